This design comes from an exercise in tuning for small area, a short achievable clock period and few clock cycles per item on the open sky130 flow, not from production work. Where RTL was checked, it was by simulation tests only, not by an equivalence proof against the original. Runs are listed by start time; runs that overlapped did not see each other's results, and the first one shown may already differ from the original design. Some runs may be left out. An edit can pass the tests and still lose a function that they never use. Function not checked in run 13: the RTL went through the layout flow alone.

## design/flow/design.v

```verilog
module aes_sbox (
    input  wire [7:0] a,
    output wire [7:0] y
);
  wire U0 = a[7], U1 = a[6], U2 = a[5], U3 = a[4];
  wire U4 = a[3], U5 = a[2], U6 = a[1], U7 = a[0];
  wire T1, T2, T3, T4, T5, T6, T7, T8, T9, T10, T11, T12, T13, T14, T15, T16, T17, T18, T19, T20, T21, T22, T23, T24, T25, T26, T27, M1, M2, M3, M4, M5, M6, M7, M8, M9, M10, M11, M12, M13, M14, M15, M16, M17, M18, M19, M20, M21, M22, M23, M24, M25, M26, M27, M28, M29, M30, M31, M32, M33, M34, M35, M36, M37, M38, M39, M40, M41, M42, M43, M44, M45, M46, M47, M48, M49, M50, M51, M52, M53, M54, M55, M56, M57, M58, M59, M60, M61, M62, M63, L0, L1, L2, L3, L4, L5, L6, L7, L8, L9, L10, L11, L12, L13, L14, L15, L16, L17, L18, L19, L20, L21, L22, L23, L24, L25, L26, L27, L28, L29;
  sb_xor2 g_T1 (.a(U0), .b(U3), .y(T1));
  sb_xor2 g_T2 (.a(U0), .b(U5), .y(T2));
  sb_xor2 g_T3 (.a(U0), .b(U6), .y(T3));
  sb_xor2 g_T4 (.a(U3), .b(U5), .y(T4));
  sb_xor2 g_T5 (.a(U4), .b(U6), .y(T5));
  sb_xor2 g_T6 (.a(T1), .b(T5), .y(T6));
  sb_xor2 g_T7 (.a(U1), .b(U2), .y(T7));
  sb_xor2 g_T8 (.a(U7), .b(T6), .y(T8));
  sb_xor2 g_T9 (.a(U7), .b(T7), .y(T9));
  sb_xor2 g_T10 (.a(T6), .b(T7), .y(T10));
  sb_xor2 g_T11 (.a(U1), .b(U5), .y(T11));
  sb_xor2 g_T12 (.a(U2), .b(U5), .y(T12));
  sb_xor2 g_T13 (.a(T3), .b(T4), .y(T13));
  sb_xor2 g_T14 (.a(T6), .b(T11), .y(T14));
  sb_xor2 g_T15 (.a(T5), .b(T11), .y(T15));
  sb_xor2 g_T16 (.a(T5), .b(T12), .y(T16));
  sb_xor2 g_T17 (.a(T9), .b(T16), .y(T17));
  sb_xor2 g_T18 (.a(U3), .b(U7), .y(T18));
  sb_xor2 g_T19 (.a(T7), .b(T18), .y(T19));
  sb_xor2 g_T20 (.a(T1), .b(T19), .y(T20));
  sb_xor2 g_T21 (.a(U6), .b(U7), .y(T21));
  sb_xor2 g_T22 (.a(T7), .b(T21), .y(T22));
  sb_xor2 g_T23 (.a(T2), .b(T22), .y(T23));
  sb_xor2 g_T24 (.a(T2), .b(T10), .y(T24));
  sb_xor2 g_T25 (.a(T20), .b(T17), .y(T25));
  sb_xor2 g_T26 (.a(T3), .b(T16), .y(T26));
  sb_xor2 g_T27 (.a(T1), .b(T12), .y(T27));
  sb_and2 g_M1 (.a(T13), .b(T6), .y(M1));
  sb_and2 g_M2 (.a(T23), .b(T8), .y(M2));
  sb_xor2 g_M3 (.a(T14), .b(M1), .y(M3));
  sb_and2 g_M4 (.a(T19), .b(U7), .y(M4));
  sb_xor2 g_M5 (.a(M4), .b(M1), .y(M5));
  sb_and2 g_M6 (.a(T3), .b(T16), .y(M6));
  sb_and2 g_M7 (.a(T22), .b(T9), .y(M7));
  sb_xor2 g_M8 (.a(T26), .b(M6), .y(M8));
  sb_and2 g_M9 (.a(T20), .b(T17), .y(M9));
  sb_xor2 g_M10 (.a(M9), .b(M6), .y(M10));
  sb_and2 g_M11 (.a(T1), .b(T15), .y(M11));
  sb_and2 g_M12 (.a(T4), .b(T27), .y(M12));
  sb_xor2 g_M13 (.a(M12), .b(M11), .y(M13));
  sb_and2 g_M14 (.a(T2), .b(T10), .y(M14));
  sb_xor2 g_M15 (.a(M14), .b(M11), .y(M15));
  sb_xor2 g_M16 (.a(M3), .b(M2), .y(M16));
  sb_xor2 g_M17 (.a(M5), .b(T24), .y(M17));
  sb_xor2 g_M18 (.a(M8), .b(M7), .y(M18));
  sb_xor2 g_M19 (.a(M10), .b(M15), .y(M19));
  sb_xor2 g_M20 (.a(M16), .b(M13), .y(M20));
  sb_xor2 g_M21 (.a(M17), .b(M15), .y(M21));
  sb_xor2 g_M22 (.a(M18), .b(M13), .y(M22));
  sb_xor2 g_M23 (.a(M19), .b(T25), .y(M23));
  sb_xor2 g_M24 (.a(M22), .b(M23), .y(M24));
  sb_and2 g_M25 (.a(M22), .b(M20), .y(M25));
  sb_xor2 g_M26 (.a(M21), .b(M25), .y(M26));
  sb_xor2 g_M27 (.a(M20), .b(M21), .y(M27));
  sb_xor2 g_M28 (.a(M23), .b(M25), .y(M28));
  sb_and2 g_M29 (.a(M28), .b(M27), .y(M29));
  sb_and2 g_M30 (.a(M26), .b(M24), .y(M30));
  sb_and2 g_M31 (.a(M20), .b(M23), .y(M31));
  sb_and2 g_M32 (.a(M27), .b(M31), .y(M32));
  sb_xor2 g_M33 (.a(M27), .b(M25), .y(M33));
  sb_and2 g_M34 (.a(M21), .b(M22), .y(M34));
  sb_and2 g_M35 (.a(M24), .b(M34), .y(M35));
  sb_xor2 g_M36 (.a(M24), .b(M25), .y(M36));
  sb_xor2 g_M37 (.a(M21), .b(M29), .y(M37));
  sb_xor2 g_M38 (.a(M32), .b(M33), .y(M38));
  sb_xor2 g_M39 (.a(M23), .b(M30), .y(M39));
  sb_xor2 g_M40 (.a(M35), .b(M36), .y(M40));
  sb_xor2 g_M41 (.a(M38), .b(M40), .y(M41));
  sb_xor2 g_M42 (.a(M37), .b(M39), .y(M42));
  sb_xor2 g_M43 (.a(M37), .b(M38), .y(M43));
  sb_xor2 g_M44 (.a(M39), .b(M40), .y(M44));
  sb_xor2 g_M45 (.a(M42), .b(M41), .y(M45));
  sb_and2 g_M46 (.a(M44), .b(T6), .y(M46));
  sb_and2 g_M47 (.a(M40), .b(T8), .y(M47));
  sb_and2 g_M48 (.a(M39), .b(U7), .y(M48));
  sb_and2 g_M49 (.a(M43), .b(T16), .y(M49));
  sb_and2 g_M50 (.a(M38), .b(T9), .y(M50));
  sb_and2 g_M51 (.a(M37), .b(T17), .y(M51));
  sb_and2 g_M52 (.a(M42), .b(T15), .y(M52));
  sb_and2 g_M53 (.a(M45), .b(T27), .y(M53));
  sb_and2 g_M54 (.a(M41), .b(T10), .y(M54));
  sb_and2 g_M55 (.a(M44), .b(T13), .y(M55));
  sb_and2 g_M56 (.a(M40), .b(T23), .y(M56));
  sb_and2 g_M57 (.a(M39), .b(T19), .y(M57));
  sb_and2 g_M58 (.a(M43), .b(T3), .y(M58));
  sb_and2 g_M59 (.a(M38), .b(T22), .y(M59));
  sb_and2 g_M60 (.a(M37), .b(T20), .y(M60));
  sb_and2 g_M61 (.a(M42), .b(T1), .y(M61));
  sb_and2 g_M62 (.a(M45), .b(T4), .y(M62));
  sb_and2 g_M63 (.a(M41), .b(T2), .y(M63));
  sb_xor2 g_L0 (.a(M61), .b(M62), .y(L0));
  sb_xor2 g_L1 (.a(M50), .b(M56), .y(L1));
  sb_xor2 g_L2 (.a(M46), .b(M48), .y(L2));
  sb_xor2 g_L3 (.a(M47), .b(M55), .y(L3));
  sb_xor2 g_L4 (.a(M54), .b(M58), .y(L4));
  sb_xor2 g_L5 (.a(M49), .b(M61), .y(L5));
  sb_xor2 g_L6 (.a(M62), .b(L5), .y(L6));
  sb_xor2 g_L7 (.a(M46), .b(L3), .y(L7));
  sb_xor2 g_L8 (.a(M51), .b(M59), .y(L8));
  sb_xor2 g_L9 (.a(M52), .b(M53), .y(L9));
  sb_xor2 g_L10 (.a(M53), .b(L4), .y(L10));
  sb_xor2 g_L11 (.a(M60), .b(L2), .y(L11));
  sb_xor2 g_L12 (.a(M48), .b(M51), .y(L12));
  sb_xor2 g_L13 (.a(M50), .b(L0), .y(L13));
  sb_xor2 g_L14 (.a(M52), .b(M61), .y(L14));
  sb_xor2 g_L15 (.a(M55), .b(L1), .y(L15));
  sb_xor2 g_L16 (.a(M56), .b(L0), .y(L16));
  sb_xor2 g_L17 (.a(M57), .b(L1), .y(L17));
  sb_xor2 g_L18 (.a(M58), .b(L8), .y(L18));
  sb_xor2 g_L19 (.a(M63), .b(L4), .y(L19));
  sb_xor2 g_L20 (.a(L0), .b(L1), .y(L20));
  sb_xor2 g_L21 (.a(L1), .b(L7), .y(L21));
  sb_xor2 g_L22 (.a(L3), .b(L12), .y(L22));
  sb_xor2 g_L23 (.a(L18), .b(L2), .y(L23));
  sb_xor2 g_L24 (.a(L15), .b(L9), .y(L24));
  sb_xor2 g_L25 (.a(L6), .b(L10), .y(L25));
  sb_xor2 g_L26 (.a(L7), .b(L9), .y(L26));
  sb_xor2 g_L27 (.a(L8), .b(L10), .y(L27));
  sb_xor2 g_L28 (.a(L11), .b(L14), .y(L28));
  sb_xor2 g_L29 (.a(L11), .b(L17), .y(L29));
  sb_xor2 g_y7 (.a(L6), .b(L24), .y(y[7]));
  sb_xnor2 g_y6 (.a(L16), .b(L26), .y(y[6]));
  sb_xnor2 g_y5 (.a(L19), .b(L28), .y(y[5]));
  sb_xor2 g_y4 (.a(L6), .b(L21), .y(y[4]));
  sb_xor2 g_y3 (.a(L20), .b(L22), .y(y[3]));
  sb_xor2 g_y2 (.a(L25), .b(L29), .y(y[2]));
  sb_xnor2 g_y1 (.a(L13), .b(L27), .y(y[1]));
  sb_xnor2 g_y0 (.a(L6), .b(L23), .y(y[0]));
endmodule
module sb_xor2 (input wire a, input wire b, output wire y);
  assign y = a ^ b;
endmodule
module sb_xnor2 (input wire a, input wire b, output wire y);
  assign y = ~(a ^ b);
endmodule
module sb_and2 (input wire a, input wire b, output wire y);
  assign y = a & b;
endmodule
module aes_round (
    input  wire [127:0] state_in,
    output wire [127:0] shifted,     
    output wire [127:0] mixed        
);
  wire [127:0] sub;
  genvar gi;
  generate
    for (gi = 0; gi < 16; gi = gi + 1) begin : g_sbox
      aes_sbox u_sbox (.a(state_in[127-8*gi -: 8]), .y(sub[127-8*gi -: 8]));
    end
  endgenerate
  generate
    for (gi = 0; gi < 16; gi = gi + 1) begin : g_shift
      localparam integer ROW = gi % 4;
      localparam integer COL = gi / 4;
      localparam integer SRC = 4 * ((COL + ROW) % 4) + ROW;
      assign shifted[127-8*gi -: 8] = sub[127-8*SRC -: 8];
    end
  endgenerate
  function [7:0] xtime(input [7:0] b);
    xtime = {b[6:0], 1'b0} ^ (b[7] ? 8'h1b : 8'h00);
  endfunction
  generate
    for (gi = 0; gi < 4; gi = gi + 1) begin : g_mix
      wire [7:0] s0 = shifted[127-32*gi -: 8];
      wire [7:0] s1 = shifted[119-32*gi -: 8];
      wire [7:0] s2 = shifted[111-32*gi -: 8];
      wire [7:0] s3 = shifted[103-32*gi -: 8];
      wire [7:0] t  = s0 ^ s1 ^ s2 ^ s3;
      assign mixed[127-32*gi -: 8] = s0 ^ t ^ xtime(s0 ^ s1);
      assign mixed[119-32*gi -: 8] = s1 ^ t ^ xtime(s1 ^ s2);
      assign mixed[111-32*gi -: 8] = s2 ^ t ^ xtime(s2 ^ s3);
      assign mixed[103-32*gi -: 8] = s3 ^ t ^ xtime(s3 ^ s0);
    end
  endgenerate
endmodule
module aes256_key_step (
    input  wire [127:0] prev,
    input  wire [127:0] cur,
    input  wire         even,    
    input  wire [7:0]   rcon,
    output wire [127:0] next
);
  wire [31:0] last_w = cur[31:0];
  wire [31:0] rot_w  = even ? {last_w[23:0], last_w[31:24]} : last_w;
  wire [31:0] sub_w;
  genvar gi;
  generate
    for (gi = 0; gi < 4; gi = gi + 1) begin : g_sbox
      aes_sbox u_sbox (.a(rot_w[31-8*gi -: 8]), .y(sub_w[31-8*gi -: 8]));
    end
  endgenerate
  wire [31:0] t  = sub_w ^ (even ? {rcon, 24'h0} : 32'h0);
  wire [31:0] p0 = prev[127:96];
  wire [31:0] p1 = p0 ^ prev[95:64];
  wire [31:0] p2 = p1 ^ prev[63:32];
  wire [31:0] p3 = p2 ^ prev[31:0];
  assign next = {p0 ^ t, p1 ^ t, p2 ^ t, p3 ^ t};
endmodule
module qvk_xts_enc (
    input  wire         clk,
    input  wire         rst,
    input  wire [255:0] key1,
    input  wire [255:0] key2,
    input  wire         in_valid,
    output wire         in_ready,
    input  wire         in_first,
    input  wire [127:0] in_tweak,
    input  wire [127:0] in_data,
    output wire         out_valid,
    input  wire         out_ready,
    output wire [127:0] out_data
);
  function [127:0] byte_rev(input [127:0] v);
    integer i;
    for (i = 0; i < 16; i = i + 1)
      byte_rev[127-8*i -: 8] = v[8*i +: 8];
  endfunction
  function [127:0] mul_alpha(input [127:0] t);
    reg [127:0] le;
    begin
      le = byte_rev(t);
      le = {le[126:0], 1'b0} ^ (le[127] ? 128'h87 : 128'h0);
      mul_alpha = byte_rev(le);
    end
  endfunction
  function [127:0] div_alpha(input [127:0] t);
    reg [127:0] le;
    begin
      le = byte_rev(t);
      le = {1'b0, le[127:1]} ^ (le[0] ? {1'b1, 119'h0, 8'h43} : 128'h0);
      div_alpha = byte_rev(le);
    end
  endfunction
  reg         busy;        
  reg         twk;         
  reg [3:0]   rnd;         
  reg [127:0] state;
  reg [255:0] kreg;        
  reg [127:0] tval;
  reg         out_valid_r;
  reg [127:0] out_data_r;
  wire last     = (rnd == 4'd14);
  wire fin_twk  = busy && last && twk;
  wire fin_data = busy && last && !twk && (!out_valid_r || out_ready);
  wire adv      = busy && !last;
  assign in_ready = !busy || (last && !twk && !out_valid_r);
  wire accept     = in_valid && in_ready;
  wire [127:0] shifted, mixed;
  aes_round u_round (
      .state_in(state),
      .shifted (shifted),
      .mixed   (mixed)
  );
  wire [127:0] fin = shifted ^ kreg[127:0];    
  wire [4:0]   nxt  = {1'b0, rnd} + 5'd1;
  wire         even = !nxt[0];
  wire [7:0]   rcon = 8'h01 << (nxt[4:1] - 4'd1);
  wire [127:0] key_next;
  aes256_key_step u_key (
      .prev(kreg[255:128]),
      .cur (kreg[127:0]),
      .even(even),
      .rcon(rcon),
      .next(key_next)
  );
  always @(posedge clk) begin
    if (rst) begin
      busy        <= 1'b0;
      twk         <= 1'b0;
      out_valid_r <= 1'b0;
    end else begin
      if (out_valid_r && out_ready)
        out_valid_r <= 1'b0;
      if (fin_data) begin
        out_valid_r <= 1'b1;
        out_data_r  <= fin ^ div_alpha(tval);
        busy        <= 1'b0;
      end
      if (accept) begin
        busy <= 1'b1;
        rnd  <= 4'd1;
        if (in_first) begin
          twk   <= 1'b1;
          state <= byte_rev(in_tweak) ^ key2[255:128];
          kreg  <= key2;
          tval  <= in_data;
        end else begin
          twk   <= 1'b0;
          state <= in_data ^ tval ^ key1[255:128];
          kreg  <= key1;
          tval  <= mul_alpha(tval);
        end
      end else if (fin_twk) begin
        twk   <= 1'b0;
        rnd   <= 4'd1;
        state <= tval ^ fin ^ key1[255:128];
        kreg  <= key1;
        tval  <= mul_alpha(fin);
      end else if (adv) begin
        state <= mixed ^ kreg[127:0];
        kreg  <= {kreg[127:0], key_next};
        rnd   <= rnd + 4'd1;
      end
    end
  end
  assign out_valid = out_valid_r;
  assign out_data  = out_data_r;
endmodule
```

## design/flow/run.sh

```bash
#!/bin/bash
# synth_recipe.tcl (not shown) runs the flow's synth.tcl, then flattens the netlist and writes it again
# the make line also repeats each setting of config.mk as NAME=value (left out here)
make -C /OpenROAD-flow-scripts/flow DESIGN_CONFIG=/design/flow/config.mk WORK_HOME=/design/flow/orfs CLKGATE_MAP_FILE= SYNTH_SCRIPT=/design/flow/synth_recipe.tcl finish
```

## design/flow/config.mk

```make
export PLATFORM = sky130hd
export DESIGN_NAME = qvk_xts_enc
export DESIGN_NICKNAME = qvk_xts_enc
export VERILOG_FILES = /design/flow/design.v
export SDC_FILE = /design/flow/constraint.sdc
export NUM_CORES = 4
export LEC_CHECK = 0
export CAP_MARGIN = 20
export CORE_MARGIN = 2
export CORE_UTILIZATION = 40
export SLEW_MARGIN = 20
export SYNTH_HIERARCHICAL = 1
export SYNTH_MINIMUM_KEEP_SIZE = 0
```

## design/flow/constraint.sdc

```tcl
create_clock -name core_clock -period 7.0 [get_ports {clk}]
set_input_delay 1.4000 -clock core_clock [delete_from_list [all_inputs] [get_ports {clk}]]
set_output_delay 1.4000 -clock core_clock [all_outputs]
set_load 0.01 [all_outputs]
```

==> flow_metrics.env, run 1 <==
export IMPL_holdBufCountCts=0
export IMPL_fmax_mhz=149
export IMPL_wl_met2_mm=145
export IMPL_netlist_instances=7305
export IMPL_io_buffers=902
export IMPL_arrival_ps=7160
export IMPL_wl_met1_mm=126
export IMPL_mappedNetlistArea_sq_um=70900
export IMPL_cpPeakStageDelay_ps=740
export IMPL_numPlacedInstances=10600
export IMPL_maxCapViolations=0
export IMPL_dr_first_iter_drc_count=5948
export IMPL_period_minus_slack_ps=6710
export IMPL_synth_seq_area_share_pct=27.4
export IMPL_dp_hpwl_mm=254
export IMPL_highest_layer="met5"
export IMPL_r2r_slack_ps=290
export IMPL_start_kind="register"
export IMPL_worst_path_max_fanout=5
export IMPL_ctsLongestPathBuffers=3
export IMPL_die_h_um=425
export IMPL_finalSetupViolations=0
export IMPL_syn2layout_area_growth_pct=25.1
export IMPL_cp_buffers_inverters=1
export IMPL_tightest_slew_ps=1150
export IMPL_crit_family="XOR/XNOR gates"
export IMPL_cts_tree="done"
export IMPL_crit_top_cell="xor2_1"
export IMPL_final_core_util_pct=50.4
export IMPL_grt_ovfl_total=0
export IMPL_reg2reg_to="kreg[92]"
export IMPL_cts_clk_slew_worst_paths_ps=60
export IMPL_numCtsBuffers=87
export IMPL_synth_xor_area_share_pct=43.8
export IMPL_holdWs_ps=615
export IMPL_globalplace_congestion=1.00
export IMPL_hp_class="register to register"
export IMPL_cts_sinks=647
export IMPL_synthAdderAreaFrac_pct=0.0353
export IMPL_whs_endpoint="out_data_r[75]"
export IMPL_report_final_slew_viol_count=0
export IMPL_grt_pass1_wl_mm=433
export IMPL_post_drt_wl_per_cell_um=29.2
export IMPL_grt_pass1_vias=58200
export IMPL_endpoint_kind="register"
export IMPL_ys_types=46
export IMPL_syn_num_nets=8080
export IMPL_firstDrtPassIters=8
export IMPL_fin_cells=10800
export IMPL_start_util_pct=40.3
export IMPL_critPathKind="register to register"
export IMPL_ant_nets=0
export IMPL_skew_ps=31.5
export IMPL_synth_comb_area_leader="XOR/XNOR gates"
export IMPL_synthFlopType="edfxtp_1"
export IMPL_status="timing/DRC/antenna clean"
export IMPL_min_path_cells=1
export IMPL_h_tree_depth=3
export IMPL_final_common_cell="xor2_1"
export IMPL_rr_worst_depth=22
export IMPL_hp_start="tval[76]"
export IMPL_layout_common_cells="2191 x xor2_1, 901 x clkdlybuf4s50_1, 681 x and2_1"
export IMPL_avgViaCountPerCell=5.53
export IMPL_clockRootBuffer="clkbuf_16"
export IMPL_synth_edff_count=644
export IMPL_dieArea_sq_um=181000
export IMPL_drt_wl_total_mm=315
export IMPL_fin_nets=9132
export IMPL_vias=59700
export IMPL_crit_slowest_cell="edfxtp_1"
export IMPL_pin_count=903
export IMPL_route_detailed_drc=0
export IMPL_route_met3_wl_mm=21.3
export IMPL_clk_insertion_delay_late_ps=730
export IMPL_yosys_area_share_simple_pct=15.1
export IMPL_final_layout_size_suffix_gt1_share_pct=9.21
export IMPL_async_flop_share_pct=0
export IMPL_grt_usage_pct=33.4
export IMPL_cp_required_ps=7450
export IMPL_grt_max_degree=185
export IMPL_r2r_start="kreg[30]"
export IMPL_yosys_warnings=8
export IMPL_synth_seq_cells=647
export IMPL_row_count=154
export IMPL_antenna_found_initial=44
export IMPL_synthMuxAreaShare_pct=0.508
export IMPL_chipWidth_um=425
export IMPL_coreArea_sq_um=176000
export IMPL_fin_crit_sh_pct=95.8
export IMPL_synth_compound_area_share_pct=10.7
export IMPL_max_slew_margin_pct=23.7
export IMPL_path_cells="mux2_2 > xor2_4 > xor2_1 > xor2_1 > and2_1 > xor2_1 > xor2_1 > xor2_1 > xor2_1 > xor2_1 > xor2_2 > xor2_1 > and2_1 > xor2_1 > xor2_1 > xor2_1 > xor2_1 > buf_4 > xnor2_1 > xnor3_1 > nand2_1 > a31oi_1"
export IMPL_syn_avg_cell_area_sq_um=9.70
export IMPL_finalHoldViolCount=0
==> modules after synthesis (local to each module, per instance), a selection <==
module           times used  flops+latches  area, sq um
aes256_key_step           1              0         3110
qvk_xts_enc               1            647        41900
aes_round                 1              0         5200
sb_xnor2                 80              0         8.76
sb_xor2                1800              0         8.76
sb_and2                 680              0         6.26
==> timing repair <==
action / CTS / global route
gates resized for setup: 5 / 146
setup endpoints to repair: 4 / 149
setup buffers: 0 / 11
gates cloned: 0 / 0
pin swaps: 0 / 11
==> Yosys cell counts, types with 2 or more instances <==
library cell / number / area (sq um)
inv_1: 3 / 11.3
dfxtp_1: 3 / 60.1
o22ai_1: 128 / 801
xor2_1: 2284 / 20000
ha_1: 2 / 25.0
clkbuf_2: 4 / 20.0
xor3_1: 62 / 1470
edfxtp_1: 644 / 19300
and2_4: 5 / 43.8
nor2b_1: 382 / 2390
buf_2: 75 / 375
nand2b_1: 2 / 12.5
nand2_1: 518 / 1940
mux2_2: 32 / 360
a211oi_1: 385 / 2890
o21ai_0: 132 / 661
nand3_1: 129 / 646
xnor3_1: 169 / 3810
buf_1: 11 / 41.3
clkbuf_1: 218 / 818
nor3_1: 4 / 20.0
xnor2_1: 550 / 4820
a21oi_1: 129 / 646
or3_1: 125 / 782
xor3_2: 24 / 601
nand4_1: 2 / 12.5
a31oi_1: 257 / 1610
buf_6: 38 / 428
o211ai_1: 125 / 938
xnor2_2: 11 / 179
and2_1: 683 / 4270
xnor2_4: 5 / 138
buf_4: 8 / 60.1
nor2_1: 144 / 541
==> cells by family after synthesis <==
family,Yosys count
AOI/OAI and AO/OA,1159
xor gates and xnor gates,3107
adders and majority gates,2
buffers and inverters,358
DFF,647
muxes,32
and+or+nand+nor,2000
==> final cells by class <==
| type | count | area [sq um] |
|---|---|---|
| Multi-Input combinational cell | 6300 | 50900 |
| Fill cell | 16500 | 87400 |
| Clock buffer | 108 | 2290 |
| Sequential cell | 647 | 19400 |
| Clock inverter | 50 | 717 |
| Timing Repair Buffer | 1317 | 12400 |
| Inverter | 4 | 22.5 |
| Tap cell | 2340 | 2930 |
| Antenna cell | 23 | 57.6 |
==> how the worst max path moves through the flow <==
stage / startpoint / to / slack, ps / cells after the start
floorplan: in_valid / kreg[0] / -620 / 2
global placement: rnd[0] / kreg[13] / -190 / 22
detailed placement: state[20] / state[41] / -180 / 21
CTS: rnd[0] / kreg[13] / 6 / 22
global route: rnd[0] / kreg[77] / -30 / 24
finish: kreg[30] / kreg[92] / 290 / 22
==> flip-flops by register name (all words and copies together), names as in the netlist <==
register	cells
out_data_r	128
state	128
rnd	4
busy	1
twk	1
tval	128
kreg	256
out_valid_r	1
==> through the flow <==
| step | TNS, ps | worst slack, ps | area (sq um) |
|---|---|---|---|
| 2_1_floorplan | -240310 | -619 | 70900 |
| 3_3_place_gp | -270 | -186 | 84400 |
| 3_5_place_dp | -425 | -183 | 84500 |
| 4_1_cts | 0 | 5.67 | 87500 |
| 5_1_grt | -100 | -33.1 | 88700 |
| 6_report | 0 | 293 | 88700 |
==> worst reg2reg max path, delay by kind of cell (launching register included) <==
kind,cells,cell delay (ps)
buf+inv,1,150
xor+xnor,16,4520
flops,1,740
mux,1,360
simple gates,3,580
compound gates,1,110
==> per-layer routing <==
metal  GRT usage [%]  vias up
met5               0        -
met4            20.8       18
met3            4.96      661
met2            53.4     2541
met1            42.4    29300
li1                -    27200
Testbench counts, summed over its fixed seeds: cycles 64,776, blocks 4,608.
Power of run 1 is not shown: default switching activity piles up to over one toggle a cycle in this logic, so the estimate is an artifact.
==> inputs of run 2 (changes only) <==
--- a/design/flow/design.v
+++ b/design/flow/design.v
@@ -1,4 +1,4 @@
-module aes_sbox (
+module aes_sbox_a (
     input  wire [7:0] a,
-    output wire [7:0] y
+    output wire [3:0] q      
 );
@@ -6,3 +6,3 @@
   wire U4 = a[3], U5 = a[2], U6 = a[1], U7 = a[0];
-  wire T1, T2, T3, T4, T5, T6, T7, T8, T9, T10, T11, T12, T13, T14, T15, T16, T17, T18, T19, T20, T21, T22, T23, T24, T25, T26, T27, M1, M2, M3, M4, M5, M6, M7, M8, M9, M10, M11, M12, M13, M14, M15, M16, M17, M18, M19, M20, M21, M22, M23, M24, M25, M26, M27, M28, M29, M30, M31, M32, M33, M34, M35, M36, M37, M38, M39, M40, M41, M42, M43, M44, M45, M46, M47, M48, M49, M50, M51, M52, M53, M54, M55, M56, M57, M58, M59, M60, M61, M62, M63, L0, L1, L2, L3, L4, L5, L6, L7, L8, L9, L10, L11, L12, L13, L14, L15, L16, L17, L18, L19, L20, L21, L22, L23, L24, L25, L26, L27, L28, L29;
+  wire T1, T2, T3, T4, T5, T6, T7, T8, T9, T10, T11, T12, T13, T14, T15, T16, T17, T18, T19, T20, T21, T22, T23, T24, T25, T26, T27, M1, M2, M3, M4, M5, M6, M7, M8, M9, M10, M11, M12, M13, M14, M15, M16, M17, M18, M19, M20, M21, M22, M23, M24, M25, M26, M27, M28, M29, M30, M31, M32, M33, M34, M35, M36, M37, M38, M39, M40;
   sb_xor2 g_T1 (.a(U0), .b(U3), .y(T1));
@@ -74,2 +74,36 @@
   sb_xor2 g_M40 (.a(M35), .b(M36), .y(M40));
+  assign q = {M37, M38, M39, M40};
+endmodule
+module aes_sbox_b (
+    input  wire [7:0] a,
+    input  wire [3:0] q,     
+    output wire [7:0] y
+);
+  wire U0 = a[7], U1 = a[6], U2 = a[5], U3 = a[4];
+  wire U4 = a[3], U5 = a[2], U6 = a[1], U7 = a[0];
+  wire M37 = q[3], M38 = q[2], M39 = q[1], M40 = q[0];
+  wire T1, T2, T3, T4, T5, T6, T7, T8, T9, T10, T11, T12, T13, T15, T16, T17, T18, T19, T20, T21, T22, T23, T27, M41, M42, M43, M44, M45, M46, M47, M48, M49, M50, M51, M52, M53, M54, M55, M56, M57, M58, M59, M60, M61, M62, M63, L0, L1, L2, L3, L4, L5, L6, L7, L8, L9, L10, L11, L12, L13, L14, L15, L16, L17, L18, L19, L20, L21, L22, L23, L24, L25, L26, L27, L28, L29;
+  sb_xor2 g_T1 (.a(U0), .b(U3), .y(T1));
+  sb_xor2 g_T2 (.a(U0), .b(U5), .y(T2));
+  sb_xor2 g_T3 (.a(U0), .b(U6), .y(T3));
+  sb_xor2 g_T4 (.a(U3), .b(U5), .y(T4));
+  sb_xor2 g_T5 (.a(U4), .b(U6), .y(T5));
+  sb_xor2 g_T6 (.a(T1), .b(T5), .y(T6));
+  sb_xor2 g_T7 (.a(U1), .b(U2), .y(T7));
+  sb_xor2 g_T8 (.a(U7), .b(T6), .y(T8));
+  sb_xor2 g_T9 (.a(U7), .b(T7), .y(T9));
+  sb_xor2 g_T10 (.a(T6), .b(T7), .y(T10));
+  sb_xor2 g_T11 (.a(U1), .b(U5), .y(T11));
+  sb_xor2 g_T12 (.a(U2), .b(U5), .y(T12));
+  sb_xor2 g_T13 (.a(T3), .b(T4), .y(T13));
+  sb_xor2 g_T15 (.a(T5), .b(T11), .y(T15));
+  sb_xor2 g_T16 (.a(T5), .b(T12), .y(T16));
+  sb_xor2 g_T17 (.a(T9), .b(T16), .y(T17));
+  sb_xor2 g_T18 (.a(U3), .b(U7), .y(T18));
+  sb_xor2 g_T19 (.a(T7), .b(T18), .y(T19));
+  sb_xor2 g_T20 (.a(T1), .b(T19), .y(T20));
+  sb_xor2 g_T21 (.a(U6), .b(U7), .y(T21));
+  sb_xor2 g_T22 (.a(T7), .b(T21), .y(T22));
+  sb_xor2 g_T23 (.a(T2), .b(T22), .y(T23));
+  sb_xor2 g_T27 (.a(T1), .b(T12), .y(T27));
   sb_xor2 g_M41 (.a(M38), .b(M40), .y(M41));
@@ -136,2 +170,10 @@
 endmodule
+module aes_sbox (
+    input  wire [7:0] a,
+    output wire [7:0] y
+);
+  wire [3:0] q;
+  aes_sbox_a u_a (.a(a), .q(q));
+  aes_sbox_b u_b (.a(a), .q(q), .y(y));
+endmodule
 module sb_xor2 (input wire a, input wire b, output wire y);
@@ -145,4 +187,17 @@
 endmodule
-module aes_round (
+module aes_stage_a (
     input  wire [127:0] state_in,
+    output wire [63:0]  q            
+);
+  genvar gi;
+  generate
+    for (gi = 0; gi < 16; gi = gi + 1) begin : g_sbox
+      aes_sbox_a u_sbox (.a(state_in[127-8*gi -: 8]), .q(q[63-4*gi -: 4]));
+    end
+  endgenerate
+endmodule
+module aes_stage_b (
+    input  wire [127:0] u,           
+    input  wire [63:0]  q,           
+    input  wire [127:0] round_key,
     output wire [127:0] shifted,     
@@ -154,3 +209,4 @@
     for (gi = 0; gi < 16; gi = gi + 1) begin : g_sbox
-      aes_sbox u_sbox (.a(state_in[127-8*gi -: 8]), .y(sub[127-8*gi -: 8]));
+      aes_sbox_b u_sbox (.a(u[127-8*gi -: 8]), .q(q[63-4*gi -: 4]),
+                         .y(sub[127-8*gi -: 8]));
     end
@@ -174,7 +230,6 @@
       wire [7:0] s3 = shifted[103-32*gi -: 8];
-      wire [7:0] t  = s0 ^ s1 ^ s2 ^ s3;
-      assign mixed[127-32*gi -: 8] = s0 ^ t ^ xtime(s0 ^ s1);
-      assign mixed[119-32*gi -: 8] = s1 ^ t ^ xtime(s1 ^ s2);
-      assign mixed[111-32*gi -: 8] = s2 ^ t ^ xtime(s2 ^ s3);
-      assign mixed[103-32*gi -: 8] = s3 ^ t ^ xtime(s3 ^ s0);
+      assign mixed[127-32*gi -: 8] = xtime(s0 ^ s1) ^ s1 ^ s2 ^ s3 ^ round_key[127-32*gi -: 8];
+      assign mixed[119-32*gi -: 8] = xtime(s1 ^ s2) ^ s2 ^ s3 ^ s0 ^ round_key[119-32*gi -: 8];
+      assign mixed[111-32*gi -: 8] = xtime(s2 ^ s3) ^ s3 ^ s0 ^ s1 ^ round_key[111-32*gi -: 8];
+      assign mixed[103-32*gi -: 8] = xtime(s3 ^ s0) ^ s0 ^ s1 ^ s2 ^ round_key[103-32*gi -: 8];
     end
@@ -185,2 +240,3 @@
     input  wire [127:0] cur,
+    input  wire [15:0]  q,       
     input  wire         even,    
@@ -190,3 +246,2 @@
   wire [31:0] last_w = cur[31:0];
-  wire [31:0] rot_w  = even ? {last_w[23:0], last_w[31:24]} : last_w;
   wire [31:0] sub_w;
@@ -195,6 +250,7 @@
     for (gi = 0; gi < 4; gi = gi + 1) begin : g_sbox
-      aes_sbox u_sbox (.a(rot_w[31-8*gi -: 8]), .y(sub_w[31-8*gi -: 8]));
+      aes_sbox_b u_sbox (.a(last_w[31-8*gi -: 8]), .q(q[15-4*gi -: 4]),
+                         .y(sub_w[31-8*gi -: 8]));
     end
   endgenerate
-  wire [31:0] t  = sub_w ^ (even ? {rcon, 24'h0} : 32'h0);
+  wire [31:0] t = even ? ({sub_w[23:0], sub_w[31:24]} ^ {rcon, 24'h0}) : sub_w;
   wire [31:0] p0 = prev[127:96];
@@ -205,2 +261,13 @@
 endmodule
+module aes256_key_stage_a (
+    input  wire [31:0] w,
+    output wire [15:0] q
+);
+  genvar gi;
+  generate
+    for (gi = 0; gi < 4; gi = gi + 1) begin : g_sbox
+      aes_sbox_a u_sbox (.a(w[31-8*gi -: 8]), .q(q[15-4*gi -: 4]));
+    end
+  endgenerate
+endmodule
 module qvk_xts_enc (
@@ -241,23 +308,43 @@
   reg         busy;        
+  reg [4:0]   pc;          
   reg         twk;         
-  reg [3:0]   rnd;         
-  reg [127:0] state;
+  reg         has_y;       
+  reg         yfin;        
+  reg         tsh;         
+  reg         tw_fresh;    
+  reg [127:0] state;       
+  reg [127:0] mu;          
+  reg [63:0]  mq;          
   reg [255:0] kreg;        
-  reg [127:0] tval;
+  reg [15:0]  kq;          
+  reg [127:0] tval;        
   reg         out_valid_r;
   reg [127:0] out_data_r;
-  wire last     = (rnd == 4'd14);
-  wire fin_twk  = busy && last && twk;
-  wire fin_data = busy && last && !twk && (!out_valid_r || out_ready);
-  wire adv      = busy && !last;
-  assign in_ready = !busy || (last && !twk && !out_valid_r);
-  wire accept     = in_valid && in_ready;
+  wire xfin    = busy && (pc == 5'd27);
+  wire stall_x = xfin && !twk && out_valid_r && !out_ready;
+  wire stall_y = yfin && out_valid_r && !out_ready;
+  wire stall   = stall_x || stall_y;
+  wire x_open = (!busy || (xfin && !twk)) && !out_valid_r;
+  wire y_open = busy && (pc == 5'd0) && !twk && !stall_y;
+  assign in_ready = x_open ? (!in_first || tw_fresh) : (y_open && !in_first);
+  wire x_acc   = in_valid && x_open && (!in_first || tw_fresh);
+  wire y_acc   = in_valid && y_open && !in_first;
+  wire t_start = in_valid && x_open && in_first && !tw_fresh;
+  wire p_start = x_acc || t_start;
+  wire [63:0]  qa;
+  aes_stage_a u_a (.state_in(state), .q(qa));
   wire [127:0] shifted, mixed;
-  aes_round u_round (
-      .state_in(state),
-      .shifted (shifted),
-      .mixed   (mixed)
+  aes_stage_b u_b (
+      .u        (mu),
+      .q        (mq),
+      .round_key(kreg[127:0]),
+      .shifted  (shifted),
+      .mixed    (mixed)
   );
-  wire [127:0] fin = shifted ^ kreg[127:0];    
-  wire [4:0]   nxt  = {1'b0, rnd} + 5'd1;
+  wire [127:0] fin  = shifted ^ kreg[127:0];         
+  wire         d2   = xfin ? has_y : tsh;
+  wire [127:0] tfin = div_alpha(d2 ? div_alpha(tval) : tval);
+  wire [15:0]  kqa;
+  aes256_key_stage_a u_ka (.w(kreg[31:0]), .q(kqa));
+  wire [4:0]   nxt  = {1'b0, pc[4:1]} + 5'd1;
   wire         even = !nxt[0];
@@ -268,2 +355,3 @@
       .cur (kreg[127:0]),
+      .q   (kq),
       .even(even),
@@ -272,2 +360,4 @@
   );
+  wire k_load = busy && (pc == 5'd0);
+  wire k_step = busy && !pc[0] && (pc >= 5'd2) && (pc <= 5'd26);
   always @(posedge clk) begin
@@ -276,2 +366,4 @@
       twk         <= 1'b0;
+      yfin        <= 1'b0;
+      tw_fresh    <= 1'b0;
       out_valid_r <= 1'b0;
@@ -280,31 +372,45 @@
         out_valid_r <= 1'b0;
-      if (fin_data) begin
-        out_valid_r <= 1'b1;
-        out_data_r  <= fin ^ div_alpha(tval);
-        busy        <= 1'b0;
-      end
-      if (accept) begin
-        busy <= 1'b1;
-        rnd  <= 4'd1;
-        if (in_first) begin
-          twk   <= 1'b1;
+      if (!stall) begin
+        mu <= state;
+        mq <= qa;
+        kq <= kqa;
+        if ((xfin && !twk) || yfin) begin
+          out_valid_r <= 1'b1;
+          out_data_r  <= fin ^ tfin;
+        end
+        if (xfin && twk) begin
+          tval     <= fin;
+          tw_fresh <= 1'b1;
+        end
+        yfin <= xfin && has_y;
+        if (xfin)
+          tsh <= x_acc;
+        if (x_acc)
+          state <= in_data ^ tval ^ key1[255:128];
+        else if (t_start)
           state <= byte_rev(in_tweak) ^ key2[255:128];
-          kreg  <= key2;
-          tval  <= in_data;
-        end else begin
-          twk   <= 1'b0;
+        else if (y_acc)
           state <= in_data ^ tval ^ key1[255:128];
-          kreg  <= key1;
-          tval  <= mul_alpha(tval);
+        else
+          state <= mixed;
+        if (x_acc || y_acc)
+          tval <= mul_alpha(tval);
+        if (x_acc && in_first)
+          tw_fresh <= 1'b0;
+        if (p_start) begin
+          busy  <= 1'b1;
+          pc    <= 5'd0;
+          twk   <= t_start;
+          has_y <= 1'b0;
+        end else if (busy) begin
+          pc <= pc + 5'd1;
+          if (xfin)
+            busy <= 1'b0;
         end
-      end else if (fin_twk) begin
-        twk   <= 1'b0;
-        rnd   <= 4'd1;
-        state <= tval ^ fin ^ key1[255:128];
-        kreg  <= key1;
-        tval  <= mul_alpha(fin);
-      end else if (adv) begin
-        state <= mixed ^ kreg[127:0];
-        kreg  <= {kreg[127:0], key_next};
-        rnd   <= rnd + 4'd1;
+        if (y_acc)
+          has_y <= 1'b1;
+        if (k_load)
+          kreg <= twk ? key2 : key1;
+        else if (k_step)
+          kreg <= {kreg[127:0], key_next};
       end
==> run 2 against run 1 <==
Against the previous run:
- first-iteration DRC count down 19%
- non-clock buffer count down 360
- final cell count down 3.1%
- synthesized area up 5.9%
- sequential share of layout area up 6.8 points
- final area up 1.3%
- synthesized cell count down 3.3%
- fmax up 41%
- clock skew about the same
- still clean on timing, DRC and antenna
- die area up 5.8%
- critical path depth down 9
==> flow_metrics.env, run 2 <==
export IMPL_status="timing/DRC/antenna clean"
export IMPL_arrival_ps=5210
export IMPL_dp_hpwl_mm=241
export IMPL_vias=53400
export IMPL_final_common_cell="xor2_1"
export IMPL_cpPeakStageDelay_ps=650
export IMPL_r2r_slack_ps=2250
export IMPL_worst_path_max_fanout=7
export IMPL_tightest_slew_ps=1310
export IMPL_top_register="kreg"
export IMPL_dieArea_sq_um=191000
export IMPL_cts_setup_buffers=0
export IMPL_synth_seq_cells=860
export IMPL_endpoint_kind="register"
export IMPL_fin_cells=10500
export IMPL_path_cells="xor2_1 > xor2_1 > xor2_1 > and2_1 > xor2_1 > xor2_1 > xor2_1 > xor2_1 > mux2i_2 > xnor3_1 > xor3_1 > nor2_1 > a21oi_1"
export IMPL_route_detailed_drc=0
export IMPL_cts_resized=0
export IMPL_cp_buffers_inverters=0
export IMPL_grt_ovfl_total=0
export IMPL_syn2layout_area_growth_pct=19.8
export IMPL_start_kind="register"
export IMPL_cts_clk_slew_worst_paths_ps=60
export IMPL_h_tree_depth=3
export IMPL_reg2reg_to="kreg[15]"
export IMPL_row_count=159
export IMPL_ctsLongestPathBuffers=3
export IMPL_firstDrtPassIters=6
export IMPL_critPathKind="register to register"
export IMPL_antenna_found_initial=18
export IMPL_finalHoldViolCount=0
export IMPL_cts_sinks=860
export IMPL_layout_common_cells="2521 x xor2_1, 1117 x xnor2_1, 902 x clkdlybuf4s50_1"
export IMPL_io_buffers=902
export IMPL_async_flop_share_pct=0
export IMPL_max_slew_margin_pct=12.8
export IMPL_yosys_warnings=8
export IMPL_holdBufCountCts=0
export IMPL_clockRootBuffer="clkbuf_16"
export IMPL_hp_class="register to register"
export IMPL_synthFlopType="edfxtp_1"
export IMPL_mappedNetlistArea_sq_um=75100
export IMPL_crit_slowest_cell="xnor3_1"
export IMPL_drt_wl_total_mm=292
export IMPL_grt_pass1_wl_mm=401
export IMPL_clk_insertion_delay_late_ps=770
export IMPL_yosysMostFrequentCell="xor2_1"
export IMPL_post_drt_wl_per_cell_um=27.9
export IMPL_final_core_util_pct=48.0
export IMPL_fin_crit_sh_pct=67.8
export IMPL_synth_top_area_share_pct=34.2
export IMPL_place_area_sq_um=86300
export IMPL_final_area_sq_um=89900
export IMPL_synth_seq_area_share_pct=34.3
export IMPL_netlist_top_cell_by_area="edfxtp_1"
export IMPL_synth_edff_count=855
export IMPL_report_final_slew_viol_count=0
export IMPL_whs_endpoint="mu[91]"
export IMPL_rsz0062_at_grt="false"
export IMPL_crit_top_cell="xor2_1"
export IMPL_maxCapViolations=0
export IMPL_holdWs_ps=470
export IMPL_grt_usage_pct=29.5
export IMPL_skew_ps=31.5
export IMPL_start_util_pct=40.1
export IMPL_ant_nets=0
export IMPL_hp_start="state[91]"
export IMPL_finalSetupViolations=0
export IMPL_dr_first_iter_drc_count=4844
export IMPL_r2r_start="kreg[13]"
export IMPL_fmax_mhz=211
export IMPL_crit_family="XOR/XNOR gates"
export IMPL_coreArea_sq_um=187000
export IMPL_fin_nets=8646
export IMPL_cts_tree="done"
export IMPL_period_minus_slack_ps=4750
export IMPL_largest_reg_flops=256
export IMPL_chipWidth_um=437
export IMPL_die_h_um=437
export IMPL_grt_pass1_vias=53500
export IMPL_min_path_cells=0
export IMPL_synthTopCellsByCount="2521 x xor2_1, 1120 x xnor2_1, 855 x edfxtp_1"
export IMPL_avgViaCountPerCell=5.11
export IMPL_numCtsBuffers=107
export IMPL_globalplace_congestion=0.969
export IMPL_rr_worst_depth=13
export IMPL_final_layout_size_suffix_gt1_share_pct=3.66
export IMPL_netlist_instances=7067
export IMPL_syn_avg_cell_area_sq_um=10.6
export IMPL_grt_max_degree=226
export IMPL_pin_count=903
export IMPL_ys_types=52
export IMPL_syn_num_nets=7846
export IMPL_numPlacedInstances=10300
export IMPL_cp_required_ps=7460
export IMPL_netlist_top_cells_area="edfxtp_1 34%, xor2_1 29%, xnor2_1 13%, and2_1 5.7%, mux2i_1 5.1%"
## run 2: cell types whose count changed after synthesis, moves of 153 or more
cell | before | now
nor2b_1 | 382 | 7
a31oi_1 | 257 | 2
nand2_1 | 518 | 9
a211oi_1 | 385 | 0
xnor2_1 | 550 | 1120
nor2_1 | 144 | 550
mux2i_1 | 0 | 383
clkbuf_1 | 218 | 65
edfxtp_1 | 644 | 855
a21oi_1 | 129 | 389
xor2_1 | 2284 | 2521
## run 2: per-module statistics from Yosys (local to each module, per instance), a selection
module           copies in the design  cells  area, sq um
qvk_xts_enc                         1   3201        42000
sb_xor2                          2260      1         8.76
sb_xnor2                           80      1         8.76
aes256_key_step                     1    205         2690
sb_and2                           680      1         6.26
aes_stage_b                         1    561         5040
aes_sbox_a                         20      4         30.0
## run 2: kinds of logic (layout without fill, tap and decap cells)
group | Yosys count | in the layout | share of synthesized area [%]
flops | 860 | 860 | 34.3
xor+xnor | 3713 | 3713 | 44.6
fa+ha+maj | 6 | 6 | 0.100
other cells | 0 | 8 | 0
simple gates | 1269 | 1269 | 8.75
mux | 408 | 408 | 5.56
compound gates | 539 | 539 | 4.55
buf+inv | 272 | 1157 | 2.14
## run 2: routing by layer
| layer | track usage (%) | up-vias | share of wire [%] |
|---|---|---|---|
| met5 | 0 | - | 0.0048 |
| met4 | 15.2 | 2 | 5.9 |
| met1 | 36.9 | 26200 | 41 |
| li1 | - | 24900 | - |
| met3 | 3.52 | 414 | 5.2 |
| met2 | 49.9 | 1880 | 48 |
## run 2: cell type report
class                      count  area, sq um
clock inverter                75          823
sequential                   860        25800
inverter                       6         26.3
tap                         2495         3120
timing repair buffer         957         9600
multi-input combinational   5935        47800
antenna                        8         20.0
clock buffer                 119         2740
fill                       17200        97300
## run 2: how the worst max path moves through the flow
stage / start / slack [ps] / to / cells past startpoint
2_1_floorplan: out_ready / -340 / kq[0] / 3
3_3_place_gp: in_valid / 2280 / state[26] / 7
3_5_place_dp: in_valid / 2210 / state[26] / 7
4_1_cts: pc[1] / 2250 / in_ready / 6
5_1_grt: pc[1] / 2110 / in_ready / 6
6_report: kreg[13] / 2250 / kreg[15] / 13
## run 2: stage by stage
step                      worst slack, ps  setup TNS, ps
after floorplan                      -342        -114900
after global placement               2280              0
after detailed placement             2210              0
after CTS                            2250              0
after global routing                 2110              0
final                                2250              0
Testbench counts for the RTL of run 2, summed over its fixed seeds: cycles 65,052, blocks 4,608.
Power of run 2 is left out for the same reason.
==> inputs of run 3 (changes only) <==
--- a/design/flow/design.v
+++ b/design/flow/design.v
@@ -221,15 +221,43 @@
   endgenerate
-  function [7:0] xtime(input [7:0] b);
-    xtime = {b[6:0], 1'b0} ^ (b[7] ? 8'h1b : 8'h00);
-  endfunction
   generate
     for (gi = 0; gi < 4; gi = gi + 1) begin : g_mix
-      wire [7:0] s0 = shifted[127-32*gi -: 8];
-      wire [7:0] s1 = shifted[119-32*gi -: 8];
-      wire [7:0] s2 = shifted[111-32*gi -: 8];
-      wire [7:0] s3 = shifted[103-32*gi -: 8];
-      assign mixed[127-32*gi -: 8] = xtime(s0 ^ s1) ^ s1 ^ s2 ^ s3 ^ round_key[127-32*gi -: 8];
-      assign mixed[119-32*gi -: 8] = xtime(s1 ^ s2) ^ s2 ^ s3 ^ s0 ^ round_key[119-32*gi -: 8];
-      assign mixed[111-32*gi -: 8] = xtime(s2 ^ s3) ^ s3 ^ s0 ^ s1 ^ round_key[111-32*gi -: 8];
-      assign mixed[103-32*gi -: 8] = xtime(s3 ^ s0) ^ s0 ^ s1 ^ s2 ^ round_key[103-32*gi -: 8];
+      aes_mixadd u_mix (
+          .a(shifted[127-32*gi -: 32]),
+          .k(round_key[127-32*gi -: 32]),
+          .b(mixed[127-32*gi -: 32])
+      );
+    end
+  endgenerate
+endmodule
+module aes_mixadd (
+    input  wire [31:0] a,
+    input  wire [31:0] k,
+    output wire [31:0] b
+);
+  wire [7:0] ab [0:3];     
+  wire [7:0] kb [0:3];     
+  wire [7:0] t  [0:3];     
+  wire [7:0] xt [0:3];     
+  wire [7:0] u  [0:3];     
+  wire [7:0] w  [0:3];     
+  genvar i, j;
+  generate
+    for (i = 0; i < 4; i = i + 1) begin : g_byte
+      assign ab[i] = a[31-8*i -: 8];
+      assign kb[i] = k[31-8*i -: 8];
+    end
+    for (i = 0; i < 4; i = i + 1) begin : g_col
+      for (j = 0; j < 8; j = j + 1) begin : g_bit
+        sb_xor2 g_t (.a(ab[i][j]), .b(ab[(i+1)%4][j]), .y(t[i][j]));
+        sb_xor2 g_u (.a(ab[(i+1)%4][j]), .b(kb[i][j]), .y(u[i][j]));
+        sb_xor2 g_w (.a(u[i][j]), .b(t[(i+2)%4][j]), .y(w[i][j]));
+        sb_xor2 g_b (.a(xt[i][j]), .b(w[i][j]), .y(b[31-8*i-7+j]));
+        if (j == 0) begin : g_x0
+          assign xt[i][0] = t[i][7];
+        end else if (j == 1 || j == 3 || j == 4) begin : g_xr
+          sb_xor2 g_x (.a(t[i][j-1]), .b(t[i][7]), .y(xt[i][j]));
+        end else begin : g_xs
+          assign xt[i][j] = t[i][j-1];
+        end
+      end
     end
@@ -239,10 +267,8 @@
     input  wire [127:0] prev,
-    input  wire [127:0] cur,
+    input  wire [31:0]  u,       
     input  wire [15:0]  q,       
-    input  wire         even,    
-    input  wire [7:0]   rcon,
+    input  wire [7:0]   rc,      
     output wire [127:0] next
 );
-  wire [31:0] last_w = cur[31:0];
-  wire [31:0] sub_w;
+  wire [31:0] t;
   genvar gi;
@@ -250,8 +276,7 @@
     for (gi = 0; gi < 4; gi = gi + 1) begin : g_sbox
-      aes_sbox_b u_sbox (.a(last_w[31-8*gi -: 8]), .q(q[15-4*gi -: 4]),
-                         .y(sub_w[31-8*gi -: 8]));
+      aes_sbox_b u_sbox (.a(u[31-8*gi -: 8]), .q(q[15-4*gi -: 4]),
+                         .y(t[31-8*gi -: 8]));
     end
   endgenerate
-  wire [31:0] t = even ? ({sub_w[23:0], sub_w[31:24]} ^ {rcon, 24'h0}) : sub_w;
-  wire [31:0] p0 = prev[127:96];
+  wire [31:0] p0 = prev[127:96] ^ {rc, 24'h0};
   wire [31:0] p1 = p0 ^ prev[95:64];
@@ -259,3 +284,10 @@
   wire [31:0] p3 = p2 ^ prev[31:0];
-  assign next = {p0 ^ t, p1 ^ t, p2 ^ t, p3 ^ t};
+  generate
+    for (gi = 0; gi < 32; gi = gi + 1) begin : g_add
+      sb_xor2 g_0 (.a(t[gi]), .b(p0[gi]), .y(next[96+gi]));
+      sb_xor2 g_1 (.a(t[gi]), .b(p1[gi]), .y(next[64+gi]));
+      sb_xor2 g_2 (.a(t[gi]), .b(p2[gi]), .y(next[32+gi]));
+      sb_xor2 g_3 (.a(t[gi]), .b(p3[gi]), .y(next[gi]));
+    end
+  endgenerate
 endmodule
@@ -309,2 +341,5 @@
   reg [4:0]   pc;          
+  reg         xf;          
+  reg         p0;          
+  reg         ks;          
   reg         twk;         
@@ -318,2 +353,3 @@
   reg [255:0] kreg;        
+  reg [31:0]  ku;          
   reg [15:0]  kq;          
@@ -322,3 +358,3 @@
   reg [127:0] out_data_r;
-  wire xfin    = busy && (pc == 5'd27);
+  wire xfin    = xf;
   wire stall_x = xfin && !twk && out_valid_r && !out_ready;
@@ -327,3 +363,3 @@
   wire x_open = (!busy || (xfin && !twk)) && !out_valid_r;
-  wire y_open = busy && (pc == 5'd0) && !twk && !stall_y;
+  wire y_open = p0 && !twk && !stall_y;
   assign in_ready = x_open ? (!in_first || tw_fresh) : (y_open && !in_first);
@@ -346,7 +382,7 @@
   wire [127:0] tfin = div_alpha(d2 ? div_alpha(tval) : tval);
+  wire [31:0]  kw   = pc[1] ? kreg[31:0] : {kreg[23:0], kreg[31:24]};
   wire [15:0]  kqa;
-  aes256_key_stage_a u_ka (.w(kreg[31:0]), .q(kqa));
+  aes256_key_stage_a u_ka (.w(kw), .q(kqa));
   wire [4:0]   nxt  = {1'b0, pc[4:1]} + 5'd1;
-  wire         even = !nxt[0];
-  wire [7:0]   rcon = 8'h01 << (nxt[4:1] - 4'd1);
+  wire [7:0]   rc   = nxt[0] ? 8'h00 : (8'h01 << (nxt[4:1] - 4'd1));
   wire [127:0] key_next;
@@ -354,10 +390,9 @@
       .prev(kreg[255:128]),
-      .cur (kreg[127:0]),
+      .u   (ku),
       .q   (kq),
-      .even(even),
-      .rcon(rcon),
+      .rc  (rc),
       .next(key_next)
   );
-  wire k_load = busy && (pc == 5'd0);
-  wire k_step = busy && !pc[0] && (pc >= 5'd2) && (pc <= 5'd26);
+  wire       busy_n = stall ? busy : (p_start || (busy && !xf));
+  wire [4:0] pc_n   = stall ? pc : p_start ? 5'd0 : busy ? pc + 5'd1 : pc;
   always @(posedge clk) begin
@@ -365,2 +400,5 @@
       busy        <= 1'b0;
+      xf          <= 1'b0;
+      p0          <= 1'b0;
+      ks          <= 1'b0;
       twk         <= 1'b0;
@@ -372,2 +410,7 @@
         out_valid_r <= 1'b0;
+      busy <= busy_n;
+      pc   <= pc_n;
+      xf   <= busy_n && (pc_n == 5'd27);
+      p0   <= busy_n && (pc_n == 5'd0);
+      ks   <= busy_n && !pc_n[0] && (pc_n >= 5'd2) && (pc_n <= 5'd26);
       if (!stall) begin
@@ -375,3 +418,2 @@
         mq <= qa;
-        kq <= kqa;
         if ((xfin && !twk) || yfin) begin
@@ -387,3 +429,3 @@
           tsh <= x_acc;
-        if (x_acc)
+        if (x_acc || y_acc)
           state <= in_data ^ tval ^ key1[255:128];
@@ -391,4 +433,2 @@
           state <= byte_rev(in_tweak) ^ key2[255:128];
-        else if (y_acc)
-          state <= in_data ^ tval ^ key1[255:128];
         else
@@ -400,10 +440,4 @@
         if (p_start) begin
-          busy  <= 1'b1;
-          pc    <= 5'd0;
           twk   <= t_start;
           has_y <= 1'b0;
-        end else if (busy) begin
-          pc <= pc + 5'd1;
-          if (xfin)
-            busy <= 1'b0;
         end
@@ -411,5 +445,5 @@
           has_y <= 1'b1;
-        if (k_load)
+        if (p0)
           kreg <= twk ? key2 : key1;
-        else if (k_step)
+        else if (ks)
           kreg <= {kreg[127:0], key_next};
@@ -417,2 +451,4 @@
     end
+    ku <= kw;
+    kq <= kqa;
   end
--- a/design/flow/config.mk
+++ b/design/flow/config.mk
@@ -10,2 +10,3 @@
 export CORE_UTILIZATION = 40
+export SETUP_SLACK_MARGIN = 3.3
 export SLEW_MARGIN = 20
==> run 3 against run 2 <==
Against the previous run:
- core utilization up 7.0 points
- sequential share of layout area is 3.8 points lower
- final area increased by 18%
- fmax increased by 21%
- highest routed layer unchanged
==> flow_metrics.env, run 3 <==
export IMPL_yosysMostFrequentCell="xor2_1"
export IMPL_worst_path_max_fanout=5
export IMPL_maxCapViolations=0
export IMPL_netlist_top_cells_area="xor2_1 38%, edfxtp_1 33%, mux2i_1 8.3%, and2_1 5.5%, xnor2_1 4.6%"
export IMPL_period_minus_slack_ps=3920
export IMPL_ys_types=51
export IMPL_busiest_layer="met2"
export IMPL_fin_crit_sh_pct=56.0
export IMPL_firstDrtPassIters=7
export IMPL_largest_reg_flops=256
export IMPL_max_slew_margin_pct=23.6
export IMPL_vias=56300
export IMPL_gr_usage_met2_pct=50.8
export IMPL_cts_sinks=895
export IMPL_synthTopCellsByCount="3348 x xor2_1, 839 x edfxtp_1, 680 x and2_1"
export IMPL_endpoint_kind="register"
export IMPL_rr_worst_depth=15
export IMPL_n_fill_cell=16300
export IMPL_dieArea_sq_um=197000
export IMPL_fin_nets=9297
export IMPL_synth_seq_cells=895
export IMPL_antenna_found_initial=27
export IMPL_row_count=161
export IMPL_pin_count=903
export IMPL_fmax_mhz=255
export IMPL_synth_top_area_share_pct=37.9
export IMPL_netlist_top_cell_by_area="xor2_1"
export IMPL_globalplace_congestion=0.943
export IMPL_rsz0062_at_grt="true"
export IMPL_skew_ps=29.5
export IMPL_numCtsBuffers=111
export IMPL_post_drt_wl_per_cell_um=28.4
export IMPL_ant_nets=0
export IMPL_final_common_cell="xor2_1"
export IMPL_use_met3_pct=3.82
export IMPL_async_flop_share_pct=0
export IMPL_whs_endpoint="mu[67]"
export IMPL_start_util_pct=40.2
export IMPL_hp_start="state[67]"
export IMPL_clockRootBuffer="clkbuf_16"
export IMPL_report_final_slew_viol_count=0
export IMPL_cp_required_ps=7560
export IMPL_seq_area_sq_um=26300
export IMPL_coreArea_sq_um=192000
export IMPL_r2r_start="mu[85]"
export IMPL_holdWs_ps=479
export IMPL_status="timing/DRC/antenna clean"
export IMPL_r2r_slack_ps=3080
export IMPL_syn_avg_cell_area_sq_um=11.0
export IMPL_cts_clk_slew_worst_paths_ps=60
export IMPL_drt_wl_total_mm=317
export IMPL_mappedNetlistArea_sq_um=77300
export IMPL_dr_first_iter_drc_count=4767
export IMPL_chipWidth_um=444
export IMPL_grt_use_met1_pct=39.5
export IMPL_avgViaCountPerCell=5.05
export IMPL_top_register="kreg"
export IMPL_clk_insertion_delay_late_ps=770
export IMPL_finalHoldViolCount=0
export IMPL_final_layout_size_suffix_gt1_share_pct=22.1
export IMPL_critPathKind="register to register"
export IMPL_hp_class="register to register"
export IMPL_arrival_ps=4470
export IMPL_tightest_slew_ps=1110
export IMPL_dp_hpwl_mm=250
export IMPL_syn_num_nets=7814
export IMPL_syn2layout_area_growth_pct=36.9
export IMPL_synth_edff_count=839
export IMPL_synthFlopType="edfxtp_1"
export IMPL_multi_input_area_sq_um=57300
export IMPL_start_kind="register"
export IMPL_grt_ovfl_total=0
export IMPL_cts_tree="done"
export IMPL_min_path_cells=0
export IMPL_route_detailed_drc=0
export IMPL_ctsLongestPathBuffers=3
export IMPL_layout_common_cells="2648 x xor2_1, 899 x clkdlybuf4s50_1, 839 x edfxtp_1"
export IMPL_reg2reg_to="state[112]"
export IMPL_netlist_instances=7039
export IMPL_grt_pass1_vias=55800
export IMPL_finalSetupViolations=0
export IMPL_grt_usage_pct=30.5
export IMPL_die_h_um=444
export IMPL_grt_max_degree=187
export IMPL_h_tree_depth=3
export IMPL_synth_seq_area_share_pct=34.0
export IMPL_io_buffers=902
export IMPL_grt_pass1_wl_mm=424
export IMPL_yosys_warnings=8
==> run 3: changes by cell type in the layout (fill, tap and decap cells not counted), sizes merged, moves of 23 or more <==
cell / previous run / this run
a21oi: 398 / 265
dfxtp: 5 / 56
buf: 55 / 700
inv: 14 / 37
nor2: 550 / 284
mux2i: 407 / 639
mux2: 1 / 160
xnor2: 1132 / 404
xor3: 24 / 0
xor2: 2525 / 3356
a221o: 128 / 0
==> run 3: layout make-up <==
cell class	instances	share of cell area, %
antenna	14	0.0331
clock buffer	138	2.82
clock inverter	65	0.787
inverter	32	0.117
multi-input combinational	5881	54.2
sequential	895	24.9
tap	2526	2.99
timing repair buffer	1601	14.2
==> run 3: worst max-delay path by stage <==
stage	from	to	slack (ps)	depth (start not counted)
floorplan	out_ready	mq[0]	-80	4
global placement	mu[5]	state[119]	2080	13
detailed placement	out_ready	tval[51]	2060	7
CTS	mu[83]	state[104]	3110	14
global route	mu[85]	state[112]	2950	15
finish	mu[85]	state[112]	3080	15
==> run 3: logic make-up (layout without fill, tap and decap cells) <==
| group | after synthesis | in the layout | share of synthesized area [%] |
|---|---|---|---|
| xor gates and xnor gates | 3792 | 3792 | 43.6 |
| and+or+nand+nor | 998 | 999 | 7.15 |
| DFF | 895 | 895 | 34.0 |
| muxes | 799 | 799 | 11.1 |
| AOI/OAI and AO/OA | 289 | 289 | 1.96 |
| buffers and inverters | 264 | 1836 | 2.13 |
| adders and majority gates | 2 | 2 | 0.0324 |
| other | 0 | 14 | 0 |
==> run 3: repair_timing <==
action                                  4_1_cts  5_1_grt
setup buffers                               334      301
cloned                                        1        0
endpoints found under the setup margin      482      220
hold buffers                                  0        0
resized for setup                           455      674
pin swaps                                   233      351
==> run 3: stage by stage <==
| step | instance area (sq um) | setup TNS (ps) | instances | utilization [%] | setup slack (ps) |
|---|---|---|---|---|---|
| after floorplan | 77300 | -26780 | 7039 | - | -83.7 |
| after global placement | 88700 | 0 | 10300 | 46.1 | 2080 |
| after detailed placement | 88700 | 0 | 10300 | 46.1 | 2060 |
| after CTS | 98600 | 0 | 10800 | 51.3 | 3110 |
| after global routing | 106000 | 0 | 11100 | 55.0 | 2950 |
| final | 106000 | 0 | 11200 | 55.0 | 3080 |
==> run 3: metal layers <==
| metal | share of wire (%) | wire length [um] |
|---|---|---|
| met5 | 0.0082 | 26 |
| met4 | 5.3 | 16800 |
| met3 | 5.5 | 17300 |
| met2 | 48 | 153000 |
| met1 | 41 | 130000 |
==> run 3: critical path: stages, from the launching register on <==
cell and delay (ps):
edfxtp_1 470, xor2_2 280, buf_4 170, xor2_2 150
xor2_1 190, and2_4 210, xor2_4 240, xor2_1 220
xor2_1 260, xor2_2 160, buf_6 180, xor2_4 320
buf_4 180, xor2_1 260, mux2i_1 180, mux2i_1 250
==> run 3: Yosys stat by module, one instance, submodules excluded, a selection <==
module           cell area (sq um)  times used
aes256_key_step               1570           1
sb_xnor2                      8.76          80
sb_xor2                       8.76        2948
aes_sbox_a                    30.0          20
sb_and2                       6.26         680
qvk_xts_enc                  44400           1
Testbench counts for the RTL of run 3, summed over its fixed seeds: cycles 65,052, blocks 4,608.
Power of run 3 is left out for the same reason.
==> inputs of run 4 (changes only) <==
==> design/flow/flow/run.sh (new file) <==
#!/bin/bash
# Layout with the standard flow (standard.sh), changed in one way only:
# the input and output ports are buffered with sky130_fd_sc_hd__buf_1
# instead of the clkdlybuf4s50_1 delay cell the resizer picks by default.
# Every port still gets its own buffer. ORFS writes each step's log under
# orfs/logs; the make output as a whole goes to standard.log here.
set -euo pipefail
export BUFFER_PORTS_ARGS="-buffer_cell sky130_fd_sc_hd__buf_1"
bash standard.sh > standard.log 2>&1
==> design/flow/standard.sh (new file) <==
#!/bin/bash
# synth_recipe.tcl (not shown) runs the flow's synth.tcl, then flattens the netlist and writes it again
# the make line also repeats each setting of config.mk as NAME=value (left out here)
make -C /OpenROAD-flow-scripts/flow DESIGN_CONFIG=/design/flow/config.mk WORK_HOME=/design/flow/orfs CLKGATE_MAP_FILE= SYNTH_SCRIPT=/design/flow/synth_recipe.tcl "${@:-finish}"
--- a/design/flow/config.mk
+++ b/design/flow/config.mk
@@ -10,3 +10,3 @@
 export CORE_UTILIZATION = 40
-export SETUP_SLACK_MARGIN = 3.3
+export SETUP_SLACK_MARGIN = 3.5
 export SLEW_MARGIN = 20
removed: design/flow/run.sh
==> run 4 against run 3 <==
Against the previous run:
- register-to-register slack got worse by 140 ps
- final area grew 0.71%
- worst hold slack improved by 25 ps
- setup slack got worse by 140 ps
- synthesized area unchanged
- critical path depth is the same
- final cell count is 1.8% higher
- via count is 3.2% higher
- count of clock-buffer cells in the layout is 8 lower
- synthesized cell count did not move
- critical endpoint is now state[60]
- highest routed layer unchanged
==> flow_metrics.env, run 4 <==
export IMPL_yosys_warnings=8
export IMPL_critPathKind="register to register"
export IMPL_netlist_top_cells_area="xor2_1 38%, edfxtp_1 33%, mux2i_1 8.3%, and2_1 5.5%, xnor2_1 4.6%"
export IMPL_firstDrtPassIters=7
export IMPL_synth_xor_area_share_pct=43.6
export IMPL_endpoint_kind="register"
export IMPL_grt_usage_pct=31.0
export IMPL_fin_tns_setup_ps=0
export IMPL_grt_pass1_wl_mm=431
export IMPL_max_slew_margin_pct=22.2
export IMPL_avgViaCountPerCell=5.11
export IMPL_worst_path_max_fanout=4
export IMPL_synthFlopType="edfxtp_1"
export IMPL_maxCapViolations=0
export IMPL_ctsLongestPathBuffers=3
export IMPL_drt_wl_total_mm=328
export IMPL_fin_crit_sh_pct=57.9
export IMPL_pin_count=903
export IMPL_clk_insertion_delay_late_ps=770
export IMPL_cts_tree="done"
export IMPL_synth_seq_area_share_pct=34.0
export IMPL_route_detailed_drc=0
export IMPL_clockRootBuffer="clkbuf_16"
export IMPL_fin_nets=9499
export IMPL_holdBufCountCts=0
export IMPL_netlist_instances=7039
export IMPL_netlist_top_cell_by_area="xor2_1"
export IMPL_syn2layout_area_growth_pct=37.9
export IMPL_dieArea_sq_um=197000
export IMPL_ant_nets=0
export IMPL_whs_endpoint="mu[67]"
export IMPL_reg2reg_to="state[60]"
export IMPL_grt_ovfl_total=0
export IMPL_r2r_start="mu[17]"
export IMPL_synth_comb_area_leader="XOR/XNOR gates"
export IMPL_synthMuxAreaShare_pct=11.1
export IMPL_globalplace_congestion=1.00
export IMPL_syn_avg_cell_area_sq_um=11.0
export IMPL_final_area_sq_um=107000
export IMPL_async_flop_share_pct=0
export IMPL_finalSetupViolations=0
export IMPL_final_layout_size_suffix_gt1_share_pct=28.5
export IMPL_h_tree_depth=3
export IMPL_synth_seq_cells=895
export IMPL_fmax_mhz=247
export IMPL_antenna_found_initial=33
export IMPL_post_drt_wl_per_cell_um=28.9
export IMPL_hp_class="register to register"
export IMPL_cts_sinks=895
export IMPL_syn_num_nets=7814
export IMPL_synthTopCellsByCount="3348 x xor2_1, 839 x edfxtp_1, 680 x and2_1"
export IMPL_arrival_ps=4650
export IMPL_min_path_cells=0
export IMPL_tightest_slew_ps=1160
export IMPL_cp_required_ps=7590
export IMPL_dp_hpwl_mm=248
export IMPL_status="timing/DRC/antenna clean"
export IMPL_grt_max_degree=212
export IMPL_place_area_sq_um=83100
export IMPL_vias=58100
export IMPL_ys_types=51
export IMPL_coreArea_sq_um=192000
export IMPL_final_common_cell="xor2_1"
export IMPL_largest_reg_flops=256
export IMPL_rsz0062_at_grt="true"
export IMPL_r2r_slack_ps=2940
export IMPL_yosysMostFrequentCell="xor2_1"
export IMPL_die_h_um=444
export IMPL_synth_edff_count=839
export IMPL_start_util_pct=40.2
export IMPL_start_kind="register"
export IMPL_cts_clk_slew_worst_paths_ps=60
export IMPL_row_count=161
export IMPL_grt_pass1_vias=57600
export IMPL_numCtsBuffers=109
export IMPL_hp_start="state[67]"
export IMPL_top_register="kreg"
export IMPL_n_fill_cell=15900
export IMPL_layout_common_cells="2312 x xor2_1, 900 x buf_1, 839 x edfxtp_1"
export IMPL_synth_compound_area_share_pct=1.96
export IMPL_yosys_area_share_simple_pct=7.15
export IMPL_mappedNetlistArea_sq_um=77300
export IMPL_chipWidth_um=444
export IMPL_skew_ps=38.8
export IMPL_rr_worst_depth=15
export IMPL_report_final_slew_viol_count=0
export IMPL_synth_top_area_share_pct=37.9
export IMPL_period_minus_slack_ps=4060
export IMPL_synthAdderAreaFrac_pct=0.0324
export IMPL_io_buffers=902
export IMPL_dr_first_iter_drc_count=5174
export IMPL_holdWs_ps=504
export IMPL_finalHoldViolCount=0
run 4: changes by cell type in the layout (fill, tap and decap cells not counted), sizes merged:
cell	previous run	this run
buf	700	1805
clkdlybuf4s50	899	0
clkinv	31	51
clkbuf	139	131
bufinv	16	10
clkinvlp	13	9
inv	37	34
dlygate4sd2	1	0
nor2	284	283
run 4: cell type report:
class	instances	area (sq um)	share of cell area (%)
Multi-Input combinational cell	5880	61800	58.0
Clock inverter	72	699	0.656
Sequential cell	895	26300	24.7
Antenna cell	14	35.0	0.0329
Clock buffer	130	2870	2.69
Inverter	32	124	0.116
Timing Repair Buffer	1806	11600	10.9
Tap cell	2526	3160	2.97
run 4: metrics by stage:
stage | setup slack [ps] | cells | utilization [%]
after floorplan | -83.7 | 7039 | -
after global placement | 2000 | 10300 | 43.2
after detailed placement | 2030 | 10300 | 43.2
after CTS | 3320 | 11100 | 51.0
after global routing | 2930 | 11400 | 55.4
final | 2940 | 11400 | 55.4
run 4: kinds of logic after synthesis:
family          after synthesis
xor+xnor                   3792
simple gates                998
flops                       895
mux                         799
compound gates              289
buf+inv                     264
fa+ha+maj                     2
run 4: Yosys stat by module (local to each module, per instance), a selection:
module,flip-flops and latches,times used,cell area [sq um],cells inside
qvk_xts_enc,895,1,44400,3115
aes_sbox_a,0,20,30.0,4
sb_xnor2,0,80,8.76,1
sb_xor2,0,2948,8.76,1
aes256_key_step,0,1,1570,136
sb_and2,0,680,6.26,1
run 4: critical path, cell delays in order, from the launching register on:
cell      delay (ps)
edfxtp_1         470
xor2_2           240
buf_4            170
buf_4            110
xor2_1           130
and2_1           210
xor2_1           490
xor2_1           350
xor2_2           190
buf_6            170
xor2_4           270
buf_4            190
xor2_2           300
xor2_2           290
mux2i_1          120
mux2i_1          160
run 4: worst max-delay path by stage:
stage               slack [ps]          to  startpoint
detailed placement        2030  state[100]     mu[125]
global placement          2000  state[100]     mu[125]
global route              2930  state[110]      mu[84]
CTS                       3320  state[100]      mq[60]
finish                    2940   state[60]      mu[17]
floorplan                  -80       mq[0]   out_ready
run 4: repair_timing:
item	4_1_cts	5_1_grt
gates resized for setup	946	846
pin swaps	480	408
gates cloned	0	2
setup endpoints to repair	466	389
setup buffers	578	268
run 4: layer usage:
layer / part of all wire, % / vias up / global-route usage (%) / wire length [um]
met4: 7.9 / 20 / 18.4 / 25900
met1: 39 / 29400 / 39.4 / 129000
met5: 0.038 / - / 0 / 125
met3: 6.1 / 695 / 4.10 / 19900
li1: - / 25600 / - / -
met2: 47 / 2337 / 50.3 / 153000
Power of run 4 is left out for the same reason.
==> inputs of run 5 (changes only) <==
==> design/flow/design.v: back to that of run 2 <==
==> design/flow/run.sh (new file) <==
#!/bin/bash
# synth_recipe.tcl (not shown) runs the flow's synth.tcl, then flattens the netlist and writes it again
# the make line also repeats each setting of config.mk as NAME=value (left out here)
make -C /OpenROAD-flow-scripts/flow DESIGN_CONFIG=/design/flow/config.mk WORK_HOME=/design/flow/orfs CLKGATE_MAP_FILE= SYNTH_SCRIPT=/design/flow/synth_recipe.tcl finish
--- a/design/flow/config.mk
+++ b/design/flow/config.mk
@@ -10,3 +10,3 @@
 export CORE_UTILIZATION = 40
-export SETUP_SLACK_MARGIN = 3.5
+export SETUP_SLACK_MARGIN = 3.2
 export SLEW_MARGIN = 20
removed: design/flow/flow/run.sh
removed: design/flow/standard.sh
==> run 5 against run 4 <==
Against the previous run:
- final area shrank 7.6%
- via count shrank 3.6%
- register-to-register slack gained 200 ps
- clock skew shrank 0.77 ps
- core utilization shrank 2.8 points
- count of clock-buffer cells in the layout shrank 5
- sequential share of layout area grew 1.5 points
- die area shrank 2.9%
- global-route usage shrank 0.70 points
- non-clock buffer count shrank 386
- first-iteration DRC count shrank 5.9%
==> flow_metrics.env, run 5 <==
export IMPL_route_detailed_drc=0
export IMPL_endpoint_kind="register"
export IMPL_rsz0062_at_grt="true"
export IMPL_clk_insertion_delay_late_ps=780
export IMPL_synth_seq_cells=860
export IMPL_pin_count=903
export IMPL_firstDrtPassIters=6
export IMPL_finalHoldViolCount=0
export IMPL_syn_num_nets=7846
export IMPL_vias=56000
export IMPL_numCtsBuffers=104
export IMPL_gr_usage_met2_pct=51.5
export IMPL_async_flop_share_pct=0
export IMPL_top_register="kreg"
export IMPL_antenna_found_initial=28
export IMPL_globalplace_congestion=0.972
export IMPL_fin_crit_sh_pct=55.1
export IMPL_cts_sinks=860
export IMPL_avgViaCountPerCell=5.13
export IMPL_arrival_ps=4330
export IMPL_crit_family="XOR/XNOR gates"
export IMPL_h_tree_depth=3
export IMPL_grt_use_met1_pct=37.4
export IMPL_ctsLongestPathBuffers=3
export IMPL_grt_pass1_vias=55100
export IMPL_synthTopCellsByCount="2521 x xor2_1, 1120 x xnor2_1, 855 x edfxtp_1"
export IMPL_final_layout_size_suffix_gt1_share_pct=15.1
export IMPL_yosysMostFrequentCell="xor2_1"
export IMPL_synth_edff_count=855
export IMPL_skew_ps=38.0
export IMPL_cpPeakStageDelay_ps=460
export IMPL_row_count=159
export IMPL_fmax_mhz=259
export IMPL_path_cells="buf_4 > buf_4 > xor2_2 > xor2_1 > and2_1 > xor2_4 > xor2_4 > xor2_2 > xor2_2 > buf_4 > mux2i_4 > xnor3_2 > xor2_1 > nor2_2 > a21oi_1"
export IMPL_report_final_slew_viol_count=0
export IMPL_holdBufCountCts=0
export IMPL_cp_buffers_inverters=3
export IMPL_start_kind="register"
export IMPL_period_minus_slack_ps=3850
export IMPL_ys_types=52
export IMPL_grt_usage_pct=30.3
export IMPL_busiest_layer="met2"
export IMPL_die_h_um=437
export IMPL_yosys_warnings=8
export IMPL_layout_common_cells="2152 x xor2_1, 1018 x xnor2_1, 900 x clkdlybuf4s50_1"
export IMPL_clockRootBuffer="clkbuf_16"
export IMPL_final_common_cell="xor2_1"
export IMPL_cts_clk_slew_worst_paths_ps=70
export IMPL_syn2layout_area_growth_pct=31.1
export IMPL_maxCapViolations=0
export IMPL_worst_path_max_fanout=3
export IMPL_largest_reg_flops=256
export IMPL_grt_max_degree=185
export IMPL_grt_ovfl_total=0
export IMPL_synth_top_area_share_pct=34.2
export IMPL_synth_seq_area_share_pct=34.3
export IMPL_grt_pass1_wl_mm=411
export IMPL_tightest_slew_ps=1050
export IMPL_io_buffers=902
export IMPL_post_drt_wl_per_cell_um=27.8
export IMPL_r2r_slack_ps=3150
export IMPL_syn_avg_cell_area_sq_um=10.6
export IMPL_coreArea_sq_um=187000
export IMPL_netlist_top_cells_area="edfxtp_1 34%, xor2_1 29%, xnor2_1 13%, and2_1 5.7%, mux2i_1 5.1%"
export IMPL_critPathKind="register to register"
export IMPL_crit_slowest_cell="edfxtp_1"
export IMPL_final_core_util_pct=52.6
export IMPL_dp_hpwl_mm=244
export IMPL_n_fill_cell=16600
export IMPL_use_met3_pct=3.63
export IMPL_status="timing/DRC/antenna clean"
export IMPL_netlist_top_cell_by_area="edfxtp_1"
export IMPL_pre_cts_ws_ps=2430
export IMPL_drt_wl_total_mm=303
export IMPL_hp_class="register to register"
export IMPL_fin_nets=9106
export IMPL_ant_nets=0
export IMPL_netlist_instances=7067
export IMPL_finalSetupViolations=0
export IMPL_start_util_pct=40.1
export IMPL_synthFlopType="edfxtp_1"
export IMPL_cts_tree="done"
export IMPL_dieArea_sq_um=191000
export IMPL_fin_ws_ps=3150
export IMPL_dr_first_iter_drc_count=4867
export IMPL_mappedNetlistArea_sq_um=75100
export IMPL_chipWidth_um=437
export IMPL_cp_required_ps=7480
export IMPL_max_slew_margin_pct=27.9
[run 5: area by class of cell]
cell class              count  area [sq um]  share of cell area (%)
diodes                     16          40.0                  0.0407
clock buffers             125          2720                    2.77
clock inverters            66           668                   0.679
inverters                   6          26.3                  0.0267
multi-input cells        5935         52700                    53.5
flip-flops and latches    860         25800                    26.2
well taps                2495          3120                    3.17
repair buffers           1420         13400                    13.7
[run 5: logic make-up (layout without fill, tap and decap cells)]
family	after synthesis	in the layout	synth area share [%]
compound gates	539	539	4.55
xor+xnor	3713	3713	44.6
fa+ha+maj	6	6	0.100
buf+inv	272	1617	2.14
flops	860	860	34.3
mux	408	408	5.56
other cells	0	16	0
simple gates	1269	1269	8.75
[run 5: through the flow]
stage | instance area (sq um) | hold slack (ps) | instances | TNS, ps
floorplan | 75100 | 443 | 7067 | -92530
global placement | 86300 | 456 | 10300 | 0
detailed placement | 86300 | 467 | 10300 | 0
CTS | 94000 | 482 | 10700 | 0
global route | 98400 | 484 | 10900 | 0
finish | 98500 | 489 | 10900 | 0
[run 5: final timing paths]
check                                 from        to  cells past startpoint
worst min register to register  state[123]   mu[123]                      0
worst min-delay path            state[123]   mu[123]                      0
worst max-delay path               kreg[9]  kreg[52]                     15
worst max register to register     kreg[9]  kreg[52]                     15
[run 5: repair_timing]
action / in CTS / in global routing
setup endpoints to repair: 472 / 438
gates cloned: 2 / 1
resized for setup: 357 / 332
endpoints found under the hold margin: 0 / 0
setup buffers: 201 / 255
pin swaps: 95 / 255
[run 5: routing by layer]
| metal | vias to the layer above | part of all wire, % |
|---|---|---|
| met5 | - | 0.0046 |
| met4 | 2 | 6.1 |
| met3 | 483 | 5.3 |
| met2 | 2014 | 49 |
| met1 | 27900 | 40 |
| li1 | 25600 | - |
[run 5: per-module statistics from Yosys, one instance, submodules excluded, excerpt]
module	cell area [sq um]	cells inside	copies in the design
aes_sbox_a	30.0	4	20
sb_xnor2	8.76	1	80
qvk_xts_enc	42000	3201	1
sb_xor2	8.76	1	2260
aes_stage_b	5040	561	1
aes256_key_step	2690	205	1
sb_and2	6.26	1	680
Testbench counts for the RTL of run 5, summed over its fixed seeds: cycles 65,052, blocks 4,608.
Power of run 5 is left out for the same reason.
==> inputs of run 6 (changes only) <==
==> design/flow/design.v (replaced) <==
module aes_sbox_a (
    input  wire [7:0] a,
    output wire [8:0] q      
);
  wire U0 = a[7], U1 = a[6], U2 = a[5], U3 = a[4];
  wire U4 = a[3], U5 = a[2], U6 = a[1], U7 = a[0];
  wire M1, M2, M3, M4, M5, M6, M7, M8, M9, M10, M11, M12, M13, M14, M15, M16, M17, M18, M19, M20, M21, M22, M23, M24, M25, M26, M27, M28, M29, M30, M31, M32, M33, M34, M35, M36, M37, M38, M39, M40, T1, T2, T3, T4, T5, T6, T7, T8, T9, T10, T11, T12, T13, T14, T15, T16, T17, T18, T19, T20, T21, T22, T23, T24, T25, T26, T27;
  sb_xor2 g_T1 (.a(U0), .b(U3), .y(T1));
  sb_xor2 g_T2 (.a(U0), .b(U5), .y(T2));
  sb_xor2 g_T3 (.a(U0), .b(U6), .y(T3));
  sb_xor2 g_T4 (.a(U3), .b(U5), .y(T4));
  sb_xor2 g_T5 (.a(U4), .b(U6), .y(T5));
  sb_xor2 g_T6 (.a(T1), .b(T5), .y(T6));
  sb_xor2 g_T7 (.a(U1), .b(U2), .y(T7));
  sb_xor2 g_T8 (.a(U7), .b(T6), .y(T8));
  sb_xor2 g_T9 (.a(U7), .b(T7), .y(T9));
  sb_xor2 g_T10 (.a(T6), .b(T7), .y(T10));
  sb_xor2 g_T11 (.a(U1), .b(U5), .y(T11));
  sb_xor2 g_T12 (.a(U2), .b(U5), .y(T12));
  sb_xor2 g_T13 (.a(T3), .b(T4), .y(T13));
  sb_xor2 g_T14 (.a(T6), .b(T11), .y(T14));
  sb_xor2 g_T15 (.a(T5), .b(T11), .y(T15));
  sb_xor2 g_T16 (.a(T5), .b(T12), .y(T16));
  sb_xor2 g_T17 (.a(T9), .b(T16), .y(T17));
  sb_xor2 g_T18 (.a(U3), .b(U7), .y(T18));
  sb_xor2 g_T19 (.a(T7), .b(T18), .y(T19));
  sb_xor2 g_T20 (.a(T1), .b(T19), .y(T20));
  sb_xor2 g_T21 (.a(U6), .b(U7), .y(T21));
  sb_xor2 g_T22 (.a(T7), .b(T21), .y(T22));
  sb_xor2 g_T23 (.a(T2), .b(T22), .y(T23));
  sb_xor2 g_T24 (.a(T2), .b(T10), .y(T24));
  sb_xor2 g_T25 (.a(T20), .b(T17), .y(T25));
  sb_xor2 g_T26 (.a(T3), .b(T16), .y(T26));
  sb_xor2 g_T27 (.a(T1), .b(T12), .y(T27));
  sb_nand2 g_M1 (.a(T13), .b(T6), .y(M1));
  sb_nand2 g_M2 (.a(T23), .b(T8), .y(M2));
  sb_xnor2 g_M3 (.a(T14), .b(M1), .y(M3));
  sb_nand2 g_M4 (.a(T19), .b(U7), .y(M4));
  sb_xor2 g_M5 (.a(M4), .b(M1), .y(M5));
  sb_nand2 g_M6 (.a(T3), .b(T16), .y(M6));
  sb_nand2 g_M7 (.a(T22), .b(T9), .y(M7));
  sb_xnor2 g_M8 (.a(T26), .b(M6), .y(M8));
  sb_nand2 g_M9 (.a(T20), .b(T17), .y(M9));
  sb_xor2 g_M10 (.a(M9), .b(M6), .y(M10));
  sb_nand2 g_M11 (.a(T1), .b(T15), .y(M11));
  sb_nand2 g_M12 (.a(T4), .b(T27), .y(M12));
  sb_xor2 g_M13 (.a(M12), .b(M11), .y(M13));
  sb_nand2 g_M14 (.a(T2), .b(T10), .y(M14));
  sb_xor2 g_M15 (.a(M14), .b(M11), .y(M15));
  sb_xnor2 g_M16 (.a(M3), .b(M2), .y(M16));
  sb_xor2 g_M17 (.a(M5), .b(T24), .y(M17));
  sb_xnor2 g_M18 (.a(M8), .b(M7), .y(M18));
  sb_xor2 g_M19 (.a(M10), .b(M15), .y(M19));
  sb_xor2 g_M20 (.a(M16), .b(M13), .y(M20));
  sb_xor2 g_M21 (.a(M17), .b(M15), .y(M21));
  sb_xor2 g_M22 (.a(M18), .b(M13), .y(M22));
  sb_xor2 g_M23 (.a(M19), .b(T25), .y(M23));
  sb_xnor2 g_M24 (.a(M22), .b(M23), .y(M24));
  sb_nand2 g_M25 (.a(M22), .b(M20), .y(M25));
  sb_xor2 g_M26 (.a(M21), .b(M25), .y(M26));
  sb_xnor2 g_M27 (.a(M20), .b(M21), .y(M27));
  sb_xor2 g_M28 (.a(M23), .b(M25), .y(M28));
  sb_nor2 g_M29 (.a(M28), .b(M27), .y(M29));
  sb_nor2 g_M30 (.a(M26), .b(M24), .y(M30));
  sb_nand2 g_M31 (.a(M20), .b(M23), .y(M31));
  sb_nor2 g_M32 (.a(M27), .b(M31), .y(M32));
  sb_xor2 g_M33 (.a(M27), .b(M25), .y(M33));
  sb_nand2 g_M34 (.a(M21), .b(M22), .y(M34));
  sb_nor2 g_M35 (.a(M24), .b(M34), .y(M35));
  sb_xor2 g_M36 (.a(M24), .b(M25), .y(M36));
  sb_xor2 g_M37 (.a(M21), .b(M29), .y(M37));
  sb_xor2 g_M38 (.a(M32), .b(M33), .y(M38));
  sb_xor2 g_M39 (.a(M23), .b(M30), .y(M39));
  sb_xor2 g_M40 (.a(M35), .b(M36), .y(M40));
  assign q = {M37, M38, M39, M40, T8, T10, T17, T20, T23};
endmodule
module aes_sbox_b (
    input  wire [7:0] a,
    input  wire [8:0] q,     
    output wire [7:0] y
);
  wire U0 = a[7], U1 = a[6], U2 = a[5], U3 = a[4];
  wire U4 = a[3], U5 = a[2], U6 = a[1], U7 = a[0];
  wire M37 = q[8], M38 = q[7], M39 = q[6], M40 = q[5];
  wire T8 = q[4], T10 = q[3], T17 = q[2], T20 = q[1], T23 = q[0];
  wire L0, L1, L2, L3, L4, L5, L6, L7, L8, L9, L10, L11, L12, L13, L14, L15, L16, L17, L18, L19, L20, L21, L22, L23, L24, L25, L26, L27, L28, L29, M41, M42, M43, M44, M45, M46, M47, M48, M49, M50, M51, M52, M53, M54, M55, M56, M57, M58, M59, M60, M61, M62, M63, T1, T2, T3, T4, T5, T6, T7, T9, T11, T12, T13, T15, T16, T18, T19, T21, T22, T27;
  sb_xor2 g_T1 (.a(U0), .b(U3), .y(T1));
  sb_xor2 g_T2 (.a(U0), .b(U5), .y(T2));
  sb_xor2 g_T3 (.a(U0), .b(U6), .y(T3));
  sb_xor2 g_T4 (.a(U3), .b(U5), .y(T4));
  sb_xor2 g_T5 (.a(U4), .b(U6), .y(T5));
  sb_xor2 g_T6 (.a(T1), .b(T5), .y(T6));
  sb_xor2 g_T7 (.a(U1), .b(U2), .y(T7));
  sb_xor2 g_T9 (.a(U7), .b(T7), .y(T9));
  sb_xor2 g_T11 (.a(U1), .b(U5), .y(T11));
  sb_xor2 g_T12 (.a(U2), .b(U5), .y(T12));
  sb_xor2 g_T13 (.a(T3), .b(T4), .y(T13));
  sb_xor2 g_T15 (.a(T5), .b(T11), .y(T15));
  sb_xor2 g_T16 (.a(T5), .b(T12), .y(T16));
  sb_xor2 g_T18 (.a(U3), .b(U7), .y(T18));
  sb_xor2 g_T19 (.a(T7), .b(T18), .y(T19));
  sb_xor2 g_T21 (.a(U6), .b(U7), .y(T21));
  sb_xor2 g_T22 (.a(T7), .b(T21), .y(T22));
  sb_xor2 g_T27 (.a(T1), .b(T12), .y(T27));
  sb_xor2 g_M41 (.a(M38), .b(M40), .y(M41));
  sb_xor2 g_M42 (.a(M37), .b(M39), .y(M42));
  sb_xor2 g_M43 (.a(M37), .b(M38), .y(M43));
  sb_xor2 g_M44 (.a(M39), .b(M40), .y(M44));
  sb_xor2 g_M45 (.a(M42), .b(M41), .y(M45));
  sb_nand2 g_M46 (.a(M44), .b(T6), .y(M46));
  sb_nand2 g_M47 (.a(M40), .b(T8), .y(M47));
  sb_nand2 g_M48 (.a(M39), .b(U7), .y(M48));
  sb_nand2 g_M49 (.a(M43), .b(T16), .y(M49));
  sb_nand2 g_M50 (.a(M38), .b(T9), .y(M50));
  sb_nand2 g_M51 (.a(M37), .b(T17), .y(M51));
  sb_nand2 g_M52 (.a(M42), .b(T15), .y(M52));
  sb_nand2 g_M53 (.a(M45), .b(T27), .y(M53));
  sb_nand2 g_M54 (.a(M41), .b(T10), .y(M54));
  sb_nand2 g_M55 (.a(M44), .b(T13), .y(M55));
  sb_nand2 g_M56 (.a(M40), .b(T23), .y(M56));
  sb_nand2 g_M57 (.a(M39), .b(T19), .y(M57));
  sb_nand2 g_M58 (.a(M43), .b(T3), .y(M58));
  sb_nand2 g_M59 (.a(M38), .b(T22), .y(M59));
  sb_nand2 g_M60 (.a(M37), .b(T20), .y(M60));
  sb_nand2 g_M61 (.a(M42), .b(T1), .y(M61));
  sb_nand2 g_M62 (.a(M45), .b(T4), .y(M62));
  sb_nand2 g_M63 (.a(M41), .b(T2), .y(M63));
  sb_xor2 g_L0 (.a(M61), .b(M62), .y(L0));
  sb_xor2 g_L1 (.a(M50), .b(M56), .y(L1));
  sb_xor2 g_L2 (.a(M46), .b(M48), .y(L2));
  sb_xor2 g_L3 (.a(M47), .b(M55), .y(L3));
  sb_xor2 g_L4 (.a(M54), .b(M58), .y(L4));
  sb_xor2 g_L5 (.a(M49), .b(M61), .y(L5));
  sb_xnor2 g_L6 (.a(M62), .b(L5), .y(L6));
  sb_xnor2 g_L7 (.a(M46), .b(L3), .y(L7));
  sb_xor2 g_L8 (.a(M51), .b(M59), .y(L8));
  sb_xor2 g_L9 (.a(M52), .b(M53), .y(L9));
  sb_xnor2 g_L10 (.a(M53), .b(L4), .y(L10));
  sb_xnor2 g_L11 (.a(M60), .b(L2), .y(L11));
  sb_xor2 g_L12 (.a(M48), .b(M51), .y(L12));
  sb_xnor2 g_L13 (.a(M50), .b(L0), .y(L13));
  sb_xor2 g_L14 (.a(M52), .b(M61), .y(L14));
  sb_xnor2 g_L15 (.a(M55), .b(L1), .y(L15));
  sb_xnor2 g_L16 (.a(M56), .b(L0), .y(L16));
  sb_xnor2 g_L17 (.a(M57), .b(L1), .y(L17));
  sb_xnor2 g_L18 (.a(M58), .b(L8), .y(L18));
  sb_xnor2 g_L19 (.a(M63), .b(L4), .y(L19));
  sb_xor2 g_L20 (.a(L0), .b(L1), .y(L20));
  sb_xor2 g_L21 (.a(L1), .b(L7), .y(L21));
  sb_xor2 g_L22 (.a(L3), .b(L12), .y(L22));
  sb_xor2 g_L23 (.a(L18), .b(L2), .y(L23));
  sb_xor2 g_L24 (.a(L15), .b(L9), .y(L24));
  sb_xor2 g_L25 (.a(L6), .b(L10), .y(L25));
  sb_xor2 g_L26 (.a(L7), .b(L9), .y(L26));
  sb_xor2 g_L27 (.a(L8), .b(L10), .y(L27));
  sb_xor2 g_L28 (.a(L11), .b(L14), .y(L28));
  sb_xor2 g_L29 (.a(L11), .b(L17), .y(L29));
  sb_xor2 g_y7 (.a(L6), .b(L24), .y(y[7]));
  sb_xnor2 g_y6 (.a(L16), .b(L26), .y(y[6]));
  sb_xnor2 g_y5 (.a(L19), .b(L28), .y(y[5]));
  sb_xor2 g_y4 (.a(L6), .b(L21), .y(y[4]));
  sb_xor2 g_y3 (.a(L20), .b(L22), .y(y[3]));
  sb_xor2 g_y2 (.a(L25), .b(L29), .y(y[2]));
  sb_xnor2 g_y1 (.a(L13), .b(L27), .y(y[1]));
  sb_xnor2 g_y0 (.a(L6), .b(L23), .y(y[0]));
endmodule
module aes_sbox (
    input  wire [7:0] a,
    output wire [7:0] y
);
  wire [8:0] q;
  aes_sbox_a u_a (.a(a), .q(q));
  aes_sbox_b u_b (.a(a), .q(q), .y(y));
endmodule
module sb_xor2 (input wire a, input wire b, output wire y);
  assign y = a ^ b;
endmodule
module sb_xnor2 (input wire a, input wire b, output wire y);
  assign y = ~(a ^ b);
endmodule
module sb_nand2 (input wire a, input wire b, output wire y);
  assign y = ~(a & b);
endmodule
module sb_nor2 (input wire a, input wire b, output wire y);
  assign y = ~(a | b);
endmodule
module sb_inv (input wire a, output wire y);
  assign y = ~a;
endmodule
module aes_stage_a (
    input  wire [127:0] state_in,
    output wire [143:0] q            
);
  genvar gi;
  generate
    for (gi = 0; gi < 16; gi = gi + 1) begin : g_sbox
      aes_sbox_a u_sbox (.a(state_in[127-8*gi -: 8]), .q(q[143-9*gi -: 9]));
    end
  endgenerate
endmodule
module aes_stage_b (
    input  wire [127:0] u,           
    input  wire [143:0] q,           
    input  wire [127:0] round_key,
    output wire [127:0] shifted,     
    output wire [127:0] mixed        
);
  wire [127:0] sub;
  genvar gi;
  generate
    for (gi = 0; gi < 16; gi = gi + 1) begin : g_sbox
      aes_sbox_b u_sbox (.a(u[127-8*gi -: 8]), .q(q[143-9*gi -: 9]),
                         .y(sub[127-8*gi -: 8]));
    end
  endgenerate
  generate
    for (gi = 0; gi < 16; gi = gi + 1) begin : g_shift
      localparam integer ROW = gi % 4;
      localparam integer COL = gi / 4;
      localparam integer SRC = 4 * ((COL + ROW) % 4) + ROW;
      assign shifted[127-8*gi -: 8] = sub[127-8*SRC -: 8];
    end
  endgenerate
  generate
    for (gi = 0; gi < 4; gi = gi + 1) begin : g_mix
      aes_mixadd u_mix (
          .a(shifted[127-32*gi -: 32]),
          .k(round_key[127-32*gi -: 32]),
          .b(mixed[127-32*gi -: 32])
      );
    end
  endgenerate
endmodule
module aes_mixadd (
    input  wire [31:0] a,
    input  wire [31:0] k,
    output wire [31:0] b
);
  wire [7:0] ab [0:3];     
  wire [7:0] kb [0:3];     
  wire [7:0] t  [0:3];     
  wire [7:0] xt [0:3];     
  wire [7:0] u  [0:3];     
  wire [7:0] w  [0:3];     
  genvar i, j;
  generate
    for (i = 0; i < 4; i = i + 1) begin : g_byte
      assign ab[i] = a[31-8*i -: 8];
      assign kb[i] = k[31-8*i -: 8];
    end
    for (i = 0; i < 4; i = i + 1) begin : g_col
      for (j = 0; j < 8; j = j + 1) begin : g_bit
        sb_xor2 g_t (.a(ab[i][j]), .b(ab[(i+1)%4][j]), .y(t[i][j]));
        sb_xor2 g_u (.a(ab[(i+1)%4][j]), .b(kb[i][j]), .y(u[i][j]));
        sb_xor2 g_w (.a(u[i][j]), .b(t[(i+2)%4][j]), .y(w[i][j]));
        sb_xor2 g_b (.a(xt[i][j]), .b(w[i][j]), .y(b[31-8*i-7+j]));
        if (j == 0) begin : g_x0
          assign xt[i][0] = t[i][7];
        end else if (j == 1 || j == 3 || j == 4) begin : g_xr
          sb_xor2 g_x (.a(t[i][j-1]), .b(t[i][7]), .y(xt[i][j]));
        end else begin : g_xs
          assign xt[i][j] = t[i][j-1];
        end
      end
    end
  endgenerate
endmodule
module aes256_key_step (
    input  wire [127:0] prev,
    input  wire [31:0]  u,       
    input  wire [35:0]  q,       
    input  wire [7:0]   rc,      
    output wire [127:0] next
);
  wire [31:0] t;
  genvar gi;
  generate
    for (gi = 0; gi < 4; gi = gi + 1) begin : g_sbox
      aes_sbox_b u_sbox (.a(u[31-8*gi -: 8]), .q(q[35-9*gi -: 9]),
                         .y(t[31-8*gi -: 8]));
    end
  endgenerate
  wire [31:0] p0 = prev[127:96] ^ {rc, 24'h0};
  wire [31:0] p1 = p0 ^ prev[95:64];
  wire [31:0] p2 = p1 ^ prev[63:32];
  wire [31:0] p3 = p2 ^ prev[31:0];
  generate
    for (gi = 0; gi < 32; gi = gi + 1) begin : g_add
      sb_xor2 g_0 (.a(t[gi]), .b(p0[gi]), .y(next[96+gi]));
      sb_xor2 g_1 (.a(t[gi]), .b(p1[gi]), .y(next[64+gi]));
      sb_xor2 g_2 (.a(t[gi]), .b(p2[gi]), .y(next[32+gi]));
      sb_xor2 g_3 (.a(t[gi]), .b(p3[gi]), .y(next[gi]));
    end
  endgenerate
endmodule
module aes256_key_stage_a (
    input  wire [31:0] w,
    output wire [35:0] q
);
  genvar gi;
  generate
    for (gi = 0; gi < 4; gi = gi + 1) begin : g_sbox
      aes_sbox_a u_sbox (.a(w[31-8*gi -: 8]), .q(q[35-9*gi -: 9]));
    end
  endgenerate
endmodule
module qvk_xts_enc (
    input  wire         clk,
    input  wire         rst,
    input  wire [255:0] key1,
    input  wire [255:0] key2,
    input  wire         in_valid,
    output wire         in_ready,
    input  wire         in_first,
    input  wire [127:0] in_tweak,
    input  wire [127:0] in_data,
    output wire         out_valid,
    input  wire         out_ready,
    output wire [127:0] out_data
);
  function [127:0] byte_rev(input [127:0] v);
    integer i;
    for (i = 0; i < 16; i = i + 1)
      byte_rev[127-8*i -: 8] = v[8*i +: 8];
  endfunction
  function [127:0] mul_alpha(input [127:0] t);
    reg [127:0] le;
    begin
      le = byte_rev(t);
      le = {le[126:0], 1'b0} ^ (le[127] ? 128'h87 : 128'h0);
      mul_alpha = byte_rev(le);
    end
  endfunction
  function [127:0] div_alpha(input [127:0] t);
    reg [127:0] le;
    begin
      le = byte_rev(t);
      le = {1'b0, le[127:1]} ^ (le[0] ? {1'b1, 119'h0, 8'h43} : 128'h0);
      div_alpha = byte_rev(le);
    end
  endfunction
  reg         busy;        
  reg [4:0]   pc;          
  reg         xf;          
  reg         p0;          
  reg         ks;          
  reg         twk;         
  reg         has_y;       
  reg         yfin;        
  reg         tsh;         
  reg         tw_fresh;    
  reg [127:0] state;       
  reg [127:0] mu;          
  reg [143:0] mq;          
  reg [255:0] kreg;        
  reg [31:0]  ku;          
  reg [35:0]  kq;          
  reg [127:0] tval;        
  reg         out_valid_r;
  reg [127:0] out_data_r;
  wire xfin    = xf;
  wire stall_x = xfin && !twk && out_valid_r && !out_ready;
  wire stall_y = yfin && out_valid_r && !out_ready;
  wire stall   = stall_x || stall_y;
  wire x_open = (!busy || (xfin && !twk)) && !out_valid_r;
  wire y_open = p0 && !twk && !stall_y;
  assign in_ready = x_open ? (!in_first || tw_fresh) : (y_open && !in_first);
  wire x_acc   = in_valid && x_open && (!in_first || tw_fresh);
  wire y_acc   = in_valid && y_open && !in_first;
  wire t_start = in_valid && x_open && in_first && !tw_fresh;
  wire p_start = x_acc || t_start;
  wire [127:0] load = t_start ? byte_rev(in_tweak) ^ key2[255:128]
                              : in_data ^ tval ^ key1[255:128];
  wire [143:0] qa;
  aes_stage_a u_a (.state_in(state), .q(qa));
  wire [127:0] shifted, mixed;
  aes_stage_b u_b (
      .u        (mu),
      .q        (mq),
      .round_key(kreg[127:0]),
      .shifted  (shifted),
      .mixed    (mixed)
  );
  wire [127:0] fin  = shifted ^ kreg[127:0];         
  wire         d2   = xfin ? has_y : tsh;
  wire [127:0] tfin = div_alpha(d2 ? div_alpha(tval) : tval);
  wire [31:0]  kw   = pc[1] ? kreg[31:0] : {kreg[23:0], kreg[31:24]};
  wire [35:0]  kqa;
  aes256_key_stage_a u_ka (.w(kw), .q(kqa));
  wire [4:0]   nxt  = {1'b0, pc[4:1]} + 5'd1;
  wire [7:0]   rc   = nxt[0] ? 8'h00 : (8'h01 << (nxt[4:1] - 4'd1));
  wire [127:0] key_next;
  aes256_key_step u_key (
      .prev(kreg[255:128]),
      .u   (ku),
      .q   (kq),
      .rc  (rc),
      .next(key_next)
  );
  wire       busy_n = stall ? busy : (p_start || (busy && !xf));
  wire [4:0] pc_n   = stall ? pc : p_start ? 5'd0 : busy ? pc + 5'd1 : pc;
  always @(posedge clk) begin
    if (rst) begin
      busy        <= 1'b0;
      xf          <= 1'b0;
      p0          <= 1'b0;
      ks          <= 1'b0;
      twk         <= 1'b0;
      yfin        <= 1'b0;
      tw_fresh    <= 1'b0;
      out_valid_r <= 1'b0;
    end else begin
      if (out_valid_r && out_ready)
        out_valid_r <= 1'b0;
      busy <= busy_n;
      pc   <= pc_n;
      xf   <= busy_n && (pc_n == 5'd27);
      p0   <= busy_n && (pc_n == 5'd0);
      ks   <= busy_n && !pc_n[0] && (pc_n >= 5'd2) && (pc_n <= 5'd26);
      if (!stall) begin
        mu <= state;
        mq <= qa;
        if ((xfin && !twk) || yfin) begin
          out_valid_r <= 1'b1;
          out_data_r  <= fin ^ tfin;
        end
        if (xfin && twk) begin
          tval     <= fin;
          tw_fresh <= 1'b1;
        end
        yfin <= xfin && has_y;
        if (xfin)
          tsh <= x_acc;
        state <= (p_start || y_acc) ? load : mixed;
        if (x_acc || y_acc)
          tval <= mul_alpha(tval);
        if (x_acc && in_first)
          tw_fresh <= 1'b0;
        if (p_start) begin
          twk   <= t_start;
          has_y <= 1'b0;
        end
        if (y_acc)
          has_y <= 1'b1;
        if (p0)
          kreg <= twk ? key2 : key1;
        else if (ks)
          kreg <= {kreg[127:0], key_next};
      end
    end
    ku <= kw;
    kq <= kqa;
  end
  assign out_valid = out_valid_r;
  assign out_data  = out_data_r;
endmodule
==> run 6 against run 5 <==
Against the previous run:
- critical endpoint is now state[120]
- count of clock-buffer cells in the layout increased by 23
- via count decreased by 0.29%
- sequential share of layout area increased by 4.6 points
- final cell count decreased by 0.39%
- setup slack better by 41 ps
- largest cell class unchanged
- core utilization fell by 3.4 points
- synthesized area is 3.1% higher
- flip-flop and latch count up 135
- wire length is 0.29% lower
- critical path depth decreased by 3
- first-iteration DRC count increased by 12%
- synthesized cell count grew 5.0%
==> flow_metrics.env, run 6 <==
export IMPL_netlist_top_cell_by_area="edfxtp_1"
export IMPL_syn_avg_cell_area_sq_um=10.4
export IMPL_dp_hpwl_mm=246
export IMPL_route_detailed_drc=0
export IMPL_fmax_mhz=262
export IMPL_async_flop_share_pct=0
export IMPL_largest_reg_flops=256
export IMPL_dieArea_sq_um=197000
export IMPL_top_regs="kreg: 256 flops, mq: 144 flops"
export IMPL_final_common_cell="xor2_1"
export IMPL_final_layout_size_suffix_gt1_share_pct=8.48
export IMPL_yosys_warnings=8
export IMPL_status="timing/DRC/antenna clean"
export IMPL_avgViaCountPerCell=5.13
export IMPL_syn_num_nets=8195
export IMPL_tightest_slew_ps=1210
export IMPL_holdBufCountCts=0
export IMPL_numCtsBuffers=118
export IMPL_max_slew_margin_pct=18.7
export IMPL_cpPeakStageDelay_ps=740
export IMPL_mappedNetlistArea_sq_um=77400
export IMPL_cts_tree="done"
export IMPL_vias=55800
export IMPL_globalplace_congestion=0.978
export IMPL_netlist_instances=7420
export IMPL_finalHoldViolCount=0
export IMPL_cts_clk_slew_worst_paths_ps=60
export IMPL_crit_top_cell="xor2_1"
export IMPL_h_tree_depth=3
export IMPL_skew_ps=38.0
export IMPL_grt_pass1_wl_mm=413
export IMPL_clockRootBuffer="clkbuf_16"
export IMPL_maxCapViolations=0
export IMPL_grt_max_degree=200
export IMPL_arrival_ps=4400
export IMPL_endpoint_kind="register"
export IMPL_ctsLongestPathBuffers=3
export IMPL_crit_start="mu[5]"
export IMPL_fin_crit_sh_pct=54.5
export IMPL_syn2layout_area_growth_pct=22.3
export IMPL_drt_wl_total_mm=302
export IMPL_row_count=161
export IMPL_grt_ovfl_total=0
export IMPL_post_drt_wl_per_cell_um=27.8
export IMPL_worst_path_max_fanout=4
export IMPL_synth_top_area_share_pct=35.7
export IMPL_critPathKind="register to register"
export IMPL_netlist_top_cells_area="edfxtp_1 36%, xor2_1 33%, xnor2_1 8.2%, mux2i_1 4.9%, nand2_1 3.6%"
export IMPL_antenna_found_initial=32
export IMPL_chipWidth_um=444
export IMPL_io_buffers=902
export IMPL_synthTopCellsByCount="2928 x xor2_1, 919 x edfxtp_1, 737 x nand2_1"
export IMPL_report_final_slew_viol_count=0
export IMPL_period_minus_slack_ps=3810
export IMPL_grt_usage_pct=29.5
export IMPL_hp_class="register to register"
export IMPL_synth_seq_cells=995
export IMPL_coreArea_sq_um=192000
export IMPL_firstDrtPassIters=5
export IMPL_pin_count=903
export IMPL_dr_first_iter_drc_count=5464
export IMPL_ant_nets=0
export IMPL_synthFlopType="edfxtp_1"
export IMPL_start_kind="register"
export IMPL_die_h_um=444
export IMPL_fin_nets=9010
export IMPL_hp_start="state[123]"
export IMPL_ys_types=43
export IMPL_yosysMostFrequentCell="xor2_1"
export IMPL_top_register="kreg"
export IMPL_synth_seq_area_share_pct=37.6
export IMPL_synth_edff_count=919
export IMPL_cts_sinks=995
export IMPL_r2r_start="mu[5]"
export IMPL_cp_required_ps=7590
export IMPL_grt_pass1_vias=55500
export IMPL_fin_tns_setup_ps=0
export IMPL_path_cells="xor2_1 > xor2_1 > nand2_1 > xor2_1 > xnor2_1 > xor2_1 > xnor2_1 > xor2_1 > xor2_1 > xor2_1 > nand2_1 > o21ai_0"
export IMPL_crit_slowest_cell="xnor2_1"
export IMPL_layout_common_cells="2808 x xor2_1, 919 x edfxtp_1, 899 x clkdlybuf4s50_1"
export IMPL_clk_insertion_delay_late_ps=780
export IMPL_rsz0062_at_grt="true"
export IMPL_finalSetupViolations=0
export IMPL_start_util_pct=40.2
## run 6: changes by cell type after synthesis, moves of 64 or more
cell      before   now
xnor2_1     1120   724
and2_1       683     2
xor2_1      2521  2928
buf_4         98   182
dfxtp_1        5    76
a221o_1      128     0
edfxtp_1     855   919
o21ai_0        4   101
nand2_1        9   737
mux2_2         1   161
## run 6: per-module statistics from Yosys, one instance, submodules excluded, excerpt
module	cell area (sq um)	flip-flops and latches	cells inside	copies in the design
sb_nor2	3.75	0	1	80
qvk_xts_enc	46300	995	3496	1
sb_xnor2	8.76	0	1	400
sb_xor2	8.76	0	1	2528
aes_sbox_a	67.6	0	9	20
sb_nand2	3.75	0	1	600
aes256_key_step	1570	0	136	1
## run 6: path summary, 6_finish.rpt
| path | cells after the start | endpoint | slack, ps |
|---|---|---|---|
| hold reg to reg | 0 | mu[123] | 490 |
| hold / removal | 0 | mu[123] | 490 |
| setup / recovery | 12 | state[120] | 3190 |
| setup reg to reg | 12 | state[120] | 3190 |
## run 6: logic make-up after synthesis
| logic type | after synthesis | synth area share, % |
|---|---|---|
| xor+xnor | 3692 | 42.4 |
| simple gates | 1257 | 6.20 |
| flops | 995 | 37.6 |
| compound gates | 542 | 3.57 |
| mux | 542 | 7.27 |
| buf+inv | 390 | 2.86 |
| fa+ha+maj | 2 | 0.0323 |
## run 6: metrics by stage
| step | utilization [%] | hold WS, ps | cell area [sq um] | std cells | worst slack (ps) |
|---|---|---|---|---|---|
| 2_1_floorplan | - | 433 | 77400 | 7420 | -1230 |
| 3_3_place_gp | 45.9 | 467 | 88300 | 10600 | 2580 |
| 3_5_place_dp | 45.9 | 473 | 88300 | 10600 | 2460 |
| 4_1_cts | 48.3 | 481 | 92800 | 10800 | 3070 |
| 5_1_grt | 49.2 | 499 | 94600 | 10900 | 3080 |
| 6_report | 49.2 | 492 | 94600 | 10900 | 3190 |
## run 6: timing repair
action,CTS,global route
endpoints found under the setup margin,99,152
gates cloned,0,1
setup buffers,30,60
resized for setup,67,153
pin swaps,4,36
## run 6: final cells by class
cell class	count	area [sq um]
diodes	18	45.0
clock buffers	148	3190
clock inverters	73	631
fillers	17500	97700
inverters	30	116
multi-input cells	6036	47900
flip-flops and latches	995	29100
well taps	2526	3160
repair buffers	1054	10500
## run 6: per-layer routing
layer | GRT usage (%) | vias to the layer above | share of wire (%)
met4 | 14.4 | 8 | 5.3
met5 | 0 | - | 0.019
met3 | 4.13 | 425 | 5.9
met1 | 37.9 | 27600 | 41
li1 | - | 25800 | -
met2 | 48.5 | 1981 | 47
## run 6: critical path: cells and delay by family (launching register included)
family,cells,cell delay (ps)
AND/OR/NAND/NOR,2,160
XOR/XNOR,9,2940
flip-flops,1,420
AO/OA/AOI/OAI,1,100
Testbench counts for the RTL of run 6, summed over its fixed seeds: cycles 65,052, blocks 4,608.
Power of run 6 is left out for the same reason.
==> inputs of run 7 (changes only) <==
--- a/design/flow/config.mk
+++ b/design/flow/config.mk
@@ -9,4 +9,4 @@
 export CORE_MARGIN = 2
-export CORE_UTILIZATION = 40
-export SETUP_SLACK_MARGIN = 3.2
+export CORE_UTILIZATION = 55
+export SETUP_SLACK_MARGIN = 3.4
 export SLEW_MARGIN = 20
==> run 7 against run 6 <==
Against the previous run:
- first-iteration DRC count grew 12%
- final cell count fell by 5.0%
- final area increased by 2.1%
- flip-flop and latch count did not move
- register-to-register slack improved by 210 ps
- clock skew fell by 2.2 ps
- still clean
- synthesized cell count stayed put
==> flow_metrics.env, run 7 <==
export IMPL_fin_ws_ps=3300
export IMPL_ant_nets=0
export IMPL_fin_tns_setup_ps=0
export IMPL_dieArea_sq_um=144000
export IMPL_skew_ps=35.8
export IMPL_netlist_top_cells_area="edfxtp_1 36%, xor2_1 33%, xnor2_1 8.2%, mux2i_1 4.9%, nand2_1 3.6%"
export IMPL_final_common_cell="xor2_1"
export IMPL_numCtsBuffers=112
export IMPL_firstDrtPassIters=6
export IMPL_netlist_top_cell_by_area="edfxtp_1"
export IMPL_pin_count=903
export IMPL_worst_path_max_fanout=2
export IMPL_coreArea_sq_um=140000
export IMPL_report_final_slew_viol_count=0
export IMPL_holdBufCountCts=0
export IMPL_dr_first_iter_drc_count=6098
export IMPL_async_flop_share_pct=0
export IMPL_crit_start="out_ready"
export IMPL_fin_nets=9127
export IMPL_syn_num_nets=8195
export IMPL_crit_family="buffers and inverters"
export IMPL_h_tree_depth=3
export IMPL_top_register="kreg"
export IMPL_dp_hpwl_mm=219
export IMPL_final_area_sq_um=96600
export IMPL_crit_slowest_cell="nand3b_1"
export IMPL_finalSetupViolations=0
export IMPL_maxCapViolations=0
export IMPL_ctsLongestPathBuffers=3
export IMPL_ys_types=43
export IMPL_netlist_instances=7420
export IMPL_row_count=137
export IMPL_avgViaCountPerCell=5.53
export IMPL_grt_ovfl_total=0
export IMPL_fin_cells=10300
export IMPL_r2r_start="pc[1]"
export IMPL_syn_avg_cell_area_sq_um=10.4
export IMPL_yosys_warnings=8
export IMPL_fin_crit_sh_pct=52.8
export IMPL_cts_sinks=995
export IMPL_clockRootBuffer="clkbuf_16"
export IMPL_cp_required_ps=7590
export IMPL_rsz0062_at_grt="true"
export IMPL_synth_seq_area_share_pct=37.6
export IMPL_largest_reg_flops=256
export IMPL_io_buffers=902
export IMPL_start_kind="input pin"
export IMPL_top_regs="kreg: 256 flops, mq: 144 flops"
export IMPL_syn2layout_area_growth_pct=24.8
export IMPL_grt_pass1_wl_mm=375
export IMPL_pre_cts_ws_ps=2580
export IMPL_fmax_mhz=270
export IMPL_chipWidth_um=379
export IMPL_critPathKind="input pin to register"
export IMPL_yosysMostFrequentCell="xor2_1"
export IMPL_synthTopCellsByCount="2928 x xor2_1, 919 x edfxtp_1, 737 x nand2_1"
export IMPL_synth_edff_count=919
export IMPL_die_h_um=379
export IMPL_grt_usage_pct=36.5
export IMPL_globalplace_congestion=1.01
export IMPL_cts_clk_slew_worst_paths_ps=70
export IMPL_path_cells="buf_6 > nand3b_1 > buf_4 > buf_4 > buf_4 > buf_4 > buf_4 > buf_4 > buf_4 > buf_4 > buf_4 > buf_4 > buf_4 > buf_4 > buf_4 > buf_4 > buf_4 > buf_4 > buf_4 > buf_4 > buf_6 > a31oi_4 > a311oi_2"
export IMPL_grt_pass1_vias=54600
export IMPL_vias=57100
export IMPL_cpPeakStageDelay_ps=180
export IMPL_drt_wl_total_mm=276
export IMPL_arrival_ps=4290
export IMPL_mappedNetlistArea_sq_um=77400
export IMPL_final_layout_size_suffix_gt1_share_pct=12.1
export IMPL_hp_start="state[99]"
export IMPL_status="timing/DRC/antenna clean"
export IMPL_synth_top_area_share_pct=35.7
export IMPL_numPlacedInstances=9905
export IMPL_endpoint_kind="register"
export IMPL_max_slew_margin_pct=22.1
export IMPL_cts_tree="done"
export IMPL_layout_common_cells="2654 x xor2_1, 919 x edfxtp_1, 899 x clkdlybuf4s50_1"
export IMPL_period_minus_slack_ps=3700
export IMPL_synth_seq_cells=995
export IMPL_route_detailed_drc=0
export IMPL_antenna_found_initial=7
export IMPL_clk_insertion_delay_late_ps=740
export IMPL_grt_max_degree=180
export IMPL_place_area_sq_um=87500
export IMPL_hp_class="register to register"
export IMPL_cp_buffers_inverters=20
export IMPL_tightest_slew_ps=1160
export IMPL_synthFlopType="edfxtp_1"
export IMPL_post_drt_wl_per_cell_um=26.7
export IMPL_start_util_pct=55.5
export IMPL_finalHoldViolCount=0
export IMPL_crit_top_cell="buf_4"
-- run 7: changes by cell type in the layout (fill, tap and decap cells not counted), sizes merged --
cell,change
buf,+122
bufinv,+9
clkinv,-3
clkbuf,-8
diode,-14
clkinvlp,-3
dlymetal6s2s,-2
-- run 7: final cells by class --
class | count | area, sq um
Antenna cell | 4 | 10.0
Clock buffer | 138 | 3040
Clock inverter | 75 | 842
Fill cell | 10800 | 42900
Inverter | 30 | 116
Multi-Input combinational cell | 6036 | 49600
Sequential cell | 995 | 29100
Tap cell | 1876 | 2350
Timing Repair Buffer | 1176 | 11500
Timing Repair inverter | 1 | 5.00
-- run 7: final timing paths --
| path | to | slack, ps | cells after the start |
|---|---|---|---|
| setup / recovery | tw_fresh | 3300 | 23 |
| setup reg to reg | kq[14] | 3400 | 13 |
| hold reg to reg | mu[99] | 490 | 0 |
| hold / removal | mu[99] | 490 | 0 |
-- run 7: metal layers --
| layer | GRT usage [%] | up-vias | routed length [um] | share of wire (%) |
|---|---|---|---|---|
| li1 | - | 25900 | - | - |
| met1 | 49.2 | 27900 | 110000 | 40 |
| met2 | 57.0 | 2824 | 126000 | 46 |
| met3 | 6.54 | 528 | 24900 | 9.0 |
| met4 | 17.1 | 2 | 14500 | 5.3 |
| met5 | 0 | - | 14 | 0.0051 |
-- run 7: modules after synthesis (local to each module, per instance), a selection --
module / cells inside / cell area, sq um / flip-flops and latches / copies in the design
aes256_key_step: 136 / 1570 / 0 / 1
aes_sbox_a: 9 / 67.6 / 0 / 20
qvk_xts_enc: 3496 / 46300 / 995 / 1
sb_nand2: 1 / 3.75 / 0 / 600
sb_nor2: 1 / 3.75 / 0 / 80
sb_xnor2: 1 / 8.76 / 0 / 400
sb_xor2: 1 / 8.76 / 0 / 2528
-- run 7: through the flow --
stage / utilization, % / hold WS (ps)
global placement: 62.7 / 472
detailed placement: 62.7 / 470
floorplan: - / 433
global route: 69.2 / 503
finish: 69.2 / 492
CTS: 66.5 / 485
-- run 7: worst register-to-register path, stage by stage (launching register included) --
cell and delay (ps):
edfxtp_1 480, buf_12 150, clkbuf_16 190, mux2_2 430, xor2_4 260, xor2_1 260, xor2_1 330, nand2_1 150
xor2_2 200, xor2_2 190, xor2_2 300, xnor2_2 190, xor2_1 240, xor2_1 160
-- run 7: cells by family after synthesis --
group | count (synthesis) | share of synthesized area (%)
DFF | 995 | 37.6
and+or+nand+nor | 1257 | 6.20
buffers and inverters | 390 | 2.86
muxes | 542 | 7.27
adders and majority gates | 2 | 0.0323
xor gates and xnor gates | 3692 | 42.4
AOI/OAI and AO/OA | 542 | 3.57
-- run 7: repair_timing --
item	in CTS	in global routing
gates resized for setup	147	294
hold endpoints to repair	0	0
setup buffers	40	165
setup endpoints to repair	600	484
pin swaps	11	103
cloned	1	2
Power of run 7 is left out for the same reason.
==> inputs of run 8 (changes only) <==
--- a/design/flow/config.mk
+++ b/design/flow/config.mk
@@ -9,4 +9,4 @@
 export CORE_MARGIN = 2
-export CORE_UTILIZATION = 55
-export SETUP_SLACK_MARGIN = 3.4
+export CORE_UTILIZATION = 40
+export SETUP_SLACK_MARGIN = 3.6
 export SLEW_MARGIN = 20
==> run 8 against run 7 <==
Against the previous run:
- still clean on timing, DRC and antenna
- core utilization fell by 14 points
- flip-flop and latch count did not move
- setup slack improved by 25 ps
- global-route usage decreased by 6.5 points
- synthesized cell count is the same
- die area grew 37%
- wire length up 14%
- non-clock buffer count up 369
- sequential share of layout area is 2.5 points lower
==> flow_metrics.env, run 8 <==
export IMPL_syn_avg_cell_area_sq_um=10.4
export IMPL_antenna_found_initial=31
export IMPL_synthFlopType="edfxtp_1"
export IMPL_fin_tns_setup_ps=0
export IMPL_synth_seq_area_share_pct=37.6
export IMPL_whs_endpoint="mu[94]"
export IMPL_syn_num_nets=8195
export IMPL_mappedNetlistArea_sq_um=77400
export IMPL_h_tree_depth=3
export IMPL_pre_cts_ws_ps=2460
export IMPL_netlist_top_cell_by_area="edfxtp_1"
export IMPL_ctsLongestPathBuffers=3
export IMPL_finalHoldViolCount=0
export IMPL_r2r_slack_ps=3330
export IMPL_die_h_um=444
export IMPL_chipWidth_um=444
export IMPL_io_buffers=902
export IMPL_fmax_mhz=272
export IMPL_rsz0062_at_grt="true"
export IMPL_start_kind="register"
export IMPL_row_count=161
export IMPL_holdWs_ps=522
export IMPL_netlist_instances=7420
export IMPL_start_util_pct=40.2
export IMPL_max_slew_margin_pct=22.3
export IMPL_hp_start="state[94]"
export IMPL_fin_nets=9502
export IMPL_maxCapViolations=0
export IMPL_finalSetupViolations=0
export IMPL_dr_first_iter_drc_count=5505
export IMPL_cp_required_ps=7630
export IMPL_top_regs="kreg: 256 flops, mq: 144 flops"
export IMPL_final_common_cell="xor2_1"
export IMPL_final_core_util_pct=54.8
export IMPL_grt_pass1_vias=56800
export IMPL_arrival_ps=4300
export IMPL_dp_hpwl_mm=246
export IMPL_clockRootBuffer="clkbuf_16"
export IMPL_drt_wl_total_mm=314
export IMPL_worst_path_max_fanout=3
export IMPL_syn2layout_area_growth_pct=36.1
export IMPL_skew_ps=33.8
export IMPL_pin_count=903
export IMPL_cts_tree="done"
export IMPL_layout_common_cells="2240 x xor2_1, 919 x edfxtp_1, 899 x clkdlybuf4s50_1"
export IMPL_fin_ws_ps=3330
export IMPL_grt_ovfl_total=0
export IMPL_report_final_slew_viol_count=0
export IMPL_status="timing/DRC/antenna clean"
export IMPL_synth_seq_cells=995
export IMPL_vias=58000
export IMPL_avgViaCountPerCell=5.10
export IMPL_synth_top_area_share_pct=35.7
export IMPL_ys_types=43
export IMPL_dieArea_sq_um=197000
export IMPL_synthTopCellsByCount="2928 x xor2_1, 919 x edfxtp_1, 737 x nand2_1"
export IMPL_grt_usage_pct=30.0
export IMPL_grt_pass1_wl_mm=421
export IMPL_route_detailed_drc=0
export IMPL_coreArea_sq_um=192000
export IMPL_r2r_start="mu[76]"
export IMPL_numCtsBuffers=118
export IMPL_grt_max_degree=200
export IMPL_globalplace_congestion=0.978
export IMPL_tightest_slew_ps=1130
export IMPL_ant_nets=0
export IMPL_holdBufCountCts=0
export IMPL_synth_edff_count=919
export IMPL_cts_clk_slew_worst_paths_ps=60
export IMPL_final_layout_size_suffix_gt1_share_pct=21.7
export IMPL_hp_class="register to register"
export IMPL_period_minus_slack_ps=3670
export IMPL_fin_crit_sh_pct=52.5
export IMPL_async_flop_share_pct=0
export IMPL_netlist_top_cells_area="edfxtp_1 36%, xor2_1 33%, xnor2_1 8.2%, mux2i_1 4.9%, nand2_1 3.6%"
export IMPL_post_drt_wl_per_cell_um=27.6
export IMPL_reg2reg_to="state[28]"
export IMPL_clk_insertion_delay_late_ps=780
export IMPL_yosysMostFrequentCell="xor2_1"
export IMPL_cts_sinks=995
export IMPL_crit_start="mu[76]"
export IMPL_endpoint_kind="register"
export IMPL_yosys_warnings=8
export IMPL_rr_worst_depth=15
export IMPL_firstDrtPassIters=5
export IMPL_min_path_cells=0
export IMPL_critPathKind="register to register"
export IMPL_top_register="kreg"
export IMPL_largest_reg_flops=256
[run 8: cell counts after synthesis]
No cell type changed its count.
[run 8: metal layers]
| metal | share of wire, % | track usage (%) |
|---|---|---|
| met3 | 6.3 | 4.25 |
| met2 | 47 | 49.3 |
| met4 | 6.2 | 14.9 |
| met1 | 40 | 38.6 |
| met5 | 0.013 | 0 |
[run 8: per-module statistics from Yosys, one instance, submodules excluded, a selection]
module           cells inside  area (sq um)  flops+latches
qvk_xts_enc              3496         46300            995
aes_sbox_a                  9          67.6              0
sb_xnor2                    1          8.76              0
sb_nor2                     1          3.75              0
aes256_key_step           136          1570              0
sb_xor2                     1          8.76              0
[run 8: critical path: stages (launching register included)]
cell and delay, ps:
edfxtp_1 530, xor2_2 260, xor2_1 260, nand2_2 150
xor2_4 240, xnor2_4 280, buf_4 170, xor2_2 250
xor2_4 190, buf_12 140, buf_6 120, xor2_1 290
xor2_1 220, xor2_1 240, nand2_1 80, o21ai_1 90
[run 8: what timing repair did]
item                       CTS  global route
gates cloned                 1             3
pin swaps                  119           330
gates resized for setup    375           753
hold endpoints to repair     0             0
setup buffers              212           367
setup endpoints to repair  302           483
[run 8: cells by family (layout without fill, tap and decap cells)]
| family | Yosys count | after routing | synth area share (%) |
|---|---|---|---|
| adders and majority gates | 2 | 2 | 0.0323 |
| other | 0 | 17 | 0 |
| buffers and inverters | 390 | 1797 | 2.86 |
| and+or+nand+nor | 1257 | 1258 | 6.20 |
| AOI/OAI and AO/OA | 542 | 542 | 3.57 |
| muxes | 542 | 542 | 7.27 |
| xor gates and xnor gates | 3692 | 3692 | 42.4 |
| DFF | 995 | 995 | 37.6 |
[run 8: worst max path at each step]
| stage | slack, ps | depth (start not counted) | endpoint |
|---|---|---|---|
| after floorplan | -1230 | 4 | mq[0] |
| after global placement | 2580 | 9 | state[31] |
| after detailed placement | 2460 | 9 | state[31] |
| after CTS | 3390 | 4 | in_ready |
| after global routing | 3270 | 15 | state[28] |
| final | 3330 | 15 | state[28] |
[run 8: area by class of cell]
class,count,area [sq um]
fill,16400,87000
multi-input combinational,6036,54400
sequential,995,29100
timing repair buffer,1545,14700
clock buffer,148,3190
tap,2526,3160
clock inverter,73,631
inverter,30,116
antenna,17,42.5
timing repair inverter,1,5.00
[run 8: through the flow]
step                      instance area, sq um  std cells
after floorplan                          77400       7420
after global placement                   88300      10600
after detailed placement                 88300      10600
after CTS                                96800      11000
after global routing                    105000      11400
final                                   105000      11400
Power of run 8 is left out for the same reason.
==> inputs of run 9 (changes only) <==
--- a/design/flow/config.mk
+++ b/design/flow/config.mk
@@ -9,4 +9,4 @@
 export CORE_MARGIN = 2
-export CORE_UTILIZATION = 40
-export SETUP_SLACK_MARGIN = 3.6
+export CORE_UTILIZATION = 65
+export SETUP_SLACK_MARGIN = 3.3
 export SLEW_MARGIN = 20
==> run 9 against run 8 <==
Against the previous run:
- final cell count decreased by 13%
- non-clock buffer count decreased by 476
- fmax decreased by 2.9%
- synthesized area unchanged
- critical path depth increased by 8
- flip-flop and latch count unchanged
- synthesized cell count unchanged
- global-route usage increased by 12 points
- first-iteration DRC count increased by 39%
- largest cell class unchanged
- highest routed layer unchanged
==> flow_metrics.env, run 9 <==
export IMPL_n_fill_cell=7612
export IMPL_yosys_warnings=8
export IMPL_fin_crit_sh_pct=54.1
export IMPL_synth_top_area_share_pct=35.7
export IMPL_layout_common_cells="2758 x xor2_1, 919 x edfxtp_1, 899 x clkdlybuf4s50_1"
export IMPL_coreArea_sq_um=118000
export IMPL_syn2layout_area_growth_pct=21.3
export IMPL_fin_nets=9014
export IMPL_cts_tree="done"
export IMPL_start_util_pct=65.5
export IMPL_ys_types=43
export IMPL_endpoint_kind="register"
export IMPL_status="timing/DRC/antenna clean"
export IMPL_holdBufCountCts=0
export IMPL_cp_endpoint="tw_fresh"
export IMPL_globalplace_congestion=1.03
export IMPL_final_layout_size_suffix_gt1_share_pct=9.24
export IMPL_critPathKind="input pin to register"
export IMPL_path_cells="buf_4 > nand3b_1 > buf_4 > buf_4 > buf_4 > buf_4 > buf_4 > buf_4 > buf_4 > buf_4 > buf_4 > buf_4 > buf_6 > buf_6 > buf_4 > buf_4 > buf_4 > buf_4 > buf_4 > buf_6 > buf_6 > a31oi_4 > a311oi_2"
export IMPL_hp_class="register to register"
export IMPL_antenna_found_initial=8
export IMPL_synth_xor_area_share_pct=42.4
export IMPL_grt_max_degree=211
export IMPL_dr_first_iter_drc_count=7626
export IMPL_skew_ps=21.9
export IMPL_dp_hpwl_mm=212
export IMPL_seq_area_sq_um=29100
export IMPL_route_detailed_drc=0
export IMPL_crit_slowest_cell="nand3b_1"
export IMPL_multi_input_area_sq_um=48400
export IMPL_top_regs="kreg: 256 flops, mq: 144 flops"
export IMPL_netlist_instances=7420
export IMPL_firstDrtPassIters=7
export IMPL_die_h_um=349
export IMPL_arrival_ps=4350
export IMPL_row_count=126
export IMPL_cp_depth=23
export IMPL_clockRootBuffer="clkbuf_16"
export IMPL_top_register="kreg"
export IMPL_min_path_cells=0
export IMPL_r2r_start="mu[77]"
export IMPL_fmax_mhz=264
export IMPL_cts_sinks=995
export IMPL_tightest_slew_ps=1200
export IMPL_h_tree_depth=3
export IMPL_reg2reg_to="state[7]"
export IMPL_ant_nets=0
export IMPL_syn_avg_cell_area_sq_um=10.4
export IMPL_grt_usage_pct=42.4
export IMPL_crit_family="buffers and inverters"
export IMPL_drt_wl_total_mm=271
export IMPL_final_common_cell="xor2_1"
export IMPL_cp_required_ps=7560
export IMPL_synth_compound_area_share_pct=3.57
export IMPL_finalSetupViolations=0
export IMPL_grt_pass1_vias=56000
export IMPL_numCtsBuffers=108
export IMPL_post_drt_wl_per_cell_um=27.5
export IMPL_synthFlopType="edfxtp_1"
export IMPL_vias=58700
export IMPL_pin_count=903
export IMPL_chipWidth_um=349
export IMPL_netlist_top_cell_by_area="edfxtp_1"
export IMPL_clk_insertion_delay_late_ps=710
export IMPL_crit_top_cell="buf_4"
export IMPL_max_slew_margin_pct=19.7
export IMPL_avgViaCountPerCell=5.95
export IMPL_dieArea_sq_um=122000
export IMPL_finalHoldViolCount=0
export IMPL_largest_reg_flops=256
export IMPL_period_minus_slack_ps=3780
export IMPL_maxCapViolations=0
export IMPL_synthMuxAreaShare_pct=7.27
export IMPL_io_buffers=902
export IMPL_r2r_slack_ps=3290
export IMPL_synth_seq_cells=995
export IMPL_grt_pass1_wl_mm=374
export IMPL_worst_path_max_fanout=2
export IMPL_ctsLongestPathBuffers=3
export IMPL_synth_seq_area_share_pct=37.6
export IMPL_syn_num_nets=8195
export IMPL_report_final_slew_viol_count=0
export IMPL_mappedNetlistArea_sq_um=77400
export IMPL_cpPeakStageDelay_ps=230
export IMPL_rr_worst_depth=12
export IMPL_synth_comb_area_leader="XOR/XNOR gates"
export IMPL_yosys_area_share_simple_pct=6.20
export IMPL_cts_clk_slew_worst_paths_ps=60
export IMPL_cp_buffers_inverters=20
export IMPL_synthAdderAreaFrac_pct=0.0323
export IMPL_start_kind="input pin"
export IMPL_yosysMostFrequentCell="xor2_1"
export IMPL_synthTopCellsByCount="2928 x xor2_1, 919 x edfxtp_1, 737 x nand2_1"
export IMPL_rsz0062_at_grt="true"
export IMPL_grt_ovfl_total=0
export IMPL_holdWs_ps=503
export IMPL_netlist_top_cells_area="edfxtp_1 36%, xor2_1 33%, xnor2_1 8.2%, mux2i_1 4.9%, nand2_1 3.6%"
export IMPL_synth_edff_count=919
export IMPL_crit_start="out_ready"
export IMPL_async_flop_share_pct=0
[run 9: layout make-up]
type | count | share of cell area, %
Inverter | 30 | 0.124
Tap cell | 1536 | 2.05
Multi-Input combinational cell | 6035 | 51.6
Antenna cell | 5 | 0.0133
Sequential cell | 995 | 31.0
Clock buffer | 119 | 2.95
Clock inverter | 82 | 0.904
Timing Repair Buffer | 1069 | 11.3
[run 9: modules after synthesis, one instance, submodules excluded, a selection]
| module | area [sq um] | copies in the design |
|---|---|---|
| aes_sbox_a | 67.6 | 20 |
| aes256_key_step | 1570 | 1 |
| sb_xnor2 | 8.76 | 400 |
| sb_nand2 | 3.75 | 600 |
| sb_xor2 | 8.76 | 2528 |
| sb_nor2 | 3.75 | 80 |
| qvk_xts_enc | 46300 | 1 |
[run 9: worst min path at each step]
stage               startpoint  slack [ps]        to
global placement      tw_fresh         460  tw_fresh
CTS                   tw_fresh         490  tw_fresh
floorplan             tw_fresh         430  tw_fresh
detailed placement    tw_fresh         470  tw_fresh
global route         state[51]         510    mu[51]
finish               state[35]         500    mu[35]
[run 9: layer usage]
metal	part of all wire, %	vias up	track usage, %
met3	12	704	9.03
met2	45	3725	67.3
li1	-	25700	-
met5	0.0096	-	0
met1	37	28600	55.7
met4	6.0	4	19.7
[run 9: logic make-up after synthesis]
group	Yosys count
adder cells (fa/ha/maj)	2
AO/OA/AOI/OAI	542
flip-flops	995
multiplexers	542
AND/OR/NAND/NOR	1257
buffers and inverters	390
XOR/XNOR	3692
[run 9: per-stage QoR]
stage	utilization (%)	instance area, sq um	TNS [ps]	setup slack (ps)	cells
after floorplan	-	77400	-583010	-1230	7420
after global placement	73.7	87000	0	2040	9554
after detailed placement	73.7	87000	0	1920	9554
after CTS	77.6	91600	0	3240	9782
after global routing	79.4	93800	0	3180	9867
final	79.5	93800	0	3220	9871
[run 9: worst register-to-register path: cells and delay by family, from the launching register on]
family	cells	cell delay, ps
flip-flops	1	410
AO/OA/AOI/OAI	1	80
AND/OR/NAND/NOR	2	220
XOR/XNOR	9	2840
[run 9: repair_timing]
action | in CTS | in global routing
gates cloned | 2 | 0
endpoints found under the setup margin | 207 | 230
hold endpoints to repair | 0 | 0
gates resized for setup | 104 | 197
setup buffers | 25 | 83
pin swaps | 5 | 44
Power of run 9 is left out for the same reason.
==> inputs of run 10 (changes only) <==
==> design/flow/flow/run.sh (new file) <==
#!/bin/bash
# Layout with the standard flow (standard.sh), changed in one way only:
# the input and output ports are buffered with sky130_fd_sc_hd__buf_1
# instead of the clkdlybuf4s50_1 delay cell the resizer picks by default.
# Every port still gets its own buffer. ORFS writes each step's log under
# orfs/logs; the make output as a whole goes to standard.log here.
set -euo pipefail
export BUFFER_PORTS_ARGS="-buffer_cell sky130_fd_sc_hd__buf_1"
bash standard.sh > standard.log 2>&1
==> design/flow/standard.sh (new file) <==
#!/bin/bash
# synth_recipe.tcl (not shown) runs the flow's synth.tcl, then flattens the netlist and writes it again
# the make line also repeats each setting of config.mk as NAME=value (left out here)
make -C /OpenROAD-flow-scripts/flow DESIGN_CONFIG=/design/flow/config.mk WORK_HOME=/design/flow/orfs CLKGATE_MAP_FILE= SYNTH_SCRIPT=/design/flow/synth_recipe.tcl "${@:-finish}"
--- a/design/flow/config.mk
+++ b/design/flow/config.mk
@@ -9,4 +9,4 @@
 export CORE_MARGIN = 2
-export CORE_UTILIZATION = 65
-export SETUP_SLACK_MARGIN = 3.3
+export CORE_UTILIZATION = 55
+export SETUP_SLACK_MARGIN = 3.4
 export SLEW_MARGIN = 20
removed: design/flow/run.sh
==> run 10 against run 9 <==
Against the previous run:
- core utilization down 15 points
- sequential share of layout area increased by 1.2 points
- setup slack gained 150 ps
- synthesized cell count is the same
- global-route usage decreased by 6.0 points
- via count is 3.6% lower
- register-to-register slack improved by 70 ps
- fmax up 4.1%
- non-clock buffer count is 85 higher
- final area shrank 3.6%
==> flow_metrics.env, run 10 <==
export IMPL_rsz0062_at_grt="true"
export IMPL_clockRootBuffer="clkbuf_16"
export IMPL_critPathKind="register to register"
export IMPL_synthFlopType="edfxtp_1"
export IMPL_vias=56600
export IMPL_top_regs="kreg: 256 flops, mq: 144 flops"
export IMPL_cts_sinks=995
export IMPL_crit_family="XOR/XNOR gates"
export IMPL_maxCapViolations=0
export IMPL_avgViaCountPerCell=5.49
export IMPL_syn2layout_area_growth_pct=16.8
export IMPL_synth_edff_count=919
export IMPL_ys_types=43
export IMPL_row_count=137
export IMPL_finalSetupViolations=0
export IMPL_yosysMostFrequentCell="xor2_1"
export IMPL_globalplace_congestion=0.994
export IMPL_syn_num_nets=8195
export IMPL_chipWidth_um=379
export IMPL_pre_cts_ws_ps=3020
export IMPL_report_final_slew_viol_count=0
export IMPL_cpPeakStageDelay_ps=690
export IMPL_dp_hpwl_mm=218
export IMPL_synth_seq_cells=995
export IMPL_cts_clk_slew_worst_paths_ps=70
export IMPL_layout_common_cells="2678 x xor2_1, 919 x edfxtp_1, 900 x buf_1"
export IMPL_period_minus_slack_ps=3640
export IMPL_place_area_sq_um=81800
export IMPL_syn_avg_cell_area_sq_um=10.4
export IMPL_antenna_found_initial=13
export IMPL_dieArea_sq_um=144000
export IMPL_start_util_pct=55.5
export IMPL_async_flop_share_pct=0
export IMPL_start_kind="register"
export IMPL_arrival_ps=4210
export IMPL_grt_pass1_wl_mm=374
export IMPL_r2r_slack_ps=3360
export IMPL_largest_reg_flops=256
export IMPL_endpoint_kind="register"
export IMPL_mappedNetlistArea_sq_um=77400
export IMPL_final_layout_size_suffix_gt1_share_pct=11.5
export IMPL_fmax_mhz=275
export IMPL_synth_seq_area_share_pct=37.6
export IMPL_route_detailed_drc=0
export IMPL_netlist_top_cell_by_area="edfxtp_1"
export IMPL_hp_class="register to register"
export IMPL_final_area_sq_um=90400
export IMPL_ctsLongestPathBuffers=3
export IMPL_fin_nets=9105
export IMPL_top_register="kreg"
export IMPL_crit_top_cell="xor2_1"
export IMPL_io_buffers=902
export IMPL_fin_ws_ps=3360
export IMPL_synth_top_area_share_pct=35.7
export IMPL_h_tree_depth=3
export IMPL_skew_ps=44.8
export IMPL_coreArea_sq_um=140000
export IMPL_tightest_slew_ps=1270
export IMPL_cp_buffers_inverters=0
export IMPL_crit_slowest_cell="xor2_1"
export IMPL_fin_crit_sh_pct=51.9
export IMPL_grt_max_degree=198
export IMPL_grt_ovfl_total=0
export IMPL_finalHoldViolCount=0
export IMPL_netlist_instances=7420
export IMPL_firstDrtPassIters=6
export IMPL_final_core_util_pct=64.8
export IMPL_status="timing/DRC/antenna clean"
export IMPL_numCtsBuffers=114
export IMPL_drt_wl_total_mm=274
export IMPL_netlist_top_cells_area="edfxtp_1 36%, xor2_1 33%, xnor2_1 8.2%, mux2i_1 4.9%, nand2_1 3.6%"
export IMPL_ant_nets=0
export IMPL_die_h_um=379
export IMPL_synthTopCellsByCount="2928 x xor2_1, 919 x edfxtp_1, 737 x nand2_1"
export IMPL_path_cells="xor2_1 > xor2_1 > nand2_1 > xor2_1 > xnor2_1 > xor2_1 > xor2_1 > xor2_1 > nor2_1 > a21oi_1"
export IMPL_final_common_cell="xor2_1"
export IMPL_clk_insertion_delay_late_ps=750
export IMPL_n_fill_cell=11400
export IMPL_cts_tree="done"
export IMPL_worst_path_max_fanout=4
export IMPL_max_slew_margin_pct=14.7
export IMPL_pin_count=903
export IMPL_grt_pass1_vias=53600
export IMPL_holdWs_ps=522
export IMPL_post_drt_wl_per_cell_um=26.5
export IMPL_dr_first_iter_drc_count=5773
export IMPL_grt_usage_pct=36.5
export IMPL_cp_required_ps=7580
export IMPL_yosys_warnings=8
[run 10: cell counts after synthesis]
No cell type changed its count.
[run 10: layout make-up]
cell class	count	area [sq um]	share of cell area [%]
multi-input combinational	6035	49100	54.3
sequential	995	29100	32.2
timing repair buffer	1154	5560	6.15
clock buffer	132	3030	3.36
tap	1876	2350	2.60
clock inverter	81	1100	1.22
inverter	30	116	0.129
antenna	9	22.5	0.0249
[run 10: metrics by stage]
| step | cells | TNS (ps) |
|---|---|---|
| final | 10300 | 0 |
| after global routing | 10300 | 0 |
| after CTS | 10100 | 0 |
| after detailed placement | 9898 | 0 |
| after global placement | 9898 | 0 |
| after floorplan | 7420 | -583010 |
[run 10: repair_timing]
| item | 4_1_cts | 5_1_grt |
|---|---|---|
| hold buffers | 0 | 0 |
| gates resized for setup | 132 | 245 |
| pin swaps | 21 | 90 |
| setup buffers | 38 | 154 |
| endpoints found under the setup margin | 149 | 195 |
[run 10: path summary, 6_finish.rpt]
| path | startpoint | to | cells past startpoint |
|---|---|---|---|
| setup / recovery | ku[1] | kreg[2] | 10 |
| hold / removal | state[51] | mu[51] | 0 |
| setup reg to reg | ku[1] | kreg[2] | 10 |
| hold reg to reg | state[51] | mu[51] | 0 |
[run 10: cells by family after synthesis]
| kind of cell | count (synthesis) | share of synthesized area [%] |
|---|---|---|
| flip-flops | 995 | 37.6 |
| adder cells (fa/ha/maj) | 2 | 0.0323 |
| AO/OA/AOI/OAI | 542 | 3.57 |
| AND/OR/NAND/NOR | 1257 | 6.20 |
| multiplexers | 542 | 7.27 |
| buffers and inverters | 390 | 2.86 |
| XOR/XNOR | 3692 | 42.4 |
[run 10: Yosys stat by module, one instance, submodules excluded, a selection]
| module | area (sq um) | flip-flops and latches |
|---|---|---|
| qvk_xts_enc | 46300 | 995 |
| aes256_key_step | 1570 | 0 |
| aes_sbox_a | 67.6 | 0 |
| sb_xnor2 | 8.76 | 0 |
| sb_xor2 | 8.76 | 0 |
| sb_nand2 | 3.75 | 0 |
| sb_nor2 | 3.75 | 0 |
[run 10: layer usage]
metal  wire, um  share of wire, %  up-vias  GRT usage (%)
met5         29             0.011        -              0
met1     114000                42    27800           50.1
met4      11800               4.3        4           13.6
li1           -                 -    25800              -
met2     125000                46     2498           57.7
met3      22300               8.2      432           6.37
Power of run 10 is left out for the same reason.
==> inputs of run 11 (changes only) <==
--- a/design/flow/config.mk
+++ b/design/flow/config.mk
@@ -9,4 +9,4 @@
 export CORE_MARGIN = 2
-export CORE_UTILIZATION = 55
-export SETUP_SLACK_MARGIN = 3.4
+export CORE_UTILIZATION = 40
+export SETUP_SLACK_MARGIN = 3.2
 export SLEW_MARGIN = 20
==> run 11 against run 10 <==
Against the previous run:
- still clean on timing, DRC and antenna
- fmax decreased by 3.1%
- final cell count increased by 5.0%
- global-route usage decreased by 7.4 points
- critical path type unchanged
- highest routed layer unchanged
==> flow_metrics.env, run 11 <==
export IMPL_firstDrtPassIters=6
export IMPL_endpoint_kind="register"
export IMPL_syn2layout_area_growth_pct=14.0
export IMPL_ctsLongestPathBuffers=3
export IMPL_fmax_mhz=266
export IMPL_route_detailed_drc=0
export IMPL_h_tree_depth=3
export IMPL_critPathKind="register to register"
export IMPL_dr_first_iter_drc_count=5253
export IMPL_synth_xor_area_share_pct=42.4
export IMPL_final_common_cell="xor2_1"
export IMPL_pin_count=903
export IMPL_crit_family="XOR/XNOR gates"
export IMPL_synth_seq_area_share_pct=37.6
export IMPL_synth_edff_count=919
export IMPL_die_h_um=444
export IMPL_dp_hpwl_mm=245
export IMPL_fin_tns_setup_ps=0
export IMPL_clockRootBuffer="clkbuf_16"
export IMPL_vias=55400
export IMPL_ys_types=43
export IMPL_netlist_top_cell_by_area="edfxtp_1"
export IMPL_dieArea_sq_um=197000
export IMPL_yosys_area_share_simple_pct=6.20
export IMPL_maxCapViolations=0
export IMPL_mappedNetlistArea_sq_um=77400
export IMPL_synthMuxAreaShare_pct=7.27
export IMPL_layout_common_cells="2825 x xor2_1, 919 x edfxtp_1, 902 x buf_1"
export IMPL_row_count=161
export IMPL_tightest_slew_ps=1140
export IMPL_cp_required_ps=7480
export IMPL_cts_tree="done"
export IMPL_crit_top_cell="xor2_1"
export IMPL_yosys_warnings=8
export IMPL_arrival_ps=4240
export IMPL_status="timing/DRC/antenna clean"
export IMPL_final_core_util_pct=45.8
export IMPL_skew_ps=38.2
export IMPL_finalHoldViolCount=0
export IMPL_crit_slowest_cell="xor2_1"
export IMPL_coreArea_sq_um=192000
export IMPL_ant_nets=0
export IMPL_synthFlopType="edfxtp_1"
export IMPL_max_slew_margin_pct=24.1
export IMPL_netlist_instances=7420
export IMPL_grt_pass1_vias=54400
export IMPL_post_drt_wl_per_cell_um=27.6
export IMPL_cts_sinks=995
export IMPL_synthAdderAreaFrac_pct=0.0323
export IMPL_synthTopCellsByCount="2928 x xor2_1, 919 x edfxtp_1, 737 x nand2_1"
export IMPL_io_buffers=902
export IMPL_async_flop_share_pct=0
export IMPL_largest_reg_flops=256
export IMPL_avgViaCountPerCell=5.12
export IMPL_syn_avg_cell_area_sq_um=10.4
export IMPL_cp_buffers_inverters=0
export IMPL_antenna_found_initial=13
export IMPL_rsz0062_at_grt="true"
export IMPL_final_layout_size_suffix_gt1_share_pct=7.66
export IMPL_report_final_slew_viol_count=0
export IMPL_chipWidth_um=444
export IMPL_worst_path_max_fanout=5
export IMPL_path_cells="xor2_1 > xor2_1 > nand2_1 > xor2_1 > xnor2_1 > xor2_1 > xor2_1 > xor2_1 > xor2_1 > xor2_1 > nand2_1 > o21ai_0"
export IMPL_cpPeakStageDelay_ps=580
export IMPL_synth_seq_cells=995
export IMPL_cts_clk_slew_worst_paths_ps=60
export IMPL_globalplace_congestion=1.06
export IMPL_fin_crit_sh_pct=53.6
export IMPL_period_minus_slack_ps=3750
export IMPL_grt_max_degree=180
export IMPL_grt_usage_pct=29.1
export IMPL_syn_num_nets=8195
export IMPL_start_util_pct=40.2
export IMPL_numCtsBuffers=116
export IMPL_grt_ovfl_total=0
export IMPL_finalSetupViolations=0
export IMPL_grt_pass1_wl_mm=407
export IMPL_clk_insertion_delay_late_ps=760
export IMPL_yosysMostFrequentCell="xor2_1"
export IMPL_synth_compound_area_share_pct=3.57
export IMPL_pre_cts_ws_ps=2840
export IMPL_synth_top_area_share_pct=35.7
export IMPL_top_register="kreg"
export IMPL_drt_wl_total_mm=298
export IMPL_top_regs="kreg: 256 flops, mq: 144 flops"
export IMPL_synth_comb_area_leader="XOR/XNOR gates"
export IMPL_start_kind="register"
export IMPL_hp_class="register to register"
export IMPL_fin_nets=8964
export IMPL_netlist_top_cells_area="edfxtp_1 36%, xor2_1 33%, xnor2_1 8.2%, mux2i_1 4.9%, nand2_1 3.6%"
export IMPL_fin_ws_ps=3250
## run 11: cell count changes in the layout (fill, tap and decap cells not counted), moves of 4 or more
cell | previous run | this run
buf_4 | 230 | 84
bufinv_16 | 25 | 7
clkbuf_1 | 10 | 23
clkbuf_16 | 117 | 124
clkinv_2 | 19 | 26
clkinvlp_4 | 14 | 4
inv_4 | 0 | 4
xnor2_1 | 637 | 672
xnor2_2 | 80 | 50
xnor2_4 | 7 | 2
xor2_1 | 2678 | 2825
xor2_2 | 226 | 104
xor2_4 | 32 | 7
## run 11: what timing repair did
item	CTS	global route
setup endpoints to repair	52	183
setup buffers	0	32
hold buffers	0	0
pin swaps	0	17
resized for setup	23	131
## run 11: metrics by stage
| stage | cells | hold WS [ps] | cell area (sq um) |
|---|---|---|---|
| global placement | 10600 | 454 | 82800 |
| global route | 10800 | 495 | 88200 |
| finish | 10800 | 484 | 88200 |
| CTS | 10800 | 479 | 86800 |
| floorplan | 7420 | 433 | 77400 |
| detailed placement | 10600 | 469 | 82800 |
## run 11: worst reg2reg max path: cells and delay by family, from the launching register on
family                    cells  cell delay, ps
AOI/OAI and AO/OA             1              90
xor gates and xnor gates      9            2770
DFF                           1             410
and+or+nand+nor               2             190
## run 11: worst paths after layout
kind / slack, ps / from / cells after the start / to
worst max register to register: 3250 / mu[5] / 12 / state[119]
worst max-delay path: 3250 / mu[5] / 12 / state[119]
worst min-delay path: 480 / tw_fresh / 1 / tw_fresh
worst min register to register: 480 / tw_fresh / 1 / tw_fresh
## run 11: logic make-up after synthesis
logic type      count (synthesis)
mux                           542
compound gates                542
fa+ha+maj                       2
xor+xnor                     3692
simple gates                 1257
buf+inv                       390
flops                         995
## run 11: Yosys stat by module, one instance, submodules excluded, excerpt
module           copies in the design  flops+latches  cells inside
qvk_xts_enc                         1            995          3496
aes256_key_step                     1              0           136
aes_sbox_a                         20              0             9
sb_xnor2                          400              0             1
sb_xor2                          2528              0             1
sb_nand2                          600              0             1
sb_nor2                            80              0             1
## run 11: metal layers
layer / track usage [%] / vias up / wire [um]
li1: - / 25700 / -
met1: 37.9 / 27300 / 124000
met2: 48.2 / 2087 / 141000
met3: 3.42 / 423 / 17900
met4: 13.7 / 2 / 15900
met5: 0 / - / 13
## run 11: area by class of cell
| class | count | area, sq um |
|---|---|---|
| inverter | 30 | 116 |
| sequential | 995 | 29100 |
| clock buffer | 154 | 3290 |
| tap | 2526 | 3160 |
| multi-input combinational | 6035 | 47400 |
| timing repair buffer | 1011 | 4500 |
| fill | 18100 | 104000 |
| clock inverter | 66 | 599 |
| antenna | 6 | 15.0 |
Power of run 11 is left out for the same reason.
==> inputs of run 12 (changes only) <==
--- a/design/flow/config.mk
+++ b/design/flow/config.mk
@@ -9,4 +9,5 @@
 export CORE_MARGIN = 2
-export CORE_UTILIZATION = 40
-export SETUP_SLACK_MARGIN = 3.2
+export CORE_UTILIZATION = 55
+export CTS_BUF_LIST = sky130_fd_sc_hd__clkbuf_4 sky130_fd_sc_hd__clkbuf_8
+export SETUP_SLACK_MARGIN = 3.3
 export SLEW_MARGIN = 20
==> run 12 against run 11 <==
Against the previous run:
- highest routed layer unchanged
- fmax increased by 1.5%
- flip-flop and latch count unchanged
- register-to-register slack better by 60 ps
- setup slack better by 57 ps
- synthesized area stayed put
==> flow_metrics.env, run 12 <==
export IMPL_grt_usage_pct=36.6
export IMPL_chipWidth_um=379
export IMPL_synth_edff_count=919
export IMPL_synth_top_area_share_pct=35.7
export IMPL_synth_comb_area_leader="XOR/XNOR gates"
export IMPL_dp_hpwl_mm=218
export IMPL_netlist_top_cell_by_area="edfxtp_1"
export IMPL_largest_reg_flops=256
export IMPL_syn_avg_cell_area_sq_um=10.4
export IMPL_hp_class="register to register"
export IMPL_top_regs="kreg: 256 flops, mq: 144 flops"
export IMPL_yosysMostFrequentCell="xor2_1"
export IMPL_worst_path_max_fanout=4
export IMPL_synthFlopType="edfxtp_1"
export IMPL_yosys_area_share_simple_pct=6.20
export IMPL_clockRootBuffer="clkbuf_8"
export IMPL_min_path_cells=1
export IMPL_avgViaCountPerCell=5.47
export IMPL_antenna_found_initial=16
export IMPL_synth_seq_cells=995
export IMPL_row_count=137
export IMPL_maxCapViolations=0
export IMPL_gr_usage_met2_pct=57.0
export IMPL_use_met3_pct=6.49
export IMPL_pin_count=903
export IMPL_critPathKind="register to register"
export IMPL_whs_endpoint="tw_fresh"
export IMPL_finalHoldViolCount=0
export IMPL_synthMuxAreaShare_pct=7.27
export IMPL_clk_insertion_delay_late_ps=930
export IMPL_n_fill_cell=11700
export IMPL_hp_start="tw_fresh"
export IMPL_grt_use_met1_pct=50.2
export IMPL_cp_required_ps=7770
export IMPL_synthAdderAreaFrac_pct=0.0323
export IMPL_cts_clk_slew_worst_paths_ps=60
export IMPL_final_common_cell="xor2_1"
export IMPL_h_tree_depth=4
export IMPL_fin_crit_sh_pct=52.8
export IMPL_syn2layout_area_growth_pct=14.0
export IMPL_vias=56500
export IMPL_fmax_mhz=271
export IMPL_tightest_slew_ps=1250
export IMPL_yosys_warnings=8
export IMPL_globalplace_congestion=0.994
export IMPL_dieArea_sq_um=144000
export IMPL_synth_seq_area_share_pct=37.6
export IMPL_cts_sinks=995
export IMPL_synth_xor_area_share_pct=42.4
export IMPL_start_util_pct=55.5
export IMPL_ys_types=43
export IMPL_pre_cts_ws_ps=3020
export IMPL_fin_nets=9080
export IMPL_dr_first_iter_drc_count=5695
export IMPL_skew_ps=44.9
export IMPL_numCtsBuffers=177
export IMPL_coreArea_sq_um=140000
export IMPL_mappedNetlistArea_sq_um=77400
export IMPL_io_buffers=902
export IMPL_final_area_sq_um=88200
export IMPL_grt_pass1_vias=53800
export IMPL_layout_common_cells="2769 x xor2_1, 919 x edfxtp_1, 901 x buf_1"
export IMPL_busiest_layer="met2"
export IMPL_report_final_slew_viol_count=0
export IMPL_start_kind="register"
export IMPL_die_h_um=379
export IMPL_top_register="kreg"
export IMPL_r2r_start="mu[117]"
export IMPL_grt_max_degree=198
export IMPL_final_layout_size_suffix_gt1_share_pct=10.2
export IMPL_ctsLongestPathBuffers=3
export IMPL_syn_num_nets=8195
export IMPL_netlist_instances=7420
export IMPL_grt_ovfl_total=0
export IMPL_synthTopCellsByCount="2928 x xor2_1, 919 x edfxtp_1, 737 x nand2_1"
export IMPL_cts_tree="done"
export IMPL_r2r_slack_ps=3300
export IMPL_fin_tns_setup_ps=0
export IMPL_synth_compound_area_share_pct=3.57
export IMPL_status="timing/DRC/antenna clean"
export IMPL_grt_pass1_wl_mm=374
export IMPL_ant_nets=0
export IMPL_firstDrtPassIters=6
export IMPL_period_minus_slack_ps=3700
export IMPL_async_flop_share_pct=0
export IMPL_route_detailed_drc=0
export IMPL_rsz0062_at_grt="true"
export IMPL_post_drt_wl_per_cell_um=26.4
export IMPL_max_slew_margin_pct=16.4
export IMPL_fin_ws_ps=3300
export IMPL_endpoint_kind="register"
export IMPL_place_area_sq_um=81800
export IMPL_drt_wl_total_mm=273
export IMPL_finalSetupViolations=0
export IMPL_rr_worst_depth=12
export IMPL_netlist_top_cells_area="edfxtp_1 36%, xor2_1 33%, xnor2_1 8.2%, mux2i_1 4.9%, nand2_1 3.6%"
export IMPL_arrival_ps=4470
export IMPL_reg2reg_to="state[0]"
run 12: cell counts after synthesis:
Identical to the previous run, type by type.
run 12: logic make-up after synthesis:
group	Yosys count
AOI/OAI and AO/OA	542
and+or+nand+nor	1257
DFF	995
adders and majority gates	2
buffers and inverters	390
muxes	542
xor gates and xnor gates	3692
run 12: how the worst max path moves through the flow:
stage               startpoint  endpoint  slack [ps]  cells past startpoint
floorplan            out_ready     mq[0]       -1230                      4
global placement        mu[37]  state[1]        3090                     12
detailed placement       pc[1]    kq[14]        3020                     12
CTS                     mq[86]  state[1]        3250                     11
global route           mu[113]  state[0]        3170                     11
finish                 mu[117]  state[0]        3300                     12
run 12: routing by layer:
| metal | share of wire (%) | wire length [um] |
|---|---|---|
| met1 | 42 | 114000 |
| met2 | 45 | 124000 |
| met3 | 8.4 | 22900 |
| met4 | 4.4 | 12000 |
| met5 | 0.018 | 50 |
run 12: per-stage QoR:
step | hold WS, ps | utilization, % | cells
after floorplan | 433 | - | 7420
after global placement | 466 | 58.6 | 9898
after detailed placement | 472 | 58.6 | 9898
after CTS | 490 | 61.6 | 10200
after global routing | 504 | 63.2 | 10300
final | 493 | 63.2 | 10300
run 12: per-module statistics from Yosys, one instance, submodules excluded, excerpt:
module | copies in the design | flops+latches | cell area, sq um | cells inside
sb_xor2 | 2528 | 0 | 8.76 | 1
aes256_key_step | 1 | 0 | 1570 | 136
sb_xnor2 | 400 | 0 | 8.76 | 1
aes_sbox_a | 20 | 0 | 67.6 | 9
sb_nand2 | 600 | 0 | 3.75 | 1
qvk_xts_enc | 1 | 995 | 46300 | 3496
sb_nor2 | 80 | 0 | 3.75 | 1
run 12: worst max-delay path, stage by stage (launching register included):
cell      delay (ps)
edfxtp_1         410
xor2_1           340
xor2_1           210
nand2_1           80
xor2_1           260
xnor2_1          120
xor2_1           160
xnor2_1          750
xor2_1           390
xor2_1           240
xor2_1           360
nand2_1          120
o21ai_0           90
run 12: area by class of cell:
| type | instances | area [sq um] | share of cell area, % |
|---|---|---|---|
| inverter | 30 | 116 | 0.132 |
| clock buffer | 238 | 2980 | 3.37 |
| clock inverter | 77 | 523 | 0.593 |
| multi-input combinational | 6035 | 48200 | 54.7 |
| sequential | 995 | 29100 | 33.0 |
| timing repair buffer | 1066 | 4860 | 5.51 |
| antenna | 10 | 25.0 | 0.0284 |
| tap | 1876 | 2350 | 2.66 |
run 12: repair_timing:
| action | 4_1_cts | 5_1_grt |
|---|---|---|
| hold buffers | 0 | 0 |
| pin swaps | 2 | 52 |
| setup buffers | 2 | 102 |
| setup endpoints to repair | 114 | 177 |
| gates resized for setup | 82 | 178 |
Power of run 12 is left out for the same reason.
==> inputs of run 13 (changes only) <==
--- a/design/flow/design.v
+++ b/design/flow/design.v
@@ -2,3 +2,3 @@
     input  wire [7:0] a,
-    output wire [8:0] q      
+    output wire [3:0] q      
 );
@@ -74,3 +74,3 @@
   sb_xor2 g_M40 (.a(M35), .b(M36), .y(M40));
-  assign q = {M37, M38, M39, M40, T8, T10, T17, T20, T23};
+  assign q = {M37, M38, M39, M40};
 endmodule
@@ -78,3 +78,3 @@
     input  wire [7:0] a,
-    input  wire [8:0] q,     
+    input  wire [3:0] q,     
     output wire [7:0] y
@@ -83,5 +83,4 @@
   wire U4 = a[3], U5 = a[2], U6 = a[1], U7 = a[0];
-  wire M37 = q[8], M38 = q[7], M39 = q[6], M40 = q[5];
-  wire T8 = q[4], T10 = q[3], T17 = q[2], T20 = q[1], T23 = q[0];
-  wire L0, L1, L2, L3, L4, L5, L6, L7, L8, L9, L10, L11, L12, L13, L14, L15, L16, L17, L18, L19, L20, L21, L22, L23, L24, L25, L26, L27, L28, L29, M41, M42, M43, M44, M45, M46, M47, M48, M49, M50, M51, M52, M53, M54, M55, M56, M57, M58, M59, M60, M61, M62, M63, T1, T2, T3, T4, T5, T6, T7, T9, T11, T12, T13, T15, T16, T18, T19, T21, T22, T27;
+  wire M37 = q[3], M38 = q[2], M39 = q[1], M40 = q[0];
+  wire L0, L1, L2, L3, L4, L5, L6, L7, L8, L9, L10, L11, L12, L13, L14, L15, L16, L17, L18, L19, L20, L21, L22, L23, L24, L25, L26, L27, L28, L29, M41, M42, M43, M44, M45, M46, M47, M48, M49, M50, M51, M52, M53, M54, M55, M56, M57, M58, M59, M60, M61, M62, M63, T1, T2, T3, T4, T5, T6, T7, T8, T9, T10, T11, T12, T13, T15, T16, T17, T18, T19, T20, T21, T22, T23, T27;
   sb_xor2 g_T1 (.a(U0), .b(U3), .y(T1));
@@ -93,3 +92,5 @@
   sb_xor2 g_T7 (.a(U1), .b(U2), .y(T7));
+  sb_xor2 g_T8 (.a(U7), .b(T6), .y(T8));
   sb_xor2 g_T9 (.a(U7), .b(T7), .y(T9));
+  sb_xor2 g_T10 (.a(T6), .b(T7), .y(T10));
   sb_xor2 g_T11 (.a(U1), .b(U5), .y(T11));
@@ -99,6 +100,9 @@
   sb_xor2 g_T16 (.a(T5), .b(T12), .y(T16));
+  sb_xor2 g_T17 (.a(T9), .b(T16), .y(T17));
   sb_xor2 g_T18 (.a(U3), .b(U7), .y(T18));
   sb_xor2 g_T19 (.a(T7), .b(T18), .y(T19));
+  sb_xor2 g_T20 (.a(T1), .b(T19), .y(T20));
   sb_xor2 g_T21 (.a(U6), .b(U7), .y(T21));
   sb_xor2 g_T22 (.a(T7), .b(T21), .y(T22));
+  sb_xor2 g_T23 (.a(T2), .b(T22), .y(T23));
   sb_xor2 g_T27 (.a(T1), .b(T12), .y(T27));
@@ -170,3 +174,3 @@
 );
-  wire [8:0] q;
+  wire [3:0] q;
   aes_sbox_a u_a (.a(a), .q(q));
@@ -191,3 +195,3 @@
     input  wire [127:0] state_in,
-    output wire [143:0] q            
+    output wire [63:0]  q            
 );
@@ -196,3 +200,3 @@
     for (gi = 0; gi < 16; gi = gi + 1) begin : g_sbox
-      aes_sbox_a u_sbox (.a(state_in[127-8*gi -: 8]), .q(q[143-9*gi -: 9]));
+      aes_sbox_a u_sbox (.a(state_in[127-8*gi -: 8]), .q(q[63-4*gi -: 4]));
     end
@@ -202,3 +206,3 @@
     input  wire [127:0] u,           
-    input  wire [143:0] q,           
+    input  wire [63:0]  q,           
     input  wire [127:0] round_key,
@@ -211,3 +215,3 @@
     for (gi = 0; gi < 16; gi = gi + 1) begin : g_sbox
-      aes_sbox_b u_sbox (.a(u[127-8*gi -: 8]), .q(q[143-9*gi -: 9]),
+      aes_sbox_b u_sbox (.a(u[127-8*gi -: 8]), .q(q[63-4*gi -: 4]),
                          .y(sub[127-8*gi -: 8]));
@@ -270,3 +274,3 @@
     input  wire [31:0]  u,       
-    input  wire [35:0]  q,       
+    input  wire [15:0]  q,       
     input  wire [7:0]   rc,      
@@ -278,3 +282,3 @@
     for (gi = 0; gi < 4; gi = gi + 1) begin : g_sbox
-      aes_sbox_b u_sbox (.a(u[31-8*gi -: 8]), .q(q[35-9*gi -: 9]),
+      aes_sbox_b u_sbox (.a(u[31-8*gi -: 8]), .q(q[15-4*gi -: 4]),
                          .y(t[31-8*gi -: 8]));
@@ -297,3 +301,3 @@
     input  wire [31:0] w,
-    output wire [35:0] q
+    output wire [15:0] q
 );
@@ -302,3 +306,3 @@
     for (gi = 0; gi < 4; gi = gi + 1) begin : g_sbox
-      aes_sbox_a u_sbox (.a(w[31-8*gi -: 8]), .q(q[35-9*gi -: 9]));
+      aes_sbox_a u_sbox (.a(w[31-8*gi -: 8]), .q(q[15-4*gi -: 4]));
     end
@@ -353,6 +357,6 @@
   reg [127:0] mu;          
-  reg [143:0] mq;          
+  reg [63:0]  mq;          
   reg [255:0] kreg;        
   reg [31:0]  ku;          
-  reg [35:0]  kq;          
+  reg [15:0]  kq;          
   reg [127:0] tval;        
@@ -373,3 +377,3 @@
                               : in_data ^ tval ^ key1[255:128];
-  wire [143:0] qa;
+  wire [63:0]  qa;
   aes_stage_a u_a (.state_in(state), .q(qa));
@@ -387,3 +391,3 @@
   wire [31:0]  kw   = pc[1] ? kreg[31:0] : {kreg[23:0], kreg[31:24]};
-  wire [35:0]  kqa;
+  wire [15:0]  kqa;
   aes256_key_stage_a u_ka (.w(kw), .q(kqa));
--- a/design/flow/config.mk
+++ b/design/flow/config.mk
@@ -10,3 +10,2 @@
 export CORE_UTILIZATION = 55
-export CTS_BUF_LIST = sky130_fd_sc_hd__clkbuf_4 sky130_fd_sc_hd__clkbuf_8
 export SETUP_SLACK_MARGIN = 3.3
==> run 13 against run 12 <==
Against the previous run:
- die area fell by 3.4%
- still clean
- worst hold slack lost 15 ps
- flip-flop and latch count decreased by 100
- critical path depth rose by 2
- wire length shrank 1.6%
- register-to-register slack worse by 70 ps
- critical endpoint is now state[39]
- fmax shrank 1.8%
- final area is 0.88% higher
- sequential share of layout area down 3.4 points
==> flow_metrics.env, run 13 <==
export IMPL_rsz0062_at_grt="true"
export IMPL_fin_crit_sh_pct=53.8
export IMPL_clk_insertion_delay_late_ps=730
export IMPL_layout_common_cells="2739 x xor2_1, 902 x buf_1, 839 x edfxtp_1"
export IMPL_dp_hpwl_mm=213
export IMPL_syn_num_nets=8095
export IMPL_syn2layout_area_growth_pct=19.1
export IMPL_io_buffers=902
export IMPL_dr_first_iter_drc_count=5777
export IMPL_numCtsBuffers=105
export IMPL_row_count=135
export IMPL_use_met3_pct=6.01
export IMPL_seq_area_sq_um=26300
export IMPL_chipWidth_um=373
export IMPL_clockRootBuffer="clkbuf_16"
export IMPL_cp_required_ps=7530
export IMPL_dieArea_sq_um=139000
export IMPL_start_util_pct=55.3
export IMPL_max_slew_margin_pct=25.1
export IMPL_finalSetupViolations=0
export IMPL_fin_nets=9179
export IMPL_tightest_slew_ps=1120
export IMPL_hp_class="register to register"
export IMPL_critPathKind="register to register"
export IMPL_report_final_slew_viol_count=0
export IMPL_grt_max_degree=141
export IMPL_coreArea_sq_um=135000
export IMPL_ys_types=43
export IMPL_syn_avg_cell_area_sq_um=10.2
export IMPL_grt_usage_pct=37.0
export IMPL_grt_ovfl_total=0
export IMPL_netlist_instances=7320
export IMPL_mappedNetlistArea_sq_um=74700
export IMPL_netlist_top_cells_area="xor2_1 36%, edfxtp_1 34%, xnor2_1 8.5%, mux2i_1 5.1%, nand2_1 3.7%"
export IMPL_maxCapViolations=0
export IMPL_synthFlopType="edfxtp_1"
export IMPL_final_layout_size_suffix_gt1_share_pct=12.7
export IMPL_gr_usage_met2_pct=58.5
export IMPL_n_fill_cell=11000
export IMPL_synth_edff_count=839
export IMPL_synthTopCellsByCount="3028 x xor2_1, 839 x edfxtp_1, 737 x nand2_1"
export IMPL_grt_pass1_vias=53500
export IMPL_async_flop_share_pct=0
export IMPL_arrival_ps=4290
export IMPL_fin_tns_setup_ps=0
export IMPL_route_detailed_drc=0
export IMPL_ctsLongestPathBuffers=3
export IMPL_grt_pass1_wl_mm=368
export IMPL_post_drt_wl_per_cell_um=26.1
export IMPL_synth_seq_cells=895
export IMPL_ant_nets=0
export IMPL_largest_reg_flops=256
export IMPL_synth_top_area_share_pct=35.5
export IMPL_netlist_top_cell_by_area="xor2_1"
export IMPL_cts_tree="done"
export IMPL_grt_use_met1_pct=50.0
export IMPL_antenna_found_initial=11
export IMPL_die_h_um=373
export IMPL_yosysMostFrequentCell="xor2_1"
export IMPL_final_common_cell="xor2_1"
export IMPL_multi_input_area_sq_um=50800
export IMPL_start_kind="register"
export IMPL_status="timing/DRC/antenna clean"
export IMPL_drt_wl_total_mm=268
export IMPL_avgViaCountPerCell=5.50
export IMPL_top_register="kreg"
export IMPL_busiest_layer="met2"
export IMPL_cts_clk_slew_worst_paths_ps=60
export IMPL_fmax_mhz=266
export IMPL_finalHoldViolCount=0
export IMPL_skew_ps=30.0
export IMPL_h_tree_depth=3
export IMPL_worst_path_max_fanout=5
export IMPL_endpoint_kind="register"
export IMPL_synth_seq_area_share_pct=35.2
export IMPL_period_minus_slack_ps=3760
export IMPL_firstDrtPassIters=5
export IMPL_globalplace_congestion=1.03
export IMPL_vias=56500
export IMPL_cts_sinks=895
export IMPL_yosys_warnings=8
export IMPL_pin_count=903
run 13: cell types whose count changed after synthesis, sizes merged:
cell / before / now
buf: 260 / 160
xor2: 2936 / 3036
edfxtp: 919 / 839
dfxtp: 76 / 56
run 13: critical path, cell delays in order (launching register included):
cell	delay, ps
edfxtp_1	470
xor2_2	310
xor2_1	290
xor2_1	180
nand2_1	160
xor2_4	220
xnor2_2	210
xor2_1	240
xor2_2	200
buf_12	160
xor2_4	290
xor2_1	210
xor2_1	340
nand2_1	110
o21ai_1	180
run 13: repair_timing:
action,CTS,global route
gates resized for setup,220,258
pin swaps,26,137
setup buffers,69,207
hold buffers,0,0
cloned,0,0
endpoints found under the setup margin,191,207
run 13: worst paths after layout:
path / to / slack (ps) / from / depth (start not counted)
hold reg to reg: tw_fresh / 480 / tw_fresh / 1
setup / recovery: state[39] / 3240 / mu[21] / 14
hold / removal: tw_fresh / 480 / tw_fresh / 1
setup reg to reg: state[39] / 3240 / mu[21] / 14
run 13: routing by layer:
layer / wire, um / share of wire (%)
met5: 12 / 0.0045
met2: 122000 / 46
met3: 21200 / 7.9
met4: 13300 / 5.0
met1: 111000 / 42
run 13: final cells by class:
class / count / share of cell area, %
clock buffers: 130 / 3.09
diodes: 6 / 0.0169
well taps: 1781 / 2.50
flip-flops and latches: 895 / 29.6
inverters: 30 / 0.131
clock inverters: 62 / 0.658
multi-input cells: 6135 / 57.1
repair buffers: 1237 / 6.88
run 13: per-stage QoR:
step / cells / instance area, sq um / hold WS (ps) / setup WS (ps) / util (%)
6_report: 10300 / 89000 / 478 / 3240 / 65.8
5_1_grt: 10300 / 89000 / 490 / 3100 / 65.8
4_1_cts: 10100 / 85300 / 471 / 3300 / 63.1
3_5_place_dp: 9802 / 79700 / 454 / 2660 / 59.0
3_3_place_gp: 9802 / 79600 / 460 / 2640 / 58.9
2_1_floorplan: 7320 / 74700 / 433 / -22.8 / -
run 13: cells by family (layout without fill, tap and decap cells):
| family | count (synthesis) | count (layout) | share of synthesized area (%) |
|---|---|---|---|
| adders and majority gates | 2 | 2 | 0.0335 |
| DFF | 895 | 895 | 35.2 |
| other | 0 | 6 | 0 |
| muxes | 542 | 542 | 7.53 |
| xor gates and xnor gates | 3792 | 3792 | 45.1 |
| AOI/OAI and AO/OA | 542 | 542 | 3.69 |
| and+or+nand+nor | 1257 | 1257 | 6.43 |
| buffers and inverters | 290 | 1459 | 1.96 |
run 13: Yosys stat by module, one instance, submodules excluded, excerpt:
| module | cells | copies in the design | cell area [sq um] |
|---|---|---|---|
| aes256_key_step | 136 | 1 | 1570 |
| aes_sbox_a | 4 | 20 | 30.0 |
| qvk_xts_enc | 3396 | 1 | 43500 |
| sb_nand2 | 1 | 600 | 3.75 |
| sb_nor2 | 1 | 80 | 3.75 |
| sb_xnor2 | 1 | 400 | 8.76 |
| sb_xor2 | 1 | 2628 | 8.76 |
Power of run 13 is left out for the same reason.
==> inputs of run 14 (changes only) <==
--- a/design/flow/design.v
+++ b/design/flow/design.v
@@ -2,3 +2,3 @@
     input  wire [7:0] a,
-    output wire [3:0] q      
+    output wire [8:0] q      
 );
@@ -74,3 +74,3 @@
   sb_xor2 g_M40 (.a(M35), .b(M36), .y(M40));
-  assign q = {M37, M38, M39, M40};
+  assign q = {M37, M38, M39, M40, T8, T10, T17, T20, T23};
 endmodule
@@ -78,3 +78,3 @@
     input  wire [7:0] a,
-    input  wire [3:0] q,     
+    input  wire [8:0] q,     
     output wire [7:0] y
@@ -83,4 +83,5 @@
   wire U4 = a[3], U5 = a[2], U6 = a[1], U7 = a[0];
-  wire M37 = q[3], M38 = q[2], M39 = q[1], M40 = q[0];
-  wire L0, L1, L2, L3, L4, L5, L6, L7, L8, L9, L10, L11, L12, L13, L14, L15, L16, L17, L18, L19, L20, L21, L22, L23, L24, L25, L26, L27, L28, L29, M41, M42, M43, M44, M45, M46, M47, M48, M49, M50, M51, M52, M53, M54, M55, M56, M57, M58, M59, M60, M61, M62, M63, T1, T2, T3, T4, T5, T6, T7, T8, T9, T10, T11, T12, T13, T15, T16, T17, T18, T19, T20, T21, T22, T23, T27;
+  wire M37 = q[8], M38 = q[7], M39 = q[6], M40 = q[5];
+  wire T8 = q[4], T10 = q[3], T17 = q[2], T20 = q[1], T23 = q[0];
+  wire L0, L1, L2, L3, L4, L5, L6, L7, L8, L9, L10, L11, L12, L13, L14, L15, L16, L17, L18, L19, L20, L21, L22, L23, L24, L25, L26, L27, L28, L29, M41, M42, M43, M44, M45, M46, M47, M48, M49, M50, M51, M52, M53, M54, M55, M56, M57, M58, M59, M60, M61, M62, M63, T1, T2, T3, T4, T5, T6, T7, T9, T11, T12, T13, T15, T16, T18, T19, T21, T22, T27;
   sb_xor2 g_T1 (.a(U0), .b(U3), .y(T1));
@@ -92,5 +93,3 @@
   sb_xor2 g_T7 (.a(U1), .b(U2), .y(T7));
-  sb_xor2 g_T8 (.a(U7), .b(T6), .y(T8));
   sb_xor2 g_T9 (.a(U7), .b(T7), .y(T9));
-  sb_xor2 g_T10 (.a(T6), .b(T7), .y(T10));
   sb_xor2 g_T11 (.a(U1), .b(U5), .y(T11));
@@ -100,9 +99,6 @@
   sb_xor2 g_T16 (.a(T5), .b(T12), .y(T16));
-  sb_xor2 g_T17 (.a(T9), .b(T16), .y(T17));
   sb_xor2 g_T18 (.a(U3), .b(U7), .y(T18));
   sb_xor2 g_T19 (.a(T7), .b(T18), .y(T19));
-  sb_xor2 g_T20 (.a(T1), .b(T19), .y(T20));
   sb_xor2 g_T21 (.a(U6), .b(U7), .y(T21));
   sb_xor2 g_T22 (.a(T7), .b(T21), .y(T22));
-  sb_xor2 g_T23 (.a(T2), .b(T22), .y(T23));
   sb_xor2 g_T27 (.a(T1), .b(T12), .y(T27));
@@ -174,3 +170,3 @@
 );
-  wire [3:0] q;
+  wire [8:0] q;
   aes_sbox_a u_a (.a(a), .q(q));
@@ -195,3 +191,3 @@
     input  wire [127:0] state_in,
-    output wire [63:0]  q            
+    output wire [143:0] q            
 );
@@ -200,3 +196,3 @@
     for (gi = 0; gi < 16; gi = gi + 1) begin : g_sbox
-      aes_sbox_a u_sbox (.a(state_in[127-8*gi -: 8]), .q(q[63-4*gi -: 4]));
+      aes_sbox_a u_sbox (.a(state_in[127-8*gi -: 8]), .q(q[143-9*gi -: 9]));
     end
@@ -206,3 +202,3 @@
     input  wire [127:0] u,           
-    input  wire [63:0]  q,           
+    input  wire [143:0] q,           
     input  wire [127:0] round_key,
@@ -215,3 +211,3 @@
     for (gi = 0; gi < 16; gi = gi + 1) begin : g_sbox
-      aes_sbox_b u_sbox (.a(u[127-8*gi -: 8]), .q(q[63-4*gi -: 4]),
+      aes_sbox_b u_sbox (.a(u[127-8*gi -: 8]), .q(q[143-9*gi -: 9]),
                          .y(sub[127-8*gi -: 8]));
@@ -274,3 +270,3 @@
     input  wire [31:0]  u,       
-    input  wire [15:0]  q,       
+    input  wire [35:0]  q,       
     input  wire [7:0]   rc,      
@@ -282,3 +278,3 @@
     for (gi = 0; gi < 4; gi = gi + 1) begin : g_sbox
-      aes_sbox_b u_sbox (.a(u[31-8*gi -: 8]), .q(q[15-4*gi -: 4]),
+      aes_sbox_b u_sbox (.a(u[31-8*gi -: 8]), .q(q[35-9*gi -: 9]),
                          .y(t[31-8*gi -: 8]));
@@ -301,3 +297,3 @@
     input  wire [31:0] w,
-    output wire [15:0] q
+    output wire [35:0] q
 );
@@ -306,3 +302,3 @@
     for (gi = 0; gi < 4; gi = gi + 1) begin : g_sbox
-      aes_sbox_a u_sbox (.a(w[31-8*gi -: 8]), .q(q[15-4*gi -: 4]));
+      aes_sbox_a u_sbox (.a(w[31-8*gi -: 8]), .q(q[35-9*gi -: 9]));
     end
@@ -310,2 +306,5 @@
 endmodule
+module sb_nand3 (input wire a, input wire b, input wire c, output wire y);
+  assign y = ~(a & b & c);
+endmodule
 module qvk_xts_enc (
@@ -357,6 +356,6 @@
   reg [127:0] mu;          
-  reg [63:0]  mq;          
+  reg [143:0] mq;          
   reg [255:0] kreg;        
   reg [31:0]  ku;          
-  reg [15:0]  kq;          
+  reg [35:0]  kq;          
   reg [127:0] tval;        
@@ -377,3 +376,3 @@
                               : in_data ^ tval ^ key1[255:128];
-  wire [63:0]  qa;
+  wire [143:0] qa;
   aes_stage_a u_a (.state_in(state), .q(qa));
@@ -391,3 +390,3 @@
   wire [31:0]  kw   = pc[1] ? kreg[31:0] : {kreg[23:0], kreg[31:24]};
-  wire [15:0]  kqa;
+  wire [35:0]  kqa;
   aes256_key_stage_a u_ka (.w(kw), .q(kqa));
@@ -396,2 +395,3 @@
   wire [127:0] key_next;
+  wire [255:0] kstep = {kreg[127:0], key_next};
   aes256_key_step u_key (
@@ -403,2 +403,15 @@
   );
+  wire [255:0] kreg_d;
+  wire         sel_k1 = p0 && !twk;
+  wire         sel_k2 = p0 && twk;
+  genvar gk;
+  generate
+    for (gk = 0; gk < 256; gk = gk + 1) begin : g_kd
+      wire n1, n2, n3;
+      sb_nand2 g_1 (.a(key1[gk]), .b(sel_k1), .y(n1));
+      sb_nand2 g_2 (.a(key2[gk]), .b(sel_k2), .y(n2));
+      sb_nand2 g_3 (.a(kstep[gk]), .b(!p0), .y(n3));
+      sb_nand3 g_m (.a(n1), .b(n2), .c(n3), .y(kreg_d[gk]));
+    end
+  endgenerate
   wire       busy_n = stall ? busy : (p_start || (busy && !xf));
@@ -448,6 +461,4 @@
           has_y <= 1'b1;
-        if (p0)
-          kreg <= twk ? key2 : key1;
-        else if (ks)
-          kreg <= {kreg[127:0], key_next};
+        if (p0 || ks)
+          kreg <= kreg_d;
       end
--- a/design/flow/config.mk
+++ b/design/flow/config.mk
@@ -10,3 +10,4 @@
 export CORE_UTILIZATION = 55
-export SETUP_SLACK_MARGIN = 3.3
+export CTS_BUF_LIST = sky130_fd_sc_hd__clkbuf_4 sky130_fd_sc_hd__clkbuf_8
+export SETUP_SLACK_MARGIN = 3.5
 export SLEW_MARGIN = 20
==> run 14 against run 13 <==
Against the previous run:
- critical path depth shrank 4
- wire length grew 9.2%
- sequential share of layout area grew 2.1 points
- final cell count grew 5.3%
- register-to-register slack gained 180 ps
- critical path type unchanged
- synthesized area grew 2.1%
- flip-flop and latch count grew 100
- first-iteration DRC count grew 19%
==> flow_metrics.env, run 14 <==
export IMPL_rsz0062_at_grt="true"
export IMPL_firstDrtPassIters=8
export IMPL_crit_top_cell="xor2_1"
export IMPL_pre_cts_ws_ps=2490
export IMPL_path_cells="xor2_1 > xor2_1 > nand2_1 > xor2_1 > xnor2_1 > xor2_1 > xor2_1 > xor2_1 > nand2_1 > nand3_1"
export IMPL_grt_max_degree=134
export IMPL_critPathKind="register to register"
export IMPL_synthTopCellsByCount="2919 x xor2_1, 1509 x nand2_1, 919 x edfxtp_1"
export IMPL_top_regs="kreg: 256 flops, mq: 144 flops"
export IMPL_synth_seq_cells=995
export IMPL_globalplace_congestion=1.03
export IMPL_grt_pass1_vias=57300
export IMPL_start_util_pct=55.5
export IMPL_clk_insertion_delay_late_ps=940
export IMPL_pin_count=903
export IMPL_chipWidth_um=376
export IMPL_arrival_ps=4070
export IMPL_period_minus_slack_ps=3580
export IMPL_netlist_top_cell_by_area="edfxtp_1"
export IMPL_ant_nets=0
export IMPL_antenna_found_initial=23
export IMPL_layout_common_cells="2553 x xor2_1, 1500 x nand2_1, 919 x edfxtp_1"
export IMPL_top_register="kreg"
export IMPL_grt_ovfl_total=0
export IMPL_dp_hpwl_mm=230
export IMPL_drt_wl_total_mm=293
export IMPL_max_slew_margin_pct=11.5
export IMPL_endpoint_kind="register"
export IMPL_finalSetupViolations=0
export IMPL_h_tree_depth=4
export IMPL_start_kind="register"
export IMPL_final_layout_size_suffix_gt1_share_pct=13.3
export IMPL_syn_num_nets=8513
export IMPL_dieArea_sq_um=142000
export IMPL_coreArea_sq_um=137000
export IMPL_ys_types=46
export IMPL_fin_crit_sh_pct=51.2
export IMPL_synthFlopType="edfxtp_1"
export IMPL_status="timing/DRC/antenna clean"
export IMPL_report_final_slew_viol_count=0
export IMPL_fmax_mhz=279
export IMPL_vias=60400
export IMPL_maxCapViolations=0
export IMPL_netlist_instances=7738
export IMPL_hp_class="register to register"
export IMPL_avgViaCountPerCell=5.58
export IMPL_synth_top_area_share_pct=36.2
export IMPL_cts_clk_slew_worst_paths_ps=60
export IMPL_grt_usage_pct=39.4
export IMPL_die_h_um=376
export IMPL_synth_edff_count=919
export IMPL_cts_tree="done"
export IMPL_cpPeakStageDelay_ps=740
export IMPL_netlist_top_cells_area="edfxtp_1 36%, xor2_1 34%, xnor2_1 8.4%, nand2_1 7.4%, dfxtp_1 2.0%"
export IMPL_tightest_slew_ps=1320
export IMPL_cp_required_ps=7490
export IMPL_dr_first_iter_drc_count=6876
export IMPL_async_flop_share_pct=0
export IMPL_crit_slowest_cell="xor2_1"
export IMPL_cts_sinks=995
export IMPL_syn_avg_cell_area_sq_um=9.86
export IMPL_finalHoldViolCount=0
export IMPL_numCtsBuffers=181
export IMPL_holdWs_ps=487
export IMPL_clockRootBuffer="clkbuf_8"
export IMPL_largest_reg_flops=256
export IMPL_yosys_warnings=8
export IMPL_worst_path_max_fanout=4
export IMPL_grt_pass1_wl_mm=398
export IMPL_route_detailed_drc=0
export IMPL_ctsLongestPathBuffers=3
export IMPL_syn2layout_area_growth_pct=20.4
export IMPL_mappedNetlistArea_sq_um=76300
export IMPL_io_buffers=902
export IMPL_yosysMostFrequentCell="xor2_1"
export IMPL_row_count=136
export IMPL_fin_nets=9653
export IMPL_synth_seq_area_share_pct=38.2
export IMPL_holdBufCountCts=0
export IMPL_fin_ws_ps=3420
export IMPL_post_drt_wl_per_cell_um=27.1
export IMPL_skew_ps=35.5
export IMPL_final_common_cell="xor2_1"
run 14: worst paths after layout:
| check | start | end | slack [ps] | cells past startpoint |
|---|---|---|---|---|
| worst max-delay path | ku[2] | kreg[68] | 3420 | 10 |
| worst min-delay path | tw_fresh | tw_fresh | 490 | 1 |
| worst max register to register | ku[2] | kreg[68] | 3420 | 10 |
| worst min register to register | tw_fresh | tw_fresh | 490 | 1 |
run 14: metrics by stage:
stage | setup TNS, ps | utilization (%) | area (sq um) | instances
2_1_floorplan | -596410 | - | 76700 | 7738
3_3_place_gp | 0 | 59.0 | 81100 | 10200
3_5_place_dp | 0 | 59.0 | 81200 | 10200
4_1_cts | 0 | 63.5 | 87300 | 10600
5_1_grt | 0 | 66.8 | 91800 | 10800
6_report | 0 | 66.8 | 91800 | 10800
run 14: kinds of logic (layout without fill, tap and decap cells):
logic type               count (synthesis)  count (layout)  share of synthesized area [%]
XOR/XNOR                              3691            3691                           43.0
AND/OR/NAND/NOR                       2153            2154                           11.2
flip-flops                             995             995                           38.2
AO/OA/AOI/OAI                          418             418                           2.84
buffers and inverters                  321            1607                           2.63
multiplexers                           158             158                           2.13
adder cells (fa/ha/maj)                  2               2                         0.0328
other                                    0               6                              0
run 14: what timing repair did:
item,in CTS,in global routing
pin swaps,35,113
setup buffers,71,190
gates resized for setup,223,363
gates cloned,0,3
endpoints found under the hold margin,0,0
endpoints found under the setup margin,243,318
run 14: final cells by class:
cell class | count | area [sq um]
Inverter | 31 | 128
Tap cell | 1794 | 2240
Fill cell | 11300 | 45700
Clock inverter | 102 | 773
Sequential cell | 995 | 29100
Timing Repair Buffer | 1246 | 6560
Antenna cell | 6 | 15.0
Multi-Input combinational cell | 6423 | 50100
Clock buffer | 228 | 2890
run 14: metal layers:
layer  up-vias  routed length (um)  GRT usage [%]
met4         6               17100           20.2
met5         -                  30              0
met3       631               30700           9.42
met1     29600              116000           52.6
met2      3202              130000           59.7
li1      26900                   -              -
run 14: per-module statistics from Yosys, one instance, submodules excluded, a selection:
module	area, sq um	flip-flops and latches
aes256_key_step	1570	0
aes_sbox_a	67.6	0
sb_nand2	3.75	0
sb_nand3	5.00	0
sb_nor2	3.75	0
sb_xnor2	8.76	0
sb_xor2	8.76	0
run 14: worst max-delay path: cells and delay by family, from the launching register on:
family,cells,cell delay (ps)
XOR/XNOR,7,2070
AND/OR/NAND/NOR,3,640
flip-flops,1,430
Testbench counts for the RTL of run 14, summed over its fixed seeds: cycles 65,052, blocks 4,608.
Power of run 14 is left out for the same reason.
==> inputs of run 15 (changes only) <==
--- a/design/flow/config.mk
+++ b/design/flow/config.mk
@@ -11,3 +11,3 @@
 export CTS_BUF_LIST = sky130_fd_sc_hd__clkbuf_4 sky130_fd_sc_hd__clkbuf_8
-export SETUP_SLACK_MARGIN = 3.5
+export SETUP_SLACK_MARGIN = 3.3
 export SLEW_MARGIN = 20
==> run 15 against run 14 <==
Against the previous run:
- first-iteration DRC count decreased by 8.0%
- count of clock-buffer cells in the layout is the same
- flip-flop and latch count stayed put
- worst hold slack better by 3.3 ps
- fmax down 3.1%
- wire length fell by 2.4%
- setup slack got worse by 110 ps
==> flow_metrics.env, run 15 <==
export IMPL_antenna_found_initial=22
export IMPL_dieArea_sq_um=142000
export IMPL_netlist_top_cell_by_area="edfxtp_1"
export IMPL_crit_top_cell="xor2_1"
export IMPL_chipWidth_um=376
export IMPL_synthTopCellsByCount="2919 x xor2_1, 1509 x nand2_1, 919 x edfxtp_1"
export IMPL_grt_pass1_wl_mm=395
export IMPL_synth_compound_area_share_pct=2.84
export IMPL_gr_usage_met2_pct=59.2
export IMPL_busiest_layer="met2"
export IMPL_synthAdderAreaFrac_pct=0.0328
export IMPL_rr_worst_depth=13
export IMPL_clockRootBuffer="clkbuf_8"
export IMPL_reg2reg_to="state[3]"
export IMPL_r2r_slack_ps=3300
export IMPL_worst_path_max_fanout=3
export IMPL_synthFlopType="edfxtp_1"
export IMPL_layout_common_cells="2762 x xor2_1, 1506 x nand2_1, 919 x edfxtp_1"
export IMPL_syn_num_nets=8513
export IMPL_n_fill_cell=11800
export IMPL_final_common_cell="xor2_1"
export IMPL_crit_family="XOR/XNOR gates"
export IMPL_fin_ws_ps=3300
export IMPL_clk_insertion_delay_late_ps=950
export IMPL_use_met3_pct=9.37
export IMPL_netlist_instances=7738
export IMPL_synth_seq_cells=995
export IMPL_yosys_area_share_simple_pct=11.2
export IMPL_cp_buffers_inverters=1
export IMPL_start_util_pct=55.5
export IMPL_yosysMostFrequentCell="xor2_1"
export IMPL_globalplace_congestion=1.03
export IMPL_synth_top_area_share_pct=36.2
export IMPL_path_cells="xor2_1 > xor2_1 > nand2_1 > xor2_1 > xnor2_1 > xor2_1 > xor2_2 > buf_4 > xor2_1 > xor2_1 > xor2_1 > nand2_1 > o21ai_1"
export IMPL_cts_clk_slew_worst_paths_ps=60
export IMPL_post_drt_wl_per_cell_um=26.9
export IMPL_tightest_slew_ps=1230
export IMPL_multi_input_area_sq_um=47600
export IMPL_numCtsBuffers=181
export IMPL_hp_start="tw_fresh"
export IMPL_top_register="kreg"
export IMPL_fin_crit_sh_pct=52.8
export IMPL_fin_tns_setup_ps=0
export IMPL_dr_first_iter_drc_count=6329
export IMPL_coreArea_sq_um=137000
export IMPL_endpoint_kind="register"
export IMPL_final_layout_size_suffix_gt1_share_pct=8.26
export IMPL_vias=59200
export IMPL_row_count=136
export IMPL_rsz0062_at_grt="true"
export IMPL_syn_avg_cell_area_sq_um=9.86
export IMPL_syn2layout_area_growth_pct=14.6
export IMPL_grt_max_degree=134
export IMPL_cts_sinks=995
export IMPL_skew_ps=43.6
export IMPL_largest_reg_flops=256
export IMPL_h_tree_depth=4
export IMPL_grt_use_met1_pct=52.3
export IMPL_start_kind="register"
export IMPL_critPathKind="register to register"
export IMPL_min_path_cells=1
export IMPL_yosys_warnings=8
export IMPL_netlist_top_cells_area="edfxtp_1 36%, xor2_1 34%, xnor2_1 8.4%, nand2_1 7.4%, dfxtp_1 2.0%"
export IMPL_hp_class="register to register"
export IMPL_cts_tree="done"
export IMPL_firstDrtPassIters=6
export IMPL_period_minus_slack_ps=3700
export IMPL_place_area_sq_um=81200
export IMPL_die_h_um=376
export IMPL_arrival_ps=4470
export IMPL_r2r_start="mu[28]"
export IMPL_dp_hpwl_mm=230
export IMPL_seq_area_sq_um=29100
export IMPL_io_buffers=902
export IMPL_ctsLongestPathBuffers=3
export IMPL_cpPeakStageDelay_ps=460
export IMPL_synthMuxAreaShare_pct=2.13
export IMPL_route_detailed_drc=0
export IMPL_synth_seq_area_share_pct=38.2
export IMPL_fmax_mhz=270
export IMPL_synth_edff_count=919
export IMPL_mappedNetlistArea_sq_um=76300
export IMPL_synth_comb_area_leader="XOR/XNOR gates"
export IMPL_status="timing/DRC/antenna clean"
export IMPL_cp_required_ps=7770
export IMPL_fin_nets=9442
export IMPL_grt_ovfl_total=0
export IMPL_pin_count=903
export IMPL_top_regs="kreg: 256 flops, mq: 144 flops"
export IMPL_final_area_sq_um=87400
export IMPL_grt_pass1_vias=56700
export IMPL_ant_nets=0
export IMPL_synth_xor_area_share_pct=43.0
export IMPL_crit_slowest_cell="edfxtp_1"
export IMPL_pre_cts_ws_ps=2490
export IMPL_maxCapViolations=0
export IMPL_holdBufCountCts=0
export IMPL_async_flop_share_pct=0
export IMPL_final_core_util_pct=63.6
export IMPL_avgViaCountPerCell=5.58
export IMPL_max_slew_margin_pct=17.2
export IMPL_finalSetupViolations=0
export IMPL_grt_usage_pct=39.1
export IMPL_ys_types=46
export IMPL_report_final_slew_viol_count=0
export IMPL_drt_wl_total_mm=286
export IMPL_finalHoldViolCount=0
export IMPL_whs_endpoint="tw_fresh"
## run 15: cell counts after synthesis
No cell type changed its count.
## run 15: cell families after synthesis
| family | Yosys count |
|---|---|
| xor+xnor | 3691 |
| simple gates | 2153 |
| flops | 995 |
| compound gates | 418 |
| buf+inv | 321 |
| mux | 158 |
| fa+ha+maj | 2 |
## run 15: per-layer routing
metal,up-vias,wire length (um)
li1,26700,-
met1,28800,115000
met2,3082,125000
met3,581,29500
met4,12,16500
met5,-,72
## run 15: how the worst max path moves through the flow
stage          cells after the start      start  slack (ps)         to
6_report                          13     mu[28]        3300   state[3]
3_5_place_dp                       6        rst        2490     mu[69]
3_3_place_gp                       6        rst        2620     mq[77]
2_1_floorplan                      4  out_ready       -1250      mq[0]
5_1_grt                           12     mu[90]        3180  state[84]
4_1_cts                           12      mu[9]        3250  state[83]
## run 15: Yosys stat by module, one instance, submodules excluded, a selection
module,copies in the design,cell area [sq um]
qvk_xts_enc,1,41000
aes_sbox_a,20,67.6
sb_xor2,2528,8.76
sb_xnor2,400,8.76
sb_nand3,256,5.00
sb_nor2,80,3.75
## run 15: area by class of cell
cell class                 count  share of cell area (%)
tap                         1794                    2.57
clock inverter               102                   0.884
multi-input combinational   6422                    54.4
antenna                        6                  0.0172
clock buffer                 228                    3.30
sequential                   995                    33.3
timing repair buffer        1036                    5.34
inverter                      31                   0.146
## run 15: what timing repair did
item / CTS / global route
resized for setup: 96 / 165
endpoints found under the setup margin: 127 / 161
pin swaps: 5 / 38
setup buffers: 7 / 46
## run 15: stage by stage
step                instances  hold WS (ps)
global route            10600           505
CTS                     10600           485
finish                  10600           491
floorplan                7738           447
detailed placement      10200           477
global placement        10200           457
Power of run 15 is left out for the same reason.
==> inputs of run 16 (changes only) <==
--- a/design/flow/config.mk
+++ b/design/flow/config.mk
@@ -11,3 +11,3 @@
 export CTS_BUF_LIST = sky130_fd_sc_hd__clkbuf_4 sky130_fd_sc_hd__clkbuf_8
-export SETUP_SLACK_MARGIN = 3.3
+export SETUP_SLACK_MARGIN = 3.5
 export SLEW_MARGIN = 20
@@ -15 +15,2 @@
 export SYNTH_MINIMUM_KEEP_SIZE = 0
+export TNS_END_PERCENT = 40
==> run 16 against run 15 <==
Against the previous run:
- fmax up 1.3%
- die area unchanged
- flip-flop and latch count unchanged
- critical endpoint is now kreg[26]
- largest cell class unchanged
==> flow_metrics.env, run 16 <==
export IMPL_status="timing/DRC/antenna clean"
export IMPL_dr_first_iter_drc_count=6878
export IMPL_ant_nets=0
export IMPL_start_util_pct=55.5
export IMPL_report_final_slew_viol_count=0
export IMPL_start_kind="register"
export IMPL_pre_cts_ws_ps=2820
export IMPL_synthTopCellsByCount="2919 x xor2_1, 1509 x nand2_1, 919 x edfxtp_1"
export IMPL_ctsLongestPathBuffers=3
export IMPL_syn_num_nets=8513
export IMPL_coreArea_sq_um=137000
export IMPL_max_slew_margin_pct=21.0
export IMPL_mappedNetlistArea_sq_um=76300
export IMPL_crit_slowest_cell="xor2_2"
export IMPL_fin_cells=10800
export IMPL_largest_reg_flops=256
export IMPL_multi_input_area_sq_um=48600
export IMPL_die_h_um=376
export IMPL_avgViaCountPerCell=5.57
export IMPL_finalHoldViolCount=0
export IMPL_post_drt_wl_per_cell_um=26.5
export IMPL_netlist_top_cells_area="edfxtp_1 36%, xor2_1 34%, xnor2_1 8.4%, nand2_1 7.4%, dfxtp_1 2.0%"
export IMPL_grt_pass1_vias=57200
export IMPL_cp_required_ps=7670
export IMPL_worst_path_max_fanout=18
export IMPL_synth_seq_cells=995
export IMPL_rsz0062_at_grt="true"
export IMPL_antenna_found_initial=14
export IMPL_grt_usage_pct=38.7
export IMPL_fin_ws_ps=3350
export IMPL_dieArea_sq_um=142000
export IMPL_synth_seq_area_share_pct=38.2
export IMPL_syn2layout_area_growth_pct=17.8
export IMPL_fin_nets=9594
export IMPL_pin_count=903
export IMPL_cts_clk_slew_worst_paths_ps=60
export IMPL_final_common_cell="xor2_1"
export IMPL_cts_tree="done"
export IMPL_clockRootBuffer="clkbuf_8"
export IMPL_fmax_mhz=274
export IMPL_netlist_top_cell_by_area="edfxtp_1"
export IMPL_synthFlopType="edfxtp_1"
export IMPL_numPlacedInstances=10200
export IMPL_n_fill_cell=11500
export IMPL_path_cells="buf_4 > buf_12 > ha_1 > nand2b_1 > o21ai_0 > a2bb2oi_1 > nor2_1 > xor2_2 > xnor3_1 > xor2_1 > nand2_1 > nand3_1"
export IMPL_ys_types=46
export IMPL_vias=59900
export IMPL_skew_ps=45.5
export IMPL_top_register="kreg"
export IMPL_dp_hpwl_mm=223
export IMPL_cts_sinks=995
export IMPL_top_regs="kreg: 256 flops, mq: 144 flops"
export IMPL_crit_family="XOR/XNOR gates"
export IMPL_async_flop_share_pct=0
export IMPL_final_core_util_pct=65.3
export IMPL_grt_pass1_wl_mm=392
export IMPL_route_detailed_drc=0
export IMPL_netlist_instances=7738
export IMPL_yosysMostFrequentCell="xor2_1"
export IMPL_fin_crit_sh_pct=52.2
export IMPL_drt_wl_total_mm=285
export IMPL_synth_edff_count=919
export IMPL_cp_buffers_inverters=2
export IMPL_hp_class="register to register"
export IMPL_seq_area_sq_um=29100
export IMPL_yosys_warnings=8
export IMPL_io_buffers=902
export IMPL_arrival_ps=4320
export IMPL_tightest_slew_ps=1180
export IMPL_fin_tns_setup_ps=0
export IMPL_finalSetupViolations=0
export IMPL_h_tree_depth=4
export IMPL_maxCapViolations=0
export IMPL_cpPeakStageDelay_ps=760
export IMPL_grt_max_degree=150
export IMPL_period_minus_slack_ps=3650
export IMPL_firstDrtPassIters=6
export IMPL_endpoint_kind="register"
export IMPL_critPathKind="register to register"
export IMPL_numCtsBuffers=182
export IMPL_syn_avg_cell_area_sq_um=9.86
export IMPL_globalplace_congestion=1.01
export IMPL_synth_top_area_share_pct=36.2
export IMPL_final_layout_size_suffix_gt1_share_pct=11.2
export IMPL_row_count=136
export IMPL_grt_ovfl_total=0
export IMPL_clk_insertion_delay_late_ps=950
export IMPL_layout_common_cells="2662 x xor2_1, 1502 x nand2_1, 919 x edfxtp_1"
export IMPL_chipWidth_um=376
-- run 16: modules after synthesis, one instance, submodules excluded, a selection --
module	cell area, sq um	copies in the design
aes256_key_step	1570	1
aes_sbox_a	67.6	20
qvk_xts_enc	41000	1
sb_nand2	3.75	1368
sb_nand3	5.00	256
sb_nor2	3.75	80
sb_xnor2	8.76	400
sb_xor2	8.76	2528
-- run 16: layout make-up --
class	instances	area share, %
clock inverter	96	0.915
antenna	3	0.00836
clock buffer	241	3.32
timing repair buffer	1187	6.62
sequential	995	32.4
inverter	31	0.142
tap	1794	2.50
multi-input combinational	6422	54.1
-- run 16: per-layer routing --
metal	vias to the layer above	part of all wire [%]	global-route usage (%)
li1	26900	-	-
met1	29200	40	52.8
met2	3239	44	58.6
met3	569	9.8	7.61
met4	4	5.8	19.3
met5	-	0.0091	0
-- run 16: worst paths after layout --
kind,from,to,slack (ps),cells past startpoint
setup reg to reg,pc[1],kreg[26],3350,12
setup / recovery,pc[1],kreg[26],3350,12
hold reg to reg,state[91],mu[91],500,0
hold / removal,state[91],mu[91],500,0
-- run 16: what timing repair did --
| item | 4_1_cts | 5_1_grt |
|---|---|---|
| cloned | 0 | 1 |
| pin swaps | 16 | 106 |
| setup buffers | 39 | 183 |
| hold buffers | 0 | 0 |
| resized for setup | 150 | 252 |
| endpoints found under the setup margin | 175 | 243 |
-- run 16: cell families after synthesis --
logic type	count (synthesis)	synth area share, %
AND/OR/NAND/NOR	2153	11.2
flip-flops	995	38.2
buffers and inverters	321	2.63
AO/OA/AOI/OAI	418	2.84
XOR/XNOR	3691	43.0
adder cells (fa/ha/maj)	2	0.0328
multiplexers	158	2.13
-- run 16: through the flow --
step	hold slack, ps	cell area [sq um]
floorplan	447	76500
global placement	471	81000
detailed placement	470	81000
CTS	497	86400
global route	504	89800
finish	501	89800
Power of run 16 is left out for the same reason.

==> port drivers added, routing unchanged <==
How much do the figures lean on ideal ports? The routed layouts below were timed once more, with nothing changed but the port constraints.
Step 1 (the two cells are an assumption about what drives the block):
set clk [get_ports {clk}]
set_driving_cell -lib_cell sky130_fd_sc_hd__clkbuf_16 $clk
set_driving_cell -lib_cell sky130_fd_sc_hd__buf_2 [delete_from_list [all_inputs] $clk]
Step 2 moves the port delays by t, midway between the first and last clock arrival at a register: inputs arrive t later, outputs are due t later. That takes back most of the time a late clock gives input paths.
Three values: ideal, step 1, step 2; two values: the first two.
| run | t, ns | setup WS [ns] | hold WS [ns] | worst setup path at the end | worst data-port slew with drivers (ns) |
|---|---|---|---|---|---|
| run 1 | 0.804 | 0.293 / 0.293 / 0.293 | 0.615 / 0.615 / 0.615 | register to register | 0.21 |
| run 2 | 0.851 | 2.253 / 2.206 / 2.076 | 0.470 / 0.470 / 0.470 | input to register | 0.17 |
| run 3 | 0.849 | 3.083 / 3.083 / 2.604 | 0.479 / 0.479 / 0.479 | input to register | 0.28 |
| run 4 | 0.858 | 2.944 / 2.944 / 2.682 | 0.504 / 0.504 / 0.504 | input to register | 0.31 |
| run 5 | 0.841 | 3.146 / 3.121 / 2.377 | 0.489 / 0.489 / 0.489 | input to register | 0.19 |
| run 6 | 0.841 | 3.186 / 3.186 / 2.477 | 0.492 / 0.492 / 0.492 | input to register | 0.28 |
| run 7 | 0.806 | 3.301 / 3.317 / 2.544 | 0.492 / 0.492 / 0.492 | input to register | 0.11 |
| run 8 | 0.841 | 3.326 / 3.326 / 2.710 | 0.522 / 0.522 / 0.522 | input to register | 0.29 |
| run 9 | 0.781 | 3.216 / 3.243 / 2.489 | 0.503 / 0.503 / 0.503 | input to register | 0.21 |
| run 10 | 0.806 | 3.364 / 3.364 / 2.910 | 0.522 / 0.522 / 0.522 | input to register | 0.13 |
| run 11 | 0.834 | 3.247 / 3.247 / 2.796 | 0.484 / 0.484 / 0.484 | input to register | 0.33 |
| run 12 | 0.994 | 3.304 / 3.304 / 2.923 | 0.493 / 0.493 / 0.493 | input to register | 0.13 |
| run 13 | 0.800 | 3.235 / 3.235 / 2.675 | 0.478 / 0.478 / 0.478 | input to register | 0.18 |
| run 14 | 1.012 | 3.417 / 3.417 / 2.626 | 0.487 / 0.487 / 0.487 | input to register | 0.14 |
| run 15 | 1.016 | 3.303 / 3.303 / 2.401 | 0.491 / 0.491 / 0.491 | input to register | 0.16 |
| run 16 | 1.014 | 3.349 / 3.324 / 2.707 | 0.501 / 0.501 / 0.501 | input to register | 0.17 |
After both steps setup and hold are still met in every run listed. The setup slack of run 15, which loses most, moves by 0.000 ns with the drivers and by -0.902 ns with both steps.
